Context: an optimization exercise on an open-source flow, tuned for small area and a short achievable clock period. The choices shown serve that exercise and are no tape-out recipe. In this exercise RTL edits were held to simulation tests only and were not proved equivalent to the original. Order is by start time. A run may have started before the one above it ended, and the first run may already hold edits. The series may have gaps, and a smaller design here may also do less where the tests do not look. Power and IR drop assume default switching activity.

### run.sh
#!/bin/bash
# synth_recipe.tcl (not shown) runs the flow's synth.tcl, then flattens the netlist and writes it again
# the make line also repeats each setting of config.mk as NAME=value (left out here)
make -C /OpenROAD-flow-scripts/flow DESIGN_CONFIG=/design/flow/config.mk WORK_HOME=/design/flow/orfs CLKGATE_MAP_FILE= SYNTH_SCRIPT=/design/flow/synth_recipe.tcl finish
### config.mk
export PLATFORM = sky130hd
export DESIGN_NAME = dsp_acc
export DESIGN_NICKNAME = dsp_acc
export VERILOG_FILES = /design/flow/design.v
export SDC_FILE = /design/flow/constraint.sdc
export NUM_CORES = 4
export LEC_CHECK = 0
export CAP_MARGIN = 20
export CORE_MARGIN = 2
export CORE_UTILIZATION = 30
export SLEW_MARGIN = 20
### constraint.sdc
create_clock -name core_clock -period 14.0 [get_ports {clk}]
set_input_delay 2.8000 -clock core_clock [delete_from_list [all_inputs] [get_ports {clk}]]
set_output_delay 2.8000 -clock core_clock [all_outputs]
set_load 0.01 [all_outputs]
### design.v
module dsp_acc (
    input  wire        clk,
    input  wire        rst_n,
    input  wire        in_valid,
    input  wire [3:0]  in_op,      
    input  wire [1:0]  in_opc,     
    input  wire        in_conj,    
    input  wire        in_uf,      
    input  wire        in_us,      
    input  wire        in_pair,    
    input  wire [1:0]  in_an,      
    input  wire        in_w,       
    input  wire [5:0]  in_s,       
    input  wire        in_sat,     
    input  wire [31:0] in_a,       
    input  wire [31:0] in_b,       
    output reg         out_valid,
    output reg  [31:0] out_data,
    output reg         out_n,
    output reg         out_z,
    output reg         out_v,
    output reg         out_sticky
);
    localparam OP_CMAC = 4'd0;
    localparam OP_DMAC = 4'd1;
    localparam OP_STA  = 4'd2;
    localparam OP_CLR  = 4'd3;
    localparam OP_LDA  = 4'd4;
    localparam OP_LDAH = 4'd5;
    localparam OP_RDAL = 4'd6;
    localparam OP_RDAH = 4'd7;
    localparam OP_CLRS = 4'd8;    
    reg        q_valid;
    reg [3:0]  q_op;
    reg [1:0]  q_opc;
    reg        q_conj, q_uf, q_us, q_pair, q_w, q_sat;
    reg [1:0]  q_an;
    reg [5:0]  q_s;
    reg [31:0] q_a, q_b;
    always @(posedge clk) begin
        if (!rst_n)
            q_valid <= 1'b0;
        else
            q_valid <= in_valid;
        q_op   <= in_op;
        q_opc  <= in_opc;
        q_conj <= in_conj;
        q_uf   <= in_uf;
        q_us   <= in_us;
        q_pair <= in_pair;
        q_an   <= in_an;
        q_w    <= in_w;
        q_s    <= in_s;
        q_sat  <= in_sat;
        q_a    <= in_a;
        q_b    <= in_b;
    end
    reg [47:0] acc [0:3];
    reg        f_n, f_z, f_v, f_sticky;
    wire signed [16:0] a_re = {q_uf ? 1'b0 : q_a[15], q_a[15:0]};
    wire signed [16:0] a_im = {q_uf ? 1'b0 : q_a[31], q_a[31:16]};
    wire signed [16:0] b_re = {q_us ? 1'b0 : q_b[15], q_b[15:0]};
    wire signed [16:0] b_im = {q_us ? 1'b0 : q_b[31], q_b[31:16]};
    wire signed [33:0] m_rr = a_re * b_re;
    wire signed [33:0] m_ii = a_im * b_im;
    wire signed [33:0] m_ri = a_re * b_im;
    wire signed [33:0] m_ir = a_im * b_re;
    reg signed [35:0] p_even, p_odd;
    always @* begin
        if (q_op == OP_DMAC) begin
            p_even = m_rr;
            p_odd  = m_ii;
        end else if (q_conj) begin
            p_even = m_rr + m_ii;       
            p_odd  = m_ri - m_ir;       
        end else begin
            p_even = m_rr - m_ii;       
            p_odd  = m_ri + m_ir;       
        end
    end
    wire [1:0] ev_idx = {q_pair, 1'b0};
    wire [1:0] od_idx = {q_pair, 1'b1};
    function [48:0] accum;    
        input [47:0] a;
        input signed [35:0] p;
        input [1:0] opc;
        input sat;
        reg signed [49:0] v;
        reg ovf;
        begin
            case (opc)
                2'd0: v = $signed(a) + p;
                2'd1: v = $signed(a) - p;
                2'd2: v = p;
                default: v = -p;
            endcase
            ovf = (v > 50'sh0_7FFF_FFFF_FFFF) || (v < -50'sh0_8000_0000_0000);
            if (ovf && sat)
                accum = {1'b1, v[49] ? 48'h8000_0000_0000 : 48'h7FFF_FFFF_FFFF};
            else
                accum = {ovf, v[47:0]};
        end
    endfunction
    wire [48:0] r_even = accum(acc[ev_idx], p_even, q_opc, q_sat);
    wire [48:0] r_odd  = accum(acc[od_idx], p_odd,  q_opc, q_sat);
    function [32:0] narrow;   
        input [47:0] v;
        input [5:0] s;
        input wide;           
        input sat;
        reg signed [48:0] q;
        reg [47:0] rmask, rem, half;
        reg up, ovf;
        begin
            q     = $signed({v[47], v}) >>> s;
            rmask = (48'd1 << s) - 48'd1;
            rem   = v & rmask;
            half  = (s == 6'd0) ? 48'd0 : (48'd1 << (s - 6'd1));
            up    = (s != 6'd0) && ((rem > half) || (rem == half && q[0]));
            q     = q + {48'd0, up};
            if (wide)
                ovf = (q > 49'sh0_0000_7FFF_FFFF) || (q < -49'sh0_0000_8000_0000);
            else
                ovf = (q > 49'sh0_0000_0000_7FFF) || (q < -49'sh0_0000_0000_8000);
            if (ovf && sat)
                narrow = {1'b1, wide ? (q[48] ? 32'h8000_0000 : 32'h7FFF_FFFF)
                                     : (q[48] ? 32'h0000_8000 : 32'h0000_7FFF)};
            else
                narrow = {ovf, q[31:0]};
        end
    endfunction
    wire [32:0] n_single = narrow(acc[q_an],   q_s, 1'b1, q_sat);
    wire [32:0] n_even   = narrow(acc[ev_idx], q_s, 1'b0, q_sat);
    wire [32:0] n_odd    = narrow(acc[od_idx], q_s, 1'b0, q_sat);
    reg [47:0] ld_val;
    reg [31:0] res_data;
    reg        nx_n, nx_z, nx_v, nx_sticky;
    integer i;
    always @* begin
        nx_n      = f_n;
        nx_z      = f_z;
        nx_v      = f_v;
        nx_sticky = f_sticky;
        res_data  = 32'd0;
        ld_val    = acc[q_an];
        case (q_op)
            OP_CMAC, OP_DMAC: begin
                nx_n = r_even[47];
                nx_z = (r_even[47:0] == 48'd0);
                nx_v = r_even[48] | r_odd[48];
            end
            OP_STA: begin
                if (q_w) begin
                    res_data = {n_odd[15:0], n_even[15:0]};
                    nx_n = n_even[15];
                    nx_z = (n_even[15:0] == 16'd0);
                    nx_v = n_even[32] | n_odd[32];
                end else begin
                    res_data = n_single[31:0];
                    nx_n = n_single[31];
                    nx_z = (n_single[31:0] == 32'd0);
                    nx_v = n_single[32];
                end
            end
            OP_CLR:  ld_val = 48'd0;
            OP_LDA:  ld_val = {{16{q_a[31]}}, q_a};
            OP_LDAH: ld_val = {q_a[15:0], acc[q_an][31:0]};
            OP_RDAL: res_data = acc[q_an][31:0];
            OP_RDAH: res_data = {{16{acc[q_an][47]}}, acc[q_an][47:32]};
            default: ;
        endcase
        if (q_op == OP_CLRS)
            nx_sticky = 1'b0;
        else if ((q_op == OP_CMAC || q_op == OP_DMAC || q_op == OP_STA) && nx_v)
            nx_sticky = 1'b1;
    end
    always @(posedge clk) begin
        if (!rst_n) begin
            for (i = 0; i < 4; i = i + 1)
                acc[i] <= 48'd0;
            f_n       <= 1'b0;
            f_z       <= 1'b0;
            f_v       <= 1'b0;
            f_sticky  <= 1'b0;
            out_valid <= 1'b0;
        end else begin
            out_valid <= q_valid;
            if (q_valid) begin
                case (q_op)
                    OP_CMAC, OP_DMAC: begin
                        acc[ev_idx] <= r_even[47:0];
                        acc[od_idx] <= r_odd[47:0];
                    end
                    OP_CLR, OP_LDA, OP_LDAH:
                        acc[q_an] <= ld_val;
                    default: ;
                endcase
                f_n      <= nx_n;
                f_z      <= nx_z;
                f_v      <= nx_v;
                f_sticky <= nx_sticky;
            end
        end
        out_data   <= res_data;
        out_n      <= nx_n;
        out_z      <= nx_z;
        out_v      <= nx_v;
        out_sticky <= nx_sticky;
    end
endmodule
==> summary.md, run 1 <==
| Metric | Value |
|---|---|
| Outcome | `finished clean` |
| Multi-input logic area | `0.08525 mm²` |
| CP Class | `reg2reg` |
| Post-synth EDFFs | `192` |
| Die H | `586.8 µm` |
| H-tree level count | `2` |
| Top cells by area, synth | `fa_1 (23%), ha_1 (9.3%), edfxtp_1 (5.7%)` |
| Clk sink count | `318` |
| Most used DFF post-synth | `edfxtp_1` |
| Syn Inst Count | `12360` |
| Die area | `0.3443 mm²` |
| Critical path's slowest cell | `or4_1` |
| Max_cap viols | `0` |
| Ys Warns | `1` |
| Clock tree buffer depth | `3` |
| # rows | `214` |
| GPL Wtd Cong | `1.069` |
| HP Class | `reg2reg` |
| DR DRC count | `0` |
| I/O pin total | `124` |
| CP arrival | `13.94 ns` |
| Share of layout cells above drive strength 1 | `0.1042` |
| Vias in the first global route | `95540` |
| Placed Cells | `16780` |
| Gr ovfl total | `0` |
| Worst-path fanout max | `15` |
| Hold_buf cts | `0` |
| Port buffer count | `123` |
| Final setup TNS | `0 ns` |
| Total number of vias | `98110` |
| CP required | `14.62 ns` |
| Most common cell in the synthesized netlist | `inv_1` |
| Die span in x | `586.8 µm` |
| Core box area | `0.3390 mm²` |
| Placed cell area | `0.1099 mm²` |
| Global-route wire length before repair | `706.6 mm` |
| WL/cell | `29.26 µm` |
| DR iter-0 viols | `11820` |
| Clk root buf | `clkbuf_16` |
| Commonest cells in the netlist | `inv_1 (1516), nand2_1 (1332), fa_1 (1190)` |
| CTS tree | `built` |
| Initial antenna violation count | `38` |
| Slew @ Worst Pin | `1.312 ns` |
| Avg Synthesized Cell Area | `8.245 µm²` |
| Startpoint class of the critical path | `register` |
| Synth cell types | `119` |
| Post-layout util | `0.3307` |
| Area growth syn-to-layout | `10.00%` |
| Synth area leader | `fa_1` |
| Slew margin rel. | `0.1005` |
| Via density | `5.803` |
| Ys async rst share | `0` |
| Drt pass-1 iters | `7` |
| Critical Path Max Stage Delay | `0.58 ns` |
| Max Fclk | `0.07507 GHz` |
| Finished Layout Cells | `16910` |
| CP most frequent cell | `fa_1` |
| Sequential fraction of the synthesis area | `0.08133` |
| Final Max Tran Viols | `0` |
| Crit share post-route | `0.9515` |
| CP Capture Type | `register` |
| Post-synth top area share | `0.2338` |
| Global Route Usage Sum | `0.2802` |
| Clock slew at reported path FFs | `0.06 ns` |
| FF/Latch Area | `0.008384 mm²` |
| Drt total wl | `494.8 mm` |
| Final Critical Period | `13.32 ns` |
| Final nets | `14340` |
| Final Cell Area | `0.1121 mm²` |
| Syn nets | `14390` |
| Seq cells post-synth | `318` |
| Largest net degree at the start of global routing | `139` |
| Fill cells | `35800` |
| Endpoints failing hold | `0` |
| Final Skew | `0.06069 ns` |
| Cts bufs inserted | `50` |
| Mapped cell area | `0.1019 mm²` |
| Final ANT Viol Nets | `0` |
| DP Wirelength | `405.3 mm` |
| Worst skew pair latency | `0.76 ns` |
| Final setup fails | `0` |
| Initial Utilization | `0.3006` |
[metrics by stage]
step / setup WS (ns) / hold WS [ns]
2_1_floorplan: 0.6466 / 0.4164
5_1_grt: -0.03971 / 0.4899
4_1_cts: 0.1210 / 0.4578
6_report: 0.6793 / 0.4524
3_5_place_dp: -0.2290 / 0.4459
3_3_place_gp: -0.05878 / 0.4443
[cells in the final DEF (no fill, tap or decap), types with 68 or more instances in the layout]
| cell | synthesis | layout |
|---|---|---|
| a31oi_1 | 76 | 74 |
| a211oi_1 | 114 | 110 |
| a21o_1 | 171 | 171 |
| xnor2_1 | 348 | 345 |
| xor2_1 | 137 | 135 |
| nand2_1 | 1332 | 1330 |
| o211ai_1 | 117 | 117 |
| nor2b_1 | 143 | 140 |
| o21bai_1 | 69 | 68 |
| a21oi_1 | 694 | 689 |
| fa_1 | 1190 | 1189 |
| clkdlybuf4s50_1 | 0 | 123 |
| nand3_1 | 173 | 170 |
| edfxtp_1 | 192 | 192 |
| mux2i_1 | 300 | 297 |
| o21ai_0 | 503 | 491 |
| mux2_2 | 213 | 213 |
| o22ai_1 | 158 | 158 |
| o31ai_1 | 95 | 95 |
| or3_1 | 76 | 76 |
| nand4_1 | 98 | 98 |
| mux4_2 | 207 | 207 |
| nor4_1 | 77 | 73 |
| ha_1 | 754 | 750 |
| and2_1 | 578 | 575 |
| nand2b_1 | 144 | 141 |
| dfxtp_1 | 126 | 75 |
| buf_4 | 27 | 486 |
| nor2_1 | 772 | 762 |
| inv_1 | 1516 | 1511 |
| nor3_1 | 199 | 188 |
[worst paths after layout]
path,from,end,slack [ns],cells past startpoint
hold / removal,f_sticky,f_sticky,0.45,2
hold reg to reg,f_sticky,f_sticky,0.45,2
setup / recovery,q_b[23],acc[0][14],0.68,50
setup reg to reg,q_b[23],acc[0][14],0.68,50
[worst max-delay path, delay by kind of cell (launching register included)]
family | cells | cell delay (ns)
flip-flops | 1 | 0.34
AO/OA/AOI/OAI | 18 | 3.73
AND/OR/NAND/NOR | 13 | 3.48
buffers and inverters | 8 | 1.18
XOR/XNOR | 2 | 0.59
adder cells (fa/ha/maj) | 9 | 3.89
[registers in the layout, indices dropped and copies added (netlist names), 2 cells and up]
register and count:
acc 192, out_data 32, q_a 32, q_an 2, q_b 32, q_op 4
q_opc 2, q_s 6
[repair_timing]
action / CTS / global route
setup endpoints to repair: 94 / 200
hold endpoints to repair: 0 / 0
cloned: 0 / 1
gates resized for setup: 5 / 82
pin swaps: 0 / 5
setup buffers: 0 / 8
[per-layer routing]
metal | GRT usage | share of wire
met1 | 0.3578 | 0.40
met2 | 0.4215 | 0.42
met3 | 0.06485 | 0.094
met4 | 0.1861 | 0.083
met5 | 0 | 0.00028
[cells by family (layout without fill, tap and decap cells)]
family,Yosys count,after routing,synth area share
mux,733,733,0.1002
other cells,0,19,0
fa+ha+maj,1944,1944,0.3264
xor+xnor,486,486,0.04191
flops,318,318,0.08133
simple gates,3880,3880,0.1864
compound gates,2734,2734,0.1769
buf+inv,2264,2257,0.08692
[layout make-up]
type / count / share of cell area
multi-input combinational: 9777 / 0.7606
sequential: 318 / 0.07480
inverter: 1527 / 0.05119
tap: 4536 / 0.05063
timing repair buffer: 636 / 0.04728
clock buffer: 62 / 0.01223
clock inverter: 31 / 0.002835
antenna: 19 / 0.0004242
timing repair inverter: 1 / 0.00004465
Power of run 1 is left out: the tool's default activity adds up to more than one toggle a clock period on the data nets, which glitch-free logic cannot reach.
--- run 2: outline of the changes from run 1 ---
design.v: 210 -> 4230 lines; modules unchanged: 0
  dsp_acc: edited, 210 -> 4230 lines, shown in part
==> module dsp_acc, changes in run 2, first 50 of 4340 lines <==
@@ -4,14 +4,14 @@
     input  wire        in_valid,
-    input  wire [3:0]  in_op,      
-    input  wire [1:0]  in_opc,     
-    input  wire        in_conj,    
-    input  wire        in_uf,      
-    input  wire        in_us,      
-    input  wire        in_pair,    
-    input  wire [1:0]  in_an,      
-    input  wire        in_w,       
-    input  wire [5:0]  in_s,       
-    input  wire        in_sat,     
-    input  wire [31:0] in_a,       
-    input  wire [31:0] in_b,       
+    input  wire [3:0]  in_op,
+    input  wire [1:0]  in_opc,
+    input  wire        in_conj,
+    input  wire        in_uf,
+    input  wire        in_us,
+    input  wire        in_pair,
+    input  wire [1:0]  in_an,
+    input  wire        in_w,
+    input  wire [5:0]  in_s,
+    input  wire        in_sat,
+    input  wire [31:0] in_a,
+    input  wire [31:0] in_b,
     output reg         out_valid,
@@ -31,3 +31,3 @@
     localparam OP_RDAH = 4'd7;
-    localparam OP_CLRS = 4'd8;    
+    localparam OP_CLRS = 4'd8;
     reg        q_valid;
@@ -57,153 +57,4173 @@
     end
-    reg [47:0] acc [0:3];
-    reg        f_n, f_z, f_v, f_sticky;
-    wire signed [16:0] a_re = {q_uf ? 1'b0 : q_a[15], q_a[15:0]};
-    wire signed [16:0] a_im = {q_uf ? 1'b0 : q_a[31], q_a[31:16]};
-    wire signed [16:0] b_re = {q_us ? 1'b0 : q_b[15], q_b[15:0]};
-    wire signed [16:0] b_im = {q_us ? 1'b0 : q_b[31], q_b[31:16]};
-    wire signed [33:0] m_rr = a_re * b_re;
-    wire signed [33:0] m_ii = a_im * b_im;
-    wire signed [33:0] m_ri = a_re * b_im;
-    wire signed [33:0] m_ir = a_im * b_re;
-    reg signed [35:0] p_even, p_odd;
-    always @* begin
-        if (q_op == OP_DMAC) begin
-            p_even = m_rr;
-            p_odd  = m_ii;
-        end else if (q_conj) begin
==> run 2 against run 1 <==
Against the previous run: synthesized cell count down 41%; via count down 43%; die area down 40%; synthesized area down 40%; largest cell class unchanged; sequential share of layout area up 9.1 points; non-clock buffer count down 302.
==> summary.md, run 2 <==
| Metric | Value |
|---|---|
| Outcome | `finished clean` |
| Sequential fraction of the synthesis area | `0.1829 (+0.1016)` |
| Clock slew at reported path FFs | `0.06 ns (about the same)` |
| Worst r2r src | `q_op[2]` |
| Switching pwr | `0.006062 W` |
| Area growth syn-to-layout | `10.34%` |
| Cts repair resizes | `0 (-5)` |
| Syn nets | `8091 (-44%)` |
| Worst path top cell family by delay | `adder cells` |
| Most used DFF post-synth | `dfxtp_1` |
| WHS Path Cells | `0 (-2)` |
| Syn Inst Count | `7236 (-41%)` |
| Initial antenna violation count | `4 (-89%)` |
| Final Skew | `0.03552 ns (-0.02517 ns)` |
| Commonest cells after routing, fill and taps aside | `inv_1 (633), fa_1 (594), nand2_1 (564)` |
| CP Capture Type | `register` |
| Commonest cells in the netlist | `inv_1 (636), fa_1 (594), nand2_1 (564)` |
| Most common cell in the synthesized netlist | `inv_1` |
| Reg2Reg Depth | `18 (-64%)` |
| P_int | `0.006491 W` |
| Final Critical Period | `7.418 ns (-5.902 ns)` |
| Critical Path Max Stage Delay | `0.81 ns (+0.23 ns)` |
| Synth area leader | `fa_1` |
| I/O pin total | `124 (unchanged)` |
| Top cells by area, synth | `fa_1 (19%), dfxtp_1 (18%), a22oi_1 (6.3%)` |
| Slew margin rel. | `0.1461 (+0.04557)` |
| Max VDD drop | `0.0001585 V` |
| Ys Warns | `1 (unchanged)` |
| Global-route wire length before repair | `374.4 mm (-47%)` |
| Post-synth EDFFs | `0 (-100%)` |
| Global Route Usage Sum | `0.2416 (-0.03860)` |
| Placed cell area | `0.06511 mm² (-41%)` |
| Ys async rst share | `0 (unchanged)` |
| FF/Latch Area | `0.01119 mm² (+33%)` |
| Startpoint class of the critical path | `register` |
| DP Wirelength | `185.3 mm (-54%)` |
| Die span in x | `455.2 µm (-22%)` |
| Synth cell types | `100 (-16%)` |
| Max Fclk | `0.1348 GHz (+80%)` |
| Total number of vias | `55960 (-43%)` |
| Most common cell after layout, fill and taps aside | `inv_1` |
| Sequential fraction of design power | `0.179` |
| CP arrival | `7.97 ns (-5.97 ns)` |
| CTS tree | `built` |
| Drt pass-1 iters | `10 (+3)` |
| WL/cell | `26.28 µm (-10%)` |
| # rows | `165 (-23%)` |
| Final Cell Area | `0.06740 mm² (-40%)` |
| Drt total wl | `257.0 mm (-48%)` |
| Post-CTS setup buffer count | `0 (unchanged)` |
| Gr ovfl total | `0 (unchanged)` |
| Clk root buf | `clkbuf_16` |
| Clk sink count | `558 (+75%)` |
| GPL Wtd Cong | `0.9929 (-7.1%)` |
| Post-synth top area share | `0.1947 (-0.03910)` |
| Avg Synthesized Cell Area | `8.441 µm² (+2.4%)` |
| Core box area | `0.2023 mm² (-40%)` |
| Final Max Tran Viols | `0 (unchanged)` |
| Die area | `0.2072 mm² (-40%)` |
| Endpoints failing hold | `0 (unchanged)` |
| Final ANT Viol Nets | `0 (unchanged)` |
| Worst path buffer plus inverter count | `6 (-2)` |
| Final setup TNS | `0 ns (unchanged)` |
| Final nets | `7911 (-45%)` |
| Clock tree buffer depth | `3 (unchanged)` |
| Cell depth of the worst setup path | `18 (-64%)` |
| Mapped cell area | `0.06108 mm² (-40%)` |
| Ordered cell list for the critical path | `or3_1 > buf_4 > inv_2 > and2_1 > a22oi_1 > xnor2_2 > clkinv_1 > xnor2_1 > fa_1 > fa_1 > inv_1 > fa_1 > fa_1 > inv_1 > fa_1 > fa_1 > inv_1 > fa_1` |
| Seq cells post-synth | `558 (+75%)` |
| Switching Fraction | `0.4829` |
| Vias in the first global route | `54760 (-43%)` |
| CP Class | `reg2reg` |
| Share of layout cells above drive strength 1 | `0.08738 (-0.01682)` |
| RSZ-0062 raised after global routing | `no` |
| Slew @ Worst Pin | `1.277 ns (-0.03479 ns)` |
| P_leak | `26.95 nW` |
| Worst skew pair latency | `0.69 ns (-0.07 ns)` |
| CP required | `14.56 ns (-0.06 ns)` |
| Largest net degree at the start of global routing | `129 (-7.2%)` |
| Final hold slack | `0.3197 ns (-0.1327 ns)` |
| Port buffer count | `123 (unchanged)` |
| Max_cap viols | `0 (unchanged)` |
| Final setup fails | `0 (unchanged)` |
| Logic pwr share | `0.674` |
| DR iter-0 viols | `7154 (-39%)` |
| DR DRC count | `0 (unchanged)` |
| CP most frequent cell | `fa_1` |
| CP startpoint | `q_op[2]` |
| Cts bufs inserted | `67 (+34%)` |
| HP Class | `reg2reg` |
| Critical path's slowest cell | `clkinv_1` |
| Clk pwr share | `0.148` |
| HP Start | `r1_ssat` |
| Fill cells | `21040 (-41%)` |
| Worst-path fanout max | `21 (+6)` |
| Via density | `5.721 (-1.4%)` |
| Die H | `455.2 µm (-22%)` |
| Crit share post-route | `0.5299 (-0.4216)` |
| Initial Utilization | `0.3019 (+0.001284)` |
| Hold_buf cts | `0 (unchanged)` |
| Multi-input logic area | `0.04535 mm² (-47%)` |
| H-tree level count | `3 (+1)` |
| PD cells | `186.3 mW/mm²` |
==> run 2: cell count changes after synthesis, moves of 173 or more <==
cell and change:
inv_1 -880, nand2_1 -768, fa_1 -596, ha_1 -580, and2_1 -522, a22oi_1 +455, dfxtp_1 +432, nor2_1 -325
xor2_1 +281, edfxtp_1 -192, a21oi_1 -178, mux4_2 -173
==> run 2: cell families (layout without fill, tap and decap cells) <==
family | count (synthesis) | after routing | share of synthesized area
AO/OA/AOI/OAI | 1999 | 1999 | 0.2077
AND/OR/NAND/NOR | 1510 | 1510 | 0.1125
buffers and inverters | 1226 | 1097 | 0.07877
XOR/XNOR | 845 | 845 | 0.1245
adder cells (fa/ha/maj) | 769 | 769 | 0.2305
flip-flops | 558 | 558 | 0.1829
multiplexers | 329 | 329 | 0.06313
other | 0 | 1 | 0
==> run 2: path summary, 6_finish.rpt <==
| check | slack, ns | endpoint |
|---|---|---|
| max | 6.58 | r1_co[18] |
| min | 0.32 | r2_ssat |
| max reg2reg | 6.58 | r1_co[18] |
| min reg2reg | 0.32 | r2_ssat |
==> run 2: power groups by stage <==
stage                     clock network [W]  registers [W]  logic, W
after detailed placement                  0        0.00227   0.00843
after CTS                           0.00189        0.00224   0.00851
after global placement                    0        0.00227   0.00822
final                               0.00185        0.00224   0.00846
after floorplan                           0        0.00214   0.00592
after global routing                0.00195        0.00226   0.00969
==> run 2: worst register-to-register path: stages, from the launching register on <==
cell and delay, ns:
dfxtp_1 0.50, or3_1 0.39, buf_4 0.25, inv_2 0.33
and2_1 0.50, a22oi_1 0.33, xnor2_2 0.57, clkinv_1 0.81
xnor2_1 0.39, fa_1 0.45, fa_1 0.49, inv_1 0.05
fa_1 0.42, fa_1 0.40, inv_1 0.09, fa_1 0.45
fa_1 0.37, inv_1 0.08, fa_1 0.42
==> run 2: per-layer routing <==
| metal | global-route usage | share of wire |
|---|---|---|
| met5 | 0 | 0.000043 |
| met4 | 0.1305 | 0.063 |
| met3 | 0.05078 | 0.098 |
| met2 | 0.3689 | 0.44 |
| met1 | 0.3186 | 0.40 |
==> run 2: metrics by stage <==
stage / utilization / worst slack (ns) / power (W) / cells
2_1_floorplan: - / 8.155 / 0.008062 / 7236
3_3_place_gp: 0.3217 / 6.801 / 0.01050 / 9658
3_5_place_dp: 0.3218 / 6.676 / 0.01071 / 9658
4_1_cts: 0.3330 / 6.659 / 0.01263 / 9778
5_1_grt: 0.3331 / 6.303 / 0.01390 / 9780
6_report: 0.3331 / 6.582 / 0.01255 / 9780
==> run 2: area by class of cell <==
cell class | instances | share of cell area
multi-input combinational | 5452 | 0.6729
sequential | 558 | 0.1660
tap | 2672 | 0.04960
timing repair buffer | 334 | 0.04203
inverter | 643 | 0.03583
clock buffer | 87 | 0.02779
clock inverter | 33 | 0.005755
antenna | 1 | 0.00003713
==> run 3: too many edits to list; what changed since run 2 <==
design.v: 4230 -> 4057 lines; modules unchanged: 0
  dsp_acc: edited, 4230 -> 4057 lines, shown in part
==> module dsp_acc, changes in run 3, first 45 of 4279 lines <==
@@ -34,7 +34,38 @@
     reg [3:0]  q_op;
-    reg [1:0]  q_opc;
-    reg        q_conj, q_uf, q_us, q_pair, q_w, q_sat;
+    reg        q_opc1;
+    reg        q_pair, q_w, q_sat;
     reg [1:0]  q_an;
     reg [5:0]  q_s;
-    reg [31:0] q_a, q_b;
+    reg [31:0] q_a;
+    reg        q_cm, q_dm;                 
+    reg        q_ear, q_eai;               
+    reg [8:0]  q_rr_one, q_rr_two, q_rr_neg;
+    reg [8:0]  q_ii_one, q_ii_two, q_ii_neg;
+    reg [8:0]  q_rx_one, q_rx_two, q_rx_neg;
+    reg [8:0]  q_ry_one, q_ry_two, q_ry_neg;
+    function [26:0] booth;    
+        input [16:0] b;
+        input f;
+        reg [18:0] e;         
+        integer i;
+        begin
+            e = {b[16], b[16], b, 1'b0};
+            for (i = 0; i < 9; i = i + 1) begin
+                booth[i]      = e[2*i+1] ^ e[2*i];
+                booth[9 + i]  = (e[2*i+2] & ~e[2*i+1] & ~e[2*i]) | (~e[2*i+2] & e[2*i+1] & e[2*i]);
+                booth[18 + i] = e[2*i+2] ^ f;
+            end
+        end
+    endfunction
+    wire i_cm = (in_op == OP_CMAC);
+    wire i_dm = (in_op == OP_DMAC);
+    wire i_ld = (in_op == OP_LDA);
+    wire i_mac = i_cm | i_dm;
+    wire [16:0] i_bre = {in_b[15] & ~in_us, in_b[15:0]};
+    wire [16:0] i_bim = {in_b[31] & ~in_us, in_b[31:16]};
+    wire [26:0] i_rr = booth(i_mac ? i_bre : {16'd0, i_ld}, in_opc[0] & ~i_ld);
+    wire [26:0] i_ii = booth(i_cm  ? i_bim : {i_ld, 16'd0}, i_ld | (in_opc[0] ^ ~in_conj));
+    wire [26:0] i_rx = booth(i_cm  ? i_bim : {16'd0, i_ld}, in_opc[0] & ~i_ld);
+    wire [26:0] i_ry = booth(i_cm  ? i_bre : i_dm ? i_bim : {i_ld, 16'd0},
+                             i_ld | (in_opc[0] ^ (in_conj & i_cm)));
     always @(posedge clk) begin
@@ -45,6 +76,3 @@
         q_op   <= in_op;
-        q_opc  <= in_opc;
removed: run.sh
==> flow/run.sh (new file) <==
#!/bin/bash
set -euo pipefail
bash standard.sh SETUP_SLACK_MARGIN=10 finish > standard_flow.log 2>&1
==> standard.sh (new file) <==
#!/bin/bash
# synth_recipe.tcl (not shown) runs the flow's synth.tcl, then flattens the netlist and writes it again
# the make line also repeats each setting of config.mk as NAME=value (left out here)
make -C /OpenROAD-flow-scripts/flow DESIGN_CONFIG=/design/flow/config.mk WORK_HOME=/design/flow/orfs CLKGATE_MAP_FILE= SYNTH_SCRIPT=/design/flow/synth_recipe.tcl "${@:-finish}"
--- a/config.mk
+++ b/config.mk
@@ -9,3 +9,3 @@
 export CORE_MARGIN = 2
-export CORE_UTILIZATION = 30
+export CORE_UTILIZATION = 55
 export SLEW_MARGIN = 20
==> run 3 against run 2 <==
Against the previous run: via count increased by 7.1%; die area decreased by 43%; count of clock-buffer cells in the layout increased by 12; non-clock buffer count increased by 349; cell count decreased by 8.4%; first-iteration DRC count increased by 18%; final area increased by 14%; fmax increased by 60%; register-to-register slack improved by 2.8 ns; core utilization increased by 34 points; flip-flop and latch count increased by 68.
==> summary.md, run 3 <==
| Metric | Value |
|---|---|
| Met1 usage | `0.5587 (+0.2401)` |
| Worst-path fanout max | `8 (-62%)` |
| Total number of vias | `59920 (+7.1%)` |
| Sequential fraction of design power | `0.151 (-0.028)` |
| Slew margin rel. | `0.1141 (-0.03203)` |
| Gr ovfl total | `0 (unchanged)` |
| Final Max Tran Viols | `0 (unchanged)` |
| Seq cells post-synth | `626 (+12%)` |
| Logic pwr share | `0.721 (+0.047)` |
| Met3 Usage GRT | `0.1695 (+0.1187)` |
| CP startpoint | `r1_sb_lo` |
| Initial antenna violation count | `17 (+13)` |
| Final hold slack | `0.3242 ns (+0.004552 ns)` |
| Via density | `6.692 (+17%)` |
| Post-synth top area share | `0.1987 (+0.004008)` |
| Final setup fails | `0 (unchanged)` |
| PD cells | `211.9 mW/mm² (+14%)` |
| Drt pass-1 iters | `10 (unchanged)` |
| Endpoints failing hold | `0 (unchanged)` |
| Most used DFF post-synth | `dfxtp_1` |
| Global Route Usage Sum | `0.4692 (+0.2276)` |
| Max_cap viols | `0 (unchanged)` |
| Sequential fraction of the synthesis area | `0.1987 (+0.01581)` |
| Final ANT Viol Nets | `0 (unchanged)` |
| Share of layout cells above drive strength 1 | `0.2271 (+0.1397)` |
| Outcome | `finished clean` |
| Commonest cells after routing, fill and taps aside | `inv_1 (797), dfxtp_1 (539), fa_1 (487)` |
| Clock slew at reported path FFs | `0.06 ns (about the same)` |
| Most common cell in the synthesized netlist | `inv_1` |
| Top cells by area, synth | `dfxtp_1 (20%), fa_1 (20%), xnor2_1 (7.2%)` |
| Clk pwr share | `0.128 (-0.020)` |
| Die span in x | `342.6 µm (-25%)` |
| Area growth syn-to-layout | `21.85%` |
| Initial Utilization | `0.5531 (+0.2512)` |
| CP arrival | `5.17 ns (-2.80 ns)` |
| Fill cells | `8977 (-57%)` |
| Cts bufs inserted | `75 (+12%)` |
| WL/cell | `31.91 µm (+21%)` |
| Max VDD drop | `0.0003289 V (+110%)` |
| Die area | `0.1174 mm² (-43%)` |
| Most common cell after layout, fill and taps aside | `inv_1` |
| Die H | `342.6 µm (-25%)` |
| Mapped cell area | `0.06307 mm² (+3.3%)` |
| Crit share post-route | `0.3310 (-0.1988)` |
| CP Capture Type | `register` |
| HP Class | `reg2reg` |
| CTS tree | `built` |
| I/O pin total | `124 (unchanged)` |
| Switching Fraction | `0.4781 (-0.004780)` |
| Synth area leader | `dfxtp_1` |
| Final Power | `0.01628 W (+30%)` |
| Syn Inst Count | `7231 (-0.069%)` |
| Startpoint class of the critical path | `register` |
| Final nets | `8243 (+4.2%)` |
| Post-layout util | `0.6739 (+0.3408)` |
| Largest net degree at the start of global routing | `143 (+11%)` |
| DR iter-0 viols | `8443 (+18%)` |
| Reg2Reg Depth | `20 (+2)` |
| GRT Max-Usage Layer | `met2` |
| Clk sink count | `626 (+12%)` |
| Worst r2r src | `r1_sb_lo` |
| Core box area | `0.1140 mm² (-44%)` |
| Ys Warns | `1 (unchanged)` |
| Drt total wl | `285.8 mm (+11%)` |
| Vias in the first global route | `58210 (+6.3%)` |
| Clock tree buffer depth | `3 (unchanged)` |
| Port buffer count | `123 (unchanged)` |
| DR DRC count | `0 (unchanged)` |
| # rows | `124 (-25%)` |
| Ys async rst share | `0 (unchanged)` |
| Pre-CTS setup slack | `7.575 ns (+0.8993 ns)` |
| RSZ-0062 raised after global routing | `yes` |
| WHS Path Cells | `0 (unchanged)` |
| P_int | `0.008498 W (+31%)` |
| Final Skew | `0.04671 ns (+0.01119 ns)` |
| Avg Synthesized Cell Area | `8.722 µm² (+3.3%)` |
| GPL Wtd Cong | `1.076 (+8.4%)` |
| P_leak | `31.11 nW (+15%)` |
| Global-route wire length before repair | `403.0 mm (+7.6%)` |
| HP Start | `r1_mac` |
| Final Critical Period | `4.634 ns (-2.784 ns)` |
| Switching pwr | `0.007786 W (+28%)` |
| Clk root buf | `clkbuf_16` |
| Commonest cells in the netlist | `inv_1 (898), dfxtp_1 (626), fa_1 (621)` |
| GR Util met2 | `0.6851 (+0.3162)` |
| Worst skew pair latency | `0.69 ns (about the same)` |
| Final WS setup | `9.366 ns (+2.784 ns)` |
| CP required | `14.54 ns (-0.02 ns)` |
| DP Wirelength | `181.7 mm (-1.9%)` |
| Post-synth EDFFs | `0 (unchanged)` |
| CP Class | `reg2reg` |
| Final setup TNS | `0 ns (unchanged)` |
| Slew @ Worst Pin | `1.310 ns (+0.03354 ns)` |
| Synth cell types | `91 (-9.0%)` |
| H-tree level count | `3 (unchanged)` |
| Syn nets | `8103 (+0.15%)` |
| Max Fclk | `0.2158 GHz (+60%)` |
==> run 3: changes by cell type in the layout (fill, tap and decap cells not counted), sizes merged, moves of 111 or more <==
cell   previous run  this run
xor2            433       322
inv             646       903
nand2           566       420
o21ai           491       254
buf             212       576
a21oi           519       314
==> run 3: path summary, 6_finish.rpt <==
path                   to  slack [ns]
setup reg to reg  pend[3]        9.37
hold reg to reg    r2_mac        0.32
setup / recovery  pend[3]        9.37
hold / removal     r2_mac        0.32
==> run 3: routing by layer <==
layer  part of all wire  wire (µm)
met1               0.35      99590
met2               0.42     118700
met3               0.13      38450
met4               0.10      28890
met5            0.00043        123
==> run 3: cells by family after synthesis <==
logic type,count (synthesis),synth area share
buf+inv,1543,0.09260
simple gates,1396,0.1068
xor+xnor,838,0.1164
flops,626,0.1987
compound gates,1630,0.1777
mux,413,0.07822
fa+ha+maj,785,0.2296
==> run 3: through the flow <==
step                      std cells  instance area, µm²
after floorplan                7231               63880
after global placement         8412               65530
after detailed placement       8413               65550
after CTS                      8845               74550
after global routing           8945               76820
final                          8955               76850
==> run 3: what timing repair did <==
| item | CTS | global route |
|---|---|---|
| setup buffers | 258 | 94 |
| pin swaps | 280 | 268 |
| hold buffers | 0 | 0 |
| resized for setup | 976 | 328 |
| gates cloned | 38 | 3 |
| setup endpoints to repair | 398 | 284 |
==> run 3: area by class of cell <==
| type | count | area [µm²] | share of cell area |
|---|---|---|---|
| well taps | 1512 | 1892 | 0.02462 |
| inverters | 918 | 3563 | 0.04637 |
| clock inverters | 37 | 498.0 | 0.006480 |
| diodes | 13 | 32.53 | 0.0004233 |
| flip-flops and latches | 626 | 12780 | 0.1663 |
| repair buffers | 683 | 7508 | 0.09770 |
| clock buffers | 99 | 2108 | 0.02743 |
| multi-input cells | 5067 | 48460 | 0.6306 |
==> run 3: worst max-delay path: stages (launching register included) <==
cell	delay, ns
dfxtp_4	0.41
and3b_2	0.27
buf_12	0.14
or2_4	0.30
buf_6	0.14
a221oi_4	0.21
inv_2	0.09
fa_1	0.49
ha_4	0.30
and4_1	0.20
o211a_1	0.20
nor2_2	0.05
o211ai_1	0.44
a211oi_2	0.14
buf_4	0.19
o211ai_1	0.17
buf_4	0.16
a31oi_4	0.13
xnor2_4	0.24
nand3b_1	0.14
a21oi_1	0.08
==> run 3: power groups by stage <==
stage / sequential (W) / clock [W] / combinational [W]
after floorplan: 0.00237 / 0 / 0.00601
after global placement: 0.00248 / 0 / 0.00881
after detailed placement: 0.00249 / 0 / 0.00902
after CTS: 0.00245 / 0.00210 / 0.0105
after global routing: 0.00248 / 0.00217 / 0.0127
final: 0.00246 / 0.00209 / 0.0117
==> run 4, diff against run 3 <==
--- a/design.v
+++ b/design.v
@@ -104,2 +104,6 @@
     wire d_p    = (d_mac | (d_sta & q_w)) ? q_pair : q_an[1];    
+    wire n_sa_lo = ~d_p & (d_mac & ~q_opc1 | d_ldah | d_sta | d_rdal | d_rdah);
+    wire n_sb_lo =  d_p & (d_mac & ~q_opc1 | d_ldah | d_sta | d_rdal | d_rdah);
+    wire n_sa_hi = ~d_p & (d_mac & ~q_opc1 | d_sta | d_rdal | d_rdah);
+    wire n_sb_hi =  d_p & (d_mac & ~q_opc1 | d_sta | d_rdal | d_rdah);
     wire [16:0] mA_re = {q_ear, q_a[15:0]};
@@ -3860,3 +3864,2 @@
     reg [3:0]  r1_we;        
-    reg        r1_sa_lo, r1_sb_lo, r1_sa_hi, r1_sb_hi;  
     reg        r1_ldah;
@@ -3882,6 +3885,2 @@
         r1_we[3]  <= q_valid & ((d_mac &  q_pair) | (d_load & (q_an == 2'd3)));
-        r1_sa_lo  <= ~d_p & (d_mac & ~q_opc1 | d_ldah | d_sta | d_rdal | d_rdah);
-        r1_sb_lo  <=  d_p & (d_mac & ~q_opc1 | d_ldah | d_sta | d_rdal | d_rdah);
-        r1_sa_hi  <= ~d_p & (d_mac & ~q_opc1 | d_sta | d_rdal | d_rdah);
-        r1_sb_hi  <=  d_p & (d_mac & ~q_opc1 | d_sta | d_rdal | d_rdah);
         r1_ldah   <= d_ldah;
@@ -3919,27 +3918,12 @@
     endfunction
-    function [47:0] lanex;
-        input [47:0] a, b;      
-        input pa, da, pb, db;   
-        input sa_lo, sb_lo, sa_hi, sb_hi;
-        input ld;               
-        input [15:0] h;
-        reg ea_lo, eb_lo, ea_hi, eb_hi, k_lo, k_hi, k_top;
-        begin
-            ea_lo = sa_lo & ~pa;
-            eb_lo = sb_lo & ~pb;
-            ea_hi = sa_hi & ~pa;
-            eb_hi = sb_hi & ~pb;
-            k_lo  = (sa_lo & pa & ~da) | (sb_lo & pb & ~db);
-            k_hi  = (sa_hi & pa & ~da) | (sb_hi & pb & ~db);
-            k_top = (sa_hi & pa & da) | (sb_hi & pb & db);
-            lanex[31:0]  = ({32{ea_lo}} & a[31:0]) | ({32{eb_lo}} & b[31:0]) | {32{k_lo}};
-            lanex[46:32] = ({15{ea_hi}} & a[46:32]) | ({15{eb_hi}} & b[46:32]) | {15{k_hi}} |
-                           ({15{ld}} & h[14:0]);
-            lanex[47]    = (ea_hi & a[47]) | (eb_hi & b[47]) | k_top | (ld & h[15]);
-        end
-    endfunction
-    wire [47:0] x0 = lanex(acc0, acc2, pend[0], dir[0], pend[2], dir[2],
-                           r1_sa_lo, r1_sb_lo, r1_sa_hi, r1_sb_hi, r1_ldah, r1_ah);
-    wire [47:0] x1 = lanex(acc1, acc3, pend[1], dir[1], pend[3], dir[3],
-                           r1_sa_lo, r1_sb_lo, r1_sa_hi, r1_sb_hi, r1_ldah, r1_ah);
+    reg [3:0]  e_lo, e_hi;
+    reg [1:0]  k_lo, k_hi, k_top;
+    wire [47:0] x0 = {(e_hi[0] & acc0[47]) | (e_hi[2] & acc2[47]) | k_top[0] | (r1_ldah & r1_ah[15]),
+                      ({15{e_hi[0]}} & acc0[46:32]) | ({15{e_hi[2]}} & acc2[46:32]) | {15{k_hi[0]}} |
+                      ({15{r1_ldah}} & r1_ah[14:0]),
+                      ({32{e_lo[0]}} & acc0[31:0]) | ({32{e_lo[2]}} & acc2[31:0]) | {32{k_lo[0]}}};
+    wire [47:0] x1 = {(e_hi[1] & acc1[47]) | (e_hi[3] & acc3[47]) | k_top[1] | (r1_ldah & r1_ah[15]),
+                      ({15{e_hi[1]}} & acc1[46:32]) | ({15{e_hi[3]}} & acc3[46:32]) | {15{k_hi[1]}} |
+                      ({15{r1_ldah}} & r1_ah[14:0]),
+                      ({32{e_lo[1]}} & acc1[31:0]) | ({32{e_lo[3]}} & acc3[31:0]) | {32{k_lo[1]}}};
     wire [48:0] v0 = lanesum(x0, r1_se, r1_ce);
@@ -3948,2 +3932,6 @@
     wire ovf1 = v1[48] ^ v1[47];
+    wire [3:0] ovfs = {ovf1, ovf0, ovf1, ovf0};
+    wire [3:0] sgns = {v1[48], v0[48], v1[48], v0[48]};
+    wire [3:0] pend_d = {4{rst_n}} & ((r1_we & ovfs & {4{r1_sat}}) | (~r1_we & pend));
+    wire [3:0] dir_d  = {4{rst_n}} & ((r1_we & sgns) | (~r1_we & dir));
     always @(posedge clk) begin
@@ -3954,10 +3942,15 @@
             acc3 <= 48'd0;
-            pend <= 4'd0;
-            dir  <= 4'd0;
         end else begin
-            if (r1_we[0]) begin acc0 <= v0[47:0]; pend[0] <= ovf0 & r1_sat; dir[0] <= v0[48]; end
-            if (r1_we[1]) begin acc1 <= v1[47:0]; pend[1] <= ovf1 & r1_sat; dir[1] <= v1[48]; end
-            if (r1_we[2]) begin acc2 <= v0[47:0]; pend[2] <= ovf0 & r1_sat; dir[2] <= v0[48]; end
-            if (r1_we[3]) begin acc3 <= v1[47:0]; pend[3] <= ovf1 & r1_sat; dir[3] <= v1[48]; end
+            if (r1_we[0]) acc0 <= v0[47:0];
+            if (r1_we[1]) acc1 <= v1[47:0];
+            if (r1_we[2]) acc2 <= v0[47:0];
+            if (r1_we[3]) acc3 <= v1[47:0];
         end
+        pend  <= pend_d;
+        dir   <= dir_d;
+        e_lo  <= {n_sb_lo, n_sb_lo, n_sa_lo, n_sa_lo} & ~pend_d;
+        e_hi  <= {n_sb_hi, n_sb_hi, n_sa_hi, n_sa_hi} & ~pend_d;
+        k_lo  <= ({2{n_sa_lo}} & pend_d[1:0] & ~dir_d[1:0]) | ({2{n_sb_lo}} & pend_d[3:2] & ~dir_d[3:2]);
+        k_hi  <= ({2{n_sa_hi}} & pend_d[1:0] & ~dir_d[1:0]) | ({2{n_sb_hi}} & pend_d[3:2] & ~dir_d[3:2]);
+        k_top <= ({2{n_sa_hi}} & pend_d[1:0] &  dir_d[1:0]) | ({2{n_sb_hi}} & pend_d[3:2] &  dir_d[3:2]);
     end
==> flow/run.sh (replaced) <==
#!/bin/bash
set -euo pipefail
R=orfs/results/sky130hd/dsp_acc/base
bash standard.sh synth > synth_flow.log 2>&1
cp $R/1_2_yosys.v $R/1_2_yosys_standard.v
python3 flow/fa_polarity.py $R/1_2_yosys_standard.v $R/1_2_yosys.v > fa_polarity.log 2>&1
rm -f $R/1_synth.odb $R/1_synth.sdc
bash standard.sh SETUP_SLACK_MARGIN=10 finish > standard_flow.log 2>&1
==> flow/fa_polarity.py (new file) <==
#!/usr/bin/env python3
"""Re-polarise full adders in a Yosys netlist of sky130 cells.

A full adder is self-dual: FA(~a, ~b, ~c) = (~sum, ~cout).  Synthesis
leaves many inverters between full adders; this script removes the
inverters, chooses for every fa cell whether it works on the true or the
complemented values of its signals so that as few signals as possible
need an inverted copy, and inserts one inverter per signal that still
needs one.  The logic function of every other cell and register is kept.

usage: fa_polarity.py in.v out.v
"""
import re
import sys
import collections

OUT_PINS = {"X", "Y", "Q", "Q_N", "SUM", "COUT", "HI", "LO"}
INV_RE = re.compile(r"sky130_fd_sc_hd__(clk)?inv_\d+$")
FA_RE = re.compile(r"sky130_fd_sc_hd__fa_\d+$")
FA_IN = ("A", "B", "CIN")
SWAP = {}
for d in ("1", "2", "4"):
    SWAP["sky130_fd_sc_hd__xor2_" + d] = "sky130_fd_sc_hd__xnor2_" + d
    SWAP["sky130_fd_sc_hd__xnor2_" + d] = "sky130_fd_sc_hd__xor2_" + d

def main(inp, outp):
    text = open(inp).read()
    text = re.sub(r"^\s*\(\*.*?\*\)\s*\n", "", text, flags=re.M)
    inst_re = re.compile(r"^  (sky130_fd_sc_hd__\w+) (\S+)\s+\(\n(.*?)\n  \);\n", re.S | re.M)
    pin_re = re.compile(r"\.(\w+)\((\\\S+ |[^()\s]+)\)")
    insts = []
    first = None
    last = None
    for m in inst_re.finditer(text):
        if first is None:
            first = m.start()
        last = m.end()
        pins = collections.OrderedDict(pin_re.findall(m.group(3)))
        insts.append([m.group(1), m.group(2), pins])
    head = text[:first]
    tail = text[last:]
    body_between = inst_re.sub("", text[first:last])
    if body_between.strip():
        sys.exit("unexpected text between cells: %r" % body_between.strip()[:200])
    if tail.strip() != "endmodule":
        sys.exit("unexpected tail: %r" % tail.strip()[:200])

    outputs = set()
    for m in re.finditer(r"^\s*output\s+(\[(\d+):(\d+)\]\s+)?(\S+);", head, re.M):
        if m.group(1):
            hi, lo = int(m.group(2)), int(m.group(3))
            for i in range(min(hi, lo), max(hi, lo) + 1):
                outputs.add("%s[%d]" % (m.group(4), i))
        else:
            outputs.add(m.group(4))

    def norm(n):
        return n.strip()

    driver = {}
    for idx, (typ, name, pins) in enumerate(insts):
        for p, n in pins.items():
            if p in OUT_PINS:
                driver[norm(n)] = (idx, p)

    collapsible = set()
    for idx, (typ, name, pins) in enumerate(insts):
        if INV_RE.match(typ) and norm(pins["Y"]) not in outputs:
            collapsible.add(idx)

    rawname = {}
    for typ, name, pins in insts:
        for p, n in pins.items():
            rawname.setdefault(norm(n), n)

    def base(n):
        par = 0
        n = norm(n)
        seen = 0
        while n in driver and driver[n][0] in collapsible:
            n = norm(insts[driver[n][0]][2]["A"])
            par ^= 1
            seen += 1
            if seen > 1000:
                sys.exit("inverter loop")
        return n, par

    fa_idx = [i for i, c in enumerate(insts) if FA_RE.match(c[0])]
    is_fa = set(fa_idx)
    x = collections.defaultdict(int)          # flip per fa cell

    loads = collections.defaultdict(list)     # base -> [(cell, pin, par)]
    for idx, (typ, name, pins) in enumerate(insts):
        if idx in collapsible:
            continue
        for p, n in pins.items():
            if p in OUT_PINS:
                continue
            nn = norm(n)
            if re.match(r"^\d+'[bh][01]$", nn):
                continue
            b, par = base(nn)
            loads[b].append((idx, p, par))
    # output ports driven through collapsible inverters are not allowed (kept above)

    def phys(b):
        d = driver.get(b)
        if d and (d[0] in is_fa or d[0] in is_sw):
            return x[d[0]]
        return 0

    def need(idx, p, par):
        if idx in is_fa and p in FA_IN:
            return par ^ x[idx]
        return par

    def netcost(b):
        ph = phys(b)
        for (idx, p, par) in loads[b]:
            if need(idx, p, par) != ph:
                return 1
        return 0

    # nets touched by each fa
    touch = {}
    for f in fa_idx:
        pins = insts[f][2]
        s = set()
        for p in FA_IN:
            nn = norm(pins[p])
            if not re.match(r"^\d+'[bh][01]$", nn):
                s.add(base(nn)[0])
        for p in ("SUM", "COUT"):
            if p in pins:
                s.add(norm(pins[p]))
        touch[f] = s

    sw_idx = [i for i, c in enumerate(insts) if c[0] in SWAP]
    is_sw = set(sw_idx)
    for f in sw_idx:
        pins = insts[f][2]
        op = "X" if "X" in pins else "Y"
        touch[f] = set([norm(pins[op])])
    allnets = set(loads.keys())
    before = sum(netcost(b) for b in allnets)
    # simulated annealing over the flip variables, then greedy descent
    import random, math
    rng = random.Random(1)
    var = fa_idx + sw_idx
    cur = before
    best = cur
    bestx = dict((f, x[f]) for f in var)
    steps = 2000 * len(var)
    for it in range(steps):
        temp = 0.6 * (1.0 - it / float(steps)) + 0.02
        f = var[rng.randrange(len(var))]
        nets = touch[f]
        c0 = sum(netcost(b) for b in nets)
        x[f] ^= 1
        c1 = sum(netcost(b) for b in nets)
        d = c1 - c0
        if d <= 0 or rng.random() < math.exp(-d / temp):
            cur += d
            if cur < best:
                best = cur
                bestx = dict((g, x[g]) for g in var)
        else:
            x[f] ^= 1
    for f in var:
        x[f] = bestx[f]
    improved = True
    passes = 0
    while improved and passes < 50:
        improved = False
        passes += 1
        for f in var:
            nets = touch[f]
            c0 = sum(netcost(b) for b in nets)
            x[f] ^= 1
            c1 = sum(netcost(b) for b in nets)
            if c1 < c0:
                improved = True
            else:
                x[f] ^= 1
    after = sum(netcost(b) for b in allnets)
    nflip = sum(1 for f in fa_idx + sw_idx if x[f])
    sys.stderr.write("fa_polarity: %d fa cells, %d flipped, inverters %d -> %d (collapsible %d)\n"
                     % (len(fa_idx), nflip, len(collapsible), after, len(collapsible)))

    # rewrite
    invnet = {}
    newwires = []
    newcells = []
    k = 0
    for b in sorted(allnets):
        if netcost(b):
            k += 1
            wn = "fapol_n%d" % k
            invnet[b] = wn
            newwires.append("  wire %s;\n" % wn)
            newcells.append("  sky130_fd_sc_hd__inv_1 fapol_i%d (\n    .A(%s),\n    .Y(%s)\n  );\n"
                            % (k, rawname.get(b, b), wn))
    out = []
    for idx, (typ, name, pins) in enumerate(insts):
        if idx in collapsible:
            continue
        lines = []
        for p, n in pins.items():
            nn = norm(n)
            if p not in OUT_PINS and not re.match(r"^\d+'[bh][01]$", nn):
                b, par = base(nn)
                if need(idx, p, par) == phys(b):
                    n = rawname.get(b, b)
                else:
                    n = invnet[b]
            lines.append("    .%s(%s)" % (p, n))
        if idx in is_sw and x[idx]:
            newtyp = SWAP[typ]
            oldp, newp = ("X", "Y") if "xor2" in typ and "xnor2" not in typ else ("Y", "X")
            lines = [l.replace("    .%s(" % oldp, "    .%s(" % newp) for l in lines]
            typ = newtyp
        out.append("  %s %s (\n%s\n  );\n" % (typ, name, ",\n".join(lines)))
    # head ends just before the first cell; insert new wires at its end
    text2 = head + "".join(newwires) + "".join(out) + "".join(newcells) + tail
    open(outp, "w").write(text2)

if __name__ == "__main__":
    main(sys.argv[1], sys.argv[2])
==> run 4 against run 3 <==
Against the previous run: routed wire length down 5.5%; global-route usage down 0.64 points; highest routed layer unchanged; largest cell class unchanged; critical path type unchanged; largest power group unchanged; combinational power about the same; first-iteration DRC count down 5.6%.
==> summary.md, run 4 <==
| Metric | Value |
|---|---|
| Outcome | `finished clean` |
| GPL Wtd Cong | `1.092 (+1.5%)` |
| Area growth syn-to-layout | `21.20%` |
| Clk root buf | `clkbuf_16` |
| Largest net degree at the start of global routing | `89 (-38%)` |
| Vias in the first global route | `56100 (-3.6%)` |
| Final Critical Period | `4.602 ns (-0.03276 ns)` |
| DR DRC count | `0 (unchanged)` |
| Final nets | `7675 (-6.9%)` |
| Final WS setup | `9.398 ns (+0.03276 ns)` |
| CP Class | `reg2reg` |
| Initial antenna violation count | `12 (-5)` |
| I/O pin total | `124 (unchanged)` |
| Mapped cell area | `0.06072 mm² (-3.7%)` |
| Share of layout cells above drive strength 1 | `0.2183 (-0.008781)` |
| Final ANT Viol Nets | `0 (unchanged)` |
| Avg Synthesized Cell Area | `9.030 µm² (+3.5%)` |
| PD cells | `226.7 mW/mm² (+7.0%)` |
| Drt total wl | `270.2 mm (-5.5%)` |
| Syn nets | `7596 (-6.3%)` |
| Placed cell area | `0.06279 mm² (-4.2%)` |
| Hold_buf cts | `0 (unchanged)` |
| Crit share post-route | `0.3287 (-0.002340)` |
| Final Max Tran Viols | `0 (unchanged)` |
| Pre-CTS setup slack | `8.244 ns (+0.6687 ns)` |
| DR iter-0 viols | `7967 (-5.6%)` |
| Gr ovfl total | `0 (unchanged)` |
| Die span in x | `336.3 µm (-1.9%)` |
| CP Capture Type | `register` |
| WL/cell | `32.37 µm (+1.4%)` |
| Max VDD drop | `0.0006226 V (+89%)` |
| Clk sink count | `636 (+1.6%)` |
| Max_cap viols | `0 (unchanged)` |
| Core box area | `0.1092 mm² (-4.3%)` |
| Final setup TNS | `0 ns (unchanged)` |
| Placed Cells | `7866 (-6.5%)` |
| Final Cell Area | `0.07359 mm² (-4.2%)` |
| Max Fclk | `0.2173 GHz (+0.71%)` |
| Initial Utilization | `0.5562 (+0.003158)` |
| Slew @ Worst Pin | `1.120 ns (-0.1905 ns)` |
| Die area | `0.1131 mm² (-3.7%)` |
| Worst skew pair latency | `0.70 ns (about the same)` |
| Final Skew | `0.07333 ns (+0.02661 ns)` |
| Endpoints failing hold | `0 (unchanged)` |
| Port buffer count | `123 (unchanged)` |
| Die H | `336.3 µm (-1.9%)` |
| Clock slew at reported path FFs | `0.06 ns (about the same)` |
| Commonest cells after routing, fill and taps aside | `dfxtp_1 (537), xnor2_1 (515), nor2_1 (505)` |
| Final hold slack | `0.3238 ns (-0.0004340 ns)` |
| Finished Layout Cells | `8346 (-6.8%)` |
| Clock tree buffer depth | `3 (unchanged)` |
| CTS tree | `built` |
| Ys Warns | `1 (unchanged)` |
| Global-route wire length before repair | `382.7 mm (-5.0%)` |
| RSZ-0062 raised after global routing | `yes` |
| # rows | `121 (-2.4%)` |
| Via density | `6.896 (+3.1%)` |
| Syn Inst Count | `6724 (-7.0%)` |
| P_leak | `27.45 nW (-12%)` |
| Drt pass-1 iters | `9 (-1)` |
| Slew margin rel. | `0.2320 (+0.1179)` |
| H-tree level count | `3 (unchanged)` |
| Total number of vias | `57560 (-3.9%)` |
| CP required | `14.63 ns (+0.09 ns)` |
| Cts bufs inserted | `74 (-1.3%)` |
| DP Wirelength | `174.9 mm (-3.8%)` |
| Most common cell after layout, fill and taps aside | `dfxtp_1` |
| Worst-path fanout max | `8 (unchanged)` |
| Global Route Usage Sum | `0.4628 (-0.006431)` |
| HP Class | `reg2reg` |
| CP arrival | `5.23 ns (+0.06 ns)` |
| Startpoint class of the critical path | `register` |
| Final setup fails | `0 (unchanged)` |
[run 4: metal layers]
| metal | vias to the layer above | GRT usage | part of all wire |
|---|---|---|---|
| li1 | 23720 | - | - |
| met1 | 27920 | 0.5742 | 0.36 |
| met2 | 4571 | 0.6647 | 0.41 |
| met3 | 1342 | 0.1685 | 0.14 |
| met4 | 8 | 0.3282 | 0.091 |
| met5 | - | 0 | 0.00031 |
[run 4: through the flow]
step                      power (W)  utilization
after floorplan            0.008181            -
after detailed placement    0.01173       0.5752
after global placement      0.01158       0.5752
after global routing        0.01738       0.6740
after CTS                   0.01513       0.6506
final                       0.01668       0.6742
[run 4: timing repair]
item	4_1_cts	5_1_grt
pin swaps	234	255
gates resized for setup	899	352
setup buffers	205	92
endpoints found under the setup margin	368	191
endpoints found under the hold margin	0	0
cloned	35	5
[run 4: path summary, 6_finish.rpt]
| path | from | to | slack, ns | depth (start not counted) |
|---|---|---|---|---|
| setup / recovery | e_lo[1] | k_hi[1] | 9.40 | 14 |
| hold / removal | r1_clrs | r2_clrs | 0.32 | 0 |
| setup reg to reg | e_lo[1] | k_hi[1] | 9.40 | 14 |
| hold reg to reg | r1_clrs | r2_clrs | 0.32 | 0 |
[run 4: critical path, cell delays in order, from the launching register on]
cell,delay (ns)
dfxtp_4,0.39
buf_12,0.17
a221o_2,0.55
fa_1,0.54
ha_2,0.32
o21ai_0,0.18
o21bai_1,0.13
a211o_1,0.31
a31o_1,0.33
o211a_4,0.30
or3_4,0.39
a2111oi_4,0.35
a221oi_2,0.07
o32ai_2,0.32
and2_1,0.17
[run 4: layout make-up]
| cell class | instances | area [µm²] |
|---|---|---|
| Clock buffer | 97 | 2068 |
| Multi-Input combinational cell | 5265 | 48350 |
| Inverter | 212 | 883.3 |
| Antenna cell | 7 | 17.52 |
| Fill cell | 8546 | 35570 |
| Tap cell | 1476 | 1847 |
| Timing Repair Buffer | 614 | 6724 |
| Sequential cell | 636 | 13010 |
| Clock inverter | 39 | 689.4 |
[run 4: power breakdown]
| part | total, W | switching [W] | internal, W |
|---|---|---|---|
| Combinational | 0.0119 | 0.00668 | 0.00527 |
| Sequential | 0.00256 | 0.000302 | 0.00226 |
| Clock | 0.00217 | 0.000872 | 0.00130 |
| Total | 0.0167 | 0.00785 | 0.00883 |
==> run 5, diff against run 4 <==
--- a/design.v
+++ b/design.v
@@ -3904,3 +3904,3 @@
     reg [3:0]  pend, dir;
-    function [48:0] lanesum;    
+    function [51:0] lanesum;
         input [47:0] x;
@@ -3908,3 +3908,4 @@
         input [34:0] c;
-        reg [48:0] xs, ss, cs, ps, pc;
+        reg [48:0] xs, ss, cs, pa, pb;
+        reg [47:0] lo;
         begin
@@ -3913,5 +3914,7 @@
             cs = {14'd0, c};
-            ps = xs ^ ss ^ cs;
-            pc = (xs & ss) | (xs & cs) | (ss & cs);
-            lanesum = ps + {pc[47:0], 1'b0};
+            pa = xs ^ ss ^ cs;
+            pb = {(xs[47:0] & ss[47:0]) | (xs[47:0] & cs[47:0]) | (ss[47:0] & cs[47:0]), 1'b0};
+            lo = {1'b0, pa[46:0]} + {1'b0, pb[46:0]};
+            lanesum = {pa[48] ^ pb[48] ^ (pa[47] | pb[47]), pa[48] ^ pb[48] ^ (pa[47] & pb[47]),
+                       ~(pa[47] ^ pb[47]), pa[47] ^ pb[47], lo[47], lo[46:0]};
         end
@@ -3928,10 +3931,39 @@
                       ({32{e_lo[1]}} & acc1[31:0]) | ({32{e_lo[3]}} & acc3[31:0]) | {32{k_lo[1]}}};
-    wire [48:0] v0 = lanesum(x0, r1_se, r1_ce);
-    wire [48:0] v1 = lanesum(x1, r1_so, r1_co);
+    wire [51:0] l0 = lanesum(x0, r1_se, r1_ce);
+    wire [51:0] l1 = lanesum(x1, r1_so, r1_co);
+    wire c0 = l0[47];
+    wire c1 = l1[47];
+    wire [48:0] v0 = {c0 ? l0[51] : l0[50], c0 ? l0[49] : l0[48], l0[46:0]};
+    wire [48:0] v1 = {c1 ? l1[51] : l1[50], c1 ? l1[49] : l1[48], l1[46:0]};
     wire ovf0 = v0[48] ^ v0[47];
     wire ovf1 = v1[48] ^ v1[47];
-    wire [3:0] ovfs = {ovf1, ovf0, ovf1, ovf0};
-    wire [3:0] sgns = {v1[48], v0[48], v1[48], v0[48]};
-    wire [3:0] pend_d = {4{rst_n}} & ((r1_we & ovfs & {4{r1_sat}}) | (~r1_we & pend));
-    wire [3:0] dir_d  = {4{rst_n}} & ((r1_we & sgns) | (~r1_we & dir));
+    function [10:0] nextst;
+        input v48, v47;
+        input wa, wb, pa, pb, da, db;
+        input sat, rn;
+        input sa_lo, sb_lo, sa_hi, sb_hi;
+        reg ov, npa, npb, nda, ndb;
+        begin
+            ov  = (v48 ^ v47) & sat;
+            npa = rn & (wa ? ov : pa);
+            npb = rn & (wb ? ov : pb);
+            nda = rn & (wa ? v48 : da);
+            ndb = rn & (wb ? v48 : db);
+            nextst = {(sa_hi & npa & nda) | (sb_hi & npb & ndb),
+                      (sa_hi & npa & ~nda) | (sb_hi & npb & ~ndb),
+                      (sa_lo & npa & ~nda) | (sb_lo & npb & ~ndb),
+                      sb_hi & ~npb, sa_hi & ~npa, sb_lo & ~npb, sa_lo & ~npa,
+                      ndb, nda, npb, npa};
+        end
+    endfunction
+    wire [10:0] ns0_0 = nextst(l0[50], l0[48], r1_we[0], r1_we[2], pend[0], pend[2], dir[0], dir[2],
+                               r1_sat, rst_n, n_sa_lo, n_sb_lo, n_sa_hi, n_sb_hi);
+    wire [10:0] ns0_1 = nextst(l0[51], l0[49], r1_we[0], r1_we[2], pend[0], pend[2], dir[0], dir[2],
+                               r1_sat, rst_n, n_sa_lo, n_sb_lo, n_sa_hi, n_sb_hi);
+    wire [10:0] ns1_0 = nextst(l1[50], l1[48], r1_we[1], r1_we[3], pend[1], pend[3], dir[1], dir[3],
+                               r1_sat, rst_n, n_sa_lo, n_sb_lo, n_sa_hi, n_sb_hi);
+    wire [10:0] ns1_1 = nextst(l1[51], l1[49], r1_we[1], r1_we[3], pend[1], pend[3], dir[1], dir[3],
+                               r1_sat, rst_n, n_sa_lo, n_sb_lo, n_sa_hi, n_sb_hi);
+    wire [10:0] ns0 = c0 ? ns0_1 : ns0_0;
+    wire [10:0] ns1 = c1 ? ns1_1 : ns1_0;
     always @(posedge clk) begin
@@ -3948,9 +3980,9 @@
         end
-        pend  <= pend_d;
-        dir   <= dir_d;
-        e_lo  <= {n_sb_lo, n_sb_lo, n_sa_lo, n_sa_lo} & ~pend_d;
-        e_hi  <= {n_sb_hi, n_sb_hi, n_sa_hi, n_sa_hi} & ~pend_d;
-        k_lo  <= ({2{n_sa_lo}} & pend_d[1:0] & ~dir_d[1:0]) | ({2{n_sb_lo}} & pend_d[3:2] & ~dir_d[3:2]);
-        k_hi  <= ({2{n_sa_hi}} & pend_d[1:0] & ~dir_d[1:0]) | ({2{n_sb_hi}} & pend_d[3:2] & ~dir_d[3:2]);
-        k_top <= ({2{n_sa_hi}} & pend_d[1:0] &  dir_d[1:0]) | ({2{n_sb_hi}} & pend_d[3:2] &  dir_d[3:2]);
+        pend  <= {ns1[1], ns0[1], ns1[0], ns0[0]};
+        dir   <= {ns1[3], ns0[3], ns1[2], ns0[2]};
+        e_lo  <= {ns1[5], ns0[5], ns1[4], ns0[4]};
+        e_hi  <= {ns1[7], ns0[7], ns1[6], ns0[6]};
+        k_lo  <= {ns1[8], ns0[8]};
+        k_hi  <= {ns1[9], ns0[9]};
+        k_top <= {ns1[10], ns0[10]};
     end
--- a/flow/run.sh
+++ b/flow/run.sh
@@ -7,2 +7,2 @@
 rm -f $R/1_synth.odb $R/1_synth.sdc
-bash standard.sh SETUP_SLACK_MARGIN=10 finish > standard_flow.log 2>&1
+bash standard.sh SETUP_SLACK_MARGIN=10 "BUFFER_PORTS_ARGS=-buffer_cell sky130_fd_sc_hd__buf_2" finish > standard_flow.log 2>&1
==> run 5 against run 4 <==
Against the previous run: final area fell by 3.0%; flip-flop and latch count did not move; core utilization fell by 2.0 points; non-clock buffer count fell by 36; critical path type unchanged; largest power group unchanged; highest routed layer unchanged.
==> summary.md, run 5 <==
| Metric | Value |
|---|---|
| CP arrival | `4.75 ns (-0.48 ns)` |
| Die span in x | `335.8 µm (-0.14%)` |
| Clk sink count | `636 (unchanged)` |
| Uppermost layer routed | `met5` |
| Via density | `6.870 (-0.39%)` |
| DR iter-0 viols | `7933 (-0.43%)` |
| CP required | `14.51 ns (-0.12 ns)` |
| Final Critical Period | `4.234 ns (-0.3676 ns)` |
| Share of layout cells above drive strength 1 | `0.2055 (-0.01277)` |
| Die H | `335.8 µm (-0.14%)` |
| Max Fclk | `0.2362 GHz (+8.7%)` |
| Total number of vias | `55920 (-2.8%)` |
| Slew @ Worst Pin | `1.296 ns (+0.1760 ns)` |
| Final Max Tran Viols | `0 (unchanged)` |
| Initial Utilization | `0.5554 (-0.0008229)` |
| Drt pass-1 iters | `10 (+1)` |
| GPL Wtd Cong | `1.042 (-4.6%)` |
| Post-layout util | `0.6545 (-0.01962)` |
| Max VDD drop | `0.0002719 V (-56%)` |
| Avg Synthesized Cell Area | `9.132 µm² (+1.1%)` |
| H-tree level count | `3 (unchanged)` |
| Clock slew at reported path FFs | `0.06 ns (about the same)` |
| # rows | `121 (unchanged)` |
| CTS tree | `built` |
| Metal-1 WL | `95.43 mm (-2.1%)` |
| Final WS setup | `9.766 ns (+0.3676 ns)` |
| Die area | `0.1127 mm² (-0.28%)` |
| DP Wirelength | `168.7 mm (-3.5%)` |
| Pre-CTS setup slack | `8.434 ns (+0.1908 ns)` |
| CP Capture Type | `register` |
| WL/cell | `32.75 µm (+1.2%)` |
| I/O pin total | `124 (unchanged)` |
| Vias in the first global route | `54730 (-2.4%)` |
| Global-route wire length before repair | `375.7 mm (-1.8%)` |
| Syn nets | `7507 (-1.2%)` |
| Placed cell area | `0.06168 mm² (-1.8%)` |
| Worst-path fanout max | `5 (-3)` |
| Most common cell after layout, fill and taps aside | `xnor2_1` |
| Largest net degree at the start of global routing | `71 (-20%)` |
| Global Route Usage Sum | `0.4566 (-0.006192)` |
| Drt total wl | `266.6 mm (-1.3%)` |
| Final Skew | `0.07449 ns (+0.001163 ns)` |
| PD cells | `220.5 mW/mm² (-2.8%)` |
| Met3 wire len | `35.14 mm (-6.8%)` |
| Routed wl met2 | `111.2 mm (+0.66%)` |
| Endpoints failing hold | `0 (unchanged)` |
| Clk root buf | `clkbuf_16` |
| Fill cells | `8851 (+3.6%)` |
| Port buffer count | `123 (unchanged)` |
| Ys Warns | `1 (unchanged)` |
| Core box area | `0.1090 mm² (-0.14%)` |
| Syn Inst Count | `6630 (-1.4%)` |
| Final setup fails | `0 (unchanged)` |
| RSZ-0062 raised after global routing | `yes` |
| Startpoint class of the critical path | `register` |
| Final ANT Viol Nets | `0 (unchanged)` |
| Cts bufs inserted | `74 (unchanged)` |
| Area growth syn-to-layout | `17.85%` |
| Outcome | `finished clean` |
| Gr ovfl total | `0 (unchanged)` |
| Max_cap viols | `0 (unchanged)` |
| DR DRC count | `0 (unchanged)` |
| Commonest cells after routing, fill and taps aside | `xnor2_1 (590), dfxtp_1 (553), fa_1 (513)` |
| Worst skew pair latency | `0.71 ns (about the same)` |
| Initial antenna violation count | `9 (-3)` |
| Clock tree buffer depth | `3 (unchanged)` |
| Final setup TNS | `0 ns (unchanged)` |
| CP Class | `reg2reg` |
| Final nets | `7539 (-1.8%)` |
| Slew margin rel. | `0.1329 (-0.09915)` |
| P_leak | `26.97 nW (-1.8%)` |
| Crit share post-route | `0.3024 (-0.02625)` |
| Hold_buf cts | `0 (unchanged)` |
| Mapped cell area | `0.06054 mm² (-0.29%)` |
| HP Class | `reg2reg` |
| Final Cell Area | `0.07135 mm² (-3.0%)` |
-- run 5: through the flow --
stage | hold WS (ns) | cells | total power (W)
finish | 0.3171 | 8140 | 0.01573
CTS | 0.2977 | 8027 | 0.01442
global route | 0.3294 | 8135 | 0.01644
floorplan | 0.3096 | 6630 | 0.008099
detailed placement | 0.3121 | 7699 | 0.01126
global placement | 0.3102 | 7698 | 0.01112
-- run 5: layer usage --
layer | global-route usage | vias to the layer above
met5 | 0.005957 | -
met4 | 0.3283 | 14
met3 | 0.1614 | 1251
met2 | 0.6710 | 4265
met1 | 0.5553 | 27090
li1 | - | 23300
-- run 5: worst max-delay path, cell delays in order (launching register included) --
cell and delay (ns):
dfxtp_4 0.51, clkbuf_16 0.26, a22oi_1 0.11, xnor2_1 0.23
fa_1 0.50, fa_1 0.53, fa_1 0.43, fa_1 0.40
fa_2 0.55, fa_2 0.52
-- run 5: final timing paths --
path	startpoint	endpoint	slack [ns]	depth (start not counted)
worst min-delay path	r1_rd	r2_rd	0.32	0
worst max register to register	q_a[11]	r1_ce[22]	9.77	9
worst min register to register	r1_rd	r2_rd	0.32	0
worst max-delay path	q_a[11]	r1_ce[22]	9.77	9
-- run 5: timing repair --
action,in CTS,in global routing
pin swaps,157,192
endpoints found under the hold margin,0,0
setup endpoints to repair,302,168
resized for setup,582,283
gates cloned,28,13
setup buffers,166,93
-- run 5: area by class of cell --
cell class	instances	area (µm²)	area share
inverter	185	770.7	0.01080
clock inverter	36	594.3	0.008330
multi-input combinational	5187	47270	0.6625
antenna	6	15.01	0.0002104
sequential	636	12960	0.1816
tap	1414	1769	0.02480
clock buffer	98	2072	0.02904
timing repair buffer	578	5901	0.08270
-- run 5: where the power goes --
group | switching (W) | leakage (nW) | total, W | internal [W]
Clock | 0.000853 | 1.29 | 0.00212 | 0.00126
Combinational | 0.00614 | 20.4 | 0.0111 | 0.00492
Sequential | 0.000294 | 5.29 | 0.00255 | 0.00226
==> run 6, diff against run 5 <==
--- a/design.v
+++ b/design.v
@@ -3990,17 +3990,45 @@
     wire [47:0] fb = x1;                   
-    wire [48:0] ya_full = $signed({fa, 1'b0}) >>> r1_s;
-    wire [48:0] yb_full = $signed({fb, 1'b0}) >>> r1_s;
-    reg [46:0] m_lo, m_hiA, m_hiB;
-    integer k;
-    always @* begin
-        for (k = 0; k < 47; k = k + 1) begin
-            m_lo[k]  = ({1'b0, r1_s} >= k + 2);
-            m_hiA[k] = ({1'b0, r1_s} + (r1_w ? 7'd16 : 7'd32) <= k);
-            m_hiB[k] = ({1'b0, r1_s} + 7'd16 <= k);
+    function [49:0] shr;      
+        input [47:0] v;
+        input [5:0] s;
+        reg [48:0] t;
+        reg st;
+        begin
+            t = {v, 1'b0};
+            st = 1'b0;
+            if (s[5]) begin st = st | (|t[31:0]); t = {{32{t[48]}}, t[48:32]}; end
+            if (s[4]) begin st = st | (|t[15:0]); t = {{16{t[48]}}, t[48:16]}; end
+            if (s[3]) begin st = st | (|t[7:0]);  t = {{8{t[48]}},  t[48:8]};  end
+            if (s[2]) begin st = st | (|t[3:0]);  t = {{4{t[48]}},  t[48:4]};  end
+            if (s[1]) begin st = st | (|t[1:0]);  t = {{2{t[48]}},  t[48:2]};  end
+            if (s[0]) begin st = st | t[0];       t = {t[48], t[48:1]};        end
+            shr = {st, t};
         end
-    end
-    wire stk_a  = |(fa[46:0] & m_lo);
-    wire stk_b  = |(fb[46:0] & m_lo);
-    wire fit_a  = ~|((fa[46:0] ^ {47{fa[47]}}) & m_hiA);
-    wire fit_b  = ~|((fb[46:0] ^ {47{fb[47]}}) & m_hiB);
+    endfunction
+    function [30:0] upper_or;
+        input [47:0] v;
+        reg [46:0] e;
+        reg [30:0] u;
+        integer k;
+        begin
+            e = v[46:0] ^ {47{v[47]}};
+            u[30] = e[46];
+            for (k = 29; k >= 0; k = k - 1)
+                u[k] = u[k + 1] | e[k + 16];
+            upper_or = u;
+        end
+    endfunction
+    wire [49:0] sa = shr(fa, r1_s);
+    wire [49:0] sb = shr(fb, r1_s);
+    wire [48:0] ya_full = sa[48:0];
+    wire [48:0] yb_full = sb[48:0];
+    wire stk_a = sa[49];
+    wire stk_b = sb[49];
+    wire [30:0] ua = upper_or(fa);
+    wire [30:0] ub = upper_or(fb);
+    wire [30:0] ua16 = ua >> r1_s;             
+    wire [14:0] ua32 = ua[30:16] >> r1_s;      
+    wire [30:0] ub16 = ub >> r1_s;
+    wire fit_a = r1_w ? ~ua16[0] : ~ua32[0];
+    wire fit_b = ~ub16[0];
     reg        r2_valid;
==> run 6 against run 5 <==
Against the previous run: clock power is 3% lower; critical endpoint is now e_lo[3]; synthesized cell count is 7.4% lower; cell count is 5.3% lower; still clean on timing, DRC and antenna; setup slack worse by 0.097 ns; highest routed layer unchanged; largest power group unchanged; routed wire length is 11% lower.
==> summary.md, run 6 <==
| Metric | Value |
|---|---|
| Die span in x | `327.5 µm (-2.5%)` |
| Total number of vias | `51400 (-8.1%)` |
| Max Fclk | `0.2309 GHz (-2.2%)` |
| Drt pass-1 iters | `7 (-3)` |
| Final Max Tran Viols | `0 (unchanged)` |
| Via density | `6.665 (-3.0%)` |
| Worst skew pair latency | `0.67 ns (-0.04 ns)` |
| Critical Path Max Stage Delay | `0.45 ns (-0.10 ns)` |
| Worst path top cell family by delay | `adder cells` |
| Final setup fails | `0 (unchanged)` |
| I/O pin total | `124 (unchanged)` |
| CP arrival | `4.93 ns (+0.18 ns)` |
| HP Class | `reg2reg` |
| Drt total wl | `238.2 mm (-11%)` |
| Logic pwr share | `0.747 (+0.044)` |
| Worst r2r src | `e_lo[3]` |
| R2R setup slack | `9.67 ns (-0.10 ns)` |
| Clk sink count | `636 (unchanged)` |
| Global-route wire length before repair | `337.0 mm (-10%)` |
| Final setup TNS | `0 ns (unchanged)` |
| Share of layout cells above drive strength 1 | `0.2441 (+0.03857)` |
| Initial antenna violation count | `7 (-2)` |
| Max VDD drop | `0.0003644 V (+34%)` |
| Final Skew | `0.03068 ns (-0.04381 ns)` |
| Slew @ Worst Pin | `0.9820 ns (-0.3140 ns)` |
| CP Capture Type | `register` |
| P_int | `0.009713 W (+15%)` |
| Ordered cell list for the critical path | `buf_12 > a221oi_4 > inv_2 > fa_1 > ha_2 > fa_2 > inv_2 > nor2b_2 > o31a_1 > o2111ai_2 > nand3_4 > o21ai_2 > and3b_2 > a31oi_4 > maj3_4 > mux2_4 > nor2_1` |
| Vias in the first global route | `50410 (-7.9%)` |
| Cell depth of the worst setup path | `17 (+8)` |
| Final ANT Viol Nets | `0 (unchanged)` |
| Largest net degree at the start of global routing | `89 (+25%)` |
| Commonest cells after routing, fill and taps aside | `dfxtp_1 (547), xnor2_1 (509), fa_1 (462)` |
| # rows | `118 (-2.5%)` |
| RSZ-0062 raised after global routing | `yes` |
| Endpoints failing hold | `0 (unchanged)` |
| WL/cell | `30.88 µm (-5.7%)` |
| CP required | `14.59 ns (+0.08 ns)` |
| Worst path buffer plus inverter count | `3 (+2)` |
| FF/Latch Area | `0.01297 mm² (about the same)` |
| Die H | `327.5 µm (-2.5%)` |
| Clock slew at reported path FFs | `0.06 ns (about the same)` |
| Port buffer count | `123 (unchanged)` |
| Avg Synthesized Cell Area | `9.376 µm² (+2.7%)` |
| Sequential fraction of design power | `0.142 (-0.020)` |
| CTS tree | `built` |
| PD cells | `265.9 mW/mm² (+21%)` |
| Startpoint class of the critical path | `register` |
| Post-layout util | `0.6758 (+0.02130)` |
| Most common cell after layout, fill and taps aside | `dfxtp_1` |
| Final hold slack | `0.3237 ns (+0.006585 ns)` |
| Initial Utilization | `0.5552 (about the same)` |
| CP most frequent cell | `inv_2` |
| Max_cap viols | `0 (unchanged)` |
| DR iter-0 viols | `5975 (-25%)` |
| Setup crit end | `e_lo[3]` |
| Core box area | `0.1036 mm² (-4.9%)` |
| Worst-path fanout max | `8 (+3)` |
| Hold_buf cts | `0 (unchanged)` |
| H-tree level count | `3 (unchanged)` |
| DR DRC count | `0 (unchanged)` |
| Switching Fraction | `0.4785 (+0.01496)` |
| Crit share post-route | `0.3094 (+0.006928)` |
| Critical path's slowest cell | `fa_1` |
| Final Critical Period | `4.331 ns (+0.09699 ns)` |
| Final nets | `7132 (-5.4%)` |
| Mapped cell area | `0.05755 mm² (-4.9%)` |
| Slew margin rel. | `0.3266 (+0.1938)` |
| Multi-input logic area | `0.04541 mm² (-3.9%)` |
| Clk root buf | `clkbuf_16` |
| DP Wirelength | `149.4 mm (-11%)` |
| P_leak | `26.55 nW (-1.6%)` |
| Ys Warns | `1 (unchanged)` |
| Syn Inst Count | `6138 (-7.4%)` |
| CP Class | `reg2reg` |
| CP startpoint | `e_lo[3]` |
| Cts bufs inserted | `74 (unchanged)` |
| Outcome | `finished clean` |
| GPL Wtd Cong | `1.005 (-3.5%)` |
| Clk pwr share | `0.111 (-0.023)` |
| Gr ovfl total | `0 (unchanged)` |
| Switching pwr | `0.008910 W (+22%)` |
| RR Endpoint | `e_lo[3]` |
| Area growth syn-to-layout | `21.72%` |
| Syn nets | `7002 (-6.7%)` |
| Reg2Reg Depth | `17 (+8)` |
| Clock tree buffer depth | `3 (unchanged)` |
| Global Route Usage Sum | `0.4247 (-0.03187)` |
| Fill cells | `8175 (-7.6%)` |
| Die area | `0.1072 mm² (-4.9%)` |
[run 6: changes by cell type in the layout (fill, tap and decap cells not counted), sizes merged, moves of 75 or more]
cell | previous run | this run
inv | 175 | 263
nor2 | 520 | 415
xnor2 | 616 | 541
nand2 | 479 | 404
a21oi | 364 | 262
o21ai | 305 | 219
[run 6: repair_timing]
action,in CTS,in global routing
gates resized for setup,756,307
setup endpoints to repair,355,221
gates cloned,30,14
setup buffers,205,98
pin swaps,306,251
[run 6: worst register-to-register path, cell delays in order (launching register included)]
cell and delay (ns):
dfxtp_4 0.41, buf_12 0.18, a221oi_4 0.31, inv_2 0.09
fa_1 0.46, ha_2 0.21, fa_2 0.36, inv_2 0.07
nor2b_2 0.05, o31a_1 0.33, o2111ai_2 0.23, nand3_4 0.13
o21ai_2 0.12, and3b_2 0.31, a31oi_4 0.13, maj3_4 0.44
mux2_4 0.35, nor2_1 0.10
[run 6: metrics by stage]
stage	power (W)	std cells	worst slack, ns	cell area [µm²]
4_1_cts	0.01696	7594	9.651	67600
3_3_place_gp	0.01312	7224	8.173	59070
5_1_grt	0.01962	7706	9.571	70030
6_report	0.01862	7712	9.669	70050
2_1_floorplan	0.009456	6138	9.968	58530
3_5_place_dp	0.01329	7225	8.135	59080
[run 6: area by class of cell]
| type | instances | area share |
|---|---|---|
| antenna | 6 | 0.0002143 |
| tap | 1380 | 0.02465 |
| clock buffer | 94 | 0.02879 |
| sequential | 636 | 0.1851 |
| inverter | 275 | 0.01593 |
| timing repair buffer | 606 | 0.08886 |
| timing repair inverter | 1 | 0.0001072 |
| clock inverter | 40 | 0.008002 |
| multi-input combinational | 4674 | 0.6483 |
[run 6: power by group through the flow]
| stage | clock (W) | sequential, W | combinational (W) |
|---|---|---|---|
| finish | 0.00206 | 0.00265 | 0.0139 |
| global route | 0.00215 | 0.00268 | 0.0148 |
| CTS | 0.00207 | 0.00264 | 0.0122 |
| detailed placement | 0 | 0.00266 | 0.0106 |
| global placement | 0 | 0.00266 | 0.0105 |
| floorplan | 0 | 0.00253 | 0.00692 |
[run 6: worst min-delay path by stage]
stage | startpoint | to | depth (start not counted) | slack [ns]
finish | r1_rd | r2_rd | 0 | 0.32
global route | r1_pair | r2_pair | 0 | 0.33
CTS | r1_pair | r2_pair | 0 | 0.33
detailed placement | r1_sta | r2_sta | 0 | 0.31
global placement | r1_rd | r2_rd | 0 | 0.31
floorplan | r1_clrs | r2_clrs | 0 | 0.31
[run 6: routing by layer]
layer | vias to the layer above | part of all wire | GRT usage
met1 | 25210 | 0.37 | 0.5263
li1 | 21610 | - | -
met3 | 1027 | 0.12 | 0.1353
met2 | 3548 | 0.43 | 0.6342
met5 | - | 0.00040 | 0
met4 | 8 | 0.089 | 0.2849
==> run 7, diff against run 6 <==
--- a/flow/run.sh
+++ b/flow/run.sh
@@ -7,2 +7,5 @@
 rm -f $R/1_synth.odb $R/1_synth.sdc
-bash standard.sh SETUP_SLACK_MARGIN=10 "BUFFER_PORTS_ARGS=-buffer_cell sky130_fd_sc_hd__buf_2" finish > standard_flow.log 2>&1
+bash standard.sh SETUP_SLACK_MARGIN=10 \
+  "BUFFER_PORTS_ARGS=-buffer_cell sky130_fd_sc_hd__buf_2" \
+  "CTS_ARGS=-sink_clustering_enable -repair_clock_nets -dont_use_dummy_load" \
+  finish > standard_flow.log 2>&1
--- a/config.mk
+++ b/config.mk
@@ -7,2 +7,3 @@
 export LEC_CHECK = 0
+export ABC_AREA = 1
 export CAP_MARGIN = 20
==> run 7 against run 6 <==
Against the previous run: still clean; global-route usage is 3.9 points higher; cell count is 17% higher; combinational power is 11% lower; flip-flop and latch count stayed put; hold slack worse by 0.0012 ns; register-to-register slack better by 0.05 ns; routed wire length is 8.9% higher; total power is 11% lower; final area is 1.6% lower; critical path type unchanged; largest cell class unchanged.
==> summary.md, run 7 <==
| Metric | Value |
|---|---|
| HP Start | `r1_sta` |
| Critical path's slowest cell | `dfxtp_1` |
| Die span in x | `331.1 µm (+1.1%)` |
| Final Max Tran Viols | `0 (unchanged)` |
| RSZ-0062 raised after global routing | `yes` |
| CP startpoint | `q_rx_neg[7]` |
| Global-route wire length before repair | `369.9 mm (+9.8%)` |
| Final Critical Period | `4.283 ns (-0.04762 ns)` |
| Most common cell after layout, fill and taps aside | `nand2_1` |
| Clock tree buffer depth | `3 (unchanged)` |
| Endpoints failing hold | `0 (unchanged)` |
| H-tree level count | `3 (unchanged)` |
| I/O pin total | `124 (unchanged)` |
| Ordered cell list for the critical path | `inv_4 > xnor2_1 > fa_2 > fa_1 > fa_2 > fa_2 > fa_2 > fa_2` |
| Sequential fraction of design power | `0.156 (+0.014)` |
| Slew margin rel. | `0.3135 (-0.01315)` |
| # rows | `120 (+1.7%)` |
| Worst skew pair latency | `0.70 ns (+0.03 ns)` |
| CP Capture Type | `register` |
| CTS tree | `built` |
| Drt total wl | `259.4 mm (+8.9%)` |
| WL/cell | `28.68 µm (-7.1%)` |
| Max VDD drop | `0.0002556 V (-30%)` |
| Crit share post-route | `0.3060 (-0.003401)` |
| Post-layout util | `0.6465 (-0.02939)` |
| CP most frequent cell | `fa_2` |
| Share of layout cells above drive strength 1 | `0.1801 (-0.06400)` |
| Global Route Usage Sum | `0.4634 (+0.03865)` |
| Min-Delay Endpoint | `r2_sta` |
| Final setup fails | `0 (unchanged)` |
| Logic pwr share | `0.744 (-0.003)` |
| CP arrival | `4.80 ns (-0.13 ns)` |
| Mapped cell area | `0.05886 mm² (+2.3%)` |
| Drt pass-1 iters | `10 (+3)` |
| P_int | `0.007981 W (-18%)` |
| Switching pwr | `0.008673 W (-2.7%)` |
| Largest net degree at the start of global routing | `79 (-11%)` |
| Worst r2r src | `q_rx_neg[7]` |
| HP Class | `reg2reg` |
| Reg2Reg Depth | `8 (-9)` |
| Total number of vias | `58200 (+13%)` |
| Final Skew | `0.07596 ns (+0.04528 ns)` |
| R2R setup slack | `9.72 ns (+0.05 ns)` |
| Fill cells | `9121 (+12%)` |
| CP Class | `reg2reg` |
| PD cells | `241.7 mW/mm² (-9.1%)` |
| Vias in the first global route | `55540 (+10%)` |
| Switching Fraction | `0.5208 (+0.04234)` |
| RR Endpoint | `r1_co[21]` |
| Final ANT Viol Nets | `0 (unchanged)` |
| WHS Path Cells | `0 (unchanged)` |
| DP Wirelength | `181.6 mm (+22%)` |
| Clk pwr share | `0.100 (-0.011)` |
| Port buffer count | `123 (unchanged)` |
| Clk sink count | `636 (unchanged)` |
| Syn Inst Count | `7509 (+22%)` |
| Final nets | `8502 (+19%)` |
| Ys Warns | `1 (unchanged)` |
| DR DRC count | `0 (unchanged)` |
| Worst path buffer plus inverter count | `1 (-2)` |
| Avg Synthesized Cell Area | `7.839 µm² (-16%)` |
| Final hold slack | `0.3225 ns (-0.001232 ns)` |
| Syn nets | `8373 (+20%)` |
| Startpoint class of the critical path | `register` |
| Outcome | `finished clean` |
| P_leak | `29.12 nW (+9.7%)` |
| CP required | `14.51 ns (-0.08 ns)` |
| Clock slew at reported path FFs | `0.06 ns (about the same)` |
| Area growth syn-to-layout | `17.07%` |
| Die area | `0.1097 mm² (+2.3%)` |
| Commonest cells after routing, fill and taps aside | `nand2_1 (1259), inv_1 (670), nor2_1 (555)` |
| DR iter-0 viols | `8328 (+39%)` |
| Clk root buf | `clkbuf_16` |
| Die H | `331.1 µm (+1.1%)` |
| Gr ovfl total | `0 (unchanged)` |
| Core box area | `0.1066 mm² (+2.9%)` |
| Cts bufs inserted | `74 (unchanged)` |
| Initial antenna violation count | `11 (+4)` |
| Initial Utilization | `0.5522 (-0.003059)` |
| Max_cap viols | `0 (unchanged)` |
| Worst-path fanout max | `15 (+7)` |
| Final setup TNS | `0 ns (unchanged)` |
| Max Fclk | `0.2335 GHz (+1.1%)` |
| Via density | `6.434 (-3.5%)` |
| Worst path top cell family by delay | `adder cells` |
| Critical Path Max Stage Delay | `0.62 ns (+0.17 ns)` |
| GPL Wtd Cong | `1.042 (+3.6%)` |
| Slew @ Worst Pin | `1.019 ns (+0.03705 ns)` |
==> run 7: changes by cell type in the layout (fill, tap and decap cells not counted), sizes merged, moves of 92 or more <==
cell,change
nand2,+886
o22ai,+537
a22oi,-516
inv,+443
o21ai,+332
mux2i,-264
nand3,+250
nor2,+178
buf,-92
==> run 7: area by class of cell <==
class,instances,area [µm²],area share
Sequential cell,636,13000,0.1887
Inverter,788,3353,0.04866
Timing Repair Buffer,509,4962,0.07201
Timing Repair inverter,5,35.03,0.0005084
Tap cell,1403,1755,0.02547
Antenna cell,7,17.52,0.0002542
Multi-Input combinational cell,5624,43930,0.6375
Clock buffer,74,1852,0.02687
==> run 7: worst max-delay path by stage <==
stage               depth (start not counted)          end  slack [ns]
finish                                      8    r1_co[21]        9.72
global route                               11    r1_co[18]        9.73
CTS                                        11    r1_co[17]        9.85
detailed placement                          8     k_top[0]        8.29
global placement                            8      e_lo[2]        8.34
floorplan                                   6  q_rx_neg[8]        9.97
==> run 7: per-layer routing <==
metal	GRT usage	wire length, µm	share of wire
met2	0.6485	103400	0.40
met1	0.5915	95480	0.37
met5	0.0008696	140	0.00054
met3	0.1918	39710	0.15
met4	0.2870	20670	0.080
==> run 7: power by group through the flow <==
stage	sequential (W)	combinational, W	clock, W
6_report	0.00260	0.0124	0.00167
5_1_grt	0.00262	0.0134	0.00175
4_1_cts	0.00259	0.0115	0.00169
3_5_place_dp	0.00262	0.0110	0
3_3_place_gp	0.00262	0.0109	0
2_1_floorplan	0.00249	0.00726	0
==> run 7: through the flow <==
step           area [µm²]  instances  total power, W  setup WS [ns]
2_1_floorplan       59310       7509        0.009755          9.975
6_report            68910       9046         0.01665          9.717
3_5_place_dp        60150       8664         0.01366          8.287
5_1_grt             68900       9039         0.01776          9.727
3_3_place_gp        60150       8664         0.01353          8.338
4_1_cts             66700       8970         0.01580          9.846
==> run 7: what timing repair did <==
action                     CTS  global route
cloned                      29             2
hold buffers                 0             0
setup endpoints to repair  318           213
gates resized for setup    615           353
pin swaps                  171           157
setup buffers              203            67
==> run 8, diff against run 7 <==
--- a/flow/run.sh
+++ b/flow/run.sh
@@ -5,3 +5,3 @@
 cp $R/1_2_yosys.v $R/1_2_yosys_standard.v
-python3 flow/fa_polarity.py $R/1_2_yosys_standard.v $R/1_2_yosys.v > fa_polarity.log 2>&1
+python3 flow/fa_polarity.py $R/1_2_yosys_standard.v $R/1_2_yosys.v $FLOW_HOME/platforms/sky130hd/lib/sky130_fd_sc_hd__tt_025C_1v80.lib > fa_polarity.log 2>&1
 rm -f $R/1_synth.odb $R/1_synth.sdc
--- a/flow/fa_polarity.py
+++ b/flow/fa_polarity.py
@@ -20,8 +20,36 @@
 FA_IN = ("A", "B", "CIN")
+# complementary cell pairs: a cell may be swapped for its complement,
+# which inverts its output (output pin Y for the inverting cell, X for
+# the other); SWAP maps type -> (new type, old out pin, new out pin, area change)
+AREA = {}
 SWAP = {}
-for d in ("1", "2", "4"):
-    SWAP["sky130_fd_sc_hd__xor2_" + d] = "sky130_fd_sc_hd__xnor2_" + d
-    SWAP["sky130_fd_sc_hd__xnor2_" + d] = "sky130_fd_sc_hd__xor2_" + d
-
-def main(inp, outp):
+INV_AREA = 3.7536
+PAIRS = ["nand2 and2", "nor2 or2", "nand3 and3", "nor3 or3", "nand4 and4", "nor4 or4",
+         "a21oi a21o", "o21ai o21a", "a22oi a22o", "o22ai o22a", "a211oi a211o",
+         "o211ai o211a", "a31oi a31o", "o31ai o31a", "a221oi a221o", "o221ai o221a",
+         "a2111oi a2111o", "o2111ai o2111a", "mux2i mux2", "a32oi a32o", "o32ai o32a",
+         "a311oi a311o", "o311ai o311a", "a41oi a41o", "o41ai o41a", "nand2b and2b",
+         "nor2b or2b", "a21boi a21bo", "o21bai o21ba", "nand3b and3b", "nor3b or3b",
+         "a2bb2oi a2bb2o", "o2bb2ai o2bb2a", "inv buf", "clkinv clkbuf"]
+
+def load_areas(lib):
+    txt = open(lib).read()
+    for m in re.finditer(r'cell \("?(sky130_fd_sc_hd__\w+)"?\)\s*\{.*?area : ([\d.]+)', txt, re.S):
+        AREA[m.group(1)] = float(m.group(2))
+    for d in ("1", "2", "4"):
+        a = "sky130_fd_sc_hd__xor2_" + d
+        b = "sky130_fd_sc_hd__xnor2_" + d
+        SWAP[a] = (b, "X", "Y", 0.0)
+        SWAP[b] = (a, "Y", "X", 0.0)
+    for pr in PAIRS:
+        inv, non = pr.split()
+        for d in ("0", "1", "2", "4"):
+            a = "sky130_fd_sc_hd__%s_%s" % (inv, d)
+            b = "sky130_fd_sc_hd__%s_%s" % (non, d)
+            if a in AREA and b in AREA:
+                SWAP[a] = (b, "Y", "X", AREA[b] - AREA[a])
+                SWAP[b] = (a, "X", "Y", AREA[a] - AREA[b])
+
+def main(inp, outp, lib):
+    load_areas(lib)
     text = open(inp).read()
@@ -120,4 +148,9 @@
             if need(idx, p, par) != ph:
-                return 1
-        return 0
+                return INV_AREA
+        return 0.0
+
+    def varcost(f):
+        if f in is_sw and x[f]:
+            return SWAP[insts[f][0]][3]
+        return 0.0
 
@@ -137,3 +170,4 @@
 
-    sw_idx = [i for i, c in enumerate(insts) if c[0] in SWAP]
+    sw_idx = [i for i, c in enumerate(insts) if c[0] in SWAP and i not in collapsible
+              and norm(c[2][SWAP[c[0]][1]]) not in outputs]
     is_sw = set(sw_idx)
@@ -141,6 +175,7 @@
         pins = insts[f][2]
-        op = "X" if "X" in pins else "Y"
-        touch[f] = set([norm(pins[op])])
+        touch[f] = set([norm(pins[SWAP[insts[f][0]][1]])])
     allnets = set(loads.keys())
-    before = sum(netcost(b) for b in allnets)
+    before = sum(netcost(b) for b in allnets) / INV_AREA
+    def fcost(f):
+        return sum(netcost(b) for b in touch[f]) + varcost(f)
     # simulated annealing over the flip variables, then greedy descent
@@ -152,3 +187,3 @@
     bestx = dict((f, x[f]) for f in var)
-    steps = 2000 * len(var)
+    steps = 1000 * len(var)
     for it in range(steps):
@@ -156,8 +191,7 @@
         f = var[rng.randrange(len(var))]
-        nets = touch[f]
-        c0 = sum(netcost(b) for b in nets)
+        c0 = fcost(f)
         x[f] ^= 1
-        c1 = sum(netcost(b) for b in nets)
+        c1 = fcost(f)
         d = c1 - c0
-        if d <= 0 or rng.random() < math.exp(-d / temp):
+        if d <= 0 or rng.random() < math.exp(-d / (temp * INV_AREA)):
             cur += d
@@ -176,7 +210,6 @@
         for f in var:
-            nets = touch[f]
-            c0 = sum(netcost(b) for b in nets)
+            c0 = fcost(f)
             x[f] ^= 1
-            c1 = sum(netcost(b) for b in nets)
-            if c1 < c0:
+            c1 = fcost(f)
+            if c1 < c0 - 1e-9:
                 improved = True
@@ -184,6 +217,7 @@
                 x[f] ^= 1
-    after = sum(netcost(b) for b in allnets)
+    after = sum(netcost(b) for b in allnets) / INV_AREA
+    swap_area = sum(varcost(f) for f in sw_idx)
     nflip = sum(1 for f in fa_idx + sw_idx if x[f])
-    sys.stderr.write("fa_polarity: %d fa cells, %d flipped, inverters %d -> %d (collapsible %d)\n"
-                     % (len(fa_idx), nflip, len(collapsible), after, len(collapsible)))
+    sys.stderr.write("fa_polarity: %d fa cells, %d cells flipped, inverters %d -> %d, swapped-cell area %+.1f\n"
+                     % (len(fa_idx), nflip, len(collapsible), after, swap_area))
 
@@ -217,4 +251,3 @@
         if idx in is_sw and x[idx]:
-            newtyp = SWAP[typ]
-            oldp, newp = ("X", "Y") if "xor2" in typ and "xnor2" not in typ else ("Y", "X")
+            newtyp, oldp, newp, _ = SWAP[typ]
             lines = [l.replace("    .%s(" % oldp, "    .%s(" % newp) for l in lines]
@@ -227,2 +260,2 @@
 if __name__ == "__main__":
-    main(sys.argv[1], sys.argv[2])
+    main(sys.argv[1], sys.argv[2], sys.argv[3] if len(sys.argv) > 3 else "/OpenROAD-flow-scripts/flow/platforms/sky130hd/lib/sky130_fd_sc_hd__tt_025C_1v80.lib")
--- a/config.mk
+++ b/config.mk
@@ -7,3 +7,2 @@
 export LEC_CHECK = 0
-export ABC_AREA = 1
 export CAP_MARGIN = 20
==> run 8 against run 7 <==
Against the previous run: still clean; first-iteration DRC count shrank 20%; sequential share of layout area decreased by 0.24 points; global-route usage down 3.5 points; cell count shrank 15%; critical endpoint is now e_lo[3]; largest power group unchanged; highest routed layer unchanged.
==> summary.md, run 8 <==
| Metric | Value |
|---|---|
| Max VDD drop | `0.0002502 V (-2.1%)` |
| Critical Path Max Stage Delay | `0.65 ns (+0.03 ns)` |
| Critical path's slowest cell | `ha_1` |
| Worst path top cell family by delay | `simple AND/OR/NAND/NOR gates` |
| CP required | `14.55 ns (+0.04 ns)` |
| I/O pin total | `124 (unchanged)` |
| Worst r2r src | `r1_ldah` |
| Global Route Usage Sum | `0.4283 (-0.03507)` |
| Mapped cell area | `0.05746 mm² (-2.4%)` |
| CTS tree | `built` |
| Syn nets | `6987 (-17%)` |
| Slew margin rel. | `0.2441 (-0.06942)` |
| Final ANT Viol Nets | `0 (unchanged)` |
| Cts bufs inserted | `75 (+1.4%)` |
| Die span in x | `327.2 µm (-1.2%)` |
| HP Class | `reg2reg` |
| Endpoints failing hold | `0 (unchanged)` |
| Outcome | `finished clean` |
| Avg Synthesized Cell Area | `9.383 µm² (+20%)` |
| DP Wirelength | `150.7 mm (-17%)` |
| Post-layout util | `0.6728 (+0.02636)` |
| CP startpoint | `r1_ldah` |
| Crit share post-route | `0.3193 (+0.01330)` |
| CP Class | `reg2reg` |
| CP most frequent cell | `a21o_1` |
| Global-route wire length before repair | `337.8 mm (-8.7%)` |
| Via density | `6.688 (+4.0%)` |
| Share of layout cells above drive strength 1 | `0.2447 (+0.06465)` |
| Clk sink count | `636 (unchanged)` |
| # rows | `118 (-1.7%)` |
| Final setup fails | `0 (unchanged)` |
| P_leak | `26.35 nW (-9.5%)` |
| Fill cells | `8183 (-10%)` |
| Startpoint class of the critical path | `register` |
| CP arrival | `5.02 ns (+0.22 ns)` |
| H-tree level count | `3 (unchanged)` |
| Final Critical Period | `4.470 ns (+0.1862 ns)` |
| GPL Wtd Cong | `1.010 (-3.0%)` |
| Final nets | `7167 (-16%)` |
| Port buffer count | `123 (unchanged)` |
| Max Fclk | `0.2237 GHz (-4.2%)` |
| Placed Cells | `7234 (-17%)` |
| RSZ-0062 raised after global routing | `yes` |
| Pre-CTS setup slack | `8.168 ns (-0.1194 ns)` |
| Switching pwr | `0.008558 W (-1.3%)` |
| Total number of vias | `51390 (-12%)` |
| Drt pass-1 iters | `9 (-1)` |
| Vias in the first global route | `50470 (-9.1%)` |
| Final Skew | `0.07590 ns (-0.00006040 ns)` |
| Logic pwr share | `0.759 (+0.015)` |
| Die H | `327.2 µm (-1.2%)` |
| Final setup TNS | `0 ns (unchanged)` |
| Final Max Tran Viols | `0 (unchanged)` |
| Finished Layout Cells | `7684 (-15%)` |
| P_int | `0.009405 W (+18%)` |
| Clk root buf | `clkbuf_16` |
| Ys Warns | `1 (unchanged)` |
| DR iter-0 viols | `6654 (-20%)` |
| Commonest cells after routing, fill and taps aside | `dfxtp_1 (548), xnor2_1 (510), a22oi_1 (461), fa_1 (461), nand2_1 (398)` |
| PD cells | `258.0 mW/mm² (+6.7%)` |
| Clock tree buffer depth | `3 (unchanged)` |
| Slew @ Worst Pin | `1.130 ns (+0.1107 ns)` |
| CP Capture Type | `register` |
| Worst-path fanout max | `16 (+1)` |
| Hold_buf cts | `0 (unchanged)` |
| HP Start | `r1_rd` |
| Core box area | `0.1035 mm² (-2.9%)` |
| Drt total wl | `238.5 mm (-8.1%)` |
| Die area | `0.1071 mm² (-2.4%)` |
| Max_cap viols | `0 (unchanged)` |
| Switching Fraction | `0.4764 (-0.04438)` |
| Initial antenna violation count | `9 (-2)` |
| Syn Inst Count | `6123 (-18%)` |
| Gr ovfl total | `0 (unchanged)` |
| Ordered cell list for the critical path | `nand2_1 > nand3_1 > ha_1 > a21o_1 > a21o_1 > a21oi_1 > and3b_2 > a31o_4 > inv_4 > maj3_4 > mux2_4 > nor2_4` |
| Largest net degree at the start of global routing | `98 (+24%)` |
| Final WS setup | `9.530 ns (-0.1862 ns)` |
| Worst path buffer plus inverter count | `1 (unchanged)` |
| Clk pwr share | `0.093 (-0.007)` |
| Clock slew at reported path FFs | `0.05 ns (about the same)` |
| Initial Utilization | `0.5551 (+0.002956)` |
| Most common cell after layout, fill and taps aside | `dfxtp_1` |
| Area growth syn-to-layout | `21.20%` |
| Worst skew pair latency | `0.68 ns (-0.02 ns)` |
| Sequential fraction of design power | `0.148 (-0.008)` |
| DR DRC count | `0 (unchanged)` |
| WL/cell | `31.03 µm (+8.2%)` |
## run 8: final timing paths
kind	endpoint	slack, ns	cells past startpoint
hold reg to reg	r2_rd	0.32	0
setup / recovery	e_lo[3]	9.53	12
hold / removal	r2_rd	0.32	0
setup reg to reg	e_lo[3]	9.53	12
## run 8: repair_timing
| action | in CTS | in global routing |
|---|---|---|
| resized for setup | 770 | 307 |
| gates cloned | 29 | 6 |
| setup buffers | 242 | 95 |
| pin swaps | 323 | 234 |
| endpoints found under the setup margin | 321 | 219 |
## run 8: metrics by stage
step / hold WS [ns] / total power, W / instance area, µm²
global route: 0.3306 / 0.01891 / 69630
CTS: 0.3249 / 0.01630 / 67280
floorplan: 0.3096 / 0.009455 / 58350
global placement: 0.3119 / 0.01287 / 59050
finish: 0.3222 / 0.01796 / 69630
detailed placement: 0.3138 / 0.01305 / 59070
## run 8: layout make-up
cell class | count | area (µm²) | share of cell area
diodes | 3 | 7.507 | 0.0001078
well taps | 1380 | 1727 | 0.02480
flip-flops and latches | 636 | 12970 | 0.1863
multi-input cells | 4674 | 45400 | 0.6520
clock buffers | 75 | 1877 | 0.02695
repair buffers | 633 | 6471 | 0.09293
inverters | 283 | 1175 | 0.01687
## run 8: metal layers
metal | vias to the layer above | wire length, µm | global-route usage
met2 | 3643 | 100600 | 0.6306
met1 | 25120 | 87530 | 0.5374
met3 | 1033 | 30190 | 0.1379
met4 | 8 | 20090 | 0.2886
met5 | - | 72 | 0
li1 | 21600 | - | -
## run 8: power groups by stage
stage / logic [W] / registers [W] / clock network (W)
after floorplan: 0.00692 / 0.00253 / 0
after global placement: 0.0102 / 0.00267 / 0
after detailed placement: 0.0104 / 0.00267 / 0
after CTS: 0.0120 / 0.00264 / 0.00169
after global routing: 0.0145 / 0.00269 / 0.00176
final: 0.0136 / 0.00266 / 0.00168
==> run 9, diff against run 8 <==
--- a/design.v
+++ b/design.v
@@ -980,70 +980,2 @@
     wire tE_546;
-    wire tE_547;
-    wire tE_548;
-    wire tE_549;
-    wire tE_550;
-    wire tE_551;
-    wire tE_552;
-    wire tE_553;
-    wire tE_554;
-    wire tE_555;
-    wire tE_556;
-    wire tE_557;
-    wire tE_558;
-    wire tE_559;
-    wire tE_560;
-    wire tE_561;
-    wire tE_562;
-    wire tE_563;
-    wire tE_564;
-    wire tE_565;
-    wire tE_566;
-    wire tE_567;
-    wire tE_568;
-    wire tE_569;
-    wire tE_570;
-    wire tE_571;
-    wire tE_572;
-    wire tE_573;
-    wire tE_574;
-    wire tE_575;
-    wire tE_576;
-    wire tE_577;
-    wire tE_578;
-    wire tE_579;
-    wire tE_580;
-    wire tE_581;
-    wire tE_582;
-    wire tE_583;
-    wire tE_584;
-    wire tE_585;
-    wire tE_586;
-    wire tE_587;
-    wire tE_588;
-    wire tE_589;
-    wire tE_590;
-    wire tE_591;
-    wire tE_592;
-    wire tE_593;
-    wire tE_594;
-    wire tE_595;
-    wire tE_596;
-    wire tE_597;
-    wire tE_598;
-    wire tE_599;
-    wire tE_600;
-    wire tE_601;
-    wire tE_602;
-    wire tE_603;
-    wire tE_604;
-    wire tE_605;
-    wire tE_606;
-    wire tE_607;
-    wire tE_608;
-    wire tE_609;
-    wire tE_610;
-    wire tE_611;
-    wire tE_612;
-    wire tE_613;
-    wire tE_614;
     wire mrx_r0_0;
@@ -1918,70 +1850,2 @@
     wire tO_546;
-    wire tO_547;
-    wire tO_548;
-    wire tO_549;
-    wire tO_550;
-    wire tO_551;
-    wire tO_552;
-    wire tO_553;
-    wire tO_554;
-    wire tO_555;
-    wire tO_556;
-    wire tO_557;
-    wire tO_558;
-    wire tO_559;
-    wire tO_560;
-    wire tO_561;
-    wire tO_562;
-    wire tO_563;
-    wire tO_564;
-    wire tO_565;
-    wire tO_566;
-    wire tO_567;
-    wire tO_568;
-    wire tO_569;
-    wire tO_570;
-    wire tO_571;
-    wire tO_572;
-    wire tO_573;
-    wire tO_574;
-    wire tO_575;
-    wire tO_576;
-    wire tO_577;
-    wire tO_578;
-    wire tO_579;
-    wire tO_580;
-    wire tO_581;
-    wire tO_582;
-    wire tO_583;
-    wire tO_584;
-    wire tO_585;
-    wire tO_586;
-    wire tO_587;
-    wire tO_588;
-    wire tO_589;
-    wire tO_590;
-    wire tO_591;
-    wire tO_592;
-    wire tO_593;
-    wire tO_594;
-    wire tO_595;
-    wire tO_596;
-    wire tO_597;
-    wire tO_598;
-    wire tO_599;
-    wire tO_600;
-    wire tO_601;
-    wire tO_602;
-    wire tO_603;
-    wire tO_604;
-    wire tO_605;
-    wire tO_606;
-    wire tO_607;
-    wire tO_608;
-    wire tO_609;
-    wire tO_610;
-    wire tO_611;
-    wire tO_612;
-    wire tO_613;
-    wire tO_614;
     assign mrr_r0_0 = (q_rr_one[0] & mA_re[0]) ^ q_rr_neg[0];
@@ -2856,70 +2720,2 @@
     assign tE_546 = mrr_r8_17;
-    assign tE_547 = tE_481 ^ mrr_r0_0;
-    assign tE_548 = tE_481 & mrr_r0_0;
-    assign tE_549 = tE_482 ^ mrr_r0_1 ^ mii_r0_1;
-    assign tE_550 = (tE_482 & mrr_r0_1) | (tE_482 & mii_r0_1) | (mrr_r0_1 & mii_r0_1);
-    assign tE_551 = mii_r1_0 ^ tE_483 ^ tE_365;
-    assign tE_552 = (mii_r1_0 & tE_483) | (mii_r1_0 & tE_365) | (tE_483 & tE_365);
-    assign tE_553 = tE_484 ^ tE_367 ^ tE_485;
-    assign tE_554 = (tE_484 & tE_367) | (tE_484 & tE_485) | (tE_367 & tE_485);
-    assign tE_555 = tE_223 ^ tE_486 ^ tE_487;
-    assign tE_556 = (tE_223 & tE_486) | (tE_223 & tE_487) | (tE_486 & tE_487);
-    assign tE_557 = tE_488 ^ tE_489 ^ tE_375;
-    assign tE_558 = (tE_488 & tE_489) | (tE_488 & tE_375) | (tE_489 & tE_375);
-    assign tE_559 = tE_490 ^ tE_379 ^ tE_491;
-    assign tE_560 = (tE_490 & tE_379) | (tE_490 & tE_491) | (tE_379 & tE_491);
-    assign tE_561 = tE_383 ^ tE_492 ^ tE_493;
-    assign tE_562 = (tE_383 & tE_492) | (tE_383 & tE_493) | (tE_492 & tE_493);
-    assign tE_563 = tE_494 ^ tE_495 ^ tE_387;
-    assign tE_564 = (tE_494 & tE_495) | (tE_494 & tE_387) | (tE_495 & tE_387);
-    assign tE_565 = tE_496 ^ tE_391 ^ tE_497;
-    assign tE_566 = (tE_496 & tE_391) | (tE_496 & tE_497) | (tE_391 & tE_497);
-    assign tE_567 = tE_395 ^ tE_498 ^ tE_499;
-    assign tE_568 = (tE_395 & tE_498) | (tE_395 & tE_499) | (tE_498 & tE_499);
-    assign tE_569 = tE_399 ^ tE_500 ^ tE_501;
-    assign tE_570 = (tE_399 & tE_500) | (tE_399 & tE_501) | (tE_500 & tE_501);
-    assign tE_571 = tE_502 ^ tE_503 ^ tE_403;
-    assign tE_572 = (tE_502 & tE_503) | (tE_502 & tE_403) | (tE_503 & tE_403);
-    assign tE_573 = tE_504 ^ tE_407 ^ tE_505;
-    assign tE_574 = (tE_504 & tE_407) | (tE_504 & tE_505) | (tE_407 & tE_505);
-    assign tE_575 = tE_411 ^ tE_506 ^ tE_507;
-    assign tE_576 = (tE_411 & tE_506) | (tE_411 & tE_507) | (tE_506 & tE_507);
-    assign tE_577 = tE_415 ^ tE_508 ^ tE_509;
-    assign tE_578 = (tE_415 & tE_508) | (tE_415 & tE_509) | (tE_508 & tE_509);
-    assign tE_579 = tE_419 ^ tE_510 ^ tE_511;
-    assign tE_580 = (tE_419 & tE_510) | (tE_419 & tE_511) | (tE_510 & tE_511);
-    assign tE_581 = tE_423 ^ tE_512 ^ tE_513;
-    assign tE_582 = (tE_423 & tE_512) | (tE_423 & tE_513) | (tE_512 & tE_513);
-    assign tE_583 = tE_427 ^ tE_514 ^ tE_515;
-    assign tE_584 = (tE_427 & tE_514) | (tE_427 & tE_515) | (tE_514 & tE_515);
-    assign tE_585 = tE_431 ^ tE_516 ^ tE_517;
-    assign tE_586 = (tE_431 & tE_516) | (tE_431 & tE_517) | (tE_516 & tE_517);
-    assign tE_587 = tE_435 ^ tE_518 ^ tE_519;
-    assign tE_588 = (tE_435 & tE_518) | (tE_435 & tE_519) | (tE_518 & tE_519);
-    assign tE_589 = tE_439 ^ tE_520 ^ tE_521;
-    assign tE_590 = (tE_439 & tE_520) | (tE_439 & tE_521) | (tE_520 & tE_521);
-    assign tE_591 = tE_443 ^ tE_522 ^ tE_523;
-    assign tE_592 = (tE_443 & tE_522) | (tE_443 & tE_523) | (tE_522 & tE_523);
-    assign tE_593 = tE_447 ^ tE_524 ^ tE_525;
-    assign tE_594 = (tE_447 & tE_524) | (tE_447 & tE_525) | (tE_524 & tE_525);
-    assign tE_595 = tE_451 ^ tE_526 ^ tE_527;
-    assign tE_596 = (tE_451 & tE_526) | (tE_451 & tE_527) | (tE_526 & tE_527);
-    assign tE_597 = tE_529 ^ tE_452 ^ tE_528;
-    assign tE_598 = (tE_529 & tE_452) | (tE_529 & tE_528) | (tE_452 & tE_528);
-    assign tE_599 = tE_459 ^ tE_530 ^ tE_531;
-    assign tE_600 = (tE_459 & tE_530) | (tE_459 & tE_531) | (tE_530 & tE_531);
-    assign tE_601 = tE_463 ^ tE_532 ^ tE_533;
-    assign tE_602 = (tE_463 & tE_532) | (tE_463 & tE_533) | (tE_532 & tE_533);
-    assign tE_603 = tE_467 ^ tE_534 ^ tE_535;
-    assign tE_604 = (tE_467 & tE_534) | (tE_467 & tE_535) | (tE_534 & tE_535);
-    assign tE_605 = tE_537 ^ tE_468 ^ tE_536;
-    assign tE_606 = (tE_537 & tE_468) | (tE_537 & tE_536) | (tE_468 & tE_536);
-    assign tE_607 = tE_475 ^ tE_538 ^ tE_539;
-    assign tE_608 = (tE_475 & tE_538) | (tE_475 & tE_539) | (tE_538 & tE_539);
-    assign tE_609 = tE_541 ^ tE_476 ^ tE_540;
-    assign tE_610 = (tE_541 & tE_476) | (tE_541 & tE_540) | (tE_476 & tE_540);
-    assign tE_611 = tE_480 ^ tE_542 ^ tE_543;
-    assign tE_612 = (tE_480 & tE_542) | (tE_480 & tE_543) | (tE_542 & tE_543);
-    assign tE_613 = tE_545 ^ mii_r8_17 ^ tE_544;
-    assign tE_614 = (tE_545 & mii_r8_17) | (tE_545 & tE_544) | (mii_r8_17 & tE_544);
     assign mrx_r0_0 = (q_rx_one[0] & mA_re[0]) ^ q_rx_neg[0];
@@ -3794,70 +3590,2 @@
     assign tO_546 = mrx_r8_17;
-    assign tO_547 = tO_481 ^ mrx_r0_0;
-    assign tO_548 = tO_481 & mrx_r0_0;
-    assign tO_549 = tO_482 ^ mrx_r0_1 ^ mry_r0_1;
-    assign tO_550 = (tO_482 & mrx_r0_1) | (tO_482 & mry_r0_1) | (mrx_r0_1 & mry_r0_1);
-    assign tO_551 = mry_r1_0 ^ tO_483 ^ tO_365;
-    assign tO_552 = (mry_r1_0 & tO_483) | (mry_r1_0 & tO_365) | (tO_483 & tO_365);
-    assign tO_553 = tO_484 ^ tO_367 ^ tO_485;
-    assign tO_554 = (tO_484 & tO_367) | (tO_484 & tO_485) | (tO_367 & tO_485);
-    assign tO_555 = tO_223 ^ tO_486 ^ tO_487;
-    assign tO_556 = (tO_223 & tO_486) | (tO_223 & tO_487) | (tO_486 & tO_487);
-    assign tO_557 = tO_488 ^ tO_489 ^ tO_375;
-    assign tO_558 = (tO_488 & tO_489) | (tO_488 & tO_375) | (tO_489 & tO_375);
-    assign tO_559 = tO_490 ^ tO_379 ^ tO_491;
-    assign tO_560 = (tO_490 & tO_379) | (tO_490 & tO_491) | (tO_379 & tO_491);
-    assign tO_561 = tO_383 ^ tO_492 ^ tO_493;
-    assign tO_562 = (tO_383 & tO_492) | (tO_383 & tO_493) | (tO_492 & tO_493);
-    assign tO_563 = tO_494 ^ tO_495 ^ tO_387;
-    assign tO_564 = (tO_494 & tO_495) | (tO_494 & tO_387) | (tO_495 & tO_387);
-    assign tO_565 = tO_496 ^ tO_391 ^ tO_497;
-    assign tO_566 = (tO_496 & tO_391) | (tO_496 & tO_497) | (tO_391 & tO_497);
-    assign tO_567 = tO_395 ^ tO_498 ^ tO_499;
-    assign tO_568 = (tO_395 & tO_498) | (tO_395 & tO_499) | (tO_498 & tO_499);
-    assign tO_569 = tO_399 ^ tO_500 ^ tO_501;
-    assign tO_570 = (tO_399 & tO_500) | (tO_399 & tO_501) | (tO_500 & tO_501);
-    assign tO_571 = tO_502 ^ tO_503 ^ tO_403;
-    assign tO_572 = (tO_502 & tO_503) | (tO_502 & tO_403) | (tO_503 & tO_403);
-    assign tO_573 = tO_504 ^ tO_407 ^ tO_505;
-    assign tO_574 = (tO_504 & tO_407) | (tO_504 & tO_505) | (tO_407 & tO_505);
-    assign tO_575 = tO_411 ^ tO_506 ^ tO_507;
-    assign tO_576 = (tO_411 & tO_506) | (tO_411 & tO_507) | (tO_506 & tO_507);
-    assign tO_577 = tO_415 ^ tO_508 ^ tO_509;
-    assign tO_578 = (tO_415 & tO_508) | (tO_415 & tO_509) | (tO_508 & tO_509);
-    assign tO_579 = tO_419 ^ tO_510 ^ tO_511;
-    assign tO_580 = (tO_419 & tO_510) | (tO_419 & tO_511) | (tO_510 & tO_511);
-    assign tO_581 = tO_423 ^ tO_512 ^ tO_513;
-    assign tO_582 = (tO_423 & tO_512) | (tO_423 & tO_513) | (tO_512 & tO_513);
-    assign tO_583 = tO_427 ^ tO_514 ^ tO_515;
-    assign tO_584 = (tO_427 & tO_514) | (tO_427 & tO_515) | (tO_514 & tO_515);
-    assign tO_585 = tO_431 ^ tO_516 ^ tO_517;
-    assign tO_586 = (tO_431 & tO_516) | (tO_431 & tO_517) | (tO_516 & tO_517);
-    assign tO_587 = tO_435 ^ tO_518 ^ tO_519;
-    assign tO_588 = (tO_435 & tO_518) | (tO_435 & tO_519) | (tO_518 & tO_519);
-    assign tO_589 = tO_439 ^ tO_520 ^ tO_521;
-    assign tO_590 = (tO_439 & tO_520) | (tO_439 & tO_521) | (tO_520 & tO_521);
-    assign tO_591 = tO_443 ^ tO_522 ^ tO_523;
-    assign tO_592 = (tO_443 & tO_522) | (tO_443 & tO_523) | (tO_522 & tO_523);
-    assign tO_593 = tO_447 ^ tO_524 ^ tO_525;
-    assign tO_594 = (tO_447 & tO_524) | (tO_447 & tO_525) | (tO_524 & tO_525);
-    assign tO_595 = tO_451 ^ tO_526 ^ tO_527;
-    assign tO_596 = (tO_451 & tO_526) | (tO_451 & tO_527) | (tO_526 & tO_527);
-    assign tO_597 = tO_529 ^ tO_452 ^ tO_528;
-    assign tO_598 = (tO_529 & tO_452) | (tO_529 & tO_528) | (tO_452 & tO_528);
-    assign tO_599 = tO_459 ^ tO_530 ^ tO_531;
-    assign tO_600 = (tO_459 & tO_530) | (tO_459 & tO_531) | (tO_530 & tO_531);
-    assign tO_601 = tO_463 ^ tO_532 ^ tO_533;
-    assign tO_602 = (tO_463 & tO_532) | (tO_463 & tO_533) | (tO_532 & tO_533);
-    assign tO_603 = tO_467 ^ tO_534 ^ tO_535;
-    assign tO_604 = (tO_467 & tO_534) | (tO_467 & tO_535) | (tO_534 & tO_535);
-    assign tO_605 = tO_537 ^ tO_468 ^ tO_536;
-    assign tO_606 = (tO_537 & tO_468) | (tO_537 & tO_536) | (tO_468 & tO_536);
-    assign tO_607 = tO_475 ^ tO_538 ^ tO_539;
-    assign tO_608 = (tO_475 & tO_538) | (tO_475 & tO_539) | (tO_538 & tO_539);
-    assign tO_609 = tO_541 ^ tO_476 ^ tO_540;
-    assign tO_610 = (tO_541 & tO_476) | (tO_541 & tO_540) | (tO_476 & tO_540);
-    assign tO_611 = tO_480 ^ tO_542 ^ tO_543;
-    assign tO_612 = (tO_480 & tO_542) | (tO_480 & tO_543) | (tO_542 & tO_543);
-    assign tO_613 = tO_545 ^ mry_r8_17 ^ tO_544;
-    assign tO_614 = (tO_545 & mry_r8_17) | (tO_545 & tO_544) | (mry_r8_17 & tO_544);
     reg        r1_valid;
@@ -3875,3 +3603,3 @@
     reg [35:0] r1_se, r1_so;
-    reg [34:0] r1_ce, r1_co;
+    reg [34:0] r1_ce, r1_co, r1_re, r1_ro;
     always @(posedge clk) begin
@@ -3897,6 +3625,8 @@
         r1_pair   <= q_pair;
-        r1_se     <= {~(1'b0 | 1'b0), tE_614, tE_612, tE_610, tE_608, tE_606, tE_604, tE_602, tE_600, tE_598, tE_596, tE_594, tE_592, tE_590, tE_588, tE_586, tE_584, tE_582, tE_580, tE_578, tE_576, tE_574, tE_572, tE_570, tE_568, tE_566, tE_564, tE_562, tE_560, tE_558, tE_556, tE_554, tE_552, tE_550, tE_548, tE_547};
-        r1_ce     <= {tE_546, tE_613, tE_611, tE_609, tE_607, tE_605, tE_603, tE_601, tE_599, tE_597, tE_595, tE_593, tE_591, tE_589, tE_587, tE_585, tE_583, tE_581, tE_579, tE_577, tE_575, tE_573, tE_571, tE_569, tE_567, tE_565, tE_563, tE_561, tE_559, tE_557, tE_555, tE_553, tE_551, tE_549, mii_r0_0};
-        r1_so     <= {~(1'b0 | 1'b0), tO_614, tO_612, tO_610, tO_608, tO_606, tO_604, tO_602, tO_600, tO_598, tO_596, tO_594, tO_592, tO_590, tO_588, tO_586, tO_584, tO_582, tO_580, tO_578, tO_576, tO_574, tO_572, tO_570, tO_568, tO_566, tO_564, tO_562, tO_560, tO_558, tO_556, tO_554, tO_552, tO_550, tO_548, tO_547};
-        r1_co     <= {tO_546, tO_613, tO_611, tO_609, tO_607, tO_605, tO_603, tO_601, tO_599, tO_597, tO_595, tO_593, tO_591, tO_589, tO_587, tO_585, tO_583, tO_581, tO_579, tO_577, tO_575, tO_573, tO_571, tO_569, tO_567, tO_565, tO_563, tO_561, tO_559, tO_557, tO_555, tO_553, tO_551, tO_549, mry_r0_0};
+        r1_se     <= {~(1'b0 | 1'b0 | 1'b0), tE_546, tE_544, tE_542, tE_540, tE_538, tE_536, tE_534, tE_532, tE_530, tE_528, tE_526, tE_524, tE_522, tE_520, tE_518, tE_516, tE_514, tE_512, tE_510, tE_508, tE_506, tE_504, tE_502, tE_500, tE_498, tE_496, tE_494, tE_492, tE_490, tE_488, tE_486, tE_484, tE_483, tE_482, tE_481};
+        r1_ce     <= {1'b0, tE_545, tE_543, tE_541, tE_539, tE_537, tE_535, tE_533, tE_531, tE_529, tE_527, tE_525, tE_523, tE_521, tE_519, tE_517, tE_515, tE_513, tE_511, tE_509, tE_507, tE_505, tE_503, tE_501, tE_499, tE_497, tE_495, tE_493, tE_491, tE_489, tE_487, tE_485, mii_r1_0, mrr_r0_1, mrr_r0_0};
+        r1_so     <= {~(1'b0 | 1'b0 | 1'b0), tO_546, tO_544, tO_542, tO_540, tO_538, tO_536, tO_534, tO_532, tO_530, tO_528, tO_526, tO_524, tO_522, tO_520, tO_518, tO_516, tO_514, tO_512, tO_510, tO_508, tO_506, tO_504, tO_502, tO_500, tO_498, tO_496, tO_494, tO_492, tO_490, tO_488, tO_486, tO_484, tO_483, tO_482, tO_481};
+        r1_co     <= {1'b0, tO_545, tO_543, tO_541, tO_539, tO_537, tO_535, tO_533, tO_531, tO_529, tO_527, tO_525, tO_523, tO_521, tO_519, tO_517, tO_515, tO_513, tO_511, tO_509, tO_507, tO_505, tO_503, tO_501, tO_499, tO_497, tO_495, tO_493, tO_491, tO_489, tO_487, tO_485, mry_r1_0, mrx_r0_1, mrx_r0_0};
+        r1_re     <= {1'b0, mii_r8_17, tE_480, tE_476, tE_475, tE_468, tE_467, tE_463, tE_459, tE_452, tE_451, tE_447, tE_443, tE_439, tE_435, tE_431, tE_427, tE_423, tE_419, tE_415, tE_411, tE_407, tE_403, tE_399, tE_395, tE_391, tE_387, tE_383, tE_379, tE_375, tE_223, tE_367, tE_365, mii_r0_1, mii_r0_0};
+        r1_ro     <= {1'b0, mry_r8_17, tO_480, tO_476, tO_475, tO_468, tO_467, tO_463, tO_459, tO_452, tO_451, tO_447, tO_443, tO_439, tO_435, tO_431, tO_427, tO_423, tO_419, tO_415, tO_411, tO_407, tO_403, tO_399, tO_395, tO_391, tO_387, tO_383, tO_379, tO_375, tO_223, tO_367, tO_365, mry_r0_1, mry_r0_0};
     end
@@ -3908,3 +3638,4 @@
         input [34:0] c;
-        reg [48:0] xs, ss, cs, pa, pb;
+        input [34:0] r;
+        reg [48:0] xs, ss, cs, rs, us, vs, pa, pb;
         reg [47:0] lo;
@@ -3914,4 +3645,7 @@
             cs = {14'd0, c};
-            pa = xs ^ ss ^ cs;
-            pb = {(xs[47:0] & ss[47:0]) | (xs[47:0] & cs[47:0]) | (ss[47:0] & cs[47:0]), 1'b0};
+            rs = {14'd0, r};
+            us = ss ^ cs ^ rs;
+            vs = {(ss[47:0] & cs[47:0]) | (ss[47:0] & rs[47:0]) | (cs[47:0] & rs[47:0]), 1'b0};
+            pa = xs ^ us ^ vs;
+            pb = {(xs[47:0] & us[47:0]) | (xs[47:0] & vs[47:0]) | (us[47:0] & vs[47:0]), 1'b0};
             lo = {1'b0, pa[46:0]} + {1'b0, pb[46:0]};
@@ -3931,4 +3665,4 @@
                       ({32{e_lo[1]}} & acc1[31:0]) | ({32{e_lo[3]}} & acc3[31:0]) | {32{k_lo[1]}}};
-    wire [51:0] l0 = lanesum(x0, r1_se, r1_ce);
-    wire [51:0] l1 = lanesum(x1, r1_so, r1_co);
+    wire [51:0] l0 = lanesum(x0, r1_se, r1_ce, r1_re);
+    wire [51:0] l1 = lanesum(x1, r1_so, r1_co, r1_ro);
     wire c0 = l0[47];
--- a/config.mk
+++ b/config.mk
@@ -7,2 +7,3 @@
 export LEC_CHECK = 0
+export ABC_AREA = 1
 export CAP_MARGIN = 20
==> run 9 against run 8 <==
Against the previous run: still clean; hold slack improved by 0.0035 ns; critical path depth fell by 3; global-route usage fell by 0.29 points; register-to-register slack improved by 0.45 ns; die area rose by 4.3%; clock skew rose by 0.0016 ns; highest routed layer unchanged.
==> summary.md, run 9 <==
| Metric | Value |
|---|---|
| Final nets | `8298 (+16%)` |
| Ys Warns | `1 (unchanged)` |
| Worst-path fanout max | `32 (+16)` |
| DR DRC count | `0 (unchanged)` |
| Most common cell after layout, fill and taps aside | `nand2_1` |
| Max Fclk | `0.2486 GHz (+11%)` |
| Final setup fails | `0 (unchanged)` |
| Drt total wl | `243.8 mm (+2.2%)` |
| I/O pin total | `124 (unchanged)` |
| WL/cell | `27.55 µm (-11%)` |
| RSZ-0062 raised after global routing | `yes` |
| Total number of vias | `56300 (+9.5%)` |
| DR iter-0 viols | `8076 (+21%)` |
| Fill cells | `9969 (+22%)` |
| Slew margin rel. | `0.2080 (-0.03603)` |
| Clock tree buffer depth | `3 (unchanged)` |
| Startpoint class of the critical path | `register` |
| Outcome | `finished clean` |
| Syn nets | `8265 (+18%)` |
| Die H | `334.2 µm (+2.1%)` |
| Global-route wire length before repair | `352.5 mm (+4.4%)` |
| Clk sink count | `702 (+10%)` |
| Placed Cells | `8585 (+19%)` |
| Vias in the first global route | `53870 (+6.7%)` |
| Endpoints failing hold | `0 (unchanged)` |
| Multi-input logic area | `0.04250 mm² (-6.4%)` |
| Die area | `0.1117 mm² (+4.3%)` |
| Max_cap viols | `0 (unchanged)` |
| CP Class | `reg2reg` |
| Crit share post-route | `0.2873 (-0.03197)` |
| Avg Synthesized Cell Area | `8.106 µm² (-14%)` |
| Clk root buf | `clkbuf_16` |
| Die span in x | `334.2 µm (+2.1%)` |
| Via density | `6.363 (-4.9%)` |
| Worst skew pair latency | `0.69 ns (about the same)` |
| Area growth syn-to-layout | `10.47%` |
| Final Max Tran Viols | `0 (unchanged)` |
| Commonest cells after routing, fill and taps aside | `nand2_1 (1275), dfxtp_1 (651), fa_1 (610)` |
| Largest net degree at the start of global routing | `97 (-1.0%)` |
| Drt pass-1 iters | `9 (unchanged)` |
| HP Class | `reg2reg` |
| Final ANT Viol Nets | `0 (unchanged)` |
| Share of layout cells above drive strength 1 | `0.1168 (-0.1279)` |
| Initial Utilization | `0.5525 (-0.002642)` |
| Clock slew at reported path FFs | `0.06 ns (about the same)` |
| Finished Layout Cells | `8848 (+15%)` |
| CP Capture Type | `register` |
| CP required | `14.60 ns (+0.05 ns)` |
| Slew @ Worst Pin | `1.187 ns (+0.05691 ns)` |
| Cts bufs inserted | `81 (+8.0%)` |
| Syn Inst Count | `7399 (+21%)` |
| # rows | `121 (+2.5%)` |
| CP arrival | `4.63 ns (-0.39 ns)` |
| Global Route Usage Sum | `0.4254 (-0.002922)` |
| R2R setup slack | `9.98 ns (+0.45 ns)` |
| Initial antenna violation count | `7 (-2)` |
| Final setup TNS | `0 ns (unchanged)` |
| CTS tree | `built` |
| H-tree level count | `3 (unchanged)` |
| Core box area | `0.1086 mm² (+4.9%)` |
| Final Skew | `0.07747 ns (+0.001572 ns)` |
| Final Critical Period | `4.022 ns (-0.4476 ns)` |
| Mapped cell area | `0.05997 mm² (+4.4%)` |
| Gr ovfl total | `0 (unchanged)` |
| DP Wirelength | `179.5 mm (+19%)` |
| GPL Wtd Cong | `1.044 (+3.3%)` |
| Port buffer count | `123 (unchanged)` |
| FF/Latch Area | `0.01415 mm² (+9.1%)` |
==> run 9: what timing repair did <==
action                     in CTS  in global routing
gates resized for setup       219                186
setup buffers                  79                 92
setup endpoints to repair     276                133
hold buffers                    0                  0
cloned                          1                  4
pin swaps                       2                 26
==> run 9: final cells by class <==
type	count	area share
inverters	637	0.04275
well taps	1414	0.02670
diodes	4	0.0001511
multi-input cells	5625	0.6414
clock buffers	81	0.03059
repair buffers	385	0.04474
flip-flops and latches	702	0.2136
==> run 9: routing by layer <==
| metal | GRT usage | part of all wire |
|---|---|---|
| met5 | 0.003908 | 0.00041 |
| met4 | 0.2602 | 0.076 |
| met3 | 0.1337 | 0.13 |
| met2 | 0.6139 | 0.41 |
| met1 | 0.5551 | 0.38 |
==> run 9: worst max-delay path: stages, from the launching register on <==
cell      delay, ns
dfxtp_4        0.44
clkinv_1       0.13
buf_12         0.22
o22ai_1        0.21
xnor2_1        0.20
fa_1           0.50
fa_1           0.51
fa_1           0.58
fa_1           0.50
fa_2           0.64
==> run 9: worst paths after layout <==
path / start / to / depth (start not counted)
hold / removal: r1_rd / r2_rd / 0
setup reg to reg: q_a[12] / r1_ce[14] / 9
setup / recovery: q_a[12] / r1_ce[14] / 9
hold reg to reg: r1_rd / r2_rd / 0
==> run 9: stage by stage <==
| step | instance area, µm² | util | hold WS [ns] | worst slack, ns |
|---|---|---|---|---|
| 3_5_place_dp | 61280 | 0.5645 | 0.3153 | 7.641 |
| 5_1_grt | 66250 | 0.6103 | 0.3316 | 9.958 |
| 3_3_place_gp | 61280 | 0.5645 | 0.3106 | 7.628 |
| 4_1_cts | 64730 | 0.5963 | 0.3288 | 9.984 |
| 2_1_floorplan | 60060 | - | 0.3096 | 9.927 |
| 6_report | 66260 | 0.6104 | 0.3257 | 9.978 |
Power of run 9 is not shown: the default activity estimate is doubtful for this run.
==> run 10, diff against run 9 <==
--- a/design.v
+++ b/design.v
@@ -65,7 +65,27 @@
     wire [16:0] i_bim = {in_b[31] & ~in_us, in_b[31:16]};
-    wire [26:0] i_rr = booth(i_mac ? i_bre : {16'd0, i_ld}, in_opc[0] & ~i_ld);
-    wire [26:0] i_ii = booth(i_cm  ? i_bim : {i_ld, 16'd0}, i_ld | (in_opc[0] ^ ~in_conj));
-    wire [26:0] i_rx = booth(i_cm  ? i_bim : {16'd0, i_ld}, in_opc[0] & ~i_ld);
-    wire [26:0] i_ry = booth(i_cm  ? i_bre : i_dm ? i_bim : {i_ld, 16'd0},
-                             i_ld | (in_opc[0] ^ (in_conj & i_cm)));
+    wire [26:0] d_re = booth(i_bre, 1'b0);
+    wire [26:0] d_im = booth(i_bim, 1'b0);
+    wire       i_n  = in_opc[0];
+    wire [8:0] n_re   = d_re[26:18] ^ {9{i_n}};                  
+    wire [8:0] n_imcm = d_im[26:18] ^ {9{i_n ^ ~in_conj}};       
+    wire [8:0] n_im   = d_im[26:18] ^ {9{i_n}};                  
+    wire [8:0] n_recm = d_re[26:18] ^ {9{i_n ^ in_conj}};        
+    wire [8:0] n_m16  = 9'b011111111;                             
+    function [26:0] digsel;
+        input [26:0] re, im;
+        input use_re, use_im, use_1, use_m16;    
+        input [8:0] neg_re, neg_im;
+        reg [8:0] one, two, neg;
+        begin
+            one = ({9{use_re}} & re[8:0]) | ({9{use_im}} & im[8:0]) |
+                  {use_m16, 7'd0, use_1};
+            two = ({9{use_re}} & re[17:9]) | ({9{use_im}} & im[17:9]);
+            neg = ({9{use_re}} & neg_re) | ({9{use_im}} & neg_im) | ({9{use_m16}} & n_m16);
+            digsel = {neg, two, one};
+        end
+    endfunction
+    wire [26:0] i_rr = digsel(d_re, d_im, i_mac, 1'b0, i_ld, 1'b0, n_re, n_im);
+    wire [26:0] i_ii = digsel(d_re, d_im, 1'b0, i_cm, 1'b0, i_ld, n_re, n_imcm);
+    wire [26:0] i_rx = digsel(d_re, d_im, 1'b0, i_cm, i_ld, 1'b0, n_re, n_im);
+    wire [26:0] i_ry = digsel(d_re, d_im, i_cm, i_dm, 1'b0, i_ld, n_recm, n_im);
     always @(posedge clk) begin
==> run 10 against run 9 <==
Against the previous run: still clean on timing, DRC and antenna; die area decreased by 0.62%; sequential share of layout area about the same; flip-flop and latch count decreased by 1; non-clock buffer count increased by 3; core utilization increased by 0.64 points; setup slack improved by 0.021 ns; via count increased by 0.27%; register-to-register slack improved by 0.02 ns; critical path depth decreased by 2; clock skew increased by 0.022 ns; cell count increased by 0.18%; critical endpoint is now r1_ce[22]; largest cell class unchanged; highest routed layer unchanged.
==> summary.md, run 10 <==
| Metric | Value |
|---|---|
| Outcome | `finished clean` |
| Clk pwr share | `0.139` |
| Total number of vias | `56450 (+0.27%)` |
| Share of layout cells above drive strength 1 | `0.1163 (-0.0005727)` |
| Final setup TNS | `0 ns (unchanged)` |
| Mapped cell area | `0.05959 mm² (-0.63%)` |
| Area growth syn-to-layout | `10.95%` |
| GPL Wtd Cong | `1.023 (-2.0%)` |
| PD cells | `193.4 mW/mm²` |
| Commonest cells after routing, fill and taps aside | `nand2_1 (1280), dfxtp_1 (637), fa_1 (608)` |
| CP Class | `reg2reg` |
| Via density | `6.369 (about the same)` |
| Port buffer count | `123 (unchanged)` |
| Clock slew at reported path FFs | `0.06 ns (about the same)` |
| CP Capture Type | `register` |
| Global-route wire length before repair | `351.6 mm (-0.25%)` |
| H-tree level count | `3 (unchanged)` |
| P_leak | `30.85 nW` |
| Final hold slack | `0.3167 ns (-0.009045 ns)` |
| Die H | `333.2 µm (-0.31%)` |
| Pre-CTS setup slack | `8.152 ns (+0.5109 ns)` |
| Switching pwr | `0.006579 W` |
| DP Wirelength | `181.3 mm (+0.97%)` |
| Sequential fraction of design power | `0.197` |
| DR iter-0 viols | `7831 (-3.0%)` |
| Worst-path fanout max | `12 (-63%)` |
| CP arrival | `4.59 ns (-0.04 ns)` |
| Slew margin rel. | `0.1896 (-0.01846)` |
| WHS Path Cells | `0 (unchanged)` |
| CTS tree | `built` |
| Clk root buf | `clkbuf_16` |
| Ys Warns | `1 (unchanged)` |
| Drt pass-1 iters | `6 (-3)` |
| Clk sink count | `701 (-0.14%)` |
| Gr ovfl total | `0 (unchanged)` |
| RSZ-0062 raised after global routing | `yes` |
| WL/cell | `27.54 µm (about the same)` |
| Max Fclk | `0.2499 GHz (+0.52%)` |
| Final WS setup | `9.999 ns (+0.02065 ns)` |
| CP startpoint | `q_ii_neg[2]` |
| Final ANT Viol Nets | `0 (unchanged)` |
| HP Class | `reg2reg` |
| Avg Synthesized Cell Area | `8.016 µm² (-1.1%)` |
| Final Cell Area | `0.06612 mm² (-0.20%)` |
| Endpoints failing hold | `0 (unchanged)` |
| Worst r2r src | `q_ii_neg[2]` |
| CP required | `14.59 ns (about the same)` |
| Reg2Reg Depth | `7 (-2)` |
| Clock tree buffer depth | `3 (unchanged)` |
| Most common cell after layout, fill and taps aside | `nand2_1` |
| Vias in the first global route | `54040 (+0.30%)` |
| Initial Utilization | `0.5559 (+0.003408)` |
| Hold_buf cts | `0 (unchanged)` |
| Min-Delay Endpoint | `r2_ssat` |
| I/O pin total | `124 (unchanged)` |
| Worst skew pair latency | `0.71 ns (+0.02 ns)` |
| DR DRC count | `0 (unchanged)` |
| Max VDD drop | `0.0001633 V` |
| Logic pwr share | `0.664` |
| RR Endpoint | `r1_ce[22]` |
| Global Route Usage Sum | `0.4274 (+0.002032)` |
| Die area | `0.1110 mm² (-0.62%)` |
| Startpoint class of the critical path | `register` |
| Syn Inst Count | `7434 (+0.47%)` |
| Core box area | `0.1072 mm² (-1.2%)` |
| Initial antenna violation count | `7 (unchanged)` |
| Final nets | `8327 (+0.35%)` |
| # rows | `120 (-0.83%)` |
| Switching Fraction | `0.5146` |
| Largest net degree at the start of global routing | `87 (-10%)` |
| Crit share post-route | `0.2858 (-0.001475)` |
| Cts bufs inserted | `79 (-2.5%)` |
| Syn nets | `8301 (+0.44%)` |
| Final setup fails | `0 (unchanged)` |
| P_int | `0.006206 W` |
| Fill cells | `9746 (-2.2%)` |
| Final Critical Period | `4.001 ns (-0.02065 ns)` |
| Die span in x | `333.2 µm (-0.31%)` |
| HP Start | `r1_ssat` |
| Final Skew | `0.09920 ns (+0.02173 ns)` |
| Drt total wl | `244.2 mm (+0.17%)` |
| Max_cap viols | `0 (unchanged)` |
| Final Max Tran Viols | `0 (unchanged)` |
| Placed cell area | `0.06074 mm² (-0.88%)` |
| Slew @ Worst Pin | `1.211 ns (+0.02453 ns)` |
| R2R setup slack | `10.0 ns (+0.02 ns)` |
-- run 10: metal layers --
metal,wire length (µm),vias to the layer above,GRT usage
met5,24,-,0.001737
met1,92980,26780,0.5528
met2,99630,3986,0.6149
met4,19540,4,0.2779
met3,31980,1063,0.1352
li1,-,24620,-
-- run 10: critical path, cell delays in order (launching register included) --
cell	delay (ns)
dfxtp_2	0.71
inv_1	0.47
xnor2_1	0.29
fa_1	0.51
fa_1	0.50
fa_1	0.52
fa_1	0.46
fa_1	0.48
-- run 10: final cells by class --
type,count,area (µm²),area share
antenna,3,7.507,0.0001135
clock buffer,79,1977,0.02990
inverter,673,2947,0.04456
multi-input combinational,5613,42160,0.6376
sequential,701,14160,0.2141
tap,1403,1755,0.02655
timing repair buffer,388,3088,0.04670
timing repair inverter,4,30.03,0.0004541
-- run 10: worst max path at each step --
| stage | endpoint | slack, ns |
|---|---|---|
| after floorplan | q_ry_neg[0] | 10.03 |
| after global placement | k_top[0] | 8.11 |
| after detailed placement | k_top[0] | 8.15 |
| after CTS | acc1[21] | 9.98 |
| after global routing | acc3[46] | 9.96 |
| final | r1_ce[22] | 10.0 |
-- run 10: repair_timing --
action,CTS,global route
gates resized for setup,270,215
pin swaps,12,23
setup endpoints to repair,354,135
setup buffers,85,98
gates cloned,3,5
-- run 10: power groups by stage --
stage / clock network (W) / logic (W) / registers, W
after CTS: 0.00180 / 0.00787 / 0.00251
after global placement: 0 / 0.00750 / 0.00254
after floorplan: 0 / 0.00505 / 0.00248
final: 0.00178 / 0.00849 / 0.00252
after detailed placement: 0 / 0.00753 / 0.00255
after global routing: 0.00187 / 0.00915 / 0.00254
-- run 10: metrics by stage --
| stage | utilization | power, W | instances |
|---|---|---|---|
| floorplan | - | 0.007526 | 7434 |
| global placement | 0.5666 | 0.01004 | 8591 |
| detailed placement | 0.5666 | 0.01008 | 8591 |
| CTS | 0.6016 | 0.01218 | 8758 |
| global route | 0.6167 | 0.01356 | 8861 |
| finish | 0.6168 | 0.01279 | 8864 |
==> run 11, diff against run 10 <==
--- a/config.mk
+++ b/config.mk
@@ -10,3 +10,3 @@
 export CORE_MARGIN = 2
-export CORE_UTILIZATION = 55
+export CORE_UTILIZATION = 60
 export SLEW_MARGIN = 20
==> run 11 against run 10 <==
Against the previous run: sequential share of layout area is essentially flat; still clean; critical path depth up 2; first-iteration DRC count increased by 11%; hold slack better by 0.0083 ns; largest cell class unchanged; via count grew 1.7%; setup slack worse by 0.063 ns; routed wire length shrank 0.65%; synthesized area unchanged; clock skew up 0.0012 ns; cell count down 1.0%; sequential power barely moved.
==> summary.md, run 11 <==
| Metric | Value |
|---|---|
| P_leak | `30.88 nW (about the same)` |
| Syn nets | `8301 (unchanged)` |
| CTS tree | `built` |
| Cts bufs inserted | `80 (+1.3%)` |
| Worst skew pair latency | `0.70 ns (about the same)` |
| DR DRC count | `0 (unchanged)` |
| Core box area | `0.09842 mm² (-8.2%)` |
| CP required | `14.57 ns (-0.02 ns)` |
| Die area | `0.1019 mm² (-8.2%)` |
| # rows | `115 (-4.2%)` |
| Slew @ Worst Pin | `1.211 ns (-0.0005426 ns)` |
| DR iter-0 viols | `8706 (+11%)` |
| Commonest cells after routing, fill and taps aside | `nand2_1 (1280), dfxtp_1 (640), fa_1 (607)` |
| Max Fclk | `0.2460 GHz (-1.6%)` |
| Hold_buf cts | `0 (unchanged)` |
| Crit share post-route | `0.2903 (+0.004501)` |
| Drt total wl | `242.6 mm (-0.65%)` |
| Outcome | `finished clean` |
| Max_cap viols | `0 (unchanged)` |
| Total number of vias | `57390 (+1.7%)` |
| Port buffer count | `123 (unchanged)` |
| Slew margin rel. | `0.1899 (+0.0003630)` |
| Initial antenna violation count | `14 (+7)` |
| CP Capture Type | `register` |
| CP Class | `reg2reg` |
| Final nets | `8351 (+0.29%)` |
| Most common cell after layout, fill and taps aside | `nand2_1` |
| Drt pass-1 iters | `10 (+4)` |
| Mapped cell area | `0.05959 mm² (unchanged)` |
| Vias in the first global route | `55340 (+2.4%)` |
| Final Skew | `0.1004 ns (+0.001181 ns)` |
| PD cells | `190.9 mW/mm² (-1.3%)` |
| WL/cell | `27.65 µm (+0.39%)` |
| Final ANT Viol Nets | `0 (unchanged)` |
| CP arrival | `4.64 ns (+0.05 ns)` |
| Via density | `6.541 (+2.7%)` |
| Worst-path fanout max | `32 (+20)` |
| Global Route Usage Sum | `0.4650 (+0.03759)` |
| RSZ-0062 raised after global routing | `yes` |
| Clock tree buffer depth | `3 (unchanged)` |
| Pre-CTS setup slack | `8.443 ns (+0.2913 ns)` |
| Area growth syn-to-layout | `11.01% (about the same)` |
| Max VDD drop | `0.0001690 V (+3.5%)` |
| Die H | `319.2 µm (-4.2%)` |
| Final Critical Period | `4.064 ns (+0.06301 ns)` |
| Endpoints failing hold | `0 (unchanged)` |
| Die span in x | `319.2 µm (-4.2%)` |
| Ys Warns | `1 (unchanged)` |
| Final WS setup | `9.936 ns (-0.06301 ns)` |
| Clk sink count | `701 (unchanged)` |
| Share of layout cells above drive strength 1 | `0.1208 (+0.004572)` |
| Global-route wire length before repair | `353.1 mm (+0.41%)` |
| GPL Wtd Cong | `1.065 (+4.1%)` |
| Startpoint class of the critical path | `register` |
| Fill cells | `8347 (-14%)` |
| Largest net degree at the start of global routing | `87 (unchanged)` |
| Initial Utilization | `0.6055 (+0.04961)` |
| Final setup fails | `0 (unchanged)` |
| HP Class | `reg2reg` |
| H-tree level count | `3 (unchanged)` |
| Clk root buf | `clkbuf_16` |
| Avg Synthesized Cell Area | `8.016 µm² (unchanged)` |
| Final Max Tran Viols | `0 (unchanged)` |
| Clock slew at reported path FFs | `0.06 ns (about the same)` |
| Syn Inst Count | `7434 (unchanged)` |
| I/O pin total | `124 (unchanged)` |
| Final setup TNS | `0 ns (unchanged)` |
| Gr ovfl total | `0 (unchanged)` |
| DP Wirelength | `178.9 mm (-1.3%)` |
-- run 11: changes by cell type in the layout (fill, tap and decap cells not counted), sizes merged --
cell / previous run / this run
clkinv: 24 / 32
clkinvlp: 63 / 77
buf: 384 / 408
bufbuf: 0 / 1
bufinv: 1 / 0
diode: 3 / 4
inv: 589 / 569
clkbuf: 83 / 81
-- run 11: layout make-up --
cell class	instances	area (µm²)	area share
Multi-Input combinational cell	5613	42150	0.6371
Sequential cell	701	14160	0.2140
Timing Repair Buffer	410	3236	0.04891
Inverter	673	2959	0.04473
Clock buffer	80	2002	0.03026
Tap cell	1287	1610	0.02434
Timing Repair inverter	5	35.03	0.0005295
Antenna cell	4	10.01	0.0001513
-- run 11: per-stage QoR --
step | hold slack, ns | std cells | area [µm²] | total power (W) | utilization
finish | 0.3250 | 8773 | 66160 | 0.01263 | 0.6722
CTS | 0.3260 | 8655 | 64310 | 0.01198 | 0.6534
detailed placement | 0.3132 | 8481 | 60630 | 0.01001 | 0.6161
global route | 0.3314 | 8770 | 66150 | 0.01337 | 0.6721
global placement | 0.3121 | 8481 | 60630 | 0.009931 | 0.6161
floorplan | 0.3096 | 7434 | 59600 | 0.007526 | -
-- run 11: routing by layer --
metal	vias to the layer above	global-route usage	share of wire
met3	1299	0.1812	0.15
met1	26910	0.5836	0.36
met5	-	0.0009456	0.0012
met4	26	0.2898	0.084
li1	24660	-	-
met2	4498	0.6707	0.41
-- run 11: timing repair --
item,CTS,global route
pin swaps,6,35
setup endpoints to repair,353,175
setup buffers,90,112
resized for setup,257,244
cloned,4,2
-- run 11: worst max-delay path: stages, from the launching register on --
cell and delay, ns:
dfxtp_1 0.40, inv_2 0.07, buf_4 0.52, o22ai_1 0.19
xor2_1 0.22, fa_1 0.49, fa_1 0.65, fa_1 0.48
fa_1 0.47, fa_1 0.46
-- run 11: path summary, 6_finish.rpt --
kind | slack, ns | cells past startpoint | start | end
max | 9.94 | 9 | q_a[21] | r1_ce[20]
min | 0.33 | 0 | r1_sta | r2_sta
max reg2reg | 9.94 | 9 | q_a[21] | r1_ce[20]
min reg2reg | 0.33 | 0 | r1_sta | r2_sta
-- run 11: report_power, final --
part	switching [W]	internal [W]
Combinational	0.00553	0.00279
Clock	0.000796	0.000996
Sequential	0.000216	0.00230
==> run 12, diff against run 11 <==
--- a/flow/run.sh
+++ b/flow/run.sh
@@ -7,3 +7,3 @@
 rm -f $R/1_synth.odb $R/1_synth.sdc
-bash standard.sh SETUP_SLACK_MARGIN=10 \
+bash standard.sh SETUP_SLACK_MARGIN=10.1 \
   "BUFFER_PORTS_ARGS=-buffer_cell sky130_fd_sc_hd__buf_2" \
--- a/config.mk
+++ b/config.mk
@@ -10,3 +10,3 @@
 export CORE_MARGIN = 2
-export CORE_UTILIZATION = 60
+export CORE_UTILIZATION = 55
 export SLEW_MARGIN = 20
==> run 12 against run 11 <==
Against the previous run: routed wire length up 3.7%; largest cell class unchanged; total power up 2.2%; synthesized area unchanged; die area up 9.0%; count of clock-buffer cells in the layout down 3; cell count up 1.5%; still clean; combinational power up 3.8%; critical path type unchanged.
==> summary.md, run 12 <==
| Metric | Value |
|---|---|
| CP most frequent cell | `fa_1` |
| Syn Inst Count | `7434 (unchanged)` |
| Outcome | `finished clean` |
| Global Route Usage Sum | `0.4400 (-0.02503)` |
| Gr ovfl total | `0 (unchanged)` |
| HP Start | `r1_mac` |
| Endpoints failing hold | `0 (unchanged)` |
| CTS tree | `built` |
| Clk root buf | `clkbuf_16` |
| Final Max Tran Viols | `0 (unchanged)` |
| Die area | `0.1110 mm² (+9.0%)` |
| Final Critical Period | `4.012 ns (-0.05213 ns)` |
| Initial antenna violation count | `12 (-2)` |
| Min-Delay Endpoint | `r2_mac` |
| Drt pass-1 iters | `10 (unchanged)` |
| RSZ-0062 raised after global routing | `yes` |
| GPL Wtd Cong | `1.071 (+0.60%)` |
| R2R setup slack | `9.99 ns (+0.05 ns)` |
| CP Class | `reg2reg` |
| Worst skew pair latency | `0.69 ns (about the same)` |
| CP required | `14.51 ns (-0.06 ns)` |
| Avg Synthesized Cell Area | `8.016 µm² (unchanged)` |
| H-tree level count | `3 (unchanged)` |
| Total number of vias | `57360 (-0.054%)` |
| WHS Path Cells | `0 (unchanged)` |
| I/O pin total | `124 (unchanged)` |
| Port buffer count | `123 (unchanged)` |
| Die span in x | `333.2 µm (+4.4%)` |
| Critical path's slowest cell | `fa_1` |
| CP Capture Type | `register` |
| Worst-path fanout max | `13 (-59%)` |
| Syn nets | `8301 (unchanged)` |
| P_leak | `31.00 nW (+0.38%)` |
| Slew margin rel. | `0.1948 (+0.004918)` |
| Startpoint class of the critical path | `register` |
| Max_cap viols | `0 (unchanged)` |
| Fill cells | `9698 (+16%)` |
| Worst r2r src | `q_a[9]` |
| Final nets | `8370 (+0.23%)` |
| Worst path buffer plus inverter count | `3 (+1)` |
| CP startpoint | `q_a[9]` |
| Drt total wl | `251.5 mm (+3.7%)` |
| Share of layout cells above drive strength 1 | `0.1309 (+0.01009)` |
| Cts bufs inserted | `77 (-3.8%)` |
| Most common cell after layout, fill and taps aside | `nand2_1` |
| Largest net degree at the start of global routing | `88 (+1.1%)` |
| Hold_buf cts | `0 (unchanged)` |
| WL/cell | `28.24 µm (+2.1%)` |
| Initial Utilization | `0.5559 (-0.04961)` |
| Via density | `6.439 (-1.6%)` |
| Critical Path Max Stage Delay | `0.54 ns (-0.11 ns)` |
| DP Wirelength | `184.5 mm (+3.1%)` |
| Clock tree buffer depth | `3 (unchanged)` |
| Core box area | `0.1072 mm² (+8.9%)` |
| Final Skew | `0.08544 ns (-0.01494 ns)` |
| Final setup TNS | `0 ns (unchanged)` |
| Clock slew at reported path FFs | `0.06 ns (about the same)` |
| Mapped cell area | `0.05959 mm² (unchanged)` |
| Crit share post-route | `0.2866 (-0.003724)` |
| Final hold slack | `0.3285 ns (+0.003516 ns)` |
| Max VDD drop | `0.0001936 V (+15%)` |
| Ys Warns | `1 (unchanged)` |
| Worst path top cell family by delay | `adder cells` |
| Vias in the first global route | `55390 (+0.098%)` |
| Reg2Reg Depth | `10 (+1)` |
| PD cells | `193.2 mW/mm² (+1.2%)` |
| Global-route wire length before repair | `361.9 mm (+2.5%)` |
| DR DRC count | `0 (unchanged)` |
| CP arrival | `4.53 ns (-0.11 ns)` |
| RR Endpoint | `r1_co[16]` |
| Ordered cell list for the critical path | `clkinvlp_4 > buf_12 > buf_4 > o22ai_1 > xnor2_1 > fa_1 > fa_2 > fa_1 > fa_2 > fa_1` |
| Max Fclk | `0.2492 GHz (+1.3%)` |
| Slew @ Worst Pin | `1.203 ns (-0.007349 ns)` |
| Final setup fails | `0 (unchanged)` |
| DR iter-0 viols | `8360 (-4.0%)` |
| Area growth syn-to-layout | `12.13%` |
| Final ANT Viol Nets | `0 (unchanged)` |
| Die H | `333.2 µm (+4.4%)` |
| # rows | `120 (+4.3%)` |
| Commonest cells after routing, fill and taps aside | `nand2_1 (1278), dfxtp_1 (623), fa_1 (582)` |
| HP Class | `reg2reg` |
| Clk sink count | `701 (unchanged)` |
-- run 12: cell count changes in the layout (fill, tap and decap cells not counted), sizes merged --
cell	change
buf	+17
bufbuf	-1
clkinv	-9
inv	+2
clkinvlp	+5
clkbuf	+5
-- run 12: how the worst max path moves through the flow --
stage / end / slack, ns / cells past startpoint
floorplan: q_ii_neg[8] / 10.10 / 8
detailed placement: k_lo[1] / 8.37 / 7
global placement: k_lo[1] / 8.27 / 7
finish: r1_co[16] / 9.99 / 10
CTS: r1_co[15] / 10.01 / 9
global route: r1_co[15] / 9.97 / 9
-- run 12: metal layers --
metal,vias up,part of all wire,GRT usage
met5,-,0.00056,0.005211
met4,12,0.080,0.2707
met3,1162,0.14,0.1583
met2,4272,0.40,0.6298
met1,27190,0.38,0.5653
li1,24720,-,-
-- run 12: what timing repair did --
item	in CTS	in global routing
resized for setup	324	274
setup endpoints to repair	338	228
setup buffers	145	66
cloned	2	11
pin swaps	29	60
-- run 12: final cells by class --
cell class                      instances  area, µm²  share of cell area
Multi-Input combinational cell       5613      42320              0.6333
Sequential cell                       701      14190              0.2124
Timing Repair Buffer                  434       3675             0.05499
Inverter                              673       2920             0.04370
Clock buffer                           77       1927             0.02883
Tap cell                             1403       1755             0.02627
Timing Repair inverter                  3      21.27           0.0003183
Antenna cell                            4      10.01           0.0001498
-- run 12: worst register-to-register path, stage by stage (launching register included) --
cell and delay (ns):
dfxtp_4 0.42, clkinvlp_4 0.24, buf_12 0.22, buf_4 0.15, o22ai_1 0.21, xnor2_1 0.17, fa_1 0.48, fa_2 0.49
fa_1 0.54, fa_2 0.45, fa_1 0.47
-- run 12: power breakdown --
group	total, W	switching (W)	internal (W)
sequential	0.00252	0.000216	0.00230
combinational	0.00864	0.00570	0.00294
clock	0.00175	0.000791	0.000960
-- run 12: per-stage QoR --
step / cells / util / worst slack, ns / area, µm² / power (W)
final: 8908 / 0.6234 / 9.988 / 66830 / 0.01291
after global routing: 8904 / 0.6233 / 9.973 / 66820 / 0.01363
after CTS: 8827 / 0.6073 / 10.01 / 65100 / 0.01219
after detailed placement: 8603 / 0.5675 / 8.373 / 60830 / 0.01015
after global placement: 8603 / 0.5675 / 8.271 / 60830 / 0.01014
after floorplan: 7434 / - / 10.10 / 59640 / 0.007527

-- port drivers added, routing unchanged --
How much do the figures lean on ideal ports? The routed layouts below were timed once more, with nothing changed but the port constraints.
Step 1, drivers: a clkbuf_16 drives clk and a buf_2 each remaining input, both assumed.
Step 2 adds t to the input delays and takes it off the output delays; t is the mean of the earliest and latest rising clock arrival at the registers after step 1. Input paths then give back, and output paths get back, about the clock's delay inside the block.
Slacks: ideal ports / drivers / drivers and shift; pairs: ideal ports / drivers.
run | shift t [ns] | setup WS [ns] | slew at the worst register clock pin (ns) | worst data-port slew with drivers (ns)
run 1 | 0.828 | 0.679 / 0.679 / 0.679 | 0.08 / 0.08 | 0.11
run 2 | 0.756 | 6.582 / 6.582 / 6.582 | 0.08 / 0.08 | 0.21
run 3 | 0.756 | 9.366 / 9.366 / 8.871 | 0.08 / 0.08 | 0.10
run 4 | 0.746 | 9.398 / 9.398 / 8.888 | 0.08 / 0.08 | 0.05
run 5 | 0.756 | 9.766 / 9.766 / 9.424 | 0.07 / 0.07 | 0.04
run 6 | 0.738 | 9.669 / 9.669 / 9.349 | 0.07 / 0.07 | 0.05
run 7 | 0.742 | 9.717 / 9.717 / 9.246 | 0.06 / 0.06 | 0.07
run 8 | 0.722 | 9.530 / 9.530 / 9.242 | 0.06 / 0.06 | 0.05
run 9 | 0.730 | 9.978 / 9.978 / 9.253 | 0.07 / 0.07 | 0.18
run 10 | 0.754 | 9.999 / 9.949 / 9.360 | 0.06 / 0.06 | 0.07
run 11 | 0.724 | 9.936 / 9.936 / 9.359 | 0.06 / 0.06 | 0.05
run 12 | 0.732 | 9.988 / 9.986 / 9.487 | 0.06 / 0.06 | 0.06
After both steps setup and hold are still met in every run listed. The setup slack of run 9, which loses most, moves by 0.000 ns with the drivers and by -0.725 ns with both steps.
